What follows belongs to an exercise in optimizing a design on an open flow for small area, a short achievable clock period and few clock cycles; a production flow would make more cautious choices. Where RTL was checked, it was by simulation tests only, not by an equivalence proof against the original. Runs are listed by start time; runs that overlapped did not see each other's results, and the first one shown may already differ from the original design. The series may have gaps, and a smaller design here may also do less where the tests do not look. No functional check of the RTL was part of runs 1 and 5. Power figures rest on the tool's default switching activity, not on a simulated workload.

==> design.v <==
module ctl_law_engine (
    input  wire        clk,
    input  wire        rst,
    input  wire        start,
    output reg  [7:0]  rd_addr,
    input  wire [39:0] rd_data,
    output reg         wr_en,
    output reg  [7:0]  wr_addr,
    output reg  [39:0] wr_data,
    output reg         done
);
    localparam [3:0] S_IDLE  = 4'd0,
                     S_CFG   = 4'd1,
                     S_STAT  = 4'd2,
                     S_DEC   = 4'd3,
                     S_LOAD  = 4'd4,
                     S_LOADW = 4'd5,
                     S_MAC   = 4'd6,
                     S_LIM1  = 4'd7,
                     S_LIM2  = 4'd8,
                     S_LIM3  = 4'd9,
                     S_LIM4  = 4'd10,
                     S_WR    = 4'd11,
                     S_STATW = 4'd12,
                     S_FIN   = 4'd13,
                     S_DONE  = 4'd14;
    localparam signed [40:0] Q_MAX = 41'sd549755813887;    
    localparam signed [40:0] Q_MIN = -41'sd549755813888;   
    reg [3:0] state;
    reg [3:0] ns;           
    reg [2:0] nm;           
    reg [1:0] no;           
    reg [7:0] intmask;
    reg [7:0] intlnk;
    reg       frozen;
    reg [39:0] stat;
    reg [39:0] v [0:13];
    reg [3:0] row;
    reg [3:0] col;
    reg       p1_ld, p1_mac;
    reg       p2_ld, p2_mac;
    reg [3:0] p1_col, p2_col;
    reg       first;
    reg signed [87:0] acc;
    reg [39:0] lim_a;       
    reg [39:0] lim_b;       
    reg [7:0] msgn0, msgn1, mnz0, mnz1;
    reg [1:0] lim_hi, lim_lo;
    reg       lim_any;
    function [3:0] next_col;
        input [3:0] c;
        begin
            if (c + 4'd1 < ns)
                next_col = c + 4'd1;
            else if (c < 4'd8)
                next_col = 4'd8;
            else if (c + 4'd1 < 4'd8 + {1'b0, nm})
                next_col = c + 4'd1;
            else if (c < 4'd12)
                next_col = 4'd12;
            else
                next_col = 4'd13;
        end
    endfunction
    function [7:0] col_addr;
        input [3:0] c;
        begin
            if (c < 4'd8)
                col_addr = 8'h20 + {4'd0, c};
            else if (c < 4'd12)
                col_addr = 8'h10 + {4'd0, c - 4'd8};
            else if (c == 4'd12)
                col_addr = 8'h03;
            else
                col_addr = 8'h06;
        end
    endfunction
    function [3:0] state_row_from;
        input [3:0] i;
        integer k;
        reg found;
        begin
            state_row_from = 4'd8;
            found = 1'b0;
            for (k = 0; k < 8; k = k + 1) begin
                if (!found && k >= i && k < ns && !(frozen && intmask[k])) begin
                    state_row_from = k[3:0];
                    found = 1'b1;
                end
            end
        end
    endfunction
    wire signed [53:0] q_floor = acc[87:34];
    wire               rnd_up  = acc[33] & ((|acc[32:0]) | acc[34]);
    wire signed [54:0] q_rnd   = {q_floor[53], q_floor} + {54'd0, rnd_up};
    wire signed [54:0] q_max   = Q_MAX;
    wire signed [54:0] q_min   = Q_MIN;
    wire               sat_hi  = q_rnd > q_max;
    wire               sat_lo  = q_rnd < q_min;
    wire [39:0]        rs      = sat_hi ? Q_MAX[39:0] :
                                 sat_lo ? Q_MIN[39:0] : q_rnd[39:0];
    wire               sat_any = sat_hi | sat_lo;
    wire out_hi = $signed(rs) > $signed(lim_b);
    wire out_lo = !out_hi && ($signed(rs) < $signed(lim_a));
    wire [39:0] u_lim = out_hi ? lim_b : (out_lo ? lim_a : rs);
    wire [2:0]  si      = row[2:0];
    wire [39:0] x_old   = v[{1'b0, si}];
    wire        is_int  = intmask[si];
    wire        lnk     = intlnk[si];
    wire signed [40:0] dx = {rs[39], rs} - {x_old[39], x_old};
    wire        d_pos   = !dx[40] && (dx != 41'sd0);
    wire        d_neg   = dx[40];
    wire        m_nz    = lnk ? mnz1[si]  : mnz0[si];
    wire        m_neg   = lnk ? msgn1[si] : msgn0[si];
    wire        m_pos   = m_nz && !m_neg;
    wire        drv_up  = (d_pos && m_pos) || (d_neg && m_neg && m_nz);
    wire        drv_dn  = (d_pos && m_neg && m_nz) || (d_neg && m_pos);
    wire        j_hi    = lnk ? lim_hi[1] : lim_hi[0];
    wire        j_lo    = lnk ? lim_lo[1] : lim_lo[0];
    wire        hold    = is_int && ((j_hi && drv_up) || (j_lo && drv_dn));
    wire [39:0] x_h     = hold ? x_old : rs;
    wire signed [40:0] ilim_s = {lim_a[39], lim_a};
    wire signed [40:0] ilim_m = lim_a[39] ? -ilim_s : ilim_s;
    wire signed [40:0] x_hs   = {x_h[39], x_h};
    wire        cl_hi   = is_int && (x_hs > ilim_m);
    wire        cl_lo   = is_int && !cl_hi && (x_hs < -ilim_m);
    wire signed [40:0] ilim_n = -ilim_m;    
    wire [39:0] x_new   = cl_hi ? ilim_m[39:0] : (cl_lo ? ilim_n[39:0] : x_h);
    wire [1:0]  lim_inc = {1'b0, hold} + {1'b0, cl_hi | cl_lo};
    wire [16:0] limcnt_sum  = {1'b0, stat[39:24]} + {15'd0, lim_inc};
    wire [15:0] limcnt_next = limcnt_sum[16] ? 16'hFFFF : limcnt_sum[15:0];
    wire [15:0] asat_next   = (stat[23:8] == 16'hFFFF) ? 16'hFFFF : stat[23:8] + 16'd1;
    wire signed [79:0] prod = $signed(rd_data) * $signed(v[p2_col]);
    wire [3:0] first_state = state_row_from(4'd0);
    wire [3:0] next_state  = state_row_from(row + 4'd1);
    always @(posedge clk) begin
        wr_en  <= 1'b0;
        done   <= 1'b0;
        p1_ld  <= 1'b0;
        p1_mac <= 1'b0;
        p2_ld  <= p1_ld;
        p2_mac <= p1_mac;
        p2_col <= p1_col;
        if (p2_ld)
            v[p2_col] <= rd_data;
        if (p2_mac) begin
            acc   <= first ? {{8{prod[79]}}, prod} : acc + {{8{prod[79]}}, prod};
            first <= 1'b0;
            if (row == 4'd8 && p2_col < 4'd8) begin
                msgn0[p2_col[2:0]] <= rd_data[39];
                mnz0[p2_col[2:0]]  <= |rd_data;
            end
            if (row == 4'd9 && p2_col < 4'd8) begin
                msgn1[p2_col[2:0]] <= rd_data[39];
                mnz1[p2_col[2:0]]  <= |rd_data;
            end
        end
        if (rst) begin
            state   <= S_IDLE;
            rd_addr <= 8'h00;
            p1_ld  <= 1'b0;
            p1_mac <= 1'b0;
            p2_ld  <= 1'b0;
            p2_mac <= 1'b0;
        end else begin
            case (state)
                S_IDLE, S_DONE: begin
                    if (start) begin
                        rd_addr <= 8'h00;
                        state   <= S_CFG;
                    end else begin
                        state   <= S_IDLE;
                    end
                end
                S_CFG: begin
                    rd_addr <= 8'h01;
                    state   <= S_STAT;
                end
                S_STAT: begin
                    ns      <= (rd_data[3:0] == 4'd0) ? 4'd1 :
                               (rd_data[3:0] > 4'd8)  ? 4'd8 : rd_data[3:0];
                    nm      <= (rd_data[6:4] == 3'd0) ? 3'd1 :
                               (rd_data[6:4] > 3'd4)  ? 3'd4 : rd_data[6:4];
                    no      <= (rd_data[8:7] == 2'd0) ? 2'd1 :
                               (rd_data[8:7] == 2'd3) ? 2'd2 : rd_data[8:7];
                    intmask <= rd_data[18:11];
                    intlnk  <= rd_data[26:19];
                    state   <= S_DEC;
                end
                S_DEC: begin
                    stat    <= rd_data;
                    frozen  <= (rd_data[2:0] == 3'b100);
                    lim_hi  <= 2'b00;
                    lim_lo  <= 2'b00;
                    lim_any <= 1'b0;
                    if (rd_data[2:0] == 3'b001 || rd_data[2:0] == 3'b010 ||
                        rd_data[2:0] == 3'b100) begin
                        col   <= 4'd0;
                        state <= S_LOAD;
                    end else begin
                        state <= S_DONE;
                        done  <= 1'b1;
                    end
                end
                S_LOAD: begin
                    rd_addr <= col_addr(col);
                    p1_ld   <= 1'b1;
                    p1_col  <= col;
                    if (col == 4'd13)
                        state <= S_LOADW;
                    else
                        col <= next_col(col);
                end
                S_LOADW: begin
                    col   <= 4'd0;
                    first <= 1'b1;
                    if (!frozen) begin
                        row   <= 4'd8;
                        state <= S_MAC;
                    end else if (first_state != 4'd8) begin
                        row   <= first_state;
                        state <= S_MAC;
                    end else begin
                        state <= S_STATW;
                    end
                end
                S_MAC: begin
                    rd_addr <= 8'h40 + {row, col};
                    p1_mac  <= 1'b1;
                    p1_col  <= col;
                    if (col == 4'd13)
                        state <= S_LIM1;
                    else
                        col <= next_col(col);
                end
                S_LIM1: begin
                    if (row[3])
                        rd_addr <= 8'h15 + {5'd0, row[0], 2'b00};
                    else
                        rd_addr <= 8'h30 + {5'd0, row[2:0]};
                    state <= S_LIM2;
                end
                S_LIM2: begin
                    rd_addr <= 8'h16 + {5'd0, row[0], 2'b00};
                    state   <= S_LIM3;
                end
                S_LIM3: begin
                    lim_a <= rd_data;       
                    state <= S_LIM4;
                end
                S_LIM4: begin
                    lim_b <= rd_data;       
                    state <= S_WR;
                end
                S_WR: begin
                    wr_en <= 1'b1;
                    if (sat_any) begin
                        stat[23:8] <= asat_next;
                        stat[4]    <= 1'b1;
                    end
                    if (row[3]) begin
                        wr_addr         <= 8'h1C + {7'd0, row[0]};
                        wr_data         <= u_lim;
                        lim_hi[row[0]]  <= out_hi;
                        lim_lo[row[0]]  <= out_lo;
                        if (out_hi || out_lo)
                            lim_any <= 1'b1;
                    end else begin
                        wr_addr     <= 8'h20 + {4'd0, row};
                        wr_data     <= x_new;
                        stat[39:24] <= limcnt_next;
                    end
                    col   <= 4'd0;
                    first <= 1'b1;
                    if (row == 4'd8 && no == 2'd2) begin
                        row   <= 4'd9;
                        state <= S_MAC;
                    end else if (row[3]) begin
                        if (first_state != 4'd8) begin
                            row   <= first_state;
                            state <= S_MAC;
                        end else begin
                            state <= S_STATW;
                        end
                    end else if (next_state != 4'd8) begin
                        row   <= next_state;
                        state <= S_MAC;
                    end else begin
                        state <= S_STATW;
                    end
                end
                S_STATW: begin
                    wr_en   <= 1'b1;
                    wr_addr <= 8'h01;
                    wr_data <= {stat[39:4], frozen ? stat[3] : lim_any, stat[2:0]};
                    state   <= S_FIN;
                end
                S_FIN: begin
                    done  <= 1'b1;
                    state <= S_DONE;
                end
                default: state <= S_IDLE;
            endcase
        end
    end
endmodule
==> run.sh <==
#!/bin/bash
# synth_recipe.tcl (not shown) runs the flow's synth.tcl, then flattens the netlist and writes it again
# the make line also repeats each setting of config.mk as NAME=value (left out here)
make -C /OpenROAD-flow-scripts/flow DESIGN_CONFIG=/design/flow/config.mk WORK_HOME=/design/flow/orfs CLKGATE_MAP_FILE= SYNTH_SCRIPT=/design/flow/synth_recipe.tcl finish
==> config.mk <==
export PLATFORM = sky130hd
export DESIGN_NAME = ctl_law_engine
export DESIGN_NICKNAME = ctl_law_engine
export VERILOG_FILES = /design/flow/design.v
export SDC_FILE = /design/flow/constraint.sdc
export NUM_CORES = 4
export LEC_CHECK = 0
export CAP_MARGIN = 20
export CORE_MARGIN = 2
export CORE_UTILIZATION = 40
export SLEW_MARGIN = 20
==> constraint.sdc <==
create_clock -name core_clock -period 20.0 [get_ports {clk}]
set_input_delay 4.0000 -clock core_clock [delete_from_list [all_inputs] [get_ports {clk}]]
set_output_delay 4.0000 -clock core_clock [all_outputs]
set_load 0.01 [all_outputs]
==> results of run 1 <==
-- sequential cells by signal, indices dropped and copies added (netlist names), 5 cells and up, named ones only --
name     count
intmask      8
lim_b       40
mnz0         8
lim_a       40
acc         88
stat        40
wr_addr      5
wr_data     40
rd_addr      8
msgn0        8
msgn1        8
v          560
mnz1         8
intlnk       8
-- path summary, 6_finish.rpt --
check / end / slack [ns] / depth (start not counted)
setup reg to reg: stat[38] / 3.36 / 58
hold reg to reg: p2_col[3] / 0.31 / 0
setup / recovery: stat[38] / 3.36 / 58
hold / removal: p2_col[3] / 0.31 / 0
-- logic make-up (layout without fill, tap and decap cells) --
group                    Yosys count  in the layout
adder cells (fa/ha/maj)         2249           2249
flip-flops                       914            914
AND/OR/NAND/NOR                 3060           3060
multiplexers                     430            430
other                              2             34
buffers and inverters           2309           2236
AO/OA/AOI/OAI                   1416           1416
XOR/XNOR                         343            343
-- worst register-to-register path: cells and delay by family, from the launching register on --
kind,cells,cell delay (ns)
simple gates,15,4.84
compound gates,27,6.40
flops,1,0.54
fa+ha+maj,5,1.73
buf+inv,9,2.05
mux,2,0.83
-- routing by layer --
| metal | share of wire [%] | GRT usage, % | wire length, microns |
|---|---|---|---|
| met3 | 8.7 | 4.897 | 32980 |
| met1 | 41 | 36.45 | 154700 |
| met5 | 0.010 | 0 | 38 |
| met2 | 46 | 43.80 | 175500 |
| met4 | 4.5 | 11.00 | 16930 |
-- cell type report --
class                   instances  area (sq um)  area share [%]
inverters                    1729          6490           5.441
clock buffers                 121          2601           2.181
diodes                         31         77.57         0.06504
clock inverters                66         691.9          0.5801
multi-input cells            7501         75070           62.94
well taps                    3705          4636           3.887
flip-flops and latches        914         27220           22.82
repair buffers                320          2495           2.092
-- placed cells by master (no fill, tap or decap), drive strengths merged, types with 18 or more instances in the layout --
cell,count
a211oi,56
nand4,100
clkbuf,121
or4,18
o21a,42
clkinv,45
nand3,130
nor3,95
and3,69
o21ai,310
or2,55
nor2,390
or3,29
nor2b,309
dfxtp,26
nand2b,79
and2,142
a21oi,423
diode,31
o211ai,32
a221oi,42
xor2,108
a21o,193
buf,262
ha,548
mux4,246
xnor2,235
nor4,58
clkdlybuf4s50,58
o21bai,34
nand2,1527
edfxtp,888
fa,1692
o31ai,28
a31oi,42
mux2,68
inv,1738
mux2i,116
-- per-stage QoR --
stage	hold WS (ns)	setup slack [ns]	instances
final	0.3128	3.357	14390
after global routing	0.3312	2.537	14380
after CTS	0.3161	3.496	14360
after detailed placement	0.3555	2.743	14170
after global placement	0.3378	2.769	14170
after floorplan	0.3233	5.096	10720
==> out/metrics.yaml, run 1 <==
sta:
  report.final.slew_viol_count: 0
  period_share_pct: 83.21
  setup-tns-final_ns: 0
  setup_viol: 0
  hold_violations: 0
  clock_skew_ns: 0.07931
  fmax_ghz: 0.06009
  rsz0062_at_grt: "no"
  tightest_slew_ns: 1.217
  layout_min_cycle_time_ns: 16.64
  slew_headroom_pct: 18.35
clocking:
  cts_setup_buffers: 0
  numCtsBuffers: 99
  cts_sinks: 914
  worstSkewPairLatency_ns: 0.79
  hold_buffers: 0
  cts_buffer_depth: 3
  cts_resized: 0
  clk_pin_slew_worst_paths_ns: 0.06
  cts_tree: "done"
  cts-root-buf: "clkbuf_16"
  cts_max_level: 3
critical_path:
  startpoint: "acc[34]"
  endpoint_kind: "flop"
  path_class: "flop to flop"
  crit_required_ns: 20.50
  slowest_delay_ns: 0.87
  cp_num_buf_inv: 9
  crit_slowest_cell: "nor4_1"
  crit_fanout: 23
  cp_data_arrival_time_ns: 17.15
  crit_path_frequent_cell: "o21a_1"
  crit_path_start_kind: "flop"
  reg2reg_from: "acc[34]"
  cp_top_family: "compound AO/OA/AOI/OAI gates"
finish:
  final_util_pct: 43.25
  final_cell_area_sq_um: 119300
  nNetsFinal: 12850
  area_delta_synth_final_pct: 7.823
  drive_gt1_share_pct: 8.356
  fillerInstances: 26220
logic_synthesis:
  yosysTopAreaCell: "fa_1"
  synthArstFlopShare_pct: 0
  yosys_warnings: 1
  synth_seq_cells: 914
  syn_area_per_cell_sq_um: 10.32
  synth_comb_area_leader: "adder cells"
  yosys.area.top_type_share_pct: 30.62
  synthMuxAreaShare_pct: 6.750
  synth-simple-area-share_pct: 12.92
  synth_edf_count: 888
  synthFlopType: "edfxtp_1"
  synth_xor_area_share_pct: 2.722
  synth.top_cells.by_count: "inv_1, fa_1, nand2_1"
  synth-seq-area-share_pct: 24.58
  netlist_top_cells_area: "fa_1, edfxtp_1, ha_1, inv_1, nand2_1"
  synth_compound_gate_area_share_pct: 8.256
  synth_cell_types: 109
  synth_adder_area_share_pct: 36.90
  synthCells: 10720
  synth.cell_area_sq_um: 110600
  post-synth-top-count-cell: "inv_1"
placed_design:
  port_buffers: 98
  placed_cell_area_sq_um: 115900
  gp_routability_congestion: 1.004
  hpwl_microns: 289700
floorplan:
  die_y_microns: 529.9
  coreArea_sq_um: 275800
  std_cell_rows: 193
  dieWidth_microns: 529.9
  die-area_sq_um: 280800
  start_util_pct: 40.11
  io_pins: 101
detailed_routing:
  detail-route-antenna-nets: 0
  drtIter0Drc: 8263
  drt-total-wl_microns: 380200
  vias_per_cell: 5.727
  wire_per_inst_microns: 26.42
  drc: 0
  vias: 82400
  firstDrtPassIters: 6
worst_hold_path:
  hold_path_class: "flop to flop"
  min_from: "p1_col[3]"
global_route:
  antenna_found_initial: 32
  grt_pass1_vias: 87290
  gr-usage-all-layers_pct: 27.26
  grt_pass1_wl_microns: 566300
  overflow: 0
  grt_max_degree: 73
run_status:
  status: "no timing/DRC/antenna violations"
run:
  drv_cap: 0
Power of run 1 is not shown: default switching activity piles up to over one toggle a cycle in this logic, so the estimate is an artifact.
--- run 2: outline of the changes from run 1 ---
design.v: 306 -> 3219 lines; modules unchanged: 0
  ctl_law_engine: edited, 306 -> 3219 lines, shown in part
==> module ctl_law_engine, changes in run 2, first 54 of 3429 lines <==
@@ -9,57 +9,86 @@
     output reg  [39:0] wr_data,
     output reg         done
 );
-    localparam [3:0] S_IDLE  = 4'd0,
-                     S_CFG   = 4'd1,
-                     S_STAT  = 4'd2,
-                     S_DEC   = 4'd3,
-                     S_LOAD  = 4'd4,
-                     S_LOADW = 4'd5,
-                     S_MAC   = 4'd6,
-                     S_LIM1  = 4'd7,
-                     S_LIM2  = 4'd8,
-                     S_LIM3  = 4'd9,
-                     S_LIM4  = 4'd10,
-                     S_WR    = 4'd11,
-                     S_STATW = 4'd12,
-                     S_FIN   = 4'd13,
-                     S_DONE  = 4'd14;
-    localparam signed [40:0] Q_MAX = 41'sd549755813887;    
-    localparam signed [40:0] Q_MIN = -41'sd549755813888;   
-    reg [3:0] state;
+    localparam [2:0] I_IDLE  = 3'd0,
+                     I_STAT  = 3'd1,
+                     I_CFG   = 3'd2,
+                     I_LOADV = 3'd3,
+                     I_ROW   = 3'd4,
+                     I_LIMA  = 3'd5,
+                     I_LIMB  = 3'd6,
+                     I_END   = 3'd7;
+    localparam [2:0] K_NONE = 3'd0,
+                     K_V    = 3'd1,
+                     K_COEF = 3'd2,
+                     K_LIMA = 3'd3,
+                     K_LIMB = 3'd4;
+    localparam [3:0] C_END = 4'd15;
+    reg [2:0] ist;
+    reg [2:0] tcnt;
     reg [3:0] ns;           
     reg [2:0] nm;           
-    reg [1:0] no;           
+    reg       no2;          
     reg [7:0] intmask;
     reg [7:0] intlnk;
     reg       frozen;
     reg [39:0] stat;
     reg [39:0] v [0:13];
-    reg [3:0] row;
+    reg [3:0] row;          
     reg [3:0] col;
-    reg       p1_ld, p1_mac;
-    reg       p2_ld, p2_mac;
-    reg [3:0] p1_col, p2_col;
-    reg       first;
==> run 2 against run 1 <==
Compared with the run above:
- sequential cell count up 261
- sequential share of layout area up 6.2 points
- register-to-register slack better by 9.3 ns
- cell area down 10%
- critical path depth down 38
- die area down 11%
- via count down 7.3%
- core utilization up 0.80 points
- highest routed layer unchanged
==> out/metrics.yaml, run 2 <==
sta:
  clock_skew_ns: 0.04705  # -0.03226 ns
  period_share_pct: 36.93  # -46 points
  report.final.slew_viol_count: 0  # unchanged
  hold_violations: 0  # unchanged
  tightest_slew_ns: 1.257  # +0.04075 ns
  setup-tns-final_ns: 0  # unchanged
  layout_min_cycle_time_ns: 7.386  # -9.256 ns
  fmax_ghz: 0.1354  # +130%
  rsz0062_at_grt: "no"
  slew_headroom_pct: 16.18  # -2.2 points
  whs_ns: 0.3266  # +0.01380 ns
  setup_viol: 0  # unchanged
run:
  drv_cap: 0  # unchanged
finish:
  final_cells: 12350  # -14%
  drive_gt1_share_pct: 10.28  # +1.9 points
  area_delta_synth_final_pct: 9.408
  final_cell_area_sq_um: 107100  # -10%
  final_util_pct: 44.05  # +0.80 points
  top_register: "v"
  nNetsFinal: 10360  # -19%
  fillerInstances: 22780  # -13%
  reg_top3: "v: 560 flops, acc_s: 83 flops, acc_c: 82 flops"
  mostFrequentLayoutCells: "inv_1, fa_1, a22oi_1"
  final_common_cell: "inv_1"
  largest_reg_flops: 560  # unchanged
critical_path:
  cp_data_arrival_time_ns: 8.11  # -9.04 ns
  endpoint_kind: "flop"
  crit_fanout: 45  # +96%
  reg2reg_from: "r4[0]"
  crit_required_ns: 20.72  # +0.22 ns
  path_class: "flop to flop"
  crit_path_start_kind: "flop"
  startpoint: "r4[0]"
global_route:
  grt_max_degree: 71  # -2.7%
  gr-usage-all-layers_pct: 31.28  # +4.0 points
  antenna_found_initial: 42  # +31%
  grt_pass1_wl_microns: 561600  # -0.83%
  overflow: 0  # unchanged
  grt_pass1_vias: 77220  # -12%
floorplan:
  start_util_pct: 40.26  # +0.15 points
  io_pins: 101  # unchanged
  std_cell_rows: 181  # -6.2%
  coreArea_sq_um: 243200  # -12%
  die_y_microns: 498.8  # -5.9%
  dieWidth_microns: 498.8  # -5.9%
  die-area_sq_um: 248800  # -11%
clocking:
  cts-root-buf: "clkbuf_16"
  cts_tree: "done"
  cts_sinks: 1175  # +29%
  cts_buffer_depth: 3  # unchanged
  worstSkewPairLatency_ns: 0.82  # +0.03 ns
  cts_setup_buffers: 0  # unchanged
  clk_pin_slew_worst_paths_ns: 0.06  # about the same
  cts_resized: 0  # unchanged
  cts_max_level: 4  # +1
  numCtsBuffers: 141  # +42%
  hold_buffers: 0  # unchanged
logic_synthesis:
  yosys_warnings: 1  # unchanged
  synthFlopType: "edfxtp_1"
  synthArstFlopShare_pct: 0  # unchanged
  synth_seq_cells: 1175  # +29%
  synth_cell_types: 81  # -26%
  netlist_top_cells_area: "edfxtp_1, fa_1, dfxtp_1, ha_1, a22oi_1"
  synth_edf_count: 747  # -16%
  synth.cell_area_sq_um: 97920  # -11%
  post-synth-top-count-cell: "inv_1"
  yosys.area.top_type_share_pct: 22.91  # -7.7 points
  yosysTopAreaCell: "edfxtp_1"
  syn_area_per_cell_sq_um: 10.59  # +2.7%
  synth-seq-area-share_pct: 31.66  # +7.1 points
  synth.top_cells.by_count: "inv_1, fa_1, a22oi_1"
  synthCells: 9245  # -14%
power:
  worst_ir_drop_vdd_v: 0.0001843
  power_switching_mw: 9.485
  seqPwrFrac_pct: 19.4
  p_sw_share_pct: 49.96
  p_int_mw: 9.501
  powerDensity_nw_per_um2: 177.2
  power_frac_comb_pct: 66.2
  power_leakage_nw: 41.99
  clockPowerShare_pct: 14.4
detailed_routing:
  drtIter0Drc: 9519  # +15%
  firstDrtPassIters: 8  # +2
  vias_per_cell: 6.188  # +8.1%
  drt-total-wl_microns: 397100  # +4.4%
  detail-route-antenna-nets: 0  # unchanged
  drc: 0  # unchanged
  wire_per_inst_microns: 32.16  # +22%
  vias: 76410  # -7.3%
worst_hold_path:
  hold_path_class: "flop to flop"
  min_from: "r1[1]"
placed_design:
  placed_cell_area_sq_um: 102100  # -12%
  port_buffers: 100  # +2.0%
  hpwl_microns: 279500  # -3.5%
  placed_cells: 12040  # -15%
  gp_routability_congestion: 0.9907  # -1.3%
run_status:
  status: "no timing/DRC/antenna violations"
[run 2: cell types whose count changed after synthesis, sizes merged, moves of 96 or more]
cell / change
clkbuf: +126
edfxtp: -141
xor2: +491
dfxtp: +402
a21oi: -96
nand2: -1290
nor2b: -191
a22oi: +792
xnor2: +142
fa: -859
inv: -470
mux2i: +129
[run 2: cell families (layout without fill, tap and decap cells)]
group                      after synthesis  count (layout)  synth area share, %
DFF                                   1175            1175                31.66
muxes                                  576             576                8.703
xor gates and xnor gates               976             976                8.729
adders and majority gates             1336            1336                23.46
and+or+nand+nor                       1286            1286                6.514
buffers and inverters                 1992            1846                7.693
other                                    0              46                    0
AOI/OAI and AO/OA                     1904            1904                13.25
[run 2: path summary, 6_finish.rpt]
kind                       to  slack (ns)  depth (start not counted)
setup reg to reg  wr_data[26]       12.61                         20
setup / recovery  wr_data[26]       12.61                         20
hold reg to reg         r2[1]        0.33                          0
hold / removal          r2[1]        0.33                          0
[run 2: metal layers]
metal | global-route usage [%] | vias to the layer above | routed length (microns)
met3 | 10.10 | 1291 | 47940
met4 | 20.45 | 14 | 30360
met5 | 0.07718 | - | 94
li1 | - | 31460 | -
met1 | 40.15 | 38590 | 152900
met2 | 45.12 | 5058 | 165800
[run 2: per-stage QoR]
stage	setup WS (ns)	total power [mW]
2_1_floorplan	14.18	11.82
3_3_place_gp	12.60	15.64
3_5_place_dp	12.67	15.98
4_1_cts	12.64	18.78
5_1_grt	12.16	20.76
6_report	12.61	18.99
[run 2: power groups by stage]
stage	registers (mW)	logic (mW)	clock network, mW
2_1_floorplan	3.40	8.42	0
3_3_place_gp	3.70	11.9	0
3_5_place_dp	3.70	12.3	0
4_1_cts	3.66	12.4	2.77
5_1_grt	3.69	14.2	2.85
6_report	3.68	12.6	2.74
[run 2: area by class of cell]
cell class	count	area [sq um]	area share (%)
diodes	46	115.1	0.1074
clock buffers	174	3817	3.563
clock inverters	87	1101	1.028
inverters	1261	4733	4.418
multi-input cells	6078	59600	55.63
flip-flops and latches	1175	31110	29.03
well taps	3202	4006	3.739
repair buffers	324	2658	2.481
[run 2: critical path, stage by stage (launching register included)]
cell	delay [ns]
dfxtp_4	0.61
buf_4	0.81
buf_4	0.72
mux4_2	0.59
mux2_2	0.33
inv_1	0.08
ha_1	0.25
a21o_1	0.17
a2111oi_0	0.44
nor4_1	0.14
o31ai_1	0.29
a41oi_1	0.17
o221a_2	0.35
a32o_2	0.32
mux2i_1	0.20
buf_4	0.23
and2_1	0.15
buf_4	0.40
or2_2	0.55
o21ai_1	0.17
a22oi_1	0.17
Testbench counts for the RTL of run 2, summed over its fixed seeds: cycles 125,635.
## Run 3: large edit since run 2, in outline
design.v: 3219 -> 3223 lines; modules unchanged: 0
  ctl_law_engine: edited, 3219 -> 3223 lines, shown in part
==> module ctl_law_engine, changes in run 3, first 46 of 3731 lines <==
@@ -55,8 +55,11 @@
     reg [3:0] r4;
     reg [39:0] rs;
     reg        sat4;
-    reg [39:0] lim_a;       
-    reg [40:0] lim_b;       
+    reg [39:0] xo;          
+    reg        is_int4, m_pos4, m_neg4, j_hi4, j_lo4;
+    reg        chx4, clx4;  
+    reg [40:0] lim_a;
+    reg [40:0] lim_b;
     reg       v5;
     reg       sat5;
     reg [1:0] inc5;
@@ -137,6 +140,7 @@
                         (~vy[2*bj+2] & vy[2*bj+1] & vy[2*bj]);
         end
     end
+    wire [40:0] lim_neg = -lim_a;
     wire [82:0] acc_si = first2 ? 83'd0 : acc_s;
     wire [82:0] acc_ci = first2 ? 83'd0 : acc_c;
     wire [82:0] t_s, t_c;
@@ -962,1682 +966,1682 @@
     wire pp19_40 = ~((mreg[39] & (b_one[19] | b_two[19])) ^ b_neg[19]);
     wire hs0 = pp0_32 ^ pp1_30;
     wire hc0 = pp0_32 & pp1_30;
-    wire fs1 = pp0_33 ^ pp1_31 ^ pp2_29;
-    wire fc1 = (pp0_33 & pp1_31) | (pp0_33 & pp2_29) | (pp1_31 & pp2_29);
-    wire fs2 = pp0_34 ^ pp1_32 ^ pp2_30;
-    wire fc2 = (pp0_34 & pp1_32) | (pp0_34 & pp2_30) | (pp1_32 & pp2_30);
+    wire fs1, fc1;
+    assign {fc1, fs1} = {1'b0, pp0_33} + {1'b0, pp1_31} + {1'b0, pp2_29};
+    wire fs2, fc2;
+    assign {fc2, fs2} = {1'b0, pp0_34} + {1'b0, pp1_32} + {1'b0, pp2_30};
     wire hs3 = pp3_28 ^ pp4_26;
     wire hc3 = pp3_28 & pp4_26;
-    wire fs4 = pp0_35 ^ pp1_33 ^ pp2_31;
-    wire fc4 = (pp0_35 & pp1_33) | (pp0_35 & pp2_31) | (pp1_33 & pp2_31);
+    wire fs4, fc4;
+    assign {fc4, fs4} = {1'b0, pp0_35} + {1'b0, pp1_33} + {1'b0, pp2_31};
     wire hs5 = pp3_29 ^ pp4_27;
     wire hc5 = pp3_29 & pp4_27;
-    wire fs6 = pp0_36 ^ pp1_34 ^ pp2_32;
-    wire fc6 = (pp0_36 & pp1_34) | (pp0_36 & pp2_32) | (pp1_34 & pp2_32);
-    wire fs7 = pp3_30 ^ pp4_28 ^ pp5_26;
-    wire fc7 = (pp3_30 & pp4_28) | (pp3_30 & pp5_26) | (pp4_28 & pp5_26);
==> run 3 against run 2 <==
Compared with the run above:
- still clean on timing, DRC and antenna
- via count shrank 5.9%
- maximum frequency increased by 21%
- register-to-register slack better by 1.8 ns
- sequential cell count rose by 48
- clock-buffer cell count is 16 higher
- critical path depth is 11 lower
- cell count shrank 7.2%
- sequential share of layout area rose by 2.3 points
- wire length is 8.5% lower
- synthesized cell count decreased by 8.2%
- global-route usage shrank 1.2 points
- clock skew is 0.036 ns higher
- critical path type is now input pin to flop
- critical endpoint is now col[1]
- highest routed layer unchanged
==> out/metrics.yaml, run 3 <==
logic_synthesis:
  yosys_warnings: 1  # unchanged
  synthCells: 8489  # -8.2%
  syn_area_per_cell_sq_um: 11.08  # +4.6%
  post-synth-top-count-cell: "fa_1"
  synth.top_cells.by_count: "fa_1, a22oi_1, edfxtp_1"
  synth_edf_count: 748  # +0.13%
  synthFlopType: "edfxtp_1"
  synth_seq_cells: 1223  # +4.1%
  synth.cell_area_sq_um: 94020  # -4.0%
  synth_cell_types: 98  # +21%
  netlist_top_cells_area: "edfxtp_1, fa_1, dfxtp_1, xor2_1, a22oi_1"
  yosys.area.top_type_share_pct: 23.89  # +0.98 points
  yosysTopAreaCell: "edfxtp_1"
  synthArstFlopShare_pct: 0  # unchanged
  synth-seq-area-share_pct: 34.01  # +2.3 points
finish:
  multiInputGateArea_sq_um: 56860  # -4.6%
  reg_top3: "v: 560 flops, acc_s: 83 flops, acc_c: 82 flops"
  drive_gt1_share_pct: 9.928  # -0.35 points
  seq_area_sq_um: 32180  # +3.4%
  final_common_cell: "fa_1"
  largest_reg_flops: 560  # unchanged
  nNetsFinal: 9504  # -8.3%
  top_register: "v"
  area_delta_synth_final_pct: 9.084
  mostFrequentLayoutCells: "fa_1, a22oi_1, edfxtp_1"
  fillerInstances: 21500  # -5.6%
sta:
  fmax_ghz: 0.1640  # +21%
  rsz0062_at_grt: "no"
  layout_min_cycle_time_ns: 6.096  # -1.290 ns
  slew_headroom_pct: 15.70  # -0.48 points
  setup-tns-final_ns: 0  # unchanged
  setup_viol: 0  # unchanged
  tightest_slew_ns: 1.265  # +0.007244 ns
  hold_violations: 0  # unchanged
  clock_skew_ns: 0.08287  # +0.03583 ns
  period_share_pct: 30.48  # -6.5 points
  report.final.slew_viol_count: 0  # unchanged
detailed_routing:
  drtIter0Drc: 9789  # +2.8%
  vias_per_cell: 6.272  # +1.3%
  wire_per_inst_microns: 31.71  # -1.4%
  drc: 0  # unchanged
  firstDrtPassIters: 10  # +2
  vias: 71890  # -5.9%
  detail-route-antenna-nets: 0  # unchanged
  drt-total-wl_microns: 363500  # -8.5%
global_route:
  gr-usage-all-layers_pct: 30.13  # -1.2 points
  grt_max_degree: 123  # +73%
  antenna_found_initial: 27  # -36%
  grt_pass1_wl_microns: 520200  # -7.4%
  grt_pass1_vias: 73160  # -5.3%
  overflow: 0  # unchanged
run_status:
  status: "no timing/DRC/antenna violations"
floorplan:
  coreArea_sq_um: 233200  # -4.1%
  start_util_pct: 40.32  # +0.055 points
  std_cell_rows: 177  # -2.2%
  dieWidth_microns: 488.8  # -2.0%
  die-area_sq_um: 238900  # -4.0%
  io_pins: 101  # unchanged
  die_y_microns: 488.8  # -2.0%
run:
  drv_cap: 0  # unchanged
worst_hold_path:
  hold_path_class: "flop to flop"
critical_path:
  path_cells: "clkdlybuf4s50_1 > nor2_1 > nor2_1 > a21oi_1 > and2_1 > nor2_1 > nor2_1 > nor2_1 > a21oi_1"
  cp_num_buf_inv: 1  # -4
  cp_top_family: "simple AND/OR/NAND/NOR gates"
  crit_slowest_cell: "clkdlybuf4s50_1"
  path_class: "input pin to flop"
  crit_required_ns: 20.45  # -0.27 ns
  endpoint_kind: "flop"
  crit_fanout: 21  # -53%
  cp_data_arrival_time_ns: 6.55  # -1.56 ns
  crit_path_start_kind: "input pin"
  crit_path_frequent_cell: "nor2_1"
  slowest_delay_ns: 0.93  # +0.12 ns
clocking:
  worstSkewPairLatency_ns: 0.85  # +0.03 ns
  cts_sinks: 1223  # +4.1%
  clk_pin_slew_worst_paths_ns: 0.06  # about the same
  cts_resized: 0  # unchanged
  cts-root-buf: "clkbuf_16"
  cts_max_level: 4  # unchanged
  hold_buffers: 0  # unchanged
  cts_buffer_depth: 3  # unchanged
  cts_setup_buffers: 0  # unchanged
  cts_tree: "done"
  numCtsBuffers: 139  # -1.4%
placed_design:
  hpwl_microns: 247000  # -12%
  gp_routability_congestion: 1.007  # +1.6%
  port_buffers: 100  # unchanged
## run 3: kinds of logic after synthesis
| group | after synthesis | synth area share [%] |
|---|---|---|
| buffers and inverters | 1407 | 5.711 |
| XOR/XNOR | 1016 | 9.465 |
| multiplexers | 373 | 6.962 |
| AND/OR/NAND/NOR | 1341 | 6.940 |
| AO/OA/AOI/OAI | 1873 | 13.55 |
| adder cells (fa/ha/maj) | 1256 | 23.37 |
| flip-flops | 1223 | 34.01 |
## run 3: path summary, 6_finish.rpt
kind,from,endpoint,slack (ns),cells after the start
max reg2reg,b_one[6],acc_c[39],14.46,12
max,rd_data[0],col[1],13.90,9
min,r1[2],r2[2],0.32,0
min reg2reg,r1[2],r2[2],0.32,0
## run 3: per-stage QoR
stage          instance area, sq um  worst slack [ns]  util (%)  hold slack [ns]  cells
2_1_floorplan                 94020             14.70         -           0.3096   8489
3_3_place_gp                  97960             13.12     42.01           0.3104  11200
3_5_place_dp                  97960             13.13     42.01           0.3121  11200
4_1_cts                      102500             13.96     43.97           0.3230  11450
5_1_grt                      102500             13.87     43.97           0.3235  11460
6_report                     102600             13.90     43.98           0.3177  11460
## run 3: area by class of cell
cell class	count	share of cell area (%)
diodes	10	0.02440
clock buffers	190	3.666
clock inverters	66	0.7881
inverters	701	2.566
multi-input cells	5859	55.44
flip-flops and latches	1223	31.37
well taps	3132	3.821
repair buffers	281	2.317
## run 3: worst register-to-register path: cells and delay by family, from the launching register on
kind / cells / cell delay, ns
compound gates: 1 / 0.22
xor+xnor: 1 / 0.20
fa+ha+maj: 7 / 3.23
flops: 1 / 1.00
buf+inv: 3 / 0.74
## run 3: routing by layer
metal	vias to the layer above	part of all wire, %	track usage [%]
li1	29290	-	-
met1	36580	38	39.24
met2	4860	44	45.40
met3	1132	12	8.837
met4	22	6.3	15.67
met5	-	0.045	0
Testbench counts for the RTL of run 3, summed over its fixed seeds: cycles 125,635.
Power of run 3 is not shown: default switching activity piles up to over one toggle a cycle in this logic, so the estimate is an artifact.
==> run 4, diff against run 3 <==
--- a/design.v
+++ b/design.v
@@ -32,10 +32,14 @@
     reg [7:0] intlnk;
     reg       frozen;
     reg [39:0] stat;
-    reg [39:0] v [0:13];
+    reg [39:0] rv [0:13];
+    reg [3:0]  ncols;       
+    reg [3:0]  tailpos;     
+    reg [39:0] xo_cap;      
     reg [3:0] row;          
-    reg [3:0] col;
-    reg [1:0] kpos;         
+    reg [3:0] col;          
+    reg [3:0] kc;           
+    reg       fin;          
     reg [2:0] k0;
     reg [3:0] c0, r0;
     reg       f0, l0;
@@ -57,7 +61,6 @@
     reg        sat4;
     reg [39:0] xo;          
     reg        is_int4, m_pos4, m_neg4, j_hi4, j_lo4;
-    reg        chx4, clx4;  
     reg [40:0] lim_a;
     reg [40:0] lim_b;
     reg       v5;
@@ -123,12 +126,13 @@
         end
     endfunction
     wire [3:0] ncol      = next_col(col, ns, nm);
+    wire [3:0] ccol      = (ncol == C_END) ? 4'd0 : ncol;    
     wire [3:0] first_row = frozen ? state_row_from(4'd0) : 4'd8;
     wire [3:0] nxt_state = state_row_from(row + 4'd1);
     wire [3:0] next_row  = (row == 4'd8 && no2) ? 4'd9 :
                            row[3] ? state_row_from(4'd0) : nxt_state;
     wire       row_lim   = row[3] || intmask[row[2:0]];
-    wire [39:0] vsel = v[c1];
+    wire [39:0] vsel = rv[0];
     wire [40:0] vy   = {vsel, 1'b0};
     reg  [19:0] e_neg, e_one, e_two;
     integer bj;
@@ -2982,32 +2986,495 @@
     assign t_c[81] = fs924;
     assign t_s[82] = fc924;
     assign t_c[82] = fs925;
-    wire [82:0] tsum = acc_s + acc_c;
+    wire [48:0] hs = acc_s[82:34];
+    wire [48:0] hc = acc_c[82:34];
+    wire [48:0] thi;
+    wire ct_g0 = acc_s[0] & acc_c[0];
+    wire ct_p0 = acc_s[0] | acc_c[0];
+    wire ct_g1 = acc_s[1] & acc_c[1];
+    wire ct_p1 = acc_s[1] | acc_c[1];
+    wire ct_g2 = acc_s[2] & acc_c[2];
+    wire ct_p2 = acc_s[2] | acc_c[2];
+    wire ct_g3 = acc_s[3] & acc_c[3];
+    wire ct_p3 = acc_s[3] | acc_c[3];
+    wire ct_g4 = acc_s[4] & acc_c[4];
+    wire ct_p4 = acc_s[4] | acc_c[4];
+    wire ct_g5 = acc_s[5] & acc_c[5];
+    wire ct_p5 = acc_s[5] | acc_c[5];
+    wire ct_g6 = acc_s[6] & acc_c[6];
+    wire ct_p6 = acc_s[6] | acc_c[6];
+    wire ct_g7 = acc_s[7] & acc_c[7];
+    wire ct_p7 = acc_s[7] | acc_c[7];
+    wire ct_g8 = acc_s[8] & acc_c[8];
+    wire ct_p8 = acc_s[8] | acc_c[8];
+    wire ct_g9 = acc_s[9] & acc_c[9];
+    wire ct_p9 = acc_s[9] | acc_c[9];
+    wire ct_g10 = acc_s[10] & acc_c[10];
+    wire ct_p10 = acc_s[10] | acc_c[10];
+    wire ct_g11 = acc_s[11] & acc_c[11];
+    wire ct_p11 = acc_s[11] | acc_c[11];
+    wire ct_g12 = acc_s[12] & acc_c[12];
+    wire ct_p12 = acc_s[12] | acc_c[12];
+    wire ct_g13 = acc_s[13] & acc_c[13];
+    wire ct_p13 = acc_s[13] | acc_c[13];
+    wire ct_g14 = acc_s[14] & acc_c[14];
+    wire ct_p14 = acc_s[14] | acc_c[14];
+    wire ct_g15 = acc_s[15] & acc_c[15];
+    wire ct_p15 = acc_s[15] | acc_c[15];
+    wire ct_g16 = acc_s[16] & acc_c[16];
+    wire ct_p16 = acc_s[16] | acc_c[16];
+    wire ct_g17 = acc_s[17] & acc_c[17];
+    wire ct_p17 = acc_s[17] | acc_c[17];
+    wire ct_g18 = acc_s[18] & acc_c[18];
+    wire ct_p18 = acc_s[18] | acc_c[18];
+    wire ct_g19 = acc_s[19] & acc_c[19];
+    wire ct_p19 = acc_s[19] | acc_c[19];
+    wire ct_g20 = acc_s[20] & acc_c[20];
+    wire ct_p20 = acc_s[20] | acc_c[20];
+    wire ct_g21 = acc_s[21] & acc_c[21];
+    wire ct_p21 = acc_s[21] | acc_c[21];
+    wire ct_g22 = acc_s[22] & acc_c[22];
+    wire ct_p22 = acc_s[22] | acc_c[22];
+    wire ct_g23 = acc_s[23] & acc_c[23];
+    wire ct_p23 = acc_s[23] | acc_c[23];
+    wire ct_g24 = acc_s[24] & acc_c[24];
+    wire ct_p24 = acc_s[24] | acc_c[24];
+    wire ct_g25 = acc_s[25] & acc_c[25];
+    wire ct_p25 = acc_s[25] | acc_c[25];
+    wire ct_g26 = acc_s[26] & acc_c[26];
+    wire ct_p26 = acc_s[26] | acc_c[26];
+    wire ct_g27 = acc_s[27] & acc_c[27];
+    wire ct_p27 = acc_s[27] | acc_c[27];
+    wire ct_g28 = acc_s[28] & acc_c[28];
+    wire ct_p28 = acc_s[28] | acc_c[28];
+    wire ct_g29 = acc_s[29] & acc_c[29];
+    wire ct_p29 = acc_s[29] | acc_c[29];
+    wire ct_g30 = acc_s[30] & acc_c[30];
+    wire ct_p30 = acc_s[30] | acc_c[30];
+    wire ct_g31 = acc_s[31] & acc_c[31];
+    wire ct_p31 = acc_s[31] | acc_c[31];
+    wire ct_g32 = acc_s[32] & acc_c[32];
+    wire ct_p32 = acc_s[32] | acc_c[32];
+    wire ct_g33 = acc_s[33] & acc_c[33];
+    wire ct_p33 = acc_s[33] | acc_c[33];
+    wire ct_G0 = ct_g1 | (ct_p1 & ct_g0);
+    wire ct_P0 = ct_p1 & ct_p0;
+    wire ct_G1 = ct_g3 | (ct_p3 & ct_g2);
+    wire ct_P1 = ct_p3 & ct_p2;
+    wire ct_G2 = ct_g5 | (ct_p5 & ct_g4);
+    wire ct_P2 = ct_p5 & ct_p4;
+    wire ct_G3 = ct_g7 | (ct_p7 & ct_g6);
+    wire ct_P3 = ct_p7 & ct_p6;
+    wire ct_G4 = ct_g9 | (ct_p9 & ct_g8);
+    wire ct_P4 = ct_p9 & ct_p8;
+    wire ct_G5 = ct_g11 | (ct_p11 & ct_g10);
+    wire ct_P5 = ct_p11 & ct_p10;
+    wire ct_G6 = ct_g13 | (ct_p13 & ct_g12);
+    wire ct_P6 = ct_p13 & ct_p12;
+    wire ct_G7 = ct_g15 | (ct_p15 & ct_g14);
+    wire ct_P7 = ct_p15 & ct_p14;
+    wire ct_G8 = ct_g17 | (ct_p17 & ct_g16);
+    wire ct_P8 = ct_p17 & ct_p16;
+    wire ct_G9 = ct_g19 | (ct_p19 & ct_g18);
+    wire ct_P9 = ct_p19 & ct_p18;
+    wire ct_G10 = ct_g21 | (ct_p21 & ct_g20);
+    wire ct_P10 = ct_p21 & ct_p20;
+    wire ct_G11 = ct_g23 | (ct_p23 & ct_g22);
+    wire ct_P11 = ct_p23 & ct_p22;
+    wire ct_G12 = ct_g25 | (ct_p25 & ct_g24);
+    wire ct_P12 = ct_p25 & ct_p24;
+    wire ct_G13 = ct_g27 | (ct_p27 & ct_g26);
+    wire ct_P13 = ct_p27 & ct_p26;
+    wire ct_G14 = ct_g29 | (ct_p29 & ct_g28);
+    wire ct_P14 = ct_p29 & ct_p28;
+    wire ct_G15 = ct_g31 | (ct_p31 & ct_g30);
+    wire ct_P15 = ct_p31 & ct_p30;
+    wire ct_G16 = ct_g33 | (ct_p33 & ct_g32);
+    wire ct_P16 = ct_p33 & ct_p32;
+    wire ct_G17 = ct_G1 | (ct_P1 & ct_G0);
+    wire ct_P17 = ct_P1 & ct_P0;
+    wire ct_G18 = ct_G3 | (ct_P3 & ct_G2);
+    wire ct_P18 = ct_P3 & ct_P2;
+    wire ct_G19 = ct_G5 | (ct_P5 & ct_G4);
+    wire ct_P19 = ct_P5 & ct_P4;
+    wire ct_G20 = ct_G7 | (ct_P7 & ct_G6);
+    wire ct_P20 = ct_P7 & ct_P6;
+    wire ct_G21 = ct_G9 | (ct_P9 & ct_G8);
+    wire ct_P21 = ct_P9 & ct_P8;
+    wire ct_G22 = ct_G11 | (ct_P11 & ct_G10);
+    wire ct_P22 = ct_P11 & ct_P10;
+    wire ct_G23 = ct_G13 | (ct_P13 & ct_G12);
+    wire ct_P23 = ct_P13 & ct_P12;
+    wire ct_G24 = ct_G15 | (ct_P15 & ct_G14);
+    wire ct_P24 = ct_P15 & ct_P14;
+    wire ct_G25 = ct_G18 | (ct_P18 & ct_G17);
+    wire ct_P25 = ct_P18 & ct_P17;
+    wire ct_G26 = ct_G20 | (ct_P20 & ct_G19);
+    wire ct_P26 = ct_P20 & ct_P19;
+    wire ct_G27 = ct_G22 | (ct_P22 & ct_G21);
+    wire ct_P27 = ct_P22 & ct_P21;
+    wire ct_G28 = ct_G24 | (ct_P24 & ct_G23);
+    wire ct_P28 = ct_P24 & ct_P23;
+    wire ct_G29 = ct_G26 | (ct_P26 & ct_G25);
+    wire ct_P29 = ct_P26 & ct_P25;
+    wire ct_G30 = ct_G28 | (ct_P28 & ct_G27);
+    wire ct_P30 = ct_P28 & ct_P27;
+    wire ct_G31 = ct_G30 | (ct_P30 & ct_G29);
+    wire ct_P31 = ct_P30 & ct_P29;
+    wire ct_G32 = ct_G16 | (ct_P16 & ct_G31);
+    wire ct_P32 = ct_P16 & ct_P31;
+    wire c34 = ct_G32;
+    wire bk_p0 = hs[0] ^ hc[0];
+    wire bk_g0 = (hs[0] & hc[0]) | (bk_p0 & c34);
+    wire bk_p1 = hs[1] ^ hc[1];
+    wire bk_g1 = hs[1] & hc[1];
+    wire bk_p2 = hs[2] ^ hc[2];
+    wire bk_g2 = hs[2] & hc[2];
+    wire bk_p3 = hs[3] ^ hc[3];
+    wire bk_g3 = hs[3] & hc[3];
+    wire bk_p4 = hs[4] ^ hc[4];
+    wire bk_g4 = hs[4] & hc[4];
+    wire bk_p5 = hs[5] ^ hc[5];
+    wire bk_g5 = hs[5] & hc[5];
+    wire bk_p6 = hs[6] ^ hc[6];
+    wire bk_g6 = hs[6] & hc[6];
+    wire bk_p7 = hs[7] ^ hc[7];
+    wire bk_g7 = hs[7] & hc[7];
+    wire bk_p8 = hs[8] ^ hc[8];
+    wire bk_g8 = hs[8] & hc[8];
+    wire bk_p9 = hs[9] ^ hc[9];
+    wire bk_g9 = hs[9] & hc[9];
+    wire bk_p10 = hs[10] ^ hc[10];
+    wire bk_g10 = hs[10] & hc[10];
+    wire bk_p11 = hs[11] ^ hc[11];
+    wire bk_g11 = hs[11] & hc[11];
+    wire bk_p12 = hs[12] ^ hc[12];
+    wire bk_g12 = hs[12] & hc[12];
+    wire bk_p13 = hs[13] ^ hc[13];
+    wire bk_g13 = hs[13] & hc[13];
+    wire bk_p14 = hs[14] ^ hc[14];
+    wire bk_g14 = hs[14] & hc[14];
+    wire bk_p15 = hs[15] ^ hc[15];
+    wire bk_g15 = hs[15] & hc[15];
+    wire bk_p16 = hs[16] ^ hc[16];
+    wire bk_g16 = hs[16] & hc[16];
+    wire bk_p17 = hs[17] ^ hc[17];
+    wire bk_g17 = hs[17] & hc[17];
+    wire bk_p18 = hs[18] ^ hc[18];
+    wire bk_g18 = hs[18] & hc[18];
+    wire bk_p19 = hs[19] ^ hc[19];
+    wire bk_g19 = hs[19] & hc[19];
+    wire bk_p20 = hs[20] ^ hc[20];
+    wire bk_g20 = hs[20] & hc[20];
+    wire bk_p21 = hs[21] ^ hc[21];
+    wire bk_g21 = hs[21] & hc[21];
+    wire bk_p22 = hs[22] ^ hc[22];
+    wire bk_g22 = hs[22] & hc[22];
+    wire bk_p23 = hs[23] ^ hc[23];
+    wire bk_g23 = hs[23] & hc[23];
+    wire bk_p24 = hs[24] ^ hc[24];
+    wire bk_g24 = hs[24] & hc[24];
+    wire bk_p25 = hs[25] ^ hc[25];
+    wire bk_g25 = hs[25] & hc[25];
+    wire bk_p26 = hs[26] ^ hc[26];
+    wire bk_g26 = hs[26] & hc[26];
+    wire bk_p27 = hs[27] ^ hc[27];
+    wire bk_g27 = hs[27] & hc[27];
+    wire bk_p28 = hs[28] ^ hc[28];
+    wire bk_g28 = hs[28] & hc[28];
+    wire bk_p29 = hs[29] ^ hc[29];
+    wire bk_g29 = hs[29] & hc[29];
+    wire bk_p30 = hs[30] ^ hc[30];
+    wire bk_g30 = hs[30] & hc[30];
+    wire bk_p31 = hs[31] ^ hc[31];
+    wire bk_g31 = hs[31] & hc[31];
+    wire bk_p32 = hs[32] ^ hc[32];
+    wire bk_g32 = hs[32] & hc[32];
+    wire bk_p33 = hs[33] ^ hc[33];
+    wire bk_g33 = hs[33] & hc[33];
+    wire bk_p34 = hs[34] ^ hc[34];
+    wire bk_g34 = hs[34] & hc[34];
+    wire bk_p35 = hs[35] ^ hc[35];
+    wire bk_g35 = hs[35] & hc[35];
+    wire bk_p36 = hs[36] ^ hc[36];
+    wire bk_g36 = hs[36] & hc[36];
+    wire bk_p37 = hs[37] ^ hc[37];
+    wire bk_g37 = hs[37] & hc[37];
+    wire bk_p38 = hs[38] ^ hc[38];
+    wire bk_g38 = hs[38] & hc[38];
+    wire bk_p39 = hs[39] ^ hc[39];
+    wire bk_g39 = hs[39] & hc[39];
+    wire bk_p40 = hs[40] ^ hc[40];
+    wire bk_g40 = hs[40] & hc[40];
+    wire bk_p41 = hs[41] ^ hc[41];
+    wire bk_g41 = hs[41] & hc[41];
+    wire bk_p42 = hs[42] ^ hc[42];
+    wire bk_g42 = hs[42] & hc[42];
+    wire bk_p43 = hs[43] ^ hc[43];
+    wire bk_g43 = hs[43] & hc[43];
+    wire bk_p44 = hs[44] ^ hc[44];
+    wire bk_g44 = hs[44] & hc[44];
+    wire bk_p45 = hs[45] ^ hc[45];
+    wire bk_g45 = hs[45] & hc[45];
+    wire bk_p46 = hs[46] ^ hc[46];
+    wire bk_g46 = hs[46] & hc[46];
+    wire bk_p47 = hs[47] ^ hc[47];
+    wire bk_g47 = hs[47] & hc[47];
+    wire bk_p48 = hs[48] ^ hc[48];
+    wire bk_g48 = hs[48] & hc[48];
+    wire bk_G0 = bk_g1 | (bk_p1 & bk_g0);
+    wire bk_P0 = bk_p1 & bk_p0;
+    wire bk_G1 = bk_g3 | (bk_p3 & bk_g2);
+    wire bk_P1 = bk_p3 & bk_p2;
+    wire bk_G2 = bk_g5 | (bk_p5 & bk_g4);
+    wire bk_P2 = bk_p5 & bk_p4;
+    wire bk_G3 = bk_g7 | (bk_p7 & bk_g6);
+    wire bk_P3 = bk_p7 & bk_p6;
+    wire bk_G4 = bk_g9 | (bk_p9 & bk_g8);
+    wire bk_P4 = bk_p9 & bk_p8;
+    wire bk_G5 = bk_g11 | (bk_p11 & bk_g10);
+    wire bk_P5 = bk_p11 & bk_p10;
+    wire bk_G6 = bk_g13 | (bk_p13 & bk_g12);
+    wire bk_P6 = bk_p13 & bk_p12;
+    wire bk_G7 = bk_g15 | (bk_p15 & bk_g14);
+    wire bk_P7 = bk_p15 & bk_p14;
+    wire bk_G8 = bk_g17 | (bk_p17 & bk_g16);
+    wire bk_P8 = bk_p17 & bk_p16;
+    wire bk_G9 = bk_g19 | (bk_p19 & bk_g18);
+    wire bk_P9 = bk_p19 & bk_p18;
+    wire bk_G10 = bk_g21 | (bk_p21 & bk_g20);
+    wire bk_P10 = bk_p21 & bk_p20;
+    wire bk_G11 = bk_g23 | (bk_p23 & bk_g22);
+    wire bk_P11 = bk_p23 & bk_p22;
+    wire bk_G12 = bk_g25 | (bk_p25 & bk_g24);
+    wire bk_P12 = bk_p25 & bk_p24;
+    wire bk_G13 = bk_g27 | (bk_p27 & bk_g26);
+    wire bk_P13 = bk_p27 & bk_p26;
+    wire bk_G14 = bk_g29 | (bk_p29 & bk_g28);
+    wire bk_P14 = bk_p29 & bk_p28;
+    wire bk_G15 = bk_g31 | (bk_p31 & bk_g30);
+    wire bk_P15 = bk_p31 & bk_p30;
+    wire bk_G16 = bk_g33 | (bk_p33 & bk_g32);
+    wire bk_P16 = bk_p33 & bk_p32;
+    wire bk_G17 = bk_g35 | (bk_p35 & bk_g34);
+    wire bk_P17 = bk_p35 & bk_p34;
+    wire bk_G18 = bk_g37 | (bk_p37 & bk_g36);
+    wire bk_P18 = bk_p37 & bk_p36;
+    wire bk_G19 = bk_g39 | (bk_p39 & bk_g38);
+    wire bk_P19 = bk_p39 & bk_p38;
+    wire bk_G20 = bk_g41 | (bk_p41 & bk_g40);
+    wire bk_P20 = bk_p41 & bk_p40;
+    wire bk_G21 = bk_g43 | (bk_p43 & bk_g42);
+    wire bk_P21 = bk_p43 & bk_p42;
+    wire bk_G22 = bk_g45 | (bk_p45 & bk_g44);
+    wire bk_P22 = bk_p45 & bk_p44;
+    wire bk_G23 = bk_g47 | (bk_p47 & bk_g46);
+    wire bk_P23 = bk_p47 & bk_p46;
+    wire bk_G24 = bk_G1 | (bk_P1 & bk_G0);
+    wire bk_P24 = bk_P1 & bk_P0;
+    wire bk_G25 = bk_G3 | (bk_P3 & bk_G2);
+    wire bk_P25 = bk_P3 & bk_P2;
+    wire bk_G26 = bk_G5 | (bk_P5 & bk_G4);
+    wire bk_P26 = bk_P5 & bk_P4;
+    wire bk_G27 = bk_G7 | (bk_P7 & bk_G6);
+    wire bk_P27 = bk_P7 & bk_P6;
+    wire bk_G28 = bk_G9 | (bk_P9 & bk_G8);
+    wire bk_P28 = bk_P9 & bk_P8;
+    wire bk_G29 = bk_G11 | (bk_P11 & bk_G10);
+    wire bk_P29 = bk_P11 & bk_P10;
+    wire bk_G30 = bk_G13 | (bk_P13 & bk_G12);
+    wire bk_P30 = bk_P13 & bk_P12;
+    wire bk_G31 = bk_G15 | (bk_P15 & bk_G14);
+    wire bk_P31 = bk_P15 & bk_P14;
+    wire bk_G32 = bk_G17 | (bk_P17 & bk_G16);
+    wire bk_P32 = bk_P17 & bk_P16;
+    wire bk_G33 = bk_G19 | (bk_P19 & bk_G18);
+    wire bk_P33 = bk_P19 & bk_P18;
+    wire bk_G34 = bk_G21 | (bk_P21 & bk_G20);
+    wire bk_P34 = bk_P21 & bk_P20;
+    wire bk_G35 = bk_G23 | (bk_P23 & bk_G22);
+    wire bk_P35 = bk_P23 & bk_P22;
+    wire bk_G36 = bk_G25 | (bk_P25 & bk_G24);
+    wire bk_P36 = bk_P25 & bk_P24;
+    wire bk_G37 = bk_G27 | (bk_P27 & bk_G26);
+    wire bk_P37 = bk_P27 & bk_P26;
+    wire bk_G38 = bk_G29 | (bk_P29 & bk_G28);
+    wire bk_P38 = bk_P29 & bk_P28;
+    wire bk_G39 = bk_G31 | (bk_P31 & bk_G30);
+    wire bk_P39 = bk_P31 & bk_P30;
+    wire bk_G40 = bk_G33 | (bk_P33 & bk_G32);
+    wire bk_P40 = bk_P33 & bk_P32;
+    wire bk_G41 = bk_G35 | (bk_P35 & bk_G34);
+    wire bk_P41 = bk_P35 & bk_P34;
+    wire bk_G42 = bk_G37 | (bk_P37 & bk_G36);
+    wire bk_P42 = bk_P37 & bk_P36;
+    wire bk_G43 = bk_G39 | (bk_P39 & bk_G38);
+    wire bk_P43 = bk_P39 & bk_P38;
+    wire bk_G44 = bk_G41 | (bk_P41 & bk_G40);
+    wire bk_P44 = bk_P41 & bk_P40;
+    wire bk_G45 = bk_G43 | (bk_P43 & bk_G42);
+    wire bk_P45 = bk_P43 & bk_P42;
+    wire bk_G46 = bk_G44 | (bk_P44 & bk_G45);
+    wire bk_P46 = bk_P44 & bk_P45;
+    wire bk_G47 = bk_G38 | (bk_P38 & bk_G42);
+    wire bk_P47 = bk_P38 & bk_P42;
+    wire bk_G48 = bk_G40 | (bk_P40 & bk_G45);
+    wire bk_P48 = bk_P40 & bk_P45;
+    wire bk_G49 = bk_G26 | (bk_P26 & bk_G36);
+    wire bk_P49 = bk_P26 & bk_P36;
+    wire bk_G50 = bk_G28 | (bk_P28 & bk_G42);
+    wire bk_P50 = bk_P28 & bk_P42;
+    wire bk_G51 = bk_G30 | (bk_P30 & bk_G47);
+    wire bk_P51 = bk_P30 & bk_P47;
+    wire bk_G52 = bk_G32 | (bk_P32 & bk_G45);
+    wire bk_P52 = bk_P32 & bk_P45;
+    wire bk_G53 = bk_G34 | (bk_P34 & bk_G48);
+    wire bk_P53 = bk_P34 & bk_P48;
+    wire bk_G54 = bk_G2 | (bk_P2 & bk_G24);
+    wire bk_P54 = bk_P2 & bk_P24;
+    wire bk_G55 = bk_G4 | (bk_P4 & bk_G36);
+    wire bk_P55 = bk_P4 & bk_P36;
+    wire bk_G56 = bk_G6 | (bk_P6 & bk_G49);
+    wire bk_P56 = bk_P6 & bk_P49;
+    wire bk_G57 = bk_G8 | (bk_P8 & bk_G42);
+    wire bk_P57 = bk_P8 & bk_P42;
+    wire bk_G58 = bk_G10 | (bk_P10 & bk_G50);
+    wire bk_P58 = bk_P10 & bk_P50;
+    wire bk_G59 = bk_G12 | (bk_P12 & bk_G47);
+    wire bk_P59 = bk_P12 & bk_P47;
+    wire bk_G60 = bk_G14 | (bk_P14 & bk_G51);
+    wire bk_P60 = bk_P14 & bk_P51;
+    wire bk_G61 = bk_G16 | (bk_P16 & bk_G45);
+    wire bk_P61 = bk_P16 & bk_P45;
+    wire bk_G62 = bk_G18 | (bk_P18 & bk_G52);
+    wire bk_P62 = bk_P18 & bk_P52;
+    wire bk_G63 = bk_G20 | (bk_P20 & bk_G48);
+    wire bk_P63 = bk_P20 & bk_P48;
+    wire bk_G64 = bk_G22 | (bk_P22 & bk_G53);
+    wire bk_P64 = bk_P22 & bk_P53;
+    wire bk_G65 = bk_g2 | (bk_p2 & bk_G0);
+    wire bk_P65 = bk_p2 & bk_P0;
+    wire bk_G66 = bk_g4 | (bk_p4 & bk_G24);
+    wire bk_P66 = bk_p4 & bk_P24;
+    wire bk_G67 = bk_g6 | (bk_p6 & bk_G54);
+    wire bk_P67 = bk_p6 & bk_P54;
+    wire bk_G68 = bk_g8 | (bk_p8 & bk_G36);
+    wire bk_P68 = bk_p8 & bk_P36;
+    wire bk_G69 = bk_g10 | (bk_p10 & bk_G55);
+    wire bk_P69 = bk_p10 & bk_P55;
+    wire bk_G70 = bk_g12 | (bk_p12 & bk_G49);
+    wire bk_P70 = bk_p12 & bk_P49;
+    wire bk_G71 = bk_g14 | (bk_p14 & bk_G56);
+    wire bk_P71 = bk_p14 & bk_P56;
+    wire bk_G72 = bk_g16 | (bk_p16 & bk_G42);
+    wire bk_P72 = bk_p16 & bk_P42;
+    wire bk_G73 = bk_g18 | (bk_p18 & bk_G57);
+    wire bk_P73 = bk_p18 & bk_P57;
+    wire bk_G74 = bk_g20 | (bk_p20 & bk_G50);
+    wire bk_P74 = bk_p20 & bk_P50;
+    wire bk_G75 = bk_g22 | (bk_p22 & bk_G58);
+    wire bk_P75 = bk_p22 & bk_P58;
+    wire bk_G76 = bk_g24 | (bk_p24 & bk_G47);
+    wire bk_P76 = bk_p24 & bk_P47;
+    wire bk_G77 = bk_g26 | (bk_p26 & bk_G59);
+    wire bk_P77 = bk_p26 & bk_P59;
+    wire bk_G78 = bk_g28 | (bk_p28 & bk_G51);
+    wire bk_P78 = bk_p28 & bk_P51;
+    wire bk_G79 = bk_g30 | (bk_p30 & bk_G60);
+    wire bk_P79 = bk_p30 & bk_P60;
+    wire bk_G80 = bk_g32 | (bk_p32 & bk_G45);
+    wire bk_P80 = bk_p32 & bk_P45;
+    wire bk_G81 = bk_g34 | (bk_p34 & bk_G61);
+    wire bk_P81 = bk_p34 & bk_P61;
+    wire bk_G82 = bk_g36 | (bk_p36 & bk_G52);
+    wire bk_P82 = bk_p36 & bk_P52;
+    wire bk_G83 = bk_g38 | (bk_p38 & bk_G62);
+    wire bk_P83 = bk_p38 & bk_P62;
+    wire bk_G84 = bk_g40 | (bk_p40 & bk_G48);
+    wire bk_P84 = bk_p40 & bk_P48;
+    wire bk_G85 = bk_g42 | (bk_p42 & bk_G63);
+    wire bk_P85 = bk_p42 & bk_P63;
+    wire bk_G86 = bk_g44 | (bk_p44 & bk_G53);
+    wire bk_P86 = bk_p44 & bk_P53;
+    wire bk_G87 = bk_g46 | (bk_p46 & bk_G64);
+    wire bk_P87 = bk_p46 & bk_P64;
+    wire bk_G88 = bk_g48 | (bk_p48 & bk_G46);
+    wire bk_P88 = bk_p48 & bk_P46;
+    assign thi[0] = bk_p0 ^ c34;
+    assign thi[1] = bk_p1 ^ bk_g0;
+    assign thi[2] = bk_p2 ^ bk_G0;
+    assign thi[3] = bk_p3 ^ bk_G65;
+    assign thi[4] = bk_p4 ^ bk_G24;
+    assign thi[5] = bk_p5 ^ bk_G66;
+    assign thi[6] = bk_p6 ^ bk_G54;
+    assign thi[7] = bk_p7 ^ bk_G67;
+    assign thi[8] = bk_p8 ^ bk_G36;
+    assign thi[9] = bk_p9 ^ bk_G68;
+    assign thi[10] = bk_p10 ^ bk_G55;
+    assign thi[11] = bk_p11 ^ bk_G69;
+    assign thi[12] = bk_p12 ^ bk_G49;
+    assign thi[13] = bk_p13 ^ bk_G70;
+    assign thi[14] = bk_p14 ^ bk_G56;
+    assign thi[15] = bk_p15 ^ bk_G71;
+    assign thi[16] = bk_p16 ^ bk_G42;
+    assign thi[17] = bk_p17 ^ bk_G72;
+    assign thi[18] = bk_p18 ^ bk_G57;
+    assign thi[19] = bk_p19 ^ bk_G73;
+    assign thi[20] = bk_p20 ^ bk_G50;
+    assign thi[21] = bk_p21 ^ bk_G74;
+    assign thi[22] = bk_p22 ^ bk_G58;
+    assign thi[23] = bk_p23 ^ bk_G75;
+    assign thi[24] = bk_p24 ^ bk_G47;
+    assign thi[25] = bk_p25 ^ bk_G76;
+    assign thi[26] = bk_p26 ^ bk_G59;
+    assign thi[27] = bk_p27 ^ bk_G77;
+    assign thi[28] = bk_p28 ^ bk_G51;
+    assign thi[29] = bk_p29 ^ bk_G78;
+    assign thi[30] = bk_p30 ^ bk_G60;
+    assign thi[31] = bk_p31 ^ bk_G79;
+    assign thi[32] = bk_p32 ^ bk_G45;
+    assign thi[33] = bk_p33 ^ bk_G80;
+    assign thi[34] = bk_p34 ^ bk_G61;
+    assign thi[35] = bk_p35 ^ bk_G81;
+    assign thi[36] = bk_p36 ^ bk_G52;
+    assign thi[37] = bk_p37 ^ bk_G82;
+    assign thi[38] = bk_p38 ^ bk_G62;
+    assign thi[39] = bk_p39 ^ bk_G83;
+    assign thi[40] = bk_p40 ^ bk_G48;
+    assign thi[41] = bk_p41 ^ bk_G84;
+    assign thi[42] = bk_p42 ^ bk_G63;
+    assign thi[43] = bk_p43 ^ bk_G85;
+    assign thi[44] = bk_p44 ^ bk_G53;
+    assign thi[45] = bk_p45 ^ bk_G86;
+    assign thi[46] = bk_p46 ^ bk_G64;
+    assign thi[47] = bk_p47 ^ bk_G87;
+    assign thi[48] = bk_p48 ^ bk_G46;
     wire [33:0] zx   = acc_s[33:0] ^ acc_c[33:0];
     wire [33:0] zc   = {acc_s[32:0] | acc_c[32:0], 1'b0};
     wire        tie  = (zx == zc);
-    wire        s_hi = !tsum[82] && (|tsum[81:73]);
-    wire        s_lo = tsum[82] && !(&tsum[81:73]);
+    wire        s_hi = !thi[48] && (|thi[47:39]);
+    wire        s_lo = thi[48] && !(&thi[47:39]);
     wire [39:0] rs3  = s_hi ? 40'h7F_FFFF_FFFF :
                        s_lo ? 40'h80_0000_0000 :
-                       {tsum[73:35], tsum[34] & !tie};
+                       {thi[39:1], thi[0] & !tie};
     wire [2:0]  si3    = r3[2:0];
-    wire [39:0] x_old3 = v[{1'b0, si3}];
     wire        lnk3   = intlnk[si3];
     wire        m_nz3  = lnk3 ? mnz1[si3]  : mnz0[si3];
     wire        m_neg3 = lnk3 ? mneg1[si3] : mneg0[si3];
-    wire signed [40:0] xo3_41 = {x_old3[39], x_old3};
     wire signed [40:0] rs41 = {rs[39], rs};
-    wire        gt     = $signed(rs) > $signed(xo);
     wire        lt     = $signed(rs) < $signed(xo);
+    wire        gt     = !lt && (rs != xo);
     wire        hold   = !r4[3] && is_int4 &&
                          ((j_hi4 && ((gt && m_pos4) || (lt && m_neg4))) ||
                           (j_lo4 && ((gt && m_neg4) || (lt && m_pos4))));
+    wire signed [40:0] xo41 = {xo[39], xo};
     wire        chr    = rs41 > $signed(lim_a);
     wire        clr    = rs41 < $signed(lim_b);
+    wire        chx    = xo41 > $signed(lim_a);
+    wire        clx    = xo41 < $signed(lim_b);
     wire        lim_on = r4[3] || is_int4;
-    wire        p_hi   = lim_on && (hold ? chx4 : chr);
-    wire        p_lo   = lim_on && !p_hi && (hold ? clx4 : clr);
+    wire        p_hi   = lim_on && (hold ? chx : chr);
+    wire        p_lo   = lim_on && !p_hi && (hold ? clx : clr);
     wire [39:0] base   = hold ? xo : rs;
     wire [39:0] p_out  = p_hi ? lim_a[39:0] : (p_lo ? lim_b[39:0] : base);
     wire [1:0]  inc4   = {1'b0, hold} + {1'b0, p_hi | p_lo};
@@ -3017,15 +3484,24 @@
     wire [15:0] limcnt_n    = v5 ? limcnt_next : stat[39:24];
     wire [15:0] asat_n      = (v5 && sat5) ? asat_next : stat[23:8];
     wire        asat_f      = (v5 && sat5) | stat[4];
+    wire [39:0] ring_in = (k1 == K_V) ? rd_data : rv[0];
+    integer ri;
+    wire [3:0] cfg_ns = (rd_data[3:0] == 4'd0) ? 4'd1 :
+                        (rd_data[3:0] > 4'd8)  ? 4'd8 : rd_data[3:0];
+    wire [2:0] cfg_nm = (rd_data[6:4] == 3'd0) ? 3'd1 :
+                        (rd_data[6:4] > 3'd4)  ? 3'd4 : rd_data[6:4];
     always @(posedge clk) begin
         k1 <= k0;
         c1 <= c0;
         r1 <= r0;
         f1 <= f0;
         l1 <= l0;
-        if (k1 == K_V)
-            v[c1] <= rd_data;
-        mreg   <= (k1 == K_COEF) ? rd_data : 40'd0;
+        for (ri = 0; ri < 13; ri = ri + 1)
+            rv[ri] <= (ri == tailpos) ? ring_in : rv[ri+1];
+        rv[13] <= ring_in;
+        if (k1 == K_COEF && !r1[3] && c1 == {1'b0, r1[2:0]})
+            xo_cap <= rv[0];
+        mreg   <= rd_data;
         b_neg  <= e_neg;
         b_one  <= e_one;
         b_two  <= e_two;
@@ -3056,16 +3532,15 @@
         end
         v3 <= last2;
         r3 <= r2;
+        if (last2)
+            xo <= xo_cap;
         rs   <= rs3;
         sat4 <= s_hi | s_lo;
-        xo      <= x_old3;
         is_int4 <= intmask[si3];
         m_pos4  <= m_nz3 && !m_neg3;
         m_neg4  <= m_nz3 && m_neg3;
         j_hi4   <= lnk3 ? lim_hi[1] : lim_hi[0];
         j_lo4   <= lnk3 ? lim_lo[1] : lim_lo[0];
-        chx4    <= xo3_41 > $signed(lim_a);
-        clx4    <= xo3_41 < $signed(lim_b);
         v4   <= v3;
         r4   <= r3;
         wr_en <= 1'b0;
@@ -3092,6 +3567,8 @@
             end
             stat[39:24] <= limcnt_next;
         end
+        if (fin)
+            tcnt <= tcnt + 3'd1;
         done <= 1'b0;
         k0   <= K_NONE;
         f0   <= 1'b0;
@@ -3124,13 +3601,13 @@
                 end
             end
             I_CFG: begin
-                ns      <= (rd_data[3:0] == 4'd0) ? 4'd1 :
-                           (rd_data[3:0] > 4'd8)  ? 4'd8 : rd_data[3:0];
-                nm      <= (rd_data[6:4] == 3'd0) ? 3'd1 :
-                           (rd_data[6:4] > 3'd4)  ? 3'd4 : rd_data[6:4];
+                ns      <= cfg_ns;
+                nm      <= cfg_nm;
                 no2     <= rd_data[8];
                 intmask <= rd_data[18:11];
                 intlnk  <= rd_data[26:19];
+                ncols   <= cfg_ns + {1'b0, cfg_nm} + 4'd2;
+                tailpos <= cfg_ns + {1'b0, cfg_nm} + 4'd1;
                 rd_addr <= 8'h10;
                 k0      <= K_V;
                 c0      <= 4'd8;
@@ -3138,19 +3615,21 @@
                 ist     <= I_LOADV;
             end
             I_LOADV: begin
-                if (ncol != C_END) begin
-                    rd_addr <= col_addr(ncol);
-                    k0      <= K_V;
-                    c0      <= ncol;
-                    col     <= ncol;
-                end else if (first_row != 4'd15) begin
-                    row  <= first_row;
+                rd_addr <= col_addr(ncol);
+                k0      <= K_V;
+                c0      <= ncol;
+                col     <= ncol;
+                if (next_col(ncol, ns, nm) == C_END) begin
                     col  <= 4'd0;
-                    kpos <= 2'd0;
-                    ist  <= I_ROW;
-                end else begin
-                    tcnt <= 3'd0;
-                    ist  <= I_END;
+                    row  <= first_row;
+                    kc   <= 4'd0;
+                    if (first_row != 4'd15) begin
+                        ist <= I_ROW;
+                    end else begin
+                        fin  <= 1'b1;
+                        tcnt <= 3'd0;
+                        ist  <= I_END;
+                    end
                 end
             end
             I_ROW: begin
@@ -3158,21 +3637,22 @@
                 k0      <= K_COEF;
                 c0      <= col;
                 r0      <= row;
-                f0      <= (kpos == 2'd0);
-                l0      <= (ncol == C_END);
-                if (kpos != 2'd2)
-                    kpos <= kpos + 2'd1;
-                if (ncol != C_END) begin
-                    col <= ncol;
-                    if (kpos == 2'd1 && row_lim)
+                f0      <= (kc == 4'd0);
+                l0      <= (kc == tailpos);
+                col     <= ccol;
+                kc      <= kc + 4'd1;
+                if (kc == tailpos) begin
+                    kc <= 4'd0;
+                    if (next_row == 4'd15) begin
+                        fin  <= 1'b1;
+                        tcnt <= 3'd0;
+                    end
+                    if (row_lim)
                         ist <= I_LIMA;
-                end else if (next_row != 4'd15) begin
-                    row  <= next_row;
-                    col  <= 4'd0;
-                    kpos <= 2'd0;
-                end else begin
-                    tcnt <= 3'd0;
-                    ist  <= I_END;
+                    else if (next_row != 4'd15)
+                        row <= next_row;
+                    else
+                        ist <= I_END;
                 end
             end
             I_LIMA: begin
@@ -3180,16 +3660,27 @@
                                     (8'h30 + {5'd0, row[2:0]});
                 k0      <= K_LIMA;
                 r0      <= row;
-                ist     <= row[3] ? I_LIMB : I_ROW;
+                col     <= ccol;
+                if (row[3])
+                    ist <= I_LIMB;
+                else if (next_row != 4'd15) begin
+                    row <= next_row;
+                    ist <= I_ROW;
+                end else
+                    ist <= I_END;
             end
             I_LIMB: begin
                 rd_addr <= 8'h15 + {5'd0, row[0], 2'b00};
                 k0      <= K_LIMB;
                 r0      <= row;
-                ist     <= I_ROW;
+                col     <= ccol;
+                if (next_row != 4'd15) begin
+                    row <= next_row;
+                    ist <= I_ROW;
+                end else
+                    ist <= I_END;
             end
             I_END: begin
-                tcnt <= tcnt + 3'd1;
                 if (tcnt == 3'd5) begin
                     wr_en   <= 1'b1;
                     wr_addr <= 8'h01;
@@ -3199,6 +3690,7 @@
                 if (tcnt == 3'd6) begin
                     done    <= 1'b1;
                     rd_addr <= 8'h01;
+                    fin     <= 1'b0;
                     ist     <= I_IDLE;
                 end
             end
@@ -3208,6 +3700,7 @@
             ist     <= I_IDLE;
             rd_addr <= 8'h01;
             done    <= 1'b0;
+            fin     <= 1'b0;
             wr_en   <= 1'b0;
             k0      <= K_NONE;
             k1      <= K_NONE;
==> run 4 against run 3 <==
Compared with the run above:
- first-iteration DRC count shrank 21%
- sequential share of layout area fell by 2.0 points
- maximum frequency fell by 17%
- via count is 5.8% lower
- clock skew is 0.015 ns lower
- wire length shrank 19%
- area after synthesis decreased by 6.9%
- die area decreased by 6.9%
- critical path depth up 18
- largest cell class unchanged
- global-route usage fell by 3.9 points
==> out/metrics.yaml, run 4 <==
run_status:
  status: "no timing/DRC/antenna violations"
clocking:
  cts_max_level: 4  # unchanged
  cts_setup_buffers: 0  # unchanged
  cts_tree: "done"
  hold_buffers: 0  # unchanged
  cts_buffer_depth: 3  # unchanged
  cts_resized: 0  # unchanged
  numCtsBuffers: 144  # +3.6%
  worstSkewPairLatency_ns: 0.84  # about the same
  cts-root-buf: "clkbuf_16"
  cts_sinks: 1268  # +3.7%
  clk_pin_slew_worst_paths_ns: 0.06  # about the same
sta:
  fmax_ghz: 0.1356  # -17%
  period_share_pct: 36.87  # +6.4 points
  hold_violations: 0  # unchanged
  layout_min_cycle_time_ns: 7.373  # +1.277 ns
  setup-tns-final_ns: 0  # unchanged
  report.final.slew_viol_count: 0  # unchanged
  rsz0062_at_grt: "no"
  whs_ns: 0.3274  # +0.009692 ns
  tightest_slew_ns: 1.124  # -0.1403 ns
  clock_skew_ns: 0.06783  # -0.01504 ns
  setup_viol: 0  # unchanged
  slew_headroom_pct: 25.05  # +9.4 points
floorplan:
  die_y_microns: 471.7  # -3.5%
  die-area_sq_um: 222500  # -6.9%
  io_pins: 101  # unchanged
  start_util_pct: 40.25  # -0.068 points
  coreArea_sq_um: 217400  # -6.8%
  dieWidth_microns: 471.7  # -3.5%
  std_cell_rows: 171  # -3.4%
placed_design:
  placed_cell_area_sq_um: 90790  # -7.3%
  gp_routability_congestion: 0.9599  # -4.6%
  hpwl_microns: 193300  # -22%
  port_buffers: 100  # unchanged
critical_path:
  crit_required_ns: 20.64  # +0.19 ns
  rrSetupSlack_ns: 12.63  # -1.83 ns
  timing.rr.end: "rs[38]"
  crit_path_start_kind: "flop"
  path_class: "flop to flop"
  startpoint: "acc_s[2]"
  endpoint_kind: "flop"
  cp_data_arrival_time_ns: 8.02  # +1.47 ns
  rr_worst_depth: 27  # +15
  crit_fanout: 40  # +90%
  crit_path_end: "rs[38]"
  reg2reg_from: "acc_s[2]"
finish:
  area_delta_synth_final_pct: 9.637
  final_common_cell: "dfxtp_1"
  top_register: "rv"
  final_cell_area_sq_um: 95920  # -6.5%
  mostFrequentLayoutCells: "dfxtp_1, fa_1, a22oi_1"
  reg_top3: "rv: 560 flops, acc_s: 83 flops, acc_c: 82 flops"
  drive_gt1_share_pct: 6.645  # -3.3 points
  nNetsFinal: 9898  # +4.1%
  largest_reg_flops: 560  # unchanged
logic_synthesis:
  synthArstFlopShare_pct: 0  # unchanged
  synth.top_cells.by_count: "dfxtp_1, fa_1, a22oi_1"
  synth_seq_cells: 1268  # +3.7%
  synth_cell_types: 87  # -11%
  yosys_warnings: 2  # +1
  synth-seq-area-share_pct: 32.11  # -1.9 points
  synthCells: 8891  # +4.7%
  syn_area_per_cell_sq_um: 9.840  # -11%
  synth.cell_area_sq_um: 87490  # -6.9%
  yosysTopAreaCell: "dfxtp_1"
  post-synth-top-count-cell: "dfxtp_1"
  yosys.area.top_type_share_pct: 22.81  # -1.1 points
  synth_edf_count: 271  # -64%
  synthFlopType: "dfxtp_1"
  netlist_top_cells_area: "dfxtp_1, fa_1, edfxtp_1, xor2_1, a22oi_1"
global_route:
  antenna_found_initial: 10  # -63%
  grt_max_degree: 81  # -34%
  grt_pass1_wl_microns: 443200  # -15%
  overflow: 0  # unchanged
  gr-usage-all-layers_pct: 26.23  # -3.9 points
  grt_pass1_vias: 68960  # -5.7%
run:
  drv_cap: 0  # unchanged
worst_hold_path:
  hold_depth: 0  # unchanged
  hold_path_class: "flop to flop"
detailed_routing:
  drt-total-wl_microns: 295300  # -19%
  wire_per_inst_microns: 25.58  # -19%
  vias: 67700  # -5.8%
  vias_per_cell: 5.864  # -6.5%
  firstDrtPassIters: 9  # -1
  detail-route-antenna-nets: 0  # unchanged
  drtIter0Drc: 7760  # -21%
  drc: 0  # unchanged
## run 4: cell types whose count changed after synthesis, sizes merged, moves of 67 or more
cell and delta:
a21oi +282, buf -67, clkbuf +125, dfxtp +522
o21ai +134, mux4 -202, edfxtp -477, a21o -68
nor2 +276
## run 4: worst min path at each step
stage                     startpoint     to
after floorplan                   f0     f1
after global placement         r2[2]  r3[2]
after detailed placement       r2[1]  r3[1]
after CTS                      r2[1]  r3[1]
after global routing           r2[1]  r3[1]
final                          r2[1]  r3[1]
## run 4: worst max-delay path, cell delays in order (launching register included)
cell and delay, ns:
dfxtp_1 0.36, inv_1 0.06, ha_1 0.21, nand2b_1 0.15, a21oi_1 0.15, o21bai_1 0.08
a21oi_1 0.17, o21bai_1 0.08, a21oi_1 0.16, o31ai_1 0.09, a221o_1 0.33, a2111oi_0 0.52
nor3_1 0.27, fa_1 0.45, fa_1 0.46, nor2b_1 0.13, o21ai_0 0.11, o21ai_0 0.32
a211o_1 0.25, a41o_1 0.49, a21o_1 0.29, nand3_1 0.11, o21a_1 0.23, o21ai_0 0.21
fa_1 0.48, nor3_1 0.20, a31o_2 0.61, o21ai_0 0.25
## run 4: layer usage
| metal | GRT usage [%] | share of wire (%) | vias to the layer above |
|---|---|---|---|
| li1 | - | - | 29290 |
| met1 | 34.18 | 40 | 33420 |
| met2 | 40.25 | 44 | 3870 |
| met3 | 6.931 | 11 | 1117 |
| met4 | 12.95 | 5.6 | 2 |
| met5 | 0.02163 | 0.0044 | - |
## run 4: cell type report
class	count	area (sq um)
sequential	1268	28160
clock inverter	53	805.8
tap	2854	3571
multi-input combinational	6095	53810
timing repair buffer	292	2442
clock buffer	211	4249
antenna	7	17.52
inverter	764	2868
fill	20470	121500
## run 4: logic make-up after synthesis
family                   count (synthesis)  synth area share, %
AO/OA/AOI/OAI                         2124                15.54
XOR/XNOR                              1009                10.10
adder cells (fa/ha/maj)               1290                25.82
buffers and inverters                 1528                6.604
flip-flops                            1268                32.11
multiplexers                           138                1.848
AND/OR/NAND/NOR                       1534                7.979
## run 4: metrics by stage
step,setup slack [ns],cells,utilization [%]
after detailed placement,12.42,11270,41.76
after global routing,12.26,11540,44.12
final,12.63,11540,44.13
after CTS,12.38,11540,44.09
after floorplan,14.27,8891,-
after global placement,12.45,11270,41.76
Testbench counts for the RTL of run 4, summed over its fixed seeds: cycles 123,247.
Power of run 4 is left out for the same reason.
==> run 5, diff against run 4 <==
--- a/design.v
+++ b/design.v
@@ -25,6 +25,9 @@
     localparam [3:0] C_END = 4'd15;
     reg [2:0] ist;
     reg [2:0] tcnt;
+    reg [3:0] cfg_ns_r;     
+    reg [2:0] cfg_nm_r;
+    reg       valid;        
     reg [3:0] ns;           
     reg [2:0] nm;           
     reg       no2;          
@@ -33,7 +36,6 @@
     reg       frozen;
     reg [39:0] stat;
     reg [39:0] rv [0:13];
-    reg [3:0]  ncols;       
     reg [3:0]  tailpos;     
     reg [39:0] xo_cap;      
     reg [3:0] row;          
@@ -2986,469 +2988,8 @@
     assign t_c[81] = fs924;
     assign t_s[82] = fc924;
     assign t_c[82] = fs925;
-    wire [48:0] hs = acc_s[82:34];
-    wire [48:0] hc = acc_c[82:34];
-    wire [48:0] thi;
-    wire ct_g0 = acc_s[0] & acc_c[0];
-    wire ct_p0 = acc_s[0] | acc_c[0];
-    wire ct_g1 = acc_s[1] & acc_c[1];
-    wire ct_p1 = acc_s[1] | acc_c[1];
-    wire ct_g2 = acc_s[2] & acc_c[2];
-    wire ct_p2 = acc_s[2] | acc_c[2];
-    wire ct_g3 = acc_s[3] & acc_c[3];
-    wire ct_p3 = acc_s[3] | acc_c[3];
-    wire ct_g4 = acc_s[4] & acc_c[4];
-    wire ct_p4 = acc_s[4] | acc_c[4];
-    wire ct_g5 = acc_s[5] & acc_c[5];
-    wire ct_p5 = acc_s[5] | acc_c[5];
-    wire ct_g6 = acc_s[6] & acc_c[6];
-    wire ct_p6 = acc_s[6] | acc_c[6];
-    wire ct_g7 = acc_s[7] & acc_c[7];
-    wire ct_p7 = acc_s[7] | acc_c[7];
-    wire ct_g8 = acc_s[8] & acc_c[8];
-    wire ct_p8 = acc_s[8] | acc_c[8];
-    wire ct_g9 = acc_s[9] & acc_c[9];
-    wire ct_p9 = acc_s[9] | acc_c[9];
-    wire ct_g10 = acc_s[10] & acc_c[10];
-    wire ct_p10 = acc_s[10] | acc_c[10];
-    wire ct_g11 = acc_s[11] & acc_c[11];
-    wire ct_p11 = acc_s[11] | acc_c[11];
-    wire ct_g12 = acc_s[12] & acc_c[12];
-    wire ct_p12 = acc_s[12] | acc_c[12];
-    wire ct_g13 = acc_s[13] & acc_c[13];
-    wire ct_p13 = acc_s[13] | acc_c[13];
-    wire ct_g14 = acc_s[14] & acc_c[14];
-    wire ct_p14 = acc_s[14] | acc_c[14];
-    wire ct_g15 = acc_s[15] & acc_c[15];
-    wire ct_p15 = acc_s[15] | acc_c[15];
-    wire ct_g16 = acc_s[16] & acc_c[16];
-    wire ct_p16 = acc_s[16] | acc_c[16];
-    wire ct_g17 = acc_s[17] & acc_c[17];
-    wire ct_p17 = acc_s[17] | acc_c[17];
-    wire ct_g18 = acc_s[18] & acc_c[18];
-    wire ct_p18 = acc_s[18] | acc_c[18];
-    wire ct_g19 = acc_s[19] & acc_c[19];
-    wire ct_p19 = acc_s[19] | acc_c[19];
-    wire ct_g20 = acc_s[20] & acc_c[20];
-    wire ct_p20 = acc_s[20] | acc_c[20];
-    wire ct_g21 = acc_s[21] & acc_c[21];
-    wire ct_p21 = acc_s[21] | acc_c[21];
-    wire ct_g22 = acc_s[22] & acc_c[22];
-    wire ct_p22 = acc_s[22] | acc_c[22];
-    wire ct_g23 = acc_s[23] & acc_c[23];
-    wire ct_p23 = acc_s[23] | acc_c[23];
-    wire ct_g24 = acc_s[24] & acc_c[24];
-    wire ct_p24 = acc_s[24] | acc_c[24];
-    wire ct_g25 = acc_s[25] & acc_c[25];
-    wire ct_p25 = acc_s[25] | acc_c[25];
-    wire ct_g26 = acc_s[26] & acc_c[26];
-    wire ct_p26 = acc_s[26] | acc_c[26];
-    wire ct_g27 = acc_s[27] & acc_c[27];
-    wire ct_p27 = acc_s[27] | acc_c[27];
-    wire ct_g28 = acc_s[28] & acc_c[28];
-    wire ct_p28 = acc_s[28] | acc_c[28];
-    wire ct_g29 = acc_s[29] & acc_c[29];
-    wire ct_p29 = acc_s[29] | acc_c[29];
-    wire ct_g30 = acc_s[30] & acc_c[30];
-    wire ct_p30 = acc_s[30] | acc_c[30];
-    wire ct_g31 = acc_s[31] & acc_c[31];
-    wire ct_p31 = acc_s[31] | acc_c[31];
-    wire ct_g32 = acc_s[32] & acc_c[32];
-    wire ct_p32 = acc_s[32] | acc_c[32];
-    wire ct_g33 = acc_s[33] & acc_c[33];
-    wire ct_p33 = acc_s[33] | acc_c[33];
-    wire ct_G0 = ct_g1 | (ct_p1 & ct_g0);
-    wire ct_P0 = ct_p1 & ct_p0;
-    wire ct_G1 = ct_g3 | (ct_p3 & ct_g2);
-    wire ct_P1 = ct_p3 & ct_p2;
-    wire ct_G2 = ct_g5 | (ct_p5 & ct_g4);
-    wire ct_P2 = ct_p5 & ct_p4;
-    wire ct_G3 = ct_g7 | (ct_p7 & ct_g6);
-    wire ct_P3 = ct_p7 & ct_p6;
-    wire ct_G4 = ct_g9 | (ct_p9 & ct_g8);
-    wire ct_P4 = ct_p9 & ct_p8;
-    wire ct_G5 = ct_g11 | (ct_p11 & ct_g10);
-    wire ct_P5 = ct_p11 & ct_p10;
-    wire ct_G6 = ct_g13 | (ct_p13 & ct_g12);
-    wire ct_P6 = ct_p13 & ct_p12;
-    wire ct_G7 = ct_g15 | (ct_p15 & ct_g14);
-    wire ct_P7 = ct_p15 & ct_p14;
-    wire ct_G8 = ct_g17 | (ct_p17 & ct_g16);
-    wire ct_P8 = ct_p17 & ct_p16;
-    wire ct_G9 = ct_g19 | (ct_p19 & ct_g18);
-    wire ct_P9 = ct_p19 & ct_p18;
-    wire ct_G10 = ct_g21 | (ct_p21 & ct_g20);
-    wire ct_P10 = ct_p21 & ct_p20;
-    wire ct_G11 = ct_g23 | (ct_p23 & ct_g22);
-    wire ct_P11 = ct_p23 & ct_p22;
-    wire ct_G12 = ct_g25 | (ct_p25 & ct_g24);
-    wire ct_P12 = ct_p25 & ct_p24;
-    wire ct_G13 = ct_g27 | (ct_p27 & ct_g26);
-    wire ct_P13 = ct_p27 & ct_p26;
-    wire ct_G14 = ct_g29 | (ct_p29 & ct_g28);
-    wire ct_P14 = ct_p29 & ct_p28;
-    wire ct_G15 = ct_g31 | (ct_p31 & ct_g30);
-    wire ct_P15 = ct_p31 & ct_p30;
-    wire ct_G16 = ct_g33 | (ct_p33 & ct_g32);
-    wire ct_P16 = ct_p33 & ct_p32;
-    wire ct_G17 = ct_G1 | (ct_P1 & ct_G0);
-    wire ct_P17 = ct_P1 & ct_P0;
-    wire ct_G18 = ct_G3 | (ct_P3 & ct_G2);
-    wire ct_P18 = ct_P3 & ct_P2;
-    wire ct_G19 = ct_G5 | (ct_P5 & ct_G4);
-    wire ct_P19 = ct_P5 & ct_P4;
-    wire ct_G20 = ct_G7 | (ct_P7 & ct_G6);
-    wire ct_P20 = ct_P7 & ct_P6;
-    wire ct_G21 = ct_G9 | (ct_P9 & ct_G8);
-    wire ct_P21 = ct_P9 & ct_P8;
-    wire ct_G22 = ct_G11 | (ct_P11 & ct_G10);
-    wire ct_P22 = ct_P11 & ct_P10;
-    wire ct_G23 = ct_G13 | (ct_P13 & ct_G12);
-    wire ct_P23 = ct_P13 & ct_P12;
-    wire ct_G24 = ct_G15 | (ct_P15 & ct_G14);
-    wire ct_P24 = ct_P15 & ct_P14;
-    wire ct_G25 = ct_G18 | (ct_P18 & ct_G17);
-    wire ct_P25 = ct_P18 & ct_P17;
-    wire ct_G26 = ct_G20 | (ct_P20 & ct_G19);
-    wire ct_P26 = ct_P20 & ct_P19;
-    wire ct_G27 = ct_G22 | (ct_P22 & ct_G21);
-    wire ct_P27 = ct_P22 & ct_P21;
-    wire ct_G28 = ct_G24 | (ct_P24 & ct_G23);
-    wire ct_P28 = ct_P24 & ct_P23;
-    wire ct_G29 = ct_G26 | (ct_P26 & ct_G25);
-    wire ct_P29 = ct_P26 & ct_P25;
-    wire ct_G30 = ct_G28 | (ct_P28 & ct_G27);
-    wire ct_P30 = ct_P28 & ct_P27;
-    wire ct_G31 = ct_G30 | (ct_P30 & ct_G29);
-    wire ct_P31 = ct_P30 & ct_P29;
-    wire ct_G32 = ct_G16 | (ct_P16 & ct_G31);
-    wire ct_P32 = ct_P16 & ct_P31;
-    wire c34 = ct_G32;
-    wire bk_p0 = hs[0] ^ hc[0];
-    wire bk_g0 = (hs[0] & hc[0]) | (bk_p0 & c34);
-    wire bk_p1 = hs[1] ^ hc[1];
-    wire bk_g1 = hs[1] & hc[1];
-    wire bk_p2 = hs[2] ^ hc[2];
-    wire bk_g2 = hs[2] & hc[2];
-    wire bk_p3 = hs[3] ^ hc[3];
-    wire bk_g3 = hs[3] & hc[3];
-    wire bk_p4 = hs[4] ^ hc[4];
-    wire bk_g4 = hs[4] & hc[4];
-    wire bk_p5 = hs[5] ^ hc[5];
-    wire bk_g5 = hs[5] & hc[5];
-    wire bk_p6 = hs[6] ^ hc[6];
-    wire bk_g6 = hs[6] & hc[6];
-    wire bk_p7 = hs[7] ^ hc[7];
-    wire bk_g7 = hs[7] & hc[7];
-    wire bk_p8 = hs[8] ^ hc[8];
-    wire bk_g8 = hs[8] & hc[8];
-    wire bk_p9 = hs[9] ^ hc[9];
-    wire bk_g9 = hs[9] & hc[9];
-    wire bk_p10 = hs[10] ^ hc[10];
-    wire bk_g10 = hs[10] & hc[10];
-    wire bk_p11 = hs[11] ^ hc[11];
-    wire bk_g11 = hs[11] & hc[11];
-    wire bk_p12 = hs[12] ^ hc[12];
-    wire bk_g12 = hs[12] & hc[12];
-    wire bk_p13 = hs[13] ^ hc[13];
-    wire bk_g13 = hs[13] & hc[13];
-    wire bk_p14 = hs[14] ^ hc[14];
-    wire bk_g14 = hs[14] & hc[14];
-    wire bk_p15 = hs[15] ^ hc[15];
-    wire bk_g15 = hs[15] & hc[15];
-    wire bk_p16 = hs[16] ^ hc[16];
-    wire bk_g16 = hs[16] & hc[16];
-    wire bk_p17 = hs[17] ^ hc[17];
-    wire bk_g17 = hs[17] & hc[17];
-    wire bk_p18 = hs[18] ^ hc[18];
-    wire bk_g18 = hs[18] & hc[18];
-    wire bk_p19 = hs[19] ^ hc[19];
-    wire bk_g19 = hs[19] & hc[19];
-    wire bk_p20 = hs[20] ^ hc[20];
-    wire bk_g20 = hs[20] & hc[20];
-    wire bk_p21 = hs[21] ^ hc[21];
-    wire bk_g21 = hs[21] & hc[21];
-    wire bk_p22 = hs[22] ^ hc[22];
-    wire bk_g22 = hs[22] & hc[22];
-    wire bk_p23 = hs[23] ^ hc[23];
-    wire bk_g23 = hs[23] & hc[23];
-    wire bk_p24 = hs[24] ^ hc[24];
-    wire bk_g24 = hs[24] & hc[24];
-    wire bk_p25 = hs[25] ^ hc[25];
-    wire bk_g25 = hs[25] & hc[25];
-    wire bk_p26 = hs[26] ^ hc[26];
-    wire bk_g26 = hs[26] & hc[26];
-    wire bk_p27 = hs[27] ^ hc[27];
-    wire bk_g27 = hs[27] & hc[27];
-    wire bk_p28 = hs[28] ^ hc[28];
-    wire bk_g28 = hs[28] & hc[28];
-    wire bk_p29 = hs[29] ^ hc[29];
-    wire bk_g29 = hs[29] & hc[29];
-    wire bk_p30 = hs[30] ^ hc[30];
-    wire bk_g30 = hs[30] & hc[30];
-    wire bk_p31 = hs[31] ^ hc[31];
-    wire bk_g31 = hs[31] & hc[31];
-    wire bk_p32 = hs[32] ^ hc[32];
-    wire bk_g32 = hs[32] & hc[32];
-    wire bk_p33 = hs[33] ^ hc[33];
-    wire bk_g33 = hs[33] & hc[33];
-    wire bk_p34 = hs[34] ^ hc[34];
-    wire bk_g34 = hs[34] & hc[34];
-    wire bk_p35 = hs[35] ^ hc[35];
-    wire bk_g35 = hs[35] & hc[35];
-    wire bk_p36 = hs[36] ^ hc[36];
-    wire bk_g36 = hs[36] & hc[36];
-    wire bk_p37 = hs[37] ^ hc[37];
-    wire bk_g37 = hs[37] & hc[37];
-    wire bk_p38 = hs[38] ^ hc[38];
-    wire bk_g38 = hs[38] & hc[38];
-    wire bk_p39 = hs[39] ^ hc[39];
-    wire bk_g39 = hs[39] & hc[39];
-    wire bk_p40 = hs[40] ^ hc[40];
-    wire bk_g40 = hs[40] & hc[40];
-    wire bk_p41 = hs[41] ^ hc[41];
-    wire bk_g41 = hs[41] & hc[41];
-    wire bk_p42 = hs[42] ^ hc[42];
-    wire bk_g42 = hs[42] & hc[42];
-    wire bk_p43 = hs[43] ^ hc[43];
-    wire bk_g43 = hs[43] & hc[43];
-    wire bk_p44 = hs[44] ^ hc[44];
-    wire bk_g44 = hs[44] & hc[44];
-    wire bk_p45 = hs[45] ^ hc[45];
-    wire bk_g45 = hs[45] & hc[45];
-    wire bk_p46 = hs[46] ^ hc[46];
-    wire bk_g46 = hs[46] & hc[46];
-    wire bk_p47 = hs[47] ^ hc[47];
-    wire bk_g47 = hs[47] & hc[47];
-    wire bk_p48 = hs[48] ^ hc[48];
-    wire bk_g48 = hs[48] & hc[48];
-    wire bk_G0 = bk_g1 | (bk_p1 & bk_g0);
-    wire bk_P0 = bk_p1 & bk_p0;
-    wire bk_G1 = bk_g3 | (bk_p3 & bk_g2);
-    wire bk_P1 = bk_p3 & bk_p2;
-    wire bk_G2 = bk_g5 | (bk_p5 & bk_g4);
-    wire bk_P2 = bk_p5 & bk_p4;
-    wire bk_G3 = bk_g7 | (bk_p7 & bk_g6);
-    wire bk_P3 = bk_p7 & bk_p6;
-    wire bk_G4 = bk_g9 | (bk_p9 & bk_g8);
-    wire bk_P4 = bk_p9 & bk_p8;
-    wire bk_G5 = bk_g11 | (bk_p11 & bk_g10);
-    wire bk_P5 = bk_p11 & bk_p10;
-    wire bk_G6 = bk_g13 | (bk_p13 & bk_g12);
-    wire bk_P6 = bk_p13 & bk_p12;
-    wire bk_G7 = bk_g15 | (bk_p15 & bk_g14);
-    wire bk_P7 = bk_p15 & bk_p14;
-    wire bk_G8 = bk_g17 | (bk_p17 & bk_g16);
-    wire bk_P8 = bk_p17 & bk_p16;
-    wire bk_G9 = bk_g19 | (bk_p19 & bk_g18);
-    wire bk_P9 = bk_p19 & bk_p18;
-    wire bk_G10 = bk_g21 | (bk_p21 & bk_g20);
-    wire bk_P10 = bk_p21 & bk_p20;
-    wire bk_G11 = bk_g23 | (bk_p23 & bk_g22);
-    wire bk_P11 = bk_p23 & bk_p22;
-    wire bk_G12 = bk_g25 | (bk_p25 & bk_g24);
-    wire bk_P12 = bk_p25 & bk_p24;
-    wire bk_G13 = bk_g27 | (bk_p27 & bk_g26);
-    wire bk_P13 = bk_p27 & bk_p26;
-    wire bk_G14 = bk_g29 | (bk_p29 & bk_g28);
-    wire bk_P14 = bk_p29 & bk_p28;
-    wire bk_G15 = bk_g31 | (bk_p31 & bk_g30);
-    wire bk_P15 = bk_p31 & bk_p30;
-    wire bk_G16 = bk_g33 | (bk_p33 & bk_g32);
-    wire bk_P16 = bk_p33 & bk_p32;
-    wire bk_G17 = bk_g35 | (bk_p35 & bk_g34);
-    wire bk_P17 = bk_p35 & bk_p34;
-    wire bk_G18 = bk_g37 | (bk_p37 & bk_g36);
-    wire bk_P18 = bk_p37 & bk_p36;
-    wire bk_G19 = bk_g39 | (bk_p39 & bk_g38);
-    wire bk_P19 = bk_p39 & bk_p38;
-    wire bk_G20 = bk_g41 | (bk_p41 & bk_g40);
-    wire bk_P20 = bk_p41 & bk_p40;
-    wire bk_G21 = bk_g43 | (bk_p43 & bk_g42);
-    wire bk_P21 = bk_p43 & bk_p42;
-    wire bk_G22 = bk_g45 | (bk_p45 & bk_g44);
-    wire bk_P22 = bk_p45 & bk_p44;
-    wire bk_G23 = bk_g47 | (bk_p47 & bk_g46);
-    wire bk_P23 = bk_p47 & bk_p46;
-    wire bk_G24 = bk_G1 | (bk_P1 & bk_G0);
-    wire bk_P24 = bk_P1 & bk_P0;
-    wire bk_G25 = bk_G3 | (bk_P3 & bk_G2);
-    wire bk_P25 = bk_P3 & bk_P2;
-    wire bk_G26 = bk_G5 | (bk_P5 & bk_G4);
-    wire bk_P26 = bk_P5 & bk_P4;
-    wire bk_G27 = bk_G7 | (bk_P7 & bk_G6);
-    wire bk_P27 = bk_P7 & bk_P6;
-    wire bk_G28 = bk_G9 | (bk_P9 & bk_G8);
-    wire bk_P28 = bk_P9 & bk_P8;
-    wire bk_G29 = bk_G11 | (bk_P11 & bk_G10);
-    wire bk_P29 = bk_P11 & bk_P10;
-    wire bk_G30 = bk_G13 | (bk_P13 & bk_G12);
-    wire bk_P30 = bk_P13 & bk_P12;
-    wire bk_G31 = bk_G15 | (bk_P15 & bk_G14);
-    wire bk_P31 = bk_P15 & bk_P14;
-    wire bk_G32 = bk_G17 | (bk_P17 & bk_G16);
-    wire bk_P32 = bk_P17 & bk_P16;
-    wire bk_G33 = bk_G19 | (bk_P19 & bk_G18);
-    wire bk_P33 = bk_P19 & bk_P18;
-    wire bk_G34 = bk_G21 | (bk_P21 & bk_G20);
-    wire bk_P34 = bk_P21 & bk_P20;
-    wire bk_G35 = bk_G23 | (bk_P23 & bk_G22);
-    wire bk_P35 = bk_P23 & bk_P22;
-    wire bk_G36 = bk_G25 | (bk_P25 & bk_G24);
-    wire bk_P36 = bk_P25 & bk_P24;
-    wire bk_G37 = bk_G27 | (bk_P27 & bk_G26);
-    wire bk_P37 = bk_P27 & bk_P26;
-    wire bk_G38 = bk_G29 | (bk_P29 & bk_G28);
-    wire bk_P38 = bk_P29 & bk_P28;
-    wire bk_G39 = bk_G31 | (bk_P31 & bk_G30);
-    wire bk_P39 = bk_P31 & bk_P30;
-    wire bk_G40 = bk_G33 | (bk_P33 & bk_G32);
-    wire bk_P40 = bk_P33 & bk_P32;
-    wire bk_G41 = bk_G35 | (bk_P35 & bk_G34);
-    wire bk_P41 = bk_P35 & bk_P34;
-    wire bk_G42 = bk_G37 | (bk_P37 & bk_G36);
-    wire bk_P42 = bk_P37 & bk_P36;
-    wire bk_G43 = bk_G39 | (bk_P39 & bk_G38);
-    wire bk_P43 = bk_P39 & bk_P38;
-    wire bk_G44 = bk_G41 | (bk_P41 & bk_G40);
-    wire bk_P44 = bk_P41 & bk_P40;
-    wire bk_G45 = bk_G43 | (bk_P43 & bk_G42);
-    wire bk_P45 = bk_P43 & bk_P42;
-    wire bk_G46 = bk_G44 | (bk_P44 & bk_G45);
-    wire bk_P46 = bk_P44 & bk_P45;
-    wire bk_G47 = bk_G38 | (bk_P38 & bk_G42);
-    wire bk_P47 = bk_P38 & bk_P42;
-    wire bk_G48 = bk_G40 | (bk_P40 & bk_G45);
-    wire bk_P48 = bk_P40 & bk_P45;
-    wire bk_G49 = bk_G26 | (bk_P26 & bk_G36);
-    wire bk_P49 = bk_P26 & bk_P36;
-    wire bk_G50 = bk_G28 | (bk_P28 & bk_G42);
-    wire bk_P50 = bk_P28 & bk_P42;
-    wire bk_G51 = bk_G30 | (bk_P30 & bk_G47);
-    wire bk_P51 = bk_P30 & bk_P47;
-    wire bk_G52 = bk_G32 | (bk_P32 & bk_G45);
-    wire bk_P52 = bk_P32 & bk_P45;
-    wire bk_G53 = bk_G34 | (bk_P34 & bk_G48);
-    wire bk_P53 = bk_P34 & bk_P48;
-    wire bk_G54 = bk_G2 | (bk_P2 & bk_G24);
-    wire bk_P54 = bk_P2 & bk_P24;
-    wire bk_G55 = bk_G4 | (bk_P4 & bk_G36);
-    wire bk_P55 = bk_P4 & bk_P36;
-    wire bk_G56 = bk_G6 | (bk_P6 & bk_G49);
-    wire bk_P56 = bk_P6 & bk_P49;
-    wire bk_G57 = bk_G8 | (bk_P8 & bk_G42);
-    wire bk_P57 = bk_P8 & bk_P42;
-    wire bk_G58 = bk_G10 | (bk_P10 & bk_G50);
-    wire bk_P58 = bk_P10 & bk_P50;
-    wire bk_G59 = bk_G12 | (bk_P12 & bk_G47);
-    wire bk_P59 = bk_P12 & bk_P47;
-    wire bk_G60 = bk_G14 | (bk_P14 & bk_G51);
-    wire bk_P60 = bk_P14 & bk_P51;
-    wire bk_G61 = bk_G16 | (bk_P16 & bk_G45);
-    wire bk_P61 = bk_P16 & bk_P45;
-    wire bk_G62 = bk_G18 | (bk_P18 & bk_G52);
-    wire bk_P62 = bk_P18 & bk_P52;
-    wire bk_G63 = bk_G20 | (bk_P20 & bk_G48);
-    wire bk_P63 = bk_P20 & bk_P48;
-    wire bk_G64 = bk_G22 | (bk_P22 & bk_G53);
-    wire bk_P64 = bk_P22 & bk_P53;
-    wire bk_G65 = bk_g2 | (bk_p2 & bk_G0);
-    wire bk_P65 = bk_p2 & bk_P0;
-    wire bk_G66 = bk_g4 | (bk_p4 & bk_G24);
-    wire bk_P66 = bk_p4 & bk_P24;
-    wire bk_G67 = bk_g6 | (bk_p6 & bk_G54);
-    wire bk_P67 = bk_p6 & bk_P54;
-    wire bk_G68 = bk_g8 | (bk_p8 & bk_G36);
-    wire bk_P68 = bk_p8 & bk_P36;
-    wire bk_G69 = bk_g10 | (bk_p10 & bk_G55);
-    wire bk_P69 = bk_p10 & bk_P55;
-    wire bk_G70 = bk_g12 | (bk_p12 & bk_G49);
-    wire bk_P70 = bk_p12 & bk_P49;
-    wire bk_G71 = bk_g14 | (bk_p14 & bk_G56);
-    wire bk_P71 = bk_p14 & bk_P56;
-    wire bk_G72 = bk_g16 | (bk_p16 & bk_G42);
-    wire bk_P72 = bk_p16 & bk_P42;
-    wire bk_G73 = bk_g18 | (bk_p18 & bk_G57);
-    wire bk_P73 = bk_p18 & bk_P57;
-    wire bk_G74 = bk_g20 | (bk_p20 & bk_G50);
-    wire bk_P74 = bk_p20 & bk_P50;
-    wire bk_G75 = bk_g22 | (bk_p22 & bk_G58);
-    wire bk_P75 = bk_p22 & bk_P58;
-    wire bk_G76 = bk_g24 | (bk_p24 & bk_G47);
-    wire bk_P76 = bk_p24 & bk_P47;
-    wire bk_G77 = bk_g26 | (bk_p26 & bk_G59);
-    wire bk_P77 = bk_p26 & bk_P59;
-    wire bk_G78 = bk_g28 | (bk_p28 & bk_G51);
-    wire bk_P78 = bk_p28 & bk_P51;
-    wire bk_G79 = bk_g30 | (bk_p30 & bk_G60);
-    wire bk_P79 = bk_p30 & bk_P60;
-    wire bk_G80 = bk_g32 | (bk_p32 & bk_G45);
-    wire bk_P80 = bk_p32 & bk_P45;
-    wire bk_G81 = bk_g34 | (bk_p34 & bk_G61);
-    wire bk_P81 = bk_p34 & bk_P61;
-    wire bk_G82 = bk_g36 | (bk_p36 & bk_G52);
-    wire bk_P82 = bk_p36 & bk_P52;
-    wire bk_G83 = bk_g38 | (bk_p38 & bk_G62);
-    wire bk_P83 = bk_p38 & bk_P62;
-    wire bk_G84 = bk_g40 | (bk_p40 & bk_G48);
-    wire bk_P84 = bk_p40 & bk_P48;
-    wire bk_G85 = bk_g42 | (bk_p42 & bk_G63);
-    wire bk_P85 = bk_p42 & bk_P63;
-    wire bk_G86 = bk_g44 | (bk_p44 & bk_G53);
-    wire bk_P86 = bk_p44 & bk_P53;
-    wire bk_G87 = bk_g46 | (bk_p46 & bk_G64);
-    wire bk_P87 = bk_p46 & bk_P64;
-    wire bk_G88 = bk_g48 | (bk_p48 & bk_G46);
-    wire bk_P88 = bk_p48 & bk_P46;
-    assign thi[0] = bk_p0 ^ c34;
-    assign thi[1] = bk_p1 ^ bk_g0;
-    assign thi[2] = bk_p2 ^ bk_G0;
-    assign thi[3] = bk_p3 ^ bk_G65;
-    assign thi[4] = bk_p4 ^ bk_G24;
-    assign thi[5] = bk_p5 ^ bk_G66;
-    assign thi[6] = bk_p6 ^ bk_G54;
-    assign thi[7] = bk_p7 ^ bk_G67;
-    assign thi[8] = bk_p8 ^ bk_G36;
-    assign thi[9] = bk_p9 ^ bk_G68;
-    assign thi[10] = bk_p10 ^ bk_G55;
-    assign thi[11] = bk_p11 ^ bk_G69;
-    assign thi[12] = bk_p12 ^ bk_G49;
-    assign thi[13] = bk_p13 ^ bk_G70;
-    assign thi[14] = bk_p14 ^ bk_G56;
-    assign thi[15] = bk_p15 ^ bk_G71;
-    assign thi[16] = bk_p16 ^ bk_G42;
-    assign thi[17] = bk_p17 ^ bk_G72;
-    assign thi[18] = bk_p18 ^ bk_G57;
-    assign thi[19] = bk_p19 ^ bk_G73;
-    assign thi[20] = bk_p20 ^ bk_G50;
-    assign thi[21] = bk_p21 ^ bk_G74;
-    assign thi[22] = bk_p22 ^ bk_G58;
-    assign thi[23] = bk_p23 ^ bk_G75;
-    assign thi[24] = bk_p24 ^ bk_G47;
-    assign thi[25] = bk_p25 ^ bk_G76;
-    assign thi[26] = bk_p26 ^ bk_G59;
-    assign thi[27] = bk_p27 ^ bk_G77;
-    assign thi[28] = bk_p28 ^ bk_G51;
-    assign thi[29] = bk_p29 ^ bk_G78;
-    assign thi[30] = bk_p30 ^ bk_G60;
-    assign thi[31] = bk_p31 ^ bk_G79;
-    assign thi[32] = bk_p32 ^ bk_G45;
-    assign thi[33] = bk_p33 ^ bk_G80;
-    assign thi[34] = bk_p34 ^ bk_G61;
-    assign thi[35] = bk_p35 ^ bk_G81;
-    assign thi[36] = bk_p36 ^ bk_G52;
-    assign thi[37] = bk_p37 ^ bk_G82;
-    assign thi[38] = bk_p38 ^ bk_G62;
-    assign thi[39] = bk_p39 ^ bk_G83;
-    assign thi[40] = bk_p40 ^ bk_G48;
-    assign thi[41] = bk_p41 ^ bk_G84;
-    assign thi[42] = bk_p42 ^ bk_G63;
-    assign thi[43] = bk_p43 ^ bk_G85;
-    assign thi[44] = bk_p44 ^ bk_G53;
-    assign thi[45] = bk_p45 ^ bk_G86;
-    assign thi[46] = bk_p46 ^ bk_G64;
-    assign thi[47] = bk_p47 ^ bk_G87;
-    assign thi[48] = bk_p48 ^ bk_G46;
+    wire [82:0] tsum = acc_s + acc_c;
+    wire [48:0] thi  = tsum[82:34];
     wire [33:0] zx   = acc_s[33:0] ^ acc_c[33:0];
     wire [33:0] zc   = {acc_s[32:0] | acc_c[32:0], 1'b0};
     wire        tie  = (zx == zc);
@@ -3486,17 +3027,19 @@
     wire        asat_f      = (v5 && sat5) | stat[4];
     wire [39:0] ring_in = (k1 == K_V) ? rd_data : rv[0];
     integer ri;
-    wire [3:0] cfg_ns = (rd_data[3:0] == 4'd0) ? 4'd1 :
-                        (rd_data[3:0] > 4'd8)  ? 4'd8 : rd_data[3:0];
-    wire [2:0] cfg_nm = (rd_data[6:4] == 3'd0) ? 3'd1 :
-                        (rd_data[6:4] > 3'd4)  ? 3'd4 : rd_data[6:4];
+    wire [3:0] cfg_ns = (cfg_ns_r == 4'd0) ? 4'd1 :
+                        (cfg_ns_r > 4'd8)  ? 4'd8 : cfg_ns_r;
+    wire [2:0] cfg_nm = (cfg_nm_r == 3'd0) ? 3'd1 :
+                        (cfg_nm_r > 3'd4)  ? 3'd4 : cfg_nm_r;
     always @(posedge clk) begin
         k1 <= k0;
         c1 <= c0;
         r1 <= r0;
         f1 <= f0;
         l1 <= l0;
-        for (ri = 0; ri < 13; ri = ri + 1)
+        for (ri = 0; ri < 3; ri = ri + 1)
+            rv[ri] <= rv[ri+1];
+        for (ri = 3; ri < 13; ri = ri + 1)
             rv[ri] <= (ri == tailpos) ? ring_in : rv[ri+1];
         rv[13] <= ring_in;
         if (k1 == K_COEF && !r1[3] && c1 == {1'b0, r1[2:0]})
@@ -3575,38 +3118,34 @@
         l0   <= 1'b0;
         case (ist)
             I_IDLE: begin
-                rd_addr <= 8'h01;
+                rd_addr <= 8'h00;
                 if (start) begin
-                    rd_addr <= 8'h00;
-                    ist     <= I_STAT;
+                    rd_addr <= 8'h01;
+                    ist     <= I_CFG;
                 end
             end
+            I_CFG: begin
+                cfg_ns_r <= rd_data[3:0];
+                cfg_nm_r <= rd_data[6:4];
+                no2      <= rd_data[8];
+                intmask  <= rd_data[18:11];
+                intlnk   <= rd_data[26:19];
+                lim_hi   <= 2'b00;
+                lim_lo   <= 2'b00;
+                lim_any  <= 1'b0;
+                rd_addr  <= 8'h20;
+                k0       <= K_V;
+                c0       <= 4'd0;
+                col      <= 4'd0;
+                ist      <= I_STAT;
+            end
             I_STAT: begin
                 stat    <= rd_data;
                 frozen  <= (rd_data[2:0] == 3'b100);
-                lim_hi  <= 2'b00;
-                lim_lo  <= 2'b00;
-                lim_any <= 1'b0;
-                if (rd_data[2:0] == 3'b001 || rd_data[2:0] == 3'b010 ||
-                    rd_data[2:0] == 3'b100) begin
-                    rd_addr <= 8'h20;
-                    k0      <= K_V;
-                    c0      <= 4'd0;
-                    col     <= 4'd0;
-                    ist     <= I_CFG;
-                end else begin
-                    rd_addr <= 8'h01;
-                    done    <= 1'b1;
-                    ist     <= I_IDLE;
-                end
-            end
-            I_CFG: begin
+                valid   <= (rd_data[2:0] == 3'b001 || rd_data[2:0] == 3'b010 ||
+                            rd_data[2:0] == 3'b100);
                 ns      <= cfg_ns;
                 nm      <= cfg_nm;
-                no2     <= rd_data[8];
-                intmask <= rd_data[18:11];
-                intlnk  <= rd_data[26:19];
-                ncols   <= cfg_ns + {1'b0, cfg_nm} + 4'd2;
                 tailpos <= cfg_ns + {1'b0, cfg_nm} + 4'd1;
                 rd_addr <= 8'h10;
                 k0      <= K_V;
@@ -3614,7 +3153,11 @@
                 col     <= 4'd8;
                 ist     <= I_LOADV;
             end
-            I_LOADV: begin
+            I_LOADV: if (!valid) begin
+                rd_addr <= 8'h00;
+                done    <= 1'b1;
+                ist     <= I_IDLE;
+            end else begin
                 rd_addr <= col_addr(ncol);
                 k0      <= K_V;
                 c0      <= ncol;
@@ -3689,7 +3232,7 @@
                 end
                 if (tcnt == 3'd6) begin
                     done    <= 1'b1;
-                    rd_addr <= 8'h01;
+                    rd_addr <= 8'h00;
                     fin     <= 1'b0;
                     ist     <= I_IDLE;
                 end
@@ -3698,7 +3241,7 @@
         endcase
         if (rst) begin
             ist     <= I_IDLE;
-            rd_addr <= 8'h01;
+            rd_addr <= 8'h00;
             done    <= 1'b0;
             fin     <= 1'b0;
             wr_en   <= 1'b0;
==> flow/run.sh (new file) <==
#!/bin/bash
set -euo pipefail
export BUFFER_PORTS_ARGS="-buffer_cell sky130_fd_sc_hd__buf_4"
bash standard.sh > layout.log 2>&1
==> standard.sh (new file) <==
#!/bin/bash
# synth_recipe.tcl (not shown) runs the flow's synth.tcl, then flattens the netlist and writes it again
# the make line also repeats each setting of config.mk as NAME=value (left out here)
make -C /OpenROAD-flow-scripts/flow DESIGN_CONFIG=/design/flow/config.mk WORK_HOME=/design/flow/orfs CLKGATE_MAP_FILE= SYNTH_SCRIPT=/design/flow/synth_recipe.tcl "${@:-finish}"
removed: run.sh
==> run 5 against run 4 <==
Compared with the run above:
- still clean on timing, DRC and antenna
- global-route usage increased by 2.0 points
- register-to-register slack improved by 2.0 ns
- clock-buffer cell count decreased by 12
- synthesized cell count increased by 1.4%
- die area increased by 0.92%
- maximum frequency increased by 35%
- clock skew decreased by 0.014 ns
- setup slack improved by 1.9 ns
- cell count increased by 0.86%
- core utilization decreased by 0.40 points
- first-iteration DRC count increased by 2.6%
- via count increased by 2.3%
- critical path type is now flop to output port
- critical endpoint is now wr_data[14]
==> out/metrics.yaml, run 5 <==
finish:
  reg_top3: "rv: 560 flops, acc_s: 83 flops, acc_c: 82 flops"
  largest_reg_flops: 560  # unchanged
  final_common_cell: "dfxtp_1"
  drive_gt1_share_pct: 7.237  # +0.59 points
  mostFrequentLayoutCells: "dfxtp_1, fa_1, a22oi_1"
  multiInputGateArea_sq_um: 54500  # +1.3%
  area_delta_synth_final_pct: 8.700
  nNetsFinal: 9953  # +0.56%
  top_register: "rv"
  final_cells: 11640  # +0.86%
  seq_area_sq_um: 28440  # +1.0%
  final_cell_area_sq_um: 95990  # about the same
  fillerInstances: 20790  # +1.6%
logic_synthesis:
  synth.cell_area_sq_um: 88300  # +0.93%
  synth_seq_cells: 1276  # +0.63%
  netlist_top_cells_area: "dfxtp_1, fa_1, edfxtp_1, xor2_1, a22oi_1"
  yosys.area.top_type_share_pct: 22.60  # -0.21 points
  synthArstFlopShare_pct: 0  # unchanged
  synth_cell_types: 99  # +14%
  synth.top_cells.by_count: "dfxtp_1, fa_1, a22oi_1"
  synth-seq-area-share_pct: 32.09  # about the same
  syn_area_per_cell_sq_um: 9.796  # -0.45%
  post-synth-top-count-cell: "dfxtp_1"
  synthFlopType: "dfxtp_1"
  synth_edf_count: 279  # +3.0%
  yosysTopAreaCell: "dfxtp_1"
  yosys_warnings: 2  # unchanged
  synthCells: 9014  # +1.4%
critical_path:
  path_class: "flop to output port"
  slowest_delay_ns: 0.47  # -0.14 ns
  startpoint: "wr_data[14]"
  cp.depth: 1  # -96%
  cp_top_family: "flip-flops"
  reg2reg_from: "b_neg[10]"
  path_cells: "buf_4"
  crit_required_ns: 16.00  # -4.64 ns
  rrSetupSlack_ns: 14.62  # +1.99 ns
  crit_path_start_kind: "flop"
  crit_fanout: 2  # -95%
  cp_num_buf_inv: 1  # unchanged
  crit_slowest_cell: "dfxtp_1"
  endpoint_kind: "output port"
  crit_path_end: "wr_data[14]"
  cp_data_arrival_time_ns: 1.45  # -6.57 ns
  rr_worst_depth: 10  # -63%
  timing.rr.end: "acc_c[43]"
placed_design:
  port_buffers: 100  # unchanged
  placed_cells: 11370  # +0.87%
  hpwl_microns: 214100  # +11%
  placed_cell_area_sq_um: 91060  # +0.30%
  gp_routability_congestion: 0.9585  # -0.15%
clocking:
  cts_resized: 0  # unchanged
  worstSkewPairLatency_ns: 0.81  # -0.03 ns
  cts_tree: "done"
  cts-root-buf: "clkbuf_16"
  hold_buffers: 0  # unchanged
  cts_setup_buffers: 0  # unchanged
  cts_buffer_depth: 3  # unchanged
  numCtsBuffers: 141  # -2.1%
  cts_sinks: 1276  # +0.63%
  cts_max_level: 4  # unchanged
  clk_pin_slew_worst_paths_ns: 0.07  # about the same
run_status:
  status: "no timing/DRC/antenna violations"
floorplan:
  std_cell_rows: 172  # +0.58%
  io_pins: 101  # unchanged
  die-area_sq_um: 224500  # +0.92%
  die_y_microns: 473.9  # +0.46%
  start_util_pct: 40.23  # about the same
  coreArea_sq_um: 219500  # +0.98%
  dieWidth_microns: 473.9  # +0.46%
sta:
  layout_min_cycle_time_ns: 5.451  # -1.922 ns
  report.final.slew_viol_count: 0  # unchanged
  slew_headroom_pct: 25.00  # -0.052 points
  clock_skew_ns: 0.05402  # -0.01381 ns
  period_share_pct: 27.26  # -9.6 points
  hold_violations: 0  # unchanged
  rsz0062_at_grt: "no"
  tightest_slew_ns: 1.125  # +0.0007860 ns
  whs_ns: 0.3096  # -0.01776 ns
  setup_viol: 0  # unchanged
  fmax_ghz: 0.1834  # +35%
  setup-tns-final_ns: 0  # unchanged
detailed_routing:
  drtIter0Drc: 7959  # +2.6%
  drc: 0  # unchanged
  wire_per_inst_microns: 27.56  # +7.7%
  vias_per_cell: 5.949  # +1.4%
  firstDrtPassIters: 7  # -2
  drt-total-wl_microns: 320900  # +8.7%
  detail-route-antenna-nets: 0  # unchanged
  vias: 69260  # +2.3%
global_route:
  grt_pass1_wl_microns: 471800  # +6.5%
  overflow: 0  # unchanged
  gr-usage-all-layers_pct: 28.27  # +2.0 points
  grt_max_degree: 93  # +15%
  grt_pass1_vias: 70670  # +2.5%
  antenna_found_initial: 18  # +8
run:
  drv_cap: 0  # unchanged
worst_hold_path:
  hold_path_class: "flop to flop"
==> run 5: changes by cell type in the layout (fill, tap and decap cells not counted), moves of 44 or more <==
cell and change:
nand2_1 +105, clkdlybuf4s50_1 -100, a21o_1 +60, buf_4 +50, o21ai_0 -47, inv_1 -44
==> run 5: kinds of logic after synthesis <==
kind of cell	Yosys count	synth area share, %
simple gates	1646	8.606
fa+ha+maj	1266	25.03
xor+xnor	1031	10.23
buf+inv	1478	6.334
flops	1276	32.09
mux	99	1.379
compound gates	2218	16.34
==> run 5: how the worst min path moves through the flow <==
stage | startpoint | end | cells after the start
2_1_floorplan | f0 | f1 | 0
3_3_place_gp | rv[2][32] | rv[1][32] | 0
3_5_place_dp | rv[1][0] | rv[0][0] | 0
4_1_cts | rv[2][28] | rv[1][28] | 0
5_1_grt | rv[2][28] | rv[1][28] | 0
6_report | rv[1][15] | rv[0][15] | 0
==> run 5: stage by stage <==
stage                     worst slack (ns)  utilization [%]
final                                14.55            43.73
after detailed placement             14.59            41.48
after floorplan                      14.84                -
after global routing                 14.33            43.71
after global placement               14.51            41.48
after CTS                            14.52            43.71
==> run 5: area by class of cell <==
type	instances	share of cell area (%)
clock buffer	199	4.221
sequential	1276	29.63
inverter	722	2.823
timing repair buffer	243	1.901
tap	2871	3.742
multi-input combinational	6260	56.78
antenna	11	0.02868
clock inverter	61	0.8734
==> run 5: layer usage <==
layer  wire [microns]  share of wire, %  track usage, %
met1           125900                39           36.21
met2           142900                45           43.88
met3            34040                11           7.629
met4            18050               5.6           14.14
met5               39             0.012               0
Power of run 5 is left out for the same reason.
## Run 6: large edit since run 5, in outline
design.v: 3259 -> 3265 lines; modules unchanged: 0
  ctl_law_engine: edited, 3259 -> 3265 lines, shown in part
==> module ctl_law_engine, changes in run 6, first 35 of 1050 lines <==
@@ -50,6 +50,7 @@
     reg       f1, l1;
     reg [39:0] mreg;
     reg [19:0] b_neg, b_one, b_two;
+    reg [19:0] b_negn, b_onen, b_twon;    
     reg [3:0] c2, r2;
     reg       cf2;          
     reg       first2, last2;
@@ -62,7 +63,9 @@
     reg [39:0] rs;
     reg        sat4;
     reg [39:0] xo;          
-    reg        is_int4, m_pos4, m_neg4, j_hi4, j_lo4;
+    reg        h_gt4;       
+    reg        h_lt4;       
+    reg        lim_on4;     
     reg [40:0] lim_a;
     reg [40:0] lim_b;
     reg       v5;
@@ -171,26 +174,26 @@
     wire pp0_18 = ((mreg[18] & b_one[0]) | (mreg[17] & b_two[0])) ^ b_neg[0];
     wire pp0_19 = ((mreg[19] & b_one[0]) | (mreg[18] & b_two[0])) ^ b_neg[0];
     wire pp0_20 = ((mreg[20] & b_one[0]) | (mreg[19] & b_two[0])) ^ b_neg[0];
-    wire pp0_21 = ((mreg[21] & b_one[0]) | (mreg[20] & b_two[0])) ^ b_neg[0];
-    wire pp0_22 = ((mreg[22] & b_one[0]) | (mreg[21] & b_two[0])) ^ b_neg[0];
-    wire pp0_23 = ((mreg[23] & b_one[0]) | (mreg[22] & b_two[0])) ^ b_neg[0];
-    wire pp0_24 = ((mreg[24] & b_one[0]) | (mreg[23] & b_two[0])) ^ b_neg[0];
-    wire pp0_25 = ((mreg[25] & b_one[0]) | (mreg[24] & b_two[0])) ^ b_neg[0];
-    wire pp0_26 = ((mreg[26] & b_one[0]) | (mreg[25] & b_two[0])) ^ b_neg[0];
-    wire pp0_27 = ((mreg[27] & b_one[0]) | (mreg[26] & b_two[0])) ^ b_neg[0];
-    wire pp0_28 = ((mreg[28] & b_one[0]) | (mreg[27] & b_two[0])) ^ b_neg[0];
-    wire pp0_29 = ((mreg[29] & b_one[0]) | (mreg[28] & b_two[0])) ^ b_neg[0];
-    wire pp0_30 = ((mreg[30] & b_one[0]) | (mreg[29] & b_two[0])) ^ b_neg[0];
-    wire pp0_31 = ((mreg[31] & b_one[0]) | (mreg[30] & b_two[0])) ^ b_neg[0];
-    wire pp0_32 = ((mreg[32] & b_one[0]) | (mreg[31] & b_two[0])) ^ b_neg[0];
==> run 6 against run 5 <==
Compared with the run above:
- still clean on timing, DRC and antenna
- register-to-register slack lost 0.19 ns
- critical path depth stayed put
- sequential share of layout area up 0.58 points
- critical path type unchanged
- critical endpoint is now wr_data[37]
==> out/metrics.yaml, run 6 <==
sta:
  hold_violations: 0  # unchanged
  setup_viol: 0  # unchanged
  layout_min_cycle_time_ns: 5.615  # +0.1641 ns
  period_share_pct: 28.08  # +0.82 points
  report.final.slew_viol_count: 0  # unchanged
  setup-tns-final_ns: 0  # unchanged
  clock_skew_ns: 0.06549  # +0.01147 ns
  fmax_ghz: 0.1781  # -2.9%
  tightest_slew_ns: 1.177  # +0.05227 ns
  slew_headroom_pct: 20.69  # -4.3 points
  rsz0062_at_grt: "no"
global_route:
  grt_max_degree: 81  # -13%
  overflow: 0  # unchanged
  gr-usage-all-layers_pct: 27.89  # -0.38 points
  antenna_found_initial: 18  # unchanged
  grt_pass1_vias: 69920  # -1.1%
  grt_pass1_wl_microns: 476800  # +1.1%
finish:
  fillerInstances: 21150  # +1.7%
  mostFrequentLayoutCells: "dfxtp_1, fa_1, inv_1"
  reg_top3: "rv: 560 flops, acc_s: 83 flops, acc_c: 82 flops"
  final_cell_area_sq_um: 97510  # +1.6%
  drive_gt1_share_pct: 6.944  # -0.29 points
  top_register: "rv"
  final_cells: 11940  # +2.5%
  largest_reg_flops: 560  # unchanged
  area_delta_synth_final_pct: 8.883
  multiInputGateArea_sq_um: 54420  # -0.14%
  seq_area_sq_um: 29460  # +3.6%
  nNetsFinal: 10150  # +2.0%
  final_common_cell: "dfxtp_1"
logic_synthesis:
  syn_area_per_cell_sq_um: 9.773  # -0.24%
  synth_seq_cells: 1331  # +4.3%
  yosys.area.top_type_share_pct: 23.52  # +0.91 points
  post-synth-top-count-cell: "dfxtp_1"
  synthArstFlopShare_pct: 0  # unchanged
  netlist_top_cells_area: "dfxtp_1, fa_1, edfxtp_1, xor2_1, ha_1"
  synth.top_cells.by_count: "dfxtp_1, fa_1, inv_1"
  synth-seq-area-share_pct: 32.87  # +0.78 points
  synth_edf_count: 279  # unchanged
  synthFlopType: "dfxtp_1"
  yosysTopAreaCell: "dfxtp_1"
  synthCells: 9164  # +1.7%
  synth.cell_area_sq_um: 89560  # +1.4%
  synth_cell_types: 107  # +8.1%
  yosys_warnings: 2  # unchanged
critical_path:
  path_cells: "buf_4"
  cp_num_buf_inv: 1  # unchanged
  cp_data_arrival_time_ns: 1.62  # +0.17 ns
  crit_fanout: 1  # -1
  path_class: "flop to output port"
  rrSetupSlack_ns: 14.43  # -0.19 ns
  crit_slowest_cell: "dfxtp_1"
  crit_path_start_kind: "flop"
  cp_top_family: "flip-flops"
  crit_required_ns: 16.00  # about the same
  endpoint_kind: "output port"
  slowest_delay_ns: 0.58  # +0.11 ns
detailed_routing:
  firstDrtPassIters: 8  # +1
  drc: 0  # unchanged
  detail-route-antenna-nets: 0  # unchanged
  drt-total-wl_microns: 322800  # +0.62%
  drtIter0Drc: 8154  # +2.5%
  vias_per_cell: 5.866  # -1.4%
  vias: 70020  # +1.1%
  wire_per_inst_microns: 27.05  # -1.9%
floorplan:
  io_pins: 101  # unchanged
  dieWidth_microns: 477.2  # +0.70%
  coreArea_sq_um: 222300  # +1.3%
  die-area_sq_um: 227700  # +1.4%
  die_y_microns: 477.2  # +0.70%
  start_util_pct: 40.29  # +0.059 points
  std_cell_rows: 173  # +0.58%
clocking:
  hold_buffers: 0  # unchanged
  worstSkewPairLatency_ns: 0.82  # about the same
  cts_resized: 0  # unchanged
  cts_max_level: 4  # unchanged
  numCtsBuffers: 140  # -0.71%
  cts_tree: "done"
  cts_buffer_depth: 3  # unchanged
  cts_setup_buffers: 0  # unchanged
  cts_sinks: 1331  # +4.3%
  cts-root-buf: "clkbuf_16"
  clk_pin_slew_worst_paths_ns: 0.07  # about the same
worst_hold_path:
  hold_path_class: "flop to flop"
placed_design:
  port_buffers: 98  # -2.0%
  placed_cell_area_sq_um: 92670  # +1.8%
  gp_routability_congestion: 0.9905  # +3.3%
  hpwl_microns: 235900  # +10%
  placed_cells: 11670  # +2.7%
run:
  drv_cap: 0  # unchanged
run_status:
  status: "no timing/DRC/antenna violations"
==> run 6: changes by cell type in the layout (fill, tap and decap cells not counted), moves of 31 or more <==
cell / delta
dfxtp_2: -44
dfxtp_1: +107
xor2_1: +46
o22ai_1: +390
inv_1: +85
a22oi_1: -351
o21bai_1: +40
nor2_1: -47
xnor2_1: -48
a221oi_1: +31
==> run 6: stage by stage <==
stage | hold slack, ns | setup slack, ns | utilization [%]
after floorplan | 0.3096 | 14.84 | -
after global placement | 0.3100 | 14.67 | 41.67
after detailed placement | 0.3121 | 14.60 | 41.69
after CTS | 0.3226 | 14.37 | 43.84
after global routing | 0.3253 | 14.28 | 43.86
final | 0.3153 | 14.38 | 43.86
==> run 6: path summary, 6_finish.rpt <==
kind                from     endpoint  depth (start not counted)
max          wr_data[37]  wr_data[37]                          1
min            rv[1][38]    rv[0][38]                          0
min reg2reg    rv[1][38]    rv[0][38]                          0
max reg2reg       xo[39]  wr_data[10]                         14
==> run 6: cell families (layout without fill, tap and decap cells) <==
family | count (synthesis) | after routing | share of synthesized area, %
AO/OA/AOI/OAI | 2252 | 2252 | 15.95
AND/OR/NAND/NOR | 1656 | 1656 | 8.680
buffers and inverters | 1545 | 1337 | 6.557
flip-flops | 1331 | 1331 | 32.87
adder cells (fa/ha/maj) | 1264 | 1264 | 24.65
XOR/XNOR | 1029 | 1029 | 10.06
multiplexers | 86 | 86 | 1.224
other | 1 | 6 | 0.004187
==> run 6: per-layer routing <==
layer,global-route usage (%),vias up,routed length (microns)
li1,-,30390,-
met4,13.03,20,17330
met1,37.82,35050,133900
met3,6.040,826,30410
met2,42.37,3731,141100
met5,0,-,126
==> run 6: cell type report <==
cell class / count / share of cell area, %
antenna: 4 / 0.01026
clock buffer: 197 / 4.169
clock inverter: 59 / 0.7365
inverter: 807 / 3.106
multi-input combinational: 6289 / 55.81
sequential: 1331 / 30.21
tap: 2975 / 3.817
timing repair buffer: 274 / 2.136
==> run 6: worst reg2reg max path, cell delays in order (launching register included) <==
cell and delay, ns:
edfxtp_1 0.57, inv_1 0.13, ha_1 0.46, nand4_1 0.20
nor4_1 0.61, buf_4 0.28, nand4_1 0.19, o31a_1 0.43
and2_1 0.19, o32ai_1 0.15, nand3_1 0.48, mux2_2 0.39
buf_4 0.48, a22oi_1 0.23, a31oi_1 0.54
Testbench counts for the RTL of run 6, summed over its fixed seeds: cycles 123,401.
Power of run 6 is left out for the same reason.
==> run 7, diff against run 6 <==
--- a/config.mk
+++ b/config.mk
@@ -8,4 +8,6 @@
 export CAP_MARGIN = 20
 export CORE_MARGIN = 2
 export CORE_UTILIZATION = 40
+export CTS_CLUSTER_DIAMETER = 80
+export CTS_CLUSTER_SIZE = 24
 export SLEW_MARGIN = 20
==> run 7 against run 6 <==
Compared with the run above:
- global-route usage decreased by 0.21 points
- via count decreased by 0.63%
- setup slack got worse by 0.044 ns
- wire length decreased by 0.53%
- core utilization decreased by 0.81 points
- area after synthesis unchanged
- maximum frequency decreased by 0.78%
==> out/metrics.yaml, run 7 <==
floorplan:
  die-area_sq_um: 227700  # unchanged
  std_cell_rows: 173  # unchanged
  io_pins: 101  # unchanged
  start_util_pct: 40.29  # unchanged
  coreArea_sq_um: 222300  # unchanged
  dieWidth_microns: 477.2  # unchanged
  die_y_microns: 477.2  # unchanged
detailed_routing:
  firstDrtPassIters: 8  # unchanged
  vias_per_cell: 5.880  # +0.24%
  detail-route-antenna-nets: 0  # unchanged
  vias: 69570  # -0.63%
  drtIter0Drc: 7867  # -3.5%
  drt-total-wl_microns: 321100  # -0.53%
  drc: 0  # unchanged
  wire_per_inst_microns: 27.14  # +0.34%
clocking:
  cts_tree: "done"
  cts_buffer_depth: 3  # unchanged
  clk_pin_slew_worst_paths_ns: 0.09  # +0.02 ns
  cts_sinks: 1331  # unchanged
  hold_buffers: 0  # unchanged
  worstSkewPairLatency_ns: 0.77  # -0.05 ns
  cts-root-buf: "clkbuf_16"
  cts_resized: 0  # unchanged
  cts_setup_buffers: 0  # unchanged
  cts_max_level: 3  # -1
  numCtsBuffers: 85  # -39%
finish:
  largest_reg_flops: 560  # unchanged
  area_delta_synth_final_pct: 6.861
  nNetsFinal: 10100  # -0.54%
  drive_gt1_share_pct: 6.032  # -0.91 points
  final_common_cell: "dfxtp_1"
  fillerInstances: 21320  # +0.78%
  mostFrequentLayoutCells: "dfxtp_1, fa_1, inv_1"
  final_cells: 11830  # -0.86%
  top_register: "rv"
  reg_top3: "rv: 560 flops, acc_s: 83 flops, acc_c: 82 flops"
worst_hold_path:
  hold_path_class: "flop to flop"
logic_synthesis:
  yosysTopAreaCell: "dfxtp_1"
  synthCells: 9164  # unchanged
  syn_area_per_cell_sq_um: 9.773  # unchanged
  synth.cell_area_sq_um: 89560  # unchanged
  synthFlopType: "dfxtp_1"
  synth_seq_cells: 1331  # unchanged
  synthArstFlopShare_pct: 0  # unchanged
  post-synth-top-count-cell: "dfxtp_1"
  yosys.area.top_type_share_pct: 23.52  # unchanged
  synth-seq-area-share_pct: 32.87  # unchanged
  synth.top_cells.by_count: "dfxtp_1, fa_1, inv_1"
  yosys_warnings: 2  # unchanged
  synth_cell_types: 107  # unchanged
  netlist_top_cells_area: "dfxtp_1, fa_1, edfxtp_1, xor2_1, ha_1"
  synth_edf_count: 279  # unchanged
sta:
  setup-tns-final_ns: 0  # unchanged
  fmax_ghz: 0.1767  # -0.78%
  layout_min_cycle_time_ns: 5.659  # +0.04410 ns
  period_share_pct: 28.30  # +0.22 points
  whs_ns: 0.3204  # +0.005104 ns
  clock_skew_ns: 0.07273  # +0.007235 ns
  setup_viol: 0  # unchanged
  tightest_slew_ns: 1.233  # +0.05533 ns
  rsz0062_at_grt: "no"
  report.final.slew_viol_count: 0  # unchanged
  slew_headroom_pct: 16.96  # -3.7 points
  hold_violations: 0  # unchanged
global_route:
  grt_pass1_wl_microns: 473800  # -0.65%
  overflow: 0  # unchanged
  grt_pass1_vias: 69290  # -0.91%
  gr-usage-all-layers_pct: 27.68  # -0.21 points
  antenna_found_initial: 14  # -4
  grt_max_degree: 81  # unchanged
run_status:
  status: "no timing/DRC/antenna violations"
critical_path:
  crit_path_start_kind: "flop"
  path_class: "flop to flop"
  cp_data_arrival_time_ns: 6.20  # +4.58 ns
  crit_required_ns: 20.54  # +4.54 ns
  rrSetupSlack_ns: 14.34  # -0.09 ns
  timing.rr.end: "wr_data[10]"
  endpoint_kind: "flop"
  crit_fanout: 42  # +41
  reg2reg_from: "xo[39]"
  startpoint: "xo[39]"
  rr_worst_depth: 14  # unchanged
  crit_path_end: "wr_data[10]"
placed_design:
  hpwl_microns: 235900  # unchanged
  placed_cells: 11670  # unchanged
  gp_routability_congestion: 0.9905  # unchanged
  port_buffers: 98  # unchanged
run:
  drv_cap: 0  # unchanged
-- run 7: how the worst min path moves through the flow --
stage	startpoint	cells past startpoint	end
after global routing	rv[2][31]	0	rv[1][31]
after global placement	rv[3][20]	0	rv[2][20]
final	rv[1][35]	0	rv[0][35]
after floorplan	f0	0	f1
after CTS	rv[2][31]	0	rv[1][31]
after detailed placement	rv[2][14]	0	rv[1][14]
-- run 7: stage by stage --
stage               utilization, %  instance area, sq um  worst slack [ns]
floorplan                        -                 89560             14.84
global placement             41.67                 92640             14.67
detailed placement           41.69                 92670             14.60
CTS                          43.02                 95640             14.43
global route                 43.04                 95690             14.27
finish                       43.05                 95700             14.34
-- run 7: cells by family (layout without fill, tap and decap cells) --
logic type,Yosys count,after routing,share of synthesized area [%]
AOI/OAI and AO/OA,2252,2252,15.95
xor gates and xnor gates,1029,1029,10.06
adders and majority gates,1264,1264,24.65
buffers and inverters,1545,1233,6.557
DFF,1331,1331,32.87
muxes,86,86,1.224
other,1,7,0.004187
and+or+nand+nor,1656,1656,8.680
-- run 7: cell type report --
class	instances	area [sq um]	share of cell area, %
Antenna cell	5	12.51	0.01307
Clock buffer	112	2344	2.449
Clock inverter	40	629.4	0.6576
Inverter	807	3029	3.165
Multi-Input combinational cell	6289	54420	56.87
Sequential cell	1331	29460	30.78
Tap cell	2975	3722	3.889
Timing Repair Buffer	274	2081	2.174
-- run 7: worst max-delay path, stage by stage, from the launching register on --
cell	delay (ns)
edfxtp_1	0.58
inv_1	0.12
ha_1	0.46
nand4_1	0.20
nor4_1	0.66
buf_4	0.27
nand4_1	0.19
o31a_1	0.43
and2_1	0.19
o32ai_1	0.16
nand3_1	0.48
mux2_2	0.38
buf_4	0.48
a22oi_1	0.18
a31oi_1	0.56
-- run 7: routing by layer --
layer	up-vias	GRT usage, %	wire length [microns]
li1	30260	-	-
met1	34900	37.51	133300
met2	3597	42.05	140300
met3	815	5.927	29420
met4	10	13.08	18080
met5	-	0	64
Power of run 7 is left out for the same reason.
==> run 8, diff against run 7 <==
--- a/design.v
+++ b/design.v
@@ -42,6 +42,8 @@
     reg [3:0] col;          
     reg [3:0] kc;           
     reg       fin;          
+    reg       npass;        
+    reg       early;        
     reg [2:0] k0;
     reg [3:0] c0, r0;
     reg       f0, l0;
@@ -60,8 +62,8 @@
     reg [3:0] r3;
     reg       v4;
     reg [3:0] r4;
-    reg [39:0] rs;
-    reg        sat4;
+    reg [39:0] q4;          
+    reg        shi4, slo4;  
     reg [39:0] xo;          
     reg        h_gt4;       
     reg        h_lt4;       
@@ -69,8 +71,12 @@
     reg [40:0] lim_a;
     reg [40:0] lim_b;
     reg       v5;
+    reg [3:0] r5;
     reg       sat5;
-    reg [1:0] inc5;
+    reg       hold5, chr5, clr5, chx5, clx5;
+    reg       v6;
+    reg       sat6;
+    reg [1:0] inc6;
     reg [7:0] mneg0, mneg1, mnz0, mnz1;
     reg [1:0] lim_hi, lim_lo;
     reg       lim_any;
@@ -117,13 +123,14 @@
     endfunction
     function [3:0] state_row_from;
         input [3:0] i;
+        input       ig;
         integer k;
         reg found;
         begin
             state_row_from = 4'd15;
             found = 1'b0;
             for (k = 0; k < 8; k = k + 1) begin
-                if (!found && k >= i && k < ns && !(frozen && intmask[k])) begin
+                if (!found && k >= i && k < ns && intmask[k] == ig) begin
                     state_row_from = k[3:0];
                     found = 1'b1;
                 end
@@ -132,10 +139,28 @@
     endfunction
     wire [3:0] ncol      = next_col(col, ns, nm);
     wire [3:0] ccol      = (ncol == C_END) ? 4'd0 : ncol;    
-    wire [3:0] first_row = frozen ? state_row_from(4'd0) : 4'd8;
-    wire [3:0] nxt_state = state_row_from(row + 4'd1);
-    wire [3:0] next_row  = (row == 4'd8 && no2) ? 4'd9 :
-                           row[3] ? state_row_from(4'd0) : nxt_state;
+    wire [3:0] first_row = frozen ? state_row_from(4'd0, 1'b0) : 4'd8;
+    wire [3:0] first_int = frozen ? 4'd15 : state_row_from(4'd0, 1'b1);
+    wire [3:0] next_int  = state_row_from(row + 4'd1, 1'b1);
+    wire [3:0] first_non = state_row_from(4'd0, 1'b0);
+    wire [3:0] next_non  = state_row_from(row + 4'd1, 1'b0);
+    reg  [3:0] nrow_c;
+    reg        npass_c;
+    always @(*) begin
+        if (row == 4'd8 && no2) begin
+            nrow_c = 4'd9;       npass_c = 1'b0;
+        end else if (npass) begin
+            nrow_c = next_non;   npass_c = 1'b1;
+        end else if (row[3]) begin
+            nrow_c  = (first_int != 4'd15) ? first_int : first_non;
+            npass_c = (first_int == 4'd15);
+        end else begin
+            nrow_c  = (next_int != 4'd15) ? next_int : first_non;
+            npass_c = (next_int == 4'd15);
+        end
+    end
+    reg  [3:0] next_row;
+    reg        next_pass;
     wire       row_lim   = row[3] || intmask[row[2:0]];
     wire [39:0] vsel = rv[0];
     wire [40:0] vy   = {vsel, 1'b0};
@@ -2998,9 +3023,9 @@
     wire        tie  = (zx == zc);
     wire        s_hi = !thi[48] && (|thi[47:39]);
     wire        s_lo = thi[48] && !(&thi[47:39]);
-    wire [39:0] rs3  = s_hi ? 40'h7F_FFFF_FFFF :
-                       s_lo ? 40'h80_0000_0000 :
-                       {thi[39:1], thi[0] & !tie};
+    wire [39:0] q3   = {thi[39:1], thi[0] & !tie};
+    wire [39:0] rs   = shi4 ? 40'h7F_FFFF_FFFF :
+                       slo4 ? 40'h80_0000_0000 : q4;
     wire [2:0]  si3    = r3[2:0];
     wire        lnk3   = intlnk[si3];
     wire        m_nz3  = lnk3 ? mnz1[si3]  : mnz0[si3];
@@ -3018,19 +3043,20 @@
     wire        clr    = lim_on4 && (rs41 < $signed(lim_b));
     wire        chx    = xo41 > $signed(lim_a);
     wire        clx    = xo41 < $signed(lim_b);
-    wire [39:0] out_r  = chr ? lim_a[39:0] : (clr ? lim_b[39:0] : rs);
-    wire [39:0] out_x  = chx ? lim_a[39:0] : (clx ? lim_b[39:0] : xo);
-    wire [39:0] p_out  = hold ? out_x : out_r;
-    wire        p_hi   = hold ? chx : chr;
-    wire        p_lo   = hold ? (!chx && clx) : (!chr && clr);
-    wire [1:0]  inc4   = hold ? ((chx || clx) ? 2'd2 : 2'd1) :
-                                ((chr || clr) ? 2'd1 : 2'd0);
-    wire [16:0] limcnt_sum  = {1'b0, stat[39:24]} + {15'd0, inc5};
+    wire [39:0] out_r  = chr5 ? lim_a[39:0] : (clr5 ? lim_b[39:0] : rs);
+    wire [39:0] out_x  = chx5 ? lim_a[39:0] : (clx5 ? lim_b[39:0] : xo);
+    wire [39:0] p_out  = hold5 ? out_x : out_r;
+    wire        p_hi   = hold5 ? chx5 : chr5;
+    wire        p_lo   = hold5 ? (!chx5 && clx5) : (!chr5 && clr5);
+    wire [1:0]  inc5   = hold5 ? ((chx5 || clx5) ? 2'd2 : 2'd1) :
+                                 ((chr5 || clr5) ? 2'd1 : 2'd0);
+    wire [16:0] limcnt_sum  = {1'b0, stat[39:24]} + {15'd0, inc6};
     wire [15:0] limcnt_next = limcnt_sum[16] ? 16'hFFFF : limcnt_sum[15:0];
     wire [15:0] asat_next   = (stat[23:8] == 16'hFFFF) ? 16'hFFFF : stat[23:8] + 16'd1;
-    wire [15:0] limcnt_n    = v5 ? limcnt_next : stat[39:24];
-    wire [15:0] asat_n      = (v5 && sat5) ? asat_next : stat[23:8];
-    wire        asat_f      = (v5 && sat5) | stat[4];
+    wire [15:0] limcnt_n    = v6 ? limcnt_next : stat[39:24];
+    wire [15:0] asat_n      = (v6 && sat6) ? asat_next : stat[23:8];
+    wire        asat_f      = (v6 && sat6) | stat[4];
+    wire        sat_last    = shi4 | slo4;
     wire [39:0] ring_in = (k1 == K_V) ? rd_data : rv[0];
     integer ri;
     wire [3:0] cfg_ns = (cfg_ns_r == 4'd0) ? 4'd1 :
@@ -3086,35 +3112,48 @@
         r3 <= r2;
         if (last2)
             xo <= xo_cap;
-        rs   <= rs3;
-        sat4 <= s_hi | s_lo;
+        if (v3) begin
+            q4   <= q3;
+            shi4 <= s_hi;
+            slo4 <= s_lo;
+        end
         h_gt4   <= is_int3 && ((j_hi3 && m_pos3) || (j_lo3 && m_neg3));
         h_lt4   <= is_int3 && ((j_hi3 && m_neg3) || (j_lo3 && m_pos3));
         lim_on4 <= r3[3] || intmask[si3];
         v4   <= v3;
         r4   <= r3;
-        wr_en <= 1'b0;
         v5    <= v4;
-        sat5  <= sat4;
-        inc5  <= r4[3] ? 2'd0 : inc4;
+        r5    <= r4;
+        sat5  <= shi4 | slo4;
+        hold5 <= hold;
+        chr5  <= chr;
+        clr5  <= clr;
+        chx5  <= chx;
+        clx5  <= clx;
+        wr_en <= 1'b0;
+        v6    <= v5;
+        sat6  <= sat5;
+        inc6  <= r5[3] ? 2'd0 : inc5;
         wr_data <= p_out;
-        wr_addr <= r4[3] ? (8'h1C + {7'd0, r4[0]}) : (8'h20 + {5'd0, r4[2:0]});
-        if (v4) begin
+        wr_addr <= r5[3] ? (8'h1C + {7'd0, r5[0]}) : (8'h20 + {5'd0, r5[2:0]});
+        if (v5) begin
             wr_en <= 1'b1;
-            if (r4[3]) begin
-                lim_hi[r4[0]]  <= p_hi;
-                lim_lo[r4[0]]  <= p_lo;
+            if (r5[3]) begin
+                lim_hi[r5[0]]  <= p_hi;
+                lim_lo[r5[0]]  <= p_lo;
                 if (p_hi || p_lo)
                     lim_any <= 1'b1;
             end
         end
-        if (v5) begin
-            if (sat5) begin
+        if (v6) begin
+            if (sat6) begin
                 stat[23:8] <= asat_next;
                 stat[4]    <= 1'b1;
             end
             stat[39:24] <= limcnt_next;
         end
+        next_row  <= nrow_c;
+        next_pass <= npass_c;
         if (fin)
             tcnt <= tcnt + 3'd1;
         done <= 1'b0;
@@ -3169,15 +3208,17 @@
                 c0      <= ncol;
                 col     <= ncol;
                 if (next_col(ncol, ns, nm) == C_END) begin
-                    col  <= 4'd0;
-                    row  <= first_row;
-                    kc   <= 4'd0;
+                    col   <= 4'd0;
+                    row   <= first_row;
+                    npass <= frozen;
+                    kc    <= 4'd0;
                     if (first_row != 4'd15) begin
                         ist <= I_ROW;
                     end else begin
-                        fin  <= 1'b1;
-                        tcnt <= 3'd0;
-                        ist  <= I_END;
+                        fin   <= 1'b1;
+                        early <= 1'b0;
+                        tcnt  <= 3'd0;
+                        ist   <= I_END;
                     end
                 end
             end
@@ -3193,14 +3234,16 @@
                 if (kc == tailpos) begin
                     kc <= 4'd0;
                     if (next_row == 4'd15) begin
-                        fin  <= 1'b1;
-                        tcnt <= 3'd0;
+                        fin   <= 1'b1;
+                        early <= npass;
+                        tcnt  <= 3'd0;
                     end
                     if (row_lim)
                         ist <= I_LIMA;
-                    else if (next_row != 4'd15)
-                        row <= next_row;
-                    else
+                    else if (next_row != 4'd15) begin
+                        row   <= next_row;
+                        npass <= next_pass;
+                    end else
                         ist <= I_END;
                 end
             end
@@ -3213,8 +3256,9 @@
                 if (row[3])
                     ist <= I_LIMB;
                 else if (next_row != 4'd15) begin
-                    row <= next_row;
-                    ist <= I_ROW;
+                    row   <= next_row;
+                    npass <= next_pass;
+                    ist   <= I_ROW;
                 end else
                     ist <= I_END;
             end
@@ -3224,19 +3268,27 @@
                 r0      <= row;
                 col     <= ccol;
                 if (next_row != 4'd15) begin
-                    row <= next_row;
-                    ist <= I_ROW;
+                    row   <= next_row;
+                    npass <= next_pass;
+                    ist   <= I_ROW;
                 end else
                     ist <= I_END;
             end
             I_END: begin
-                if (tcnt == 3'd5) begin
+                if (early && tcnt == 3'd4) begin
+                    wr_en   <= 1'b1;
+                    wr_addr <= 8'h01;
+                    wr_data <= {stat[39:24], sat_last ? asat_next : stat[23:8],
+                                stat[7:5], sat_last | stat[4],
+                                frozen ? stat[3] : lim_any, stat[2:0]};
+                end
+                if (!early && tcnt == 3'd6) begin
                     wr_en   <= 1'b1;
                     wr_addr <= 8'h01;
                     wr_data <= {limcnt_n, asat_n, stat[7:5], asat_f,
                                 frozen ? stat[3] : lim_any, stat[2:0]};
                 end
-                if (tcnt == 3'd6) begin
+                if (early ? (tcnt == 3'd6) : (tcnt == 3'd7)) begin
                     done    <= 1'b1;
                     rd_addr <= 8'h00;
                     fin     <= 1'b0;
@@ -3260,6 +3312,7 @@
             v3      <= 1'b0;
             v4      <= 1'b0;
             v5      <= 1'b0;
+            v6      <= 1'b0;
         end
     end
 endmodule
==> run 8 against run 7 <==
Compared with the run above:
- setup slack got worse by 0.77 ns
- global-route usage fell by 1.1 points
- wire length fell by 3.7%
- still clean
- register-to-register slack got worse by 0.77 ns
- critical path type unchanged
- clock skew fell by 0.026 ns
- hold slack got worse by 0.014 ns
- cell count fell by 0.57%
- area after synthesis barely moved
- sequential cell count rose by 19
==> out/metrics.yaml, run 8 <==
detailed_routing:
  firstDrtPassIters: 10  # +2
  drtIter0Drc: 7821  # -0.58%
  vias_per_cell: 5.840  # -0.68%
  wire_per_inst_microns: 26.29  # -3.1%
  drc: 0  # unchanged
  detail-route-antenna-nets: 0  # unchanged
  vias: 68710  # -1.2%
  drt-total-wl_microns: 309300  # -3.7%
logic_synthesis:
  synthArstFlopShare_pct: 0  # unchanged
  post-synth-top-count-cell: "dfxtp_1"
  yosys_warnings: 2  # unchanged
  synthFlopType: "dfxtp_1"
  netlist_top_cells_area: "dfxtp_1, fa_1, edfxtp_1, xor2_1, ha_1"
  synth.top_cells.by_count: "dfxtp_1, fa_1, inv_1"
  yosys.area.top_type_share_pct: 22.97  # -0.55 points
  synthCells: 9078  # -0.94%
  synth_cell_types: 86  # -20%
  syn_area_per_cell_sq_um: 9.859  # +0.89%
  synth_edf_count: 323  # +16%
  synth.cell_area_sq_um: 89500  # about the same
  synth_seq_cells: 1350  # +1.4%
  synth-seq-area-share_pct: 33.81  # +0.94 points
  yosysTopAreaCell: "dfxtp_1"
global_route:
  antenna_found_initial: 13  # -1
  grt_pass1_vias: 69460  # +0.26%
  gr-usage-all-layers_pct: 26.62  # -1.1 points
  grt_max_degree: 93  # +15%
  grt_pass1_wl_microns: 458500  # -3.2%
  overflow: 0  # unchanged
finish:
  area_delta_synth_final_pct: 7.018
  final_util_pct: 43.09  # about the same
  drive_gt1_share_pct: 6.011  # -0.021 points
  final_common_cell: "dfxtp_1"
  top_register: "rv"
  mostFrequentLayoutCells: "dfxtp_1, fa_1, inv_1"
  fillerInstances: 21220  # -0.47%
  nNetsFinal: 10020  # -0.71%
  reg_top3: "rv: 560 flops, acc_s: 83 flops, acc_c: 82 flops"
  largest_reg_flops: 560  # unchanged
clocking:
  cts_setup_buffers: 0  # unchanged
  cts_sinks: 1350  # +1.4%
  cts_buffer_depth: 3  # unchanged
  clk_pin_slew_worst_paths_ns: 0.09  # about the same
  cts-root-buf: "clkbuf_16"
  cts_max_level: 3  # unchanged
  hold_buffers: 0  # unchanged
  cts_resized: 0  # unchanged
  worstSkewPairLatency_ns: 0.75  # -0.02 ns
  cts_tree: "done"
  numCtsBuffers: 87  # +2.4%
placed_design:
  gp_routability_congestion: 0.9528  # -3.8%
  hpwl_microns: 221000  # -6.3%
  port_buffers: 98  # unchanged
floorplan:
  coreArea_sq_um: 222300  # unchanged
  io_pins: 101  # unchanged
  start_util_pct: 40.26  # about the same
  die-area_sq_um: 227600  # about the same
  std_cell_rows: 173  # unchanged
  die_y_microns: 477.0  # about the same
  dieWidth_microns: 477.0  # about the same
critical_path:
  crit_path_start_kind: "flop"
  endpoint_kind: "flop"
  crit_fanout: 9  # -79%
  cp_data_arrival_time_ns: 6.84  # +0.64 ns
  rr_worst_depth: 19  # +5
  path_class: "flop to flop"
  crit_required_ns: 20.41  # -0.13 ns
run:
  drv_cap: 0  # unchanged
sta:
  period_share_pct: 32.14  # +3.8 points
  layout_min_cycle_time_ns: 6.427  # +0.7680 ns
  setup-tns-final_ns: 0  # unchanged
  report.final.slew_viol_count: 0  # unchanged
  slew_headroom_pct: 13.05  # -3.9 points
  setup_viol: 0  # unchanged
  hold_violations: 0  # unchanged
  tightest_slew_ns: 1.304  # +0.07173 ns
  clock_skew_ns: 0.04693  # -0.02580 ns
  fmax_ghz: 0.1556  # -12%
  rsz0062_at_grt: "no"
run_status:
  status: "no timing/DRC/antenna violations"
worst_hold_path:
  hold_path_class: "flop to flop"
  hold_depth: 0  # unchanged
[run 8: changes by cell type after synthesis, moves of 17 or more]
cell      previous run  this run
a21o_1              99       150
a221oi_1            40         7
a222oi_1             0        23
dfxtp_1           1052      1027
edfxtp_1           279       323
nand2_1            401       349
nor2_1             635       652
nor2b_1             62        81
o21bai_1            60        14
[run 8: stage by stage]
step,hold slack [ns],std cells,area [sq um],setup slack (ns)
global route,0.3081,11760,95770,13.09
global placement,0.3103,11600,92670,13.41
finish,0.3063,11770,95780,13.57
detailed placement,0.3121,11600,92690,13.60
floorplan,0.3096,9079,89510,14.80
CTS,0.2976,11760,95730,13.58
[run 8: metal layers]
| metal | vias up | global-route usage (%) | part of all wire (%) |
|---|---|---|---|
| met5 | - | 0 | 0.0045 |
| met2 | 3566 | 42.34 | 45 |
| met4 | 2 | 13.65 | 6.1 |
| li1 | 29930 | - | - |
| met1 | 34250 | 34.21 | 40 |
| met3 | 968 | 5.483 | 8.8 |
[run 8: worst paths after layout]
kind	from	to	slack, ns
max reg2reg	col[0]	row[2]	13.57
min	rv[1][4]	rv[0][4]	0.31
min reg2reg	rv[1][4]	rv[0][4]	0.31
max	col[0]	row[2]	13.57
[run 8: cell families (layout without fill, tap and decap cells)]
group                    count (synthesis)  count (layout)  share of synthesized area, %
AO/OA/AOI/OAI                         2195            2195                         15.43
XOR/XNOR                              1032            1032                         10.11
adder cells (fa/ha/maj)               1266            1266                         24.69
buffers and inverters                 1538            1243                         6.470
flip-flops                            1350            1350                         33.81
multiplexers                            66              66                        0.9869
other                                    1               9                      0.004190
AND/OR/NAND/NOR                       1630            1630                         8.508
[run 8: final cells by class]
type                       count  area (sq um)  area share [%]
clock buffer                 116          2442           2.550
inverter                     811          3044           3.178
tap                         2975          3722           3.886
multi-input combinational   6191         53590           55.95
timing repair buffer         274          2064           2.155
clock inverter                42         605.6          0.6322
sequential                  1350         30300           31.63
antenna                        7         17.52         0.01829
[run 8: critical path, cell delays in order (launching register included)]
cell	delay, ns
edfxtp_1	0.55
inv_1	0.13
ha_1	0.36
ha_1	0.19
or3_1	0.36
o22ai_1	0.39
nor2_1	0.15
o41ai_2	0.48
and2_1	0.27
a31oi_1	0.13
or2_2	0.34
ha_1	0.30
nand3_1	0.11
o21ai_0	0.23
a21oi_1	0.09
a2111oi_0	0.62
o31ai_1	0.19
a21oi_1	0.54
a31oi_1	0.29
a21oi_1	0.37
Testbench counts for the RTL of run 8, summed over its fixed seeds: cycles 123,961.
Power of run 8 is left out for the same reason.
==> run 9, diff against run 8 <==
--- a/config.mk
+++ b/config.mk
@@ -7,7 +7,8 @@
 export LEC_CHECK = 0
 export CAP_MARGIN = 20
 export CORE_MARGIN = 2
-export CORE_UTILIZATION = 40
+export CORE_UTILIZATION = 60
 export CTS_CLUSTER_DIAMETER = 80
 export CTS_CLUSTER_SIZE = 24
+export PLACE_DENSITY = 0.7
 export SLEW_MARGIN = 20
==> run 9 against run 8 <==
Compared with the run above:
- die area decreased by 33%
- clock skew down 0.010 ns
- sequential share of layout area grew 0.45 points
- global-route usage up 13 points
- cell area down 1.5%
- setup slack better by 0.14 ns
- maximum frequency rose by 2.2%
- sequential cell count stayed put
- register-to-register slack gained 0.14 ns
- non-clock buffer count rose by 8
- hold slack better by 0.0078 ns
- core utilization up 21 points
- critical path type unchanged
==> out/metrics.yaml, run 9 <==
logic_synthesis:
  synth_compound_gate_area_share_pct: 15.43  # unchanged
  yosys_warnings: 2  # unchanged
  synth_seq_cells: 1350  # unchanged
  synthFlopType: "dfxtp_1"
  synth_adder_area_share_pct: 24.69  # unchanged
  post-synth-top-count-cell: "dfxtp_1"
  synthArstFlopShare_pct: 0  # unchanged
  synthMuxAreaShare_pct: 0.9869  # unchanged
  synth_xor_area_share_pct: 10.11  # unchanged
  synth_comb_area_leader: "adder cells"
  syn_area_per_cell_sq_um: 9.859  # unchanged
  synth_cell_types: 86  # unchanged
  synth.cell_area_sq_um: 89500  # unchanged
  yosysTopAreaCell: "dfxtp_1"
  synth-seq-area-share_pct: 33.81  # unchanged
  synth-simple-area-share_pct: 8.508  # unchanged
  yosys.area.top_type_share_pct: 22.97  # unchanged
  synth.top_cells.by_count: "dfxtp_1, fa_1, inv_1"
  synth_edf_count: 323  # unchanged
  netlist_top_cells_area: "dfxtp_1, fa_1, edfxtp_1, xor2_1, ha_1"
  synthCells: 9078  # unchanged
detailed_routing:
  firstDrtPassIters: 10  # unchanged
  detail-route-antenna-nets: 0  # unchanged
  drtIter0Drc: 8567  # +9.5%
  drc: 0  # unchanged
  drt-total-wl_microns: 301400  # -2.6%
  vias: 70520  # +2.6%
  wire_per_inst_microns: 28.12  # +7.0%
  vias_per_cell: 6.579  # +13%
global_route:
  globalRouteMet1Util_pct: 52.26  # +18 points
  grt.met2_usage_pct: 59.24  # +17 points
  grt_max_degree: 111  # +19%
  grt-busiest-layer: "met2"
  grt_use_met3_pct: 8.889  # +3.4 points
  antenna_found_initial: 9  # -4
  overflow: 0  # unchanged
  gr-usage-all-layers_pct: 39.32  # +13 points
  grt_pass1_wl_microns: 449200  # -2.0%
  grt_pass1_vias: 70430  # +1.4%
critical_path:
  crit_required_ns: 20.38  # -0.03 ns
  cp_data_arrival_time_ns: 6.68  # -0.16 ns
  endpoint_kind: "flop"
  crit_fanout: 9  # unchanged
  path_class: "flop to flop"
  crit_path_start_kind: "flop"
finish:
  reg_top3: "rv: 560 flops, acc_s: 83 flops, acc_c: 82 flops"
  top_register: "rv"
  final_common_cell: "dfxtp_1"
  area_delta_synth_final_pct: 5.418
  mostFrequentLayoutCells: "dfxtp_1, fa_1, inv_1"
  nNetsFinal: 10030  # +0.040%
  drive_gt1_share_pct: 5.751  # -0.26 points
  final_cells: 10720  # -8.9%
  largest_reg_flops: 560  # unchanged
  fillerInstances: 12140  # -43%
  final_cell_area_sq_um: 94350  # -1.5%
sta:
  hold_violations: 0  # unchanged
  rsz0062_at_grt: "no"
  period_share_pct: 31.46  # -0.68 points
  setup_viol: 0  # unchanged
  whs_ns: 0.3140  # +0.007773 ns
  fmax_ghz: 0.1589  # +2.2%
  tightest_slew_ns: 1.207  # -0.09733 ns
  layout_min_cycle_time_ns: 6.292  # -0.1356 ns
  slew_headroom_pct: 18.91  # +5.9 points
  setup-tns-final_ns: 0  # unchanged
  clock_skew_ns: 0.03644  # -0.01049 ns
  report.final.slew_viol_count: 0  # unchanged
clocking:
  cts-root-buf: "clkbuf_16"
  hold_buffers: 0  # unchanged
  cts_tree: "done"
  clk_pin_slew_worst_paths_ns: 0.09  # about the same
  numCtsBuffers: 83  # -4.6%
  worstSkewPairLatency_ns: 0.73  # -0.02 ns
  cts_resized: 0  # unchanged
  cts_buffer_depth: 3  # unchanged
  cts_sinks: 1350  # unchanged
  cts_setup_buffers: 0  # unchanged
  cts_max_level: 3  # unchanged
worst_hold_path:
  hold_path_class: "flop to flop"
floorplan:
  die_y_microns: 390.2  # -18%
  io_pins: 101  # unchanged
  coreArea_sq_um: 147800  # -33%
  std_cell_rows: 141  # -18%
  start_util_pct: 60.54  # +20 points
  die-area_sq_um: 152300  # -33%
  dieWidth_microns: 390.2  # -18%
placed_design:
  placed_cell_area_sq_um: 91420  # -1.4%
  gp_routability_congestion: 1.004  # +5.4%
  port_buffers: 98  # unchanged
  hpwl_microns: 211000  # -4.5%
  placed_cells: 10560  # -8.9%
run:
  drv_cap: 0  # unchanged
run_status:
  status: "no timing/DRC/antenna violations"
==> run 9: logic make-up (layout without fill, tap and decap cells) <==
| family | count (synthesis) | after routing |
|---|---|---|
| AO/OA/AOI/OAI | 2195 | 2195 |
| AND/OR/NAND/NOR | 1630 | 1630 |
| buffers and inverters | 1538 | 1240 |
| flip-flops | 1350 | 1350 |
| adder cells (fa/ha/maj) | 1266 | 1266 |
| XOR/XNOR | 1032 | 1032 |
| multiplexers | 66 | 66 |
| other | 1 | 10 |
==> run 9: worst paths after layout <==
kind / startpoint / end / slack (ns) / depth (start not counted)
hold reg to reg: f0 / f1 / 0.31 / 0
setup reg to reg: col[0] / row[0] / 13.71 / 19
hold / removal: f0 / f1 / 0.31 / 0
setup / recovery: col[0] / row[0] / 13.71 / 19
==> run 9: cell type report <==
class                      count  area (sq um)  share of cell area (%)
timing repair buffer         282          2135                   2.262
inverter                     811          3044                   3.226
tap                         1930          2415                   2.559
clock buffer                 111          2288                   2.425
sequential                  1350         30280                   32.09
antenna                        8         20.02                 0.02122
multi-input combinational   6191         53580                   56.78
clock inverter                36         598.1                  0.6339
==> run 9: through the flow <==
step	utilization [%]	setup slack (ns)
3_3_place_gp	61.84	13.78
2_1_floorplan	-	14.80
4_1_cts	63.79	13.71
3_5_place_dp	61.84	13.74
6_report	63.82	13.71
5_1_grt	63.81	12.98
==> run 9: routing by layer <==
| layer | routed length, microns | part of all wire (%) |
|---|---|---|
| met5 | 23 | 0.0076 |
| met4 | 21490 | 7.1 |
| met3 | 32900 | 11 |
| met2 | 130900 | 43 |
| met1 | 116200 | 39 |
==> run 9: critical path, cell delays in order, from the launching register on <==
cell and delay (ns):
edfxtp_1 0.57, ha_1 0.29, xor2_1 0.33, ha_1 0.31
o21a_1 0.17, o22ai_1 0.34, nor2_1 0.14, o41ai_2 0.50
and2_1 0.29, a31oi_1 0.13, or2_2 0.34, ha_1 0.29
nand3_1 0.10, o21ai_0 0.17, a21oi_1 0.07, a2111oi_0 0.57
o31ai_1 0.16, a21oi_1 0.59, a31oi_1 0.24, a21oi_1 0.36
Power of run 9 is left out for the same reason.
==> run 10: too many edits to list; what changed since run 9 <==
design.v: 3318 -> 3333 lines; modules unchanged: 0
  ctl_law_engine: edited, 3318 -> 3314 lines, shown in part
  ctl_law_fa: new, 10 lines
  ctl_law_ha: new, 9 lines
==> module ctl_law_engine as of run 10, first 64 of 3314 lines <==
module ctl_law_engine (
    input  wire        clk,
    input  wire        rst,
    input  wire        start,
    output reg  [7:0]  rd_addr,
    input  wire [39:0] rd_data,
    output reg         wr_en,
    output reg  [7:0]  wr_addr,
    output reg  [39:0] wr_data,
    output reg         done
);
    localparam [2:0] I_IDLE  = 3'd0,
                     I_STAT  = 3'd1,
                     I_CFG   = 3'd2,
                     I_LOADV = 3'd3,
                     I_ROW   = 3'd4,
                     I_LIMA  = 3'd5,
                     I_LIMB  = 3'd6,
                     I_END   = 3'd7;
    localparam [2:0] K_NONE = 3'd0,
                     K_V    = 3'd1,
                     K_COEF = 3'd2,
                     K_LIMA = 3'd3,
                     K_LIMB = 3'd4;
    localparam [3:0] C_END = 4'd15;
    reg [2:0] ist;
    reg [2:0] tcnt;
    reg [3:0] cfg_ns_r;     
    reg [2:0] cfg_nm_r;
    reg       valid;        
    reg [3:0] ns;           
    reg [2:0] nm;           
    reg       no2;          
    reg [7:0] intmask;
    reg [7:0] intlnk;
    reg       frozen;
    reg [39:0] stat;
    reg [39:0] rv [0:13];
    reg [3:0]  tailpos;     
    reg [39:0] xo_cap;      
    reg [3:0] row;          
    reg [3:0] col;          
    reg [3:0] kc;           
    reg       fin;          
    reg       npass;        
    reg       early;        
    reg [2:0] k0;
    reg [3:0] c0, r0;
    reg       f0, l0;
    reg [2:0] k1;
    reg [3:0] c1, r1;
    reg       f1, l1;
    reg [39:0] mreg;
    reg [19:0] b_neg, b_one, b_two;
    reg [3:0] c2, r2;
    reg       cf2;          
    reg       first2, last2;
    reg       neg2;         
    reg [82:0] acc_s, acc_c;
    reg       v3;
    reg [3:0] r3;
    reg       v4;
    reg [3:0] r4;
    reg [39:0] q4;          
==> module ctl_law_fa as of run 10 <==
module ctl_law_fa (
    input  wire a,
    input  wire b,
    input  wire c,
    output wire s,
    output wire co
);
    assign s  = a ^ b ^ c;
    assign co = (a & b) | (a & c) | (b & c);
endmodule
==> module ctl_law_ha as of run 10 <==
module ctl_law_ha (
    input  wire a,
    input  wire b,
    output wire s,
    output wire co
);
    assign s  = a ^ b;
    assign co = a & b;
endmodule
--- a/config.mk
+++ b/config.mk
@@ -7,8 +7,8 @@
 export LEC_CHECK = 0
 export CAP_MARGIN = 20
 export CORE_MARGIN = 2
-export CORE_UTILIZATION = 60
+export CORE_UTILIZATION = 40
 export CTS_CLUSTER_DIAMETER = 80
 export CTS_CLUSTER_SIZE = 24
-export PLACE_DENSITY = 0.7
 export SLEW_MARGIN = 20
+export SYNTH_HIERARCHICAL = 1
==> run 10 against run 9 <==
Compared with the run above:
- still clean
- first-iteration DRC count down 5.9%
- clock skew increased by 0.029 ns
- register-to-register slack improved by 0.86 ns
- non-clock buffer count is 38 lower
- cell area is 3.3% lower
- critical endpoint is now acc_c[40]
==> out/metrics.yaml, run 10 <==
run_status:
  status: "no timing/DRC/antenna violations"
logic_synthesis:
  synth-seq-area-share_pct: 34.20  # +0.39 points
  synthMuxAreaShare_pct: 1.722  # +0.74 points
  synthCells: 8330  # -8.2%
  synth_xor_area_share_pct: 10.55  # +0.44 points
  synth.cell_area_sq_um: 85580  # -4.4%
  synth_comb_area_leader: "adder cells"
  synth_adder_area_share_pct: 24.82  # +0.13 points
  yosysTopAreaCell: "dfxtp_1"
  netlist_top_cells_area: "dfxtp_1, fa_1, edfxtp_1, xnor2_1, a22oi_1"
  synth_edf_count: 330  # +2.2%
  synth_seq_cells: 1297  # -3.9%
  syn_area_per_cell_sq_um: 10.27  # +4.2%
  synth.top_cells.by_count: "dfxtp_1, xnor2_1, fa_1"
  synth-simple-area-share_pct: 8.073  # -0.43 points
  yosys.area.top_type_share_pct: 22.62  # -0.35 points
  synth_cell_types: 93  # +8.1%
  synthArstFlopShare_pct: 0  # unchanged
  synth_compound_gate_area_share_pct: 15.53  # +0.11 points
  post-synth-top-count-cell: "dfxtp_1"
  yosys_warnings: 8  # +6
  synthFlopType: "dfxtp_1"
global_route:
  overflow: 0  # unchanged
  grt_pass1_wl_microns: 432000  # -3.8%
  grt_pass1_vias: 66050  # -6.2%
  antenna_found_initial: 10  # +1
  grt_max_degree: 68  # -39%
  gr-usage-all-layers_pct: 26.29  # -13 points
critical_path:
  cp_data_arrival_time_ns: 6.05  # -0.63 ns
  crit_path_frequent_cell: "fa_1"
  crit_slowest_cell: "dfxtp_2"
  crit_required_ns: 20.61  # +0.23 ns
  rrSetupSlack_ns: 14.57  # +0.86 ns
  timing.rr.end: "acc_c[40]"
  rr_worst_depth: 9  # -10
  cp_num_buf_inv: 1  # +1
  path_class: "flop to flop"
  path_cells: "buf_4 > xnor2_1 > fa_1 > fa_1 > fa_1 > fa_1 > fa_1 > fa_1 > fa_1"
  slowest_delay_ns: 1.00  # +0.41 ns
  cp_top_family: "adder cells"
  crit_fanout: 22  # +13
  reg2reg_from: "b_neg[7]"
  endpoint_kind: "flop"
  crit_path_start_kind: "flop"
worst_hold_path:
  holdPathEnd: "rv[2][23]"
  hold_depth: 0  # unchanged
  min_from: "rv[3][23]"
  hold_path_class: "flop to flop"
clocking:
  cts_resized: 0  # unchanged
  numCtsBuffers: 83  # unchanged
  cts_max_level: 3  # unchanged
  cts-root-buf: "clkbuf_16"
  cts_buffer_depth: 3  # unchanged
  cts_sinks: 1297  # -3.9%
  worstSkewPairLatency_ns: 0.77  # +0.04 ns
  hold_buffers: 0  # unchanged
  cts_setup_buffers: 0  # unchanged
  clk_pin_slew_worst_paths_ns: 0.10  # about the same
  cts_tree: "done"
detailed_routing:
  vias_per_cell: 6.024  # -8.4%
  drtIter0Drc: 8064  # -5.9%
  vias: 65090  # -7.7%
  firstDrtPassIters: 8  # -2
  drc: 0  # unchanged
  drt-total-wl_microns: 290800  # -3.5%
  wire_per_inst_microns: 26.91  # -4.3%
  detail-route-antenna-nets: 0  # unchanged
sta:
  setup_viol: 0  # unchanged
  rsz0062_at_grt: "no"
  tightest_slew_ns: 1.075  # -0.1319 ns
  layout_min_cycle_time_ns: 5.434  # -0.8580 ns
  hold_violations: 0  # unchanged
  report.final.slew_viol_count: 0  # unchanged
  clock_skew_ns: 0.06529  # +0.02885 ns
  setup-tns-final_ns: 0  # unchanged
  period_share_pct: 27.17  # -4.3 points
  fmax_ghz: 0.1840  # +16%
  slew_headroom_pct: 28.32  # +9.4 points
floorplan:
  io_pins: 101  # unchanged
  dieWidth_microns: 466.5  # +20%
  start_util_pct: 40.31  # -20 points
  die_y_microns: 466.5  # +20%
  coreArea_sq_um: 212300  # +44%
  die-area_sq_um: 217700  # +43%
  std_cell_rows: 169  # +20%
placed_design:
  placed_cells: 10660  # +0.89%
  gp_routability_congestion: 0.9527  # -5.1%
  port_buffers: 98  # unchanged
  hpwl_microns: 194900  # -7.6%
finish:
  mostFrequentLayoutCells: "xnor2_1, dfxtp_1, fa_1"
  drive_gt1_share_pct: 6.765  # +1.0 points
  largest_reg_flops: 560  # unchanged
  final_cells: 10800  # +0.79%
  reg_top3: "rv: 560 flops, acc_s: 83 flops, acc_c: 82 flops"
  final_util_pct: 42.96  # -21 points
  nNetsFinal: 9153  # -8.7%
  final_common_cell: "xnor2_1"
  top_register: "rv"
  area_delta_synth_final_pct: 6.572
run:
  drv_cap: 0  # unchanged
run 10: how the worst max path moves through the flow:
| stage | startpoint | to | slack, ns | cells past startpoint |
|---|---|---|---|---|
| final | b_neg[7] | acc_c[40] | 14.57 | 9 |
| after global routing | b_two[0] | acc_c[38] | 14.45 | 10 |
| after CTS | wr_data[15] | wr_data[15] | 14.63 | 1 |
| after detailed placement | b_neg[7] | acc_c[40] | 14.70 | 9 |
| after global placement | b_neg[7] | acc_c[40] | 14.74 | 9 |
| after floorplan | k1[1] | xo_cap[0] | 14.84 | 2 |
run 10: cell families (layout without fill, tap and decap cells):
logic type               after synthesis  count (layout)
flip-flops                          1297            1297
buffers and inverters               1149             800
AND/OR/NAND/NOR                     1505            1505
AO/OA/AOI/OAI                       2030            2030
other                                  1               3
multiplexers                         125             125
XOR/XNOR                            1031            1031
adder cells (fa/ha/maj)             1192            1192
run 10: metrics by stage:
stage                     setup WS (ns)  hold WS (ns)  cell area [sq um]
after global placement            14.74        0.3097              88310
after global routing              14.45        0.3222              91200
after detailed placement          14.70        0.3121              88320
after CTS                         14.63        0.3160              91170
after floorplan                   14.84        0.3096              85580
final                             14.57        0.3226              91200
run 10: final cells by class:
| cell class | count | area [sq um] |
|---|---|---|
| clock buffer | 107 | 2240 |
| multi-input combinational | 5885 | 52080 |
| tap | 2821 | 3530 |
| clock inverter | 40 | 609.3 |
| fill | 20150 | 121100 |
| sequential | 1297 | 29370 |
| inverter | 409 | 1535 |
| timing repair buffer | 244 | 1832 |
| antenna | 1 | 2.502 |
run 10: routing by layer:
layer  track usage [%]  wire length, microns  up-vias
li1                  -                     -    27700
met1             35.37                118400    32680
met2             40.27                127600     3821
met3             6.309                 30130      883
met4             11.31                 14630        6
met5           0.06588                    41        -
run 10: modules after synthesis, one instance, submodules excluded:
module | flip-flops and latches | cells inside | area, sq um
ctl_law_engine | 1297 | 7428 | 67980
ctl_law_fa | 0 | 1 | 20.02
ctl_law_ha | 0 | 1 | 12.51
Testbench counts for the RTL of run 10, summed over its fixed seeds: cycles 123,961.
Power of run 10 is left out for the same reason.
--- run 11: outline of the changes from run 10 ---
design.v: 3333 -> 3337 lines; modules unchanged: 2
  ctl_law_engine: edited, 3314 -> 3318 lines, shown in part
==> module ctl_law_engine, changes in run 11, first 28 of 958 lines <==
@@ -52,6 +52,7 @@
     reg       f1, l1;
     reg [39:0] mreg;
     reg [19:0] b_neg, b_one, b_two;
+    reg [19:0] b_negn, b_onen, b_twon;    
     reg [3:0] c2, r2;
     reg       cf2;          
     reg       first2, last2;
@@ -199,26 +200,26 @@
     wire pp0_18 = ((mreg[18] & b_one[0]) | (mreg[17] & b_two[0])) ^ b_neg[0];
     wire pp0_19 = ((mreg[19] & b_one[0]) | (mreg[18] & b_two[0])) ^ b_neg[0];
     wire pp0_20 = ((mreg[20] & b_one[0]) | (mreg[19] & b_two[0])) ^ b_neg[0];
-    wire pp0_21 = ((mreg[21] & b_one[0]) | (mreg[20] & b_two[0])) ^ b_neg[0];
-    wire pp0_22 = ((mreg[22] & b_one[0]) | (mreg[21] & b_two[0])) ^ b_neg[0];
-    wire pp0_23 = ((mreg[23] & b_one[0]) | (mreg[22] & b_two[0])) ^ b_neg[0];
-    wire pp0_24 = ((mreg[24] & b_one[0]) | (mreg[23] & b_two[0])) ^ b_neg[0];
-    wire pp0_25 = ((mreg[25] & b_one[0]) | (mreg[24] & b_two[0])) ^ b_neg[0];
-    wire pp0_26 = ((mreg[26] & b_one[0]) | (mreg[25] & b_two[0])) ^ b_neg[0];
-    wire pp0_27 = ((mreg[27] & b_one[0]) | (mreg[26] & b_two[0])) ^ b_neg[0];
-    wire pp0_28 = ((mreg[28] & b_one[0]) | (mreg[27] & b_two[0])) ^ b_neg[0];
-    wire pp0_29 = ((mreg[29] & b_one[0]) | (mreg[28] & b_two[0])) ^ b_neg[0];
-    wire pp0_30 = ((mreg[30] & b_one[0]) | (mreg[29] & b_two[0])) ^ b_neg[0];
-    wire pp0_31 = ((mreg[31] & b_one[0]) | (mreg[30] & b_two[0])) ^ b_neg[0];
-    wire pp0_32 = ((mreg[32] & b_one[0]) | (mreg[31] & b_two[0])) ^ b_neg[0];
-    wire pp0_33 = ((mreg[33] & b_one[0]) | (mreg[32] & b_two[0])) ^ b_neg[0];
-    wire pp0_34 = ((mreg[34] & b_one[0]) | (mreg[33] & b_two[0])) ^ b_neg[0];
-    wire pp0_35 = ((mreg[35] & b_one[0]) | (mreg[34] & b_two[0])) ^ b_neg[0];
-    wire pp0_36 = ((mreg[36] & b_one[0]) | (mreg[35] & b_two[0])) ^ b_neg[0];
==> flow/run.sh (replaced) <==
#!/bin/bash
set -euo pipefail
export BUFFER_PORTS_ARGS="-buffer_cell sky130_fd_sc_hd__buf_4"
export PRE_DETAIL_PLACE_TCL="$PWD/flow/resize_io.tcl"
bash standard.sh > layout.log 2>&1
==> flow/resize_io.tcl (new file) <==
# Hook run before detailed placement (PRE_DETAIL_PLACE_TCL): the flip-flops
# that drive the output ports' buffers get a stronger drive of the same cell
# (sky130_fd_sc_hd__dfxtp_1 -> dfxtp_4); their names and function stay.
set n_up 0
foreach port [get_ports -filter "direction == output"] {
  set pnet [get_nets -quiet [get_full_name $port]]
  if {$pnet eq ""} { continue }
  foreach bpin [get_pins -quiet -of_objects $pnet -filter "direction == output"] {
    set buf [get_cells -of_objects $bpin]
    foreach ipin [get_pins -of_objects $buf -filter "direction == input"] {
      set inet [get_nets -of_objects $ipin]
      foreach dpin [get_pins -quiet -of_objects $inet -filter "direction == output"] {
        set ff [get_cells -of_objects $dpin]
        if {[get_property $ff ref_name] eq "sky130_fd_sc_hd__dfxtp_1"} {
          replace_cell $ff sky130_fd_sc_hd__dfxtp_4
          incr n_up
        }
      }
    }
  }
}
puts "resize_io: $n_up output flip-flops set to dfxtp_4"
==> run 11 against run 10 <==
Compared with the run above:
- global-route usage hardly changed
- first-iteration DRC count is 9.4% lower
- critical path depth is 4 higher
- critical path type unchanged
- die area is 1.7% higher
- via count is 1.9% higher
- cell count is 2.6% higher
- core utilization is 0.14 points lower
- hold slack worse by 0.0024 ns
- cell area is 1.8% higher
- sequential share of layout area is 0.89 points higher
==> out/metrics.yaml, run 11 <==
run_status:
  status: "no timing/DRC/antenna violations"
logic_synthesis:
  yosysTopAreaCell: "dfxtp_1"
  synth-simple-area-share_pct: 8.310  # +0.24 points
  synth_comb_area_leader: "adder cells"
  post-synth-top-count-cell: "dfxtp_1"
  synth_edf_count: 330  # unchanged
  yosys_warnings: 8  # unchanged
  synth.top_cells.by_count: "dfxtp_1, xnor2_1, fa_1"
  synthMuxAreaShare_pct: 0.9843  # -0.74 points
  synth_adder_area_share_pct: 24.38  # -0.43 points
  synth_cell_types: 92  # -1.1%
  yosys.area.top_type_share_pct: 23.61  # +0.99 points
  synthCells: 8548  # +2.6%
  syn_area_per_cell_sq_um: 10.19  # -0.85%
  netlist_top_cells_area: "dfxtp_1, fa_1, edfxtp_1, xnor2_1, ha_1"
  synth_xor_area_share_pct: 10.33  # -0.22 points
  synth.cell_area_sq_um: 87070  # +1.7%
  synthFlopType: "dfxtp_1"
  synth_compound_gate_area_share_pct: 15.64  # +0.11 points
  synthArstFlopShare_pct: 0  # unchanged
  synth-seq-area-share_pct: 34.99  # +0.79 points
  synth_seq_cells: 1357  # +4.6%
clocking:
  cts_max_level: 3  # unchanged
  clk_pin_slew_worst_paths_ns: 0.10  # about the same
  cts_setup_buffers: 0  # unchanged
  cts_tree: "done"
  cts_resized: 0  # unchanged
  cts-root-buf: "clkbuf_16"
  numCtsBuffers: 76  # -8.4%
  cts_buffer_depth: 3  # unchanged
  cts_sinks: 1357  # +4.6%
  hold_buffers: 0  # unchanged
  worstSkewPairLatency_ns: 0.75  # -0.02 ns
sta:
  setup-tns-final_ns: 0  # unchanged
  period_share_pct: 27.01  # -0.16 points
  hold_violations: 0  # unchanged
  setup_viol: 0  # unchanged
  timing.final.ws_setup_ns: 14.60  # +0.03240 ns
  slew_headroom_pct: 11.95  # -16 points
  rsz0062_at_grt: "no"
  layout_min_cycle_time_ns: 5.401  # -0.03240 ns
  report.final.slew_viol_count: 0  # unchanged
  fmax_ghz: 0.1851  # +0.60%
  tightest_slew_ns: 1.304  # +0.2286 ns
  clock_skew_ns: 0.04548  # -0.01980 ns
critical_path:
  slowest_delay_ns: 0.90  # -0.10 ns
  crit_fanout: 41  # +86%
  path_cells: "buf_4 > a221oi_1 > inv_1 > ha_1 > a21oi_1 > o21ai_0 > a211oi_1 > o21ai_0 > nor4_1 > o21ai_0 > nor3_2 > a221oi_1 > a21oi_1"
  cp_top_family: "compound AO/OA/AOI/OAI gates"
  path_class: "flop to flop"
  crit_path_frequent_cell: "o21ai_0"
  crit_slowest_cell: "nor3_2"
  crit_path_start_kind: "flop"
  cp_data_arrival_time_ns: 5.93  # -0.12 ns
  crit_required_ns: 20.53  # -0.08 ns
  cp_num_buf_inv: 2  # +1
  endpoint_kind: "flop"
finish:
  largest_reg_flops: 560  # unchanged
  top_register: "rv"
  fillerInstances: 20720  # +2.8%
  final_common_cell: "xnor2_1"
  final_cell_area_sq_um: 92800  # +1.8%
  drive_gt1_share_pct: 6.432  # -0.33 points
  final_util_pct: 42.82  # -0.14 points
  seq_area_sq_um: 30710  # +4.6%
  multiInputGateArea_sq_um: 52100  # about the same
  area_delta_synth_final_pct: 6.577  # about the same
  mostFrequentLayoutCells: "xnor2_1, dfxtp_1, fa_1"
  reg_top3: "rv: 560 flops, acc_s: 83 flops, acc_c: 82 flops"
  nNetsFinal: 9401  # +2.7%
placed_design:
  gp_routability_congestion: 0.9664  # +1.4%
  hpwl_microns: 214000  # +9.8%
  placed_cell_area_sq_um: 90230  # +2.2%
  pre_cts_ws_ns: 14.61  # -0.08720 ns
  port_buffers: 98  # unchanged
global_route:
  grt_max_degree: 84  # +24%
  grt_pass1_vias: 67120  # +1.6%
  overflow: 0  # unchanged
  grt_pass1_wl_microns: 440400  # +1.9%
  antenna_found_initial: 15  # +5
  gr-usage-all-layers_pct: 26.30  # about the same
floorplan:
  start_util_pct: 40.17  # -0.14 points
  die_y_microns: 470.6  # +0.86%
  std_cell_rows: 171  # +1.2%
  io_pins: 101  # unchanged
  dieWidth_microns: 470.6  # +0.86%
  die-area_sq_um: 221400  # +1.7%
  coreArea_sq_um: 216700  # +2.1%
run:
  drv_cap: 0  # unchanged
detailed_routing:
  vias: 66320  # +1.9%
  drc: 0  # unchanged
  detail-route-antenna-nets: 0  # unchanged
  firstDrtPassIters: 6  # -2
  vias_per_cell: 5.983  # -0.69%
  drtIter0Drc: 7308  # -9.4%
  wire_per_inst_microns: 26.88  # -0.12%
  drt-total-wl_microns: 297900  # +2.5%
worst_hold_path:
  hold_path_class: "flop to flop"
-- run 11: changes by cell type in the layout (fill, tap and decap cells not counted), moves of 25 or more --
cell | before | now
dfxtp_4 | 5 | 58
inv_1 | 408 | 508
nand2_1 | 329 | 354
o21ai_1 | 28 | 3
a21o_1 | 62 | 98
a22oi_1 | 802 | 426
mux2i_1 | 93 | 43
dfxtp_2 | 68 | 22
o21ai_0 | 281 | 252
o22ai_1 | 54 | 427
dfxtp_1 | 894 | 947
-- run 11: per-stage QoR --
step                      cells  hold WS, ns
after floorplan            8549       0.3096
after global placement    10940       0.3096
after detailed placement  10940       0.3121
after CTS                 11080       0.3160
after global routing      11080       0.3178
final                     11080       0.3202
-- run 11: worst reg2reg max path, stage by stage, from the launching register on --
cell and delay [ns]:
dfxtp_1 0.31, buf_4 0.25, a221oi_1 0.55, inv_1 0.16
ha_1 0.33, a21oi_1 0.18, o21ai_0 0.11, a211oi_1 0.29
o21ai_0 0.30, nor4_1 0.51, o21ai_0 0.28, nor3_2 0.90
a221oi_1 0.20, a21oi_1 0.81
-- run 11: final cells by class --
type,instances,area share (%)
repair buffers,264,2.148
flip-flops and latches,1357,33.10
diodes,5,0.01348
multi-input cells,5959,56.14
inverters,509,2.059
clock buffers,108,2.225
well taps,2854,3.848
clock inverters,28,0.4732
-- run 11: kinds of logic (layout without fill, tap and decap cells) --
logic type      after synthesis  after routing
compound gates             2113           2113
simple gates               1561           1561
flops                      1357           1357
buf+inv                    1233            909
fa+ha+maj                  1191           1191
xor+xnor                   1027           1027
mux                          65             65
other cells                   1              7
-- run 11: final timing paths --
check                 start         end  slack, ns  cells after the start
setup reg to reg      hold5  wr_data[7]      14.60                     13
hold / removal    rv[2][12]   rv[1][12]       0.32                      0
setup / recovery      hold5  wr_data[7]      14.60                     13
hold reg to reg   rv[2][12]   rv[1][12]       0.32                      0
-- run 11: Yosys stat by module (local to each module, per instance) --
| module | cells | copies in the design | flip-flops and latches |
|---|---|---|---|
| ctl_law_engine | 7646 | 1 | 1357 |
| ctl_law_fa | 1 | 841 | 0 |
| ctl_law_ha | 1 | 61 | 0 |
-- run 11: layer usage --
layer | track usage [%] | share of wire [%] | up-vias
met5 | 0.4543 | 0.078 | -
met4 | 13.41 | 5.9 | 14
met3 | 6.766 | 10 | 904
met2 | 40.62 | 44 | 3774
met1 | 33.96 | 40 | 33120
li1 | - | - | 28510
Testbench counts for the RTL of run 11, summed over its fixed seeds: cycles 123,961.
Power of run 11 is left out for the same reason.
==> run 12, diff against run 11 <==
--- a/design.v
+++ b/design.v
@@ -73,7 +73,7 @@
     reg       v5;
     reg [3:0] r5;
     reg       sat5;
-    reg       hold5, lim_on5;
+    reg       hold5, p_hi5, p_lo5;
     reg       s_xo5, s_q5, s_max5, s_min5;
     reg       v6;
     reg       sat6;
@@ -3040,12 +3040,23 @@
     wire        lt     = shi4 ? 1'b0   : slo4 ? !xo_min : lt_q;
     wire        eq     = shi4 ? xo_max : slo4 ? xo_min  : eq_q;
     wire        hold   = (h_lt4 && lt) || (h_gt4 && !lt && !eq);
+    wire signed [40:0] q4_41 = {q4[39], q4};
+    wire signed [40:0] xo41  = {xo[39], xo};
+    wire signed [40:0] smax  = 41'h07F_FFFF_FFFF;
+    wire signed [40:0] smin  = 41'h180_0000_0000;
+    wire        chr    = shi4 ? (smax > $signed(lim_a)) :
+                         slo4 ? (smin > $signed(lim_a)) : (q4_41 > $signed(lim_a));
+    wire        clr    = shi4 ? (smax < $signed(lim_b)) :
+                         slo4 ? (smin < $signed(lim_b)) : (q4_41 < $signed(lim_b));
+    wire        chx    = xo41 > $signed(lim_a);
+    wire        clx    = xo41 < $signed(lim_b);
+    wire        p_hi4  = lim_on4 && (hold ? chx : chr);
+    wire        p_lo4  = lim_on4 && !p_hi4 && (hold ? clx : clr);
     wire [39:0] x5     = ({40{s_xo5}} & xo) | ({40{s_q5}} & q4) |
                          ({40{s_max5}} & 40'h7F_FFFF_FFFF) |
                          ({40{s_min5}} & 40'h80_0000_0000);
-    wire signed [40:0] x5_41 = {x5[39], x5};
-    wire        p_hi   = lim_on5 && (x5_41 > $signed(lim_a));
-    wire        p_lo   = lim_on5 && !p_hi && (x5_41 < $signed(lim_b));
+    wire        p_hi   = p_hi5;
+    wire        p_lo   = p_lo5;
     wire [39:0] p_out  = p_hi ? lim_a[39:0] : (p_lo ? lim_b[39:0] : x5);
     wire [1:0]  inc5   = {1'b0, hold5} + {1'b0, p_hi | p_lo};
     wire [16:0] limcnt_sum  = {1'b0, stat[39:24]} + {15'd0, inc6};
@@ -3123,7 +3134,8 @@
         r5    <= r4;
         sat5  <= shi4 | slo4;
         hold5   <= hold;
-        lim_on5 <= lim_on4;
+        p_hi5   <= p_hi4;
+        p_lo5   <= p_lo4;
         s_xo5   <= hold;
         s_q5    <= !hold && !shi4 && !slo4;
         s_max5  <= !hold && shi4;
==> run 12 against run 11 <==
Compared with the run above:
- clock-buffer cell count is 1 lower
- largest cell class unchanged
- still clean
- hold slack better by 0.0028 ns
- critical path type unchanged
- first-iteration DRC count rose by 5.7%
- sequential share of layout area down 0.90 points
==> out/metrics.yaml, run 12 <==
global_route:
  overflow: 0  # unchanged
  gr-usage-all-layers_pct: 26.35  # +0.050 points
  grt_max_degree: 84  # unchanged
  grt_pass1_vias: 68550  # +2.1%
  grt_pass1_wl_microns: 448800  # +1.9%
  antenna_found_initial: 9  # -6
sta:
  layout_min_cycle_time_ns: 5.316  # -0.08500 ns
  slew_headroom_pct: 15.16  # +3.2 points
  setup-tns-final_ns: 0  # unchanged
  setup_viol: 0  # unchanged
  report.final.slew_viol_count: 0  # unchanged
  rsz0062_at_grt: "no"
  clock_skew_ns: 0.05747  # +0.01199 ns
  hold_violations: 0  # unchanged
  period_share_pct: 26.58  # -0.43 points
  fmax_ghz: 0.1881  # +1.6%
  tightest_slew_ns: 1.271  # -0.03279 ns
clocking:
  numCtsBuffers: 88  # +16%
  cts_max_level: 3  # unchanged
  cts_resized: 0  # unchanged
  cts-root-buf: "clkbuf_16"
  cts_setup_buffers: 0  # unchanged
  hold_buffers: 0  # unchanged
  cts_tree: "done"
  cts_sinks: 1358  # +0.074%
  worstSkewPairLatency_ns: 0.77  # +0.02 ns
  cts_buffer_depth: 3  # unchanged
  clk_pin_slew_worst_paths_ns: 0.10  # about the same
logic_synthesis:
  yosysTopAreaCell: "dfxtp_1"
  synthCells: 8840  # +3.4%
  yosys_warnings: 8  # unchanged
  synth_cell_types: 104  # +13%
  synth_comb_area_leader: "adder cells"
  netlist_top_cells_area: "dfxtp_1, fa_1, edfxtp_1, xnor2_1, ha_1"
  synthArstFlopShare_pct: 0  # unchanged
  synth_compound_gate_area_share_pct: 15.44  # -0.20 points
  synth.top_cells.by_count: "dfxtp_1, xnor2_1, fa_1"
  synth-seq-area-share_pct: 34.25  # -0.74 points
  synth_seq_cells: 1358  # +0.074%
  synth_adder_area_share_pct: 24.99  # +0.61 points
  synth_edf_count: 330  # unchanged
  synthFlopType: "dfxtp_1"
  synthMuxAreaShare_pct: 1.060  # +0.076 points
  synth-simple-area-share_pct: 8.850  # +0.54 points
  post-synth-top-count-cell: "dfxtp_1"
  synth_xor_area_share_pct: 10.18  # -0.15 points
  yosys.area.top_type_share_pct: 23.12  # -0.49 points
  syn_area_per_cell_sq_um: 10.07  # -1.2%
  synth.cell_area_sq_um: 89010  # +2.2%
run_status:
  status: "no timing/DRC/antenna violations"
floorplan:
  die_y_microns: 475.7  # +1.1%
  io_pins: 101  # unchanged
  coreArea_sq_um: 221700  # +2.3%
  std_cell_rows: 173  # +1.2%
  dieWidth_microns: 475.7  # +1.1%
  die-area_sq_um: 226300  # +2.2%
  start_util_pct: 40.16  # about the same
detailed_routing:
  drt-met1-wl_microns: 123700  # +4.8%
  drc: 0  # unchanged
  dr_wl_met2_microns: 131300  # -0.64%
  drt-total-wl_microns: 302900  # +1.7%
  top_layer_used: "met5"
  wire_per_inst_microns: 26.32  # -2.1%
  dr_wl_met3_microns: 35490  # +18%
  vias: 68350  # +3.1%
  detail-route-antenna-nets: 0  # unchanged
  firstDrtPassIters: 7  # +1
  vias_per_cell: 5.938  # -0.75%
  drtIter0Drc: 7728  # +5.7%
worst_hold_path:
  hold_depth: 0  # unchanged
  min_from: "rv[3][1]"
  hold_path_class: "flop to flop"
  holdPathEnd: "rv[2][1]"
placed_design:
  port_buffers: 98  # unchanged
  hpwl_microns: 216200  # +1.0%
  gp_routability_congestion: 1.017  # +5.2%
critical_path:
  cp_data_arrival_time_ns: 5.96  # +0.03 ns
  endpoint_kind: "flop"
  path_class: "flop to flop"
  crit_path_start_kind: "flop"
  timing.rr.end: "acc_c[40]"
  rr_worst_depth: 11  # -2
  crit_required_ns: 20.64  # +0.11 ns
  rrSetupSlack_ns: 14.68  # +0.09 ns
  crit_fanout: 22  # -46%
  reg2reg_from: "mreg[20]"
finish:
  mostFrequentLayoutCells: "dfxtp_1, xnor2_1, fa_1"
  reg_top3: "rv: 560 flops, acc_s: 83 flops, acc_c: 82 flops"
  top_register: "rv"
  largest_reg_flops: 560  # unchanged
  final_common_cell: "dfxtp_1"
  area_delta_synth_final_pct: 7.187
  drive_gt1_share_pct: 6.957  # +0.53 points
  nNetsFinal: 9773  # +4.0%
run:
  drv_cap: 0  # unchanged
[run 12: cell count changes in the layout (fill, tap and decap cells not counted), moves of 18 or more]
cell,change
nor2_1,+97
ha_1,+81
a21oi_1,+73
a211oi_1,+43
a221o_1,-37
nand4_1,+29
inv_1,-25
nand3_1,+23
o22ai_1,+23
clkbuf_1,-19
xor2_1,+19
o2bb2ai_1,-18
[run 12: kinds of logic after synthesis]
family,count (synthesis)
AO/OA/AOI/OAI,2167
XOR/XNOR,1035
multiplexers,71
AND/OR/NAND/NOR,1707
flip-flops,1358
other,1
adder cells (fa/ha/maj),1272
buffers and inverters,1229
[run 12: Yosys stat by module (local to each module, per instance)]
module / cell area (sq um) / cells / flip-flops and latches
ctl_law_ha: 12.51 / 1 / 0
ctl_law_engine: 71410 / 7938 / 1358
ctl_law_fa: 20.02 / 1 / 0
[run 12: stage by stage]
| stage | utilization, % | instances | hold WS, ns | worst slack [ns] | instance area (sq um) |
|---|---|---|---|---|---|
| after detailed placement | 41.63 | 11340 | 0.3121 | 14.63 | 92280 |
| after floorplan | - | 8841 | 0.3096 | 14.84 | 89010 |
| final | 43.04 | 11510 | 0.3230 | 14.68 | 95410 |
| after global placement | 41.54 | 11340 | 0.3096 | 14.71 | 92070 |
| after CTS | 43.02 | 11500 | 0.3153 | 14.67 | 95370 |
| after global routing | 43.03 | 11500 | 0.3126 | 14.52 | 95380 |
[run 12: final cells by class]
class / instances / area, sq um
well taps: 2975 / 3722
fillers: 21140 / 126200
inverters: 487 / 1828
repair buffers: 269 / 2019
clock buffers: 107 / 2399
clock inverters: 49 / 686.9
diodes: 11 / 27.53
flip-flops and latches: 1358 / 30720
multi-input cells: 6254 / 54000
[run 12: routing by layer]
metal,global-route usage [%],up-vias
met3,8.474,804
li1,-,29570
met2,39.90,4031
met5,0,-
met1,34.99,33930
met4,9.931,6
[run 12: how the worst max path moves through the flow]
stage	startpoint	endpoint	slack, ns	depth (start not counted)
after global routing	mreg[28]	acc_c[34]	14.52	11
final	mreg[20]	acc_c[40]	14.68	11
after CTS	wr_data[29]	wr_data[29]	14.67	1
after floorplan	k1[1]	xo_cap[0]	14.84	2
after global placement	mreg[28]	acc_c[35]	14.71	11
after detailed placement	rd_data[18]	rv[7][18]	14.63	3
[run 12: worst max-delay path, stage by stage, from the launching register on]
cell,delay (ns)
dfxtp_1,0.31
buf_4,0.28
inv_1,0.91
o22ai_1,0.25
xnor2_1,0.18
ha_1,0.33
fa_1,0.58
fa_1,0.47
fa_1,0.51
fa_1,0.40
fa_1,0.54
fa_1,0.41
Testbench counts for the RTL of run 12, summed over its fixed seeds: cycles 123,961.
Power of run 12 is left out for the same reason.
==> run 13, diff against run 12 <==
==> design.v: back to that of run 10 <==
==> flow/run.sh (replaced) <==
#!/bin/bash
set -euo pipefail
export BUFFER_PORTS_ARGS="-buffer_cell sky130_fd_sc_hd__buf_4"
bash standard.sh > layout.log 2>&1
--- a/config.mk
+++ b/config.mk
@@ -8,7 +8,7 @@
 export CAP_MARGIN = 20
 export CORE_MARGIN = 2
 export CORE_UTILIZATION = 40
-export CTS_CLUSTER_DIAMETER = 80
-export CTS_CLUSTER_SIZE = 24
+export CTS_CLUSTER_DIAMETER = 90
+export CTS_CLUSTER_SIZE = 28
 export SLEW_MARGIN = 20
 export SYNTH_HIERARCHICAL = 1
removed: flow/resize_io.tcl
==> run 13 against run 12 <==
Compared with the run above:
- global-route usage fell by 0.090 points
- clock skew grew 0.0027 ns
- setup slack worse by 0.18 ns
- core utilization fell by 0.38 points
==> out/metrics.yaml, run 13 <==
logic_synthesis:
  netlist_top_cells_area: "dfxtp_1, fa_1, edfxtp_1, xnor2_1, a22oi_1"
  yosys.area.top_type_share_pct: 22.62  # -0.50 points
  synth-seq-area-share_pct: 34.20  # -0.054 points
  synth_seq_cells: 1297  # -4.5%
  synthCells: 8330  # -5.8%
  synth.cell_area_sq_um: 85580  # -3.9%
  yosys_warnings: 8  # unchanged
  synth.top_cells.by_count: "dfxtp_1, xnor2_1, fa_1"
  post-synth-top-count-cell: "dfxtp_1"
  synth_cell_types: 93  # -11%
  synthFlopType: "dfxtp_1"
  synth_edf_count: 330  # unchanged
  yosysTopAreaCell: "dfxtp_1"
  synthArstFlopShare_pct: 0  # unchanged
  syn_area_per_cell_sq_um: 10.27  # +2.0%
critical_path:
  cp.depth: 9  # -2
  slowest_delay_ns: 0.95  # +0.04 ns
  path_cells: "buf_4 > xnor2_1 > fa_1 > fa_1 > fa_1 > fa_1 > fa_1 > fa_1 > fa_1"
  cp_num_buf_inv: 1  # -1
  crit_fanout: 24  # +9.1%
  crit_path_start_kind: "flop"
  crit_slowest_cell: "dfxtp_2"
  rr_worst_depth: 9  # -2
  path_class: "flop to flop"
  crit_required_ns: 20.58  # -0.06 ns
  crit_path_frequent_cell: "fa_1"
  endpoint_kind: "flop"
  cp_data_arrival_time_ns: 6.07  # +0.11 ns
  cp_top_family: "adder cells"
global_route:
  gr-usage-all-layers_pct: 26.26  # -0.090 points
  antenna_found_initial: 10  # +1
  grt_max_degree: 68  # -19%
  overflow: 0  # unchanged
  grt_pass1_vias: 65880  # -3.9%
  grt_pass1_wl_microns: 430900  # -4.0%
detailed_routing:
  wire_per_inst_microns: 26.95  # +2.4%
  detail-route-antenna-nets: 0  # unchanged
  dr_wl_met2_microns: 127900  # -2.6%
  vias: 64810  # -5.2%
  drt-met1-wl_microns: 118300  # -4.4%
  drt-total-wl_microns: 290500  # -4.1%
  dr_wl_met3_microns: 30380  # -14%
  drc: 0  # unchanged
  vias_per_cell: 6.014  # +1.3%
  firstDrtPassIters: 6  # -1
  top_layer_used: "met5"
  drtIter0Drc: 7978  # +3.2%
sta:
  report.final.slew_viol_count: 0  # unchanged
  clock_skew_ns: 0.06020  # +0.002725 ns
  rsz0062_at_grt: "no"
  tightest_slew_ns: 1.083  # -0.1882 ns
  setup_viol: 0  # unchanged
  layout_min_cycle_time_ns: 5.492  # +0.1759 ns
  whs_ns: 0.3253  # +0.002259 ns
  setup-tns-final_ns: 0  # unchanged
  fmax_ghz: 0.1821  # -3.2%
  hold_violations: 0  # unchanged
  slew_headroom_pct: 27.82  # +13 points
  period_share_pct: 27.46  # +0.88 points
clocking:
  cts-root-buf: "clkbuf_16"
  cts_buffer_depth: 3  # unchanged
  cts_tree: "done"
  hold_buffers: 0  # unchanged
  cts_setup_buffers: 0  # unchanged
  cts_sinks: 1297  # -4.5%
  worstSkewPairLatency_ns: 0.73  # -0.04 ns
  clk_pin_slew_worst_paths_ns: 0.11  # about the same
  cts_max_level: 3  # unchanged
  cts_resized: 0  # unchanged
  numCtsBuffers: 69  # -22%
placed_design:
  gp_routability_congestion: 0.9527  # -6.3%
  hpwl_microns: 194900  # -9.9%
  placed_cell_area_sq_um: 88320  # -4.3%
  port_buffers: 98  # unchanged
floorplan:
  coreArea_sq_um: 212300  # -4.2%
  io_pins: 101  # unchanged
  std_cell_rows: 169  # -2.3%
  dieWidth_microns: 466.5  # -1.9%
  die-area_sq_um: 217700  # -3.8%
  start_util_pct: 40.31  # +0.15 points
  die_y_microns: 466.5  # -1.9%
worst_hold_path:
  hold_path_class: "flop to flop"
  hold_depth: 0  # unchanged
finish:
  reg_top3: "rv: 560 flops, acc_s: 83 flops, acc_c: 82 flops"
  drive_gt1_share_pct: 6.486  # -0.47 points
  top_register: "rv"
  final_cell_area_sq_um: 90580  # -5.1%
  largest_reg_flops: 560  # unchanged
  final_common_cell: "xnor2_1"
  nNetsFinal: 9139  # -6.5%
  mostFrequentLayoutCells: "xnor2_1, dfxtp_1, fa_1"
  area_delta_synth_final_pct: 5.845
run_status:
  status: "no timing/DRC/antenna violations"
run:
  drv_cap: 0  # unchanged
[run 13: worst paths after layout]
| check | slack, ns | end | startpoint |
|---|---|---|---|
| max | 14.51 | acc_c[40] | b_neg[6] |
| min | 0.33 | rv[2][5] | rv[3][5] |
| max reg2reg | 14.51 | acc_c[40] | b_neg[6] |
| min reg2reg | 0.33 | rv[2][5] | rv[3][5] |
[run 13: modules after synthesis (local to each module, per instance)]
module	flops+latches	cell area, sq um	times used	cells
ctl_law_engine	1297	67980	1	7428
ctl_law_ha	0	12.51	61	1
ctl_law_fa	0	20.02	841	1
[run 13: logic make-up after synthesis]
group	after synthesis	synth area share [%]
XOR/XNOR	1031	10.55
adder cells (fa/ha/maj)	1192	24.82
flip-flops	1297	34.20
multiplexers	125	1.722
AND/OR/NAND/NOR	1505	8.073
buffers and inverters	1149	5.097
other	1	0.004382
AO/OA/AOI/OAI	2030	15.53
[run 13: through the flow]
step,utilization [%],instances,setup slack [ns]
2_1_floorplan,-,8331,14.84
3_3_place_gp,41.60,10660,14.74
3_5_place_dp,41.60,10660,14.70
4_1_cts,42.65,10780,14.64
5_1_grt,42.67,10780,14.44
6_report,42.67,10780,14.51
[run 13: cell type report]
| type | instances | area (sq um) |
|---|---|---|
| repair buffers | 244 | 1832 |
| inverters | 409 | 1535 |
| diodes | 1 | 2.502 |
| flip-flops and latches | 1297 | 29370 |
| clock buffers | 88 | 1849 |
| fillers | 20220 | 121700 |
| clock inverters | 32 | 377.9 |
| multi-input cells | 5885 | 52080 |
| well taps | 2821 | 3530 |
[run 13: worst register-to-register path, stage by stage, from the launching register on]
cell	delay, ns
dfxtp_2	0.95
buf_4	0.62
xnor2_1	0.23
fa_1	0.62
fa_1	0.46
fa_1	0.53
fa_1	0.46
fa_1	0.43
fa_1	0.61
fa_1	0.44
[run 13: metal layers]
layer / track usage, % / up-vias
li1: - / 27640
met1: 35.39 / 32650
met2: 40.24 / 3713
met3: 6.371 / 803
met4: 11.02 / 6
met5: 0.02196 / -
Testbench counts for the RTL of run 13, summed over its fixed seeds: cycles 123,961.
Power of run 13 is left out for the same reason.
==> run 14, diff against run 13 <==
==> design.v: back to that of run 11 <==
--- a/config.mk
+++ b/config.mk
@@ -8,7 +8,7 @@
 export CAP_MARGIN = 20
 export CORE_MARGIN = 2
 export CORE_UTILIZATION = 40
-export CTS_CLUSTER_DIAMETER = 90
-export CTS_CLUSTER_SIZE = 28
+export CTS_CLUSTER_DIAMETER = 80
+export CTS_CLUSTER_SIZE = 24
 export SLEW_MARGIN = 20
 export SYNTH_HIERARCHICAL = 1
==> run 14 against run 13 <==
Compared with the run above:
- still clean
- clock-buffer cell count increased by 16
- clock skew increased by 0.0015 ns
- cell area increased by 2.2%
- global-route usage increased by 0.14 points
- sequential share of layout area increased by 0.52 points
- hold slack got worse by 0.0066 ns
- via count increased by 2.1%
- first-iteration DRC count decreased by 8.9%
- register-to-register slack got worse by 0.13 ns
- area after synthesis increased by 1.7%
- critical endpoint is now wr_data[31]
- largest cell class unchanged
==> out/metrics.yaml, run 14 <==
sta:
  rsz0062_at_grt: "no"
  tightest_slew_ns: 1.227  # +0.1448 ns
  clock_skew_ns: 0.06168  # +0.001483 ns
  setup-tns-final_ns: 0  # unchanged
  hold_violations: 0  # unchanged
  report.final.slew_viol_count: 0  # unchanged
  fmax_ghz: 0.1752  # -3.8%
  layout_min_cycle_time_ns: 5.707  # +0.2151 ns
  period_share_pct: 28.54  # +1.1 points
  slew_headroom_pct: 18.06  # -9.8 points
  setup_viol: 0  # unchanged
floorplan:
  die-area_sq_um: 221400  # +1.7%
  coreArea_sq_um: 216700  # +2.1%
  io_pins: 101  # unchanged
  start_util_pct: 40.17  # -0.14 points
  dieWidth_microns: 470.6  # +0.86%
  die_y_microns: 470.6  # +0.86%
  std_cell_rows: 171  # +1.2%
finish:
  drive_gt1_share_pct: 5.812  # -0.67 points
  nNetsFinal: 9401  # +2.9%
  largest_reg_flops: 560  # unchanged
  final_cell_area_sq_um: 92620  # +2.2%
  final_common_cell: "dfxtp_1"
  area_delta_synth_final_pct: 6.367
  reg_top3: "rv: 560 flops, acc_s: 83 flops, acc_c: 82 flops"
  mostFrequentLayoutCells: "dfxtp_1, xnor2_1, fa_1"
  top_register: "rv"
global_route:
  overflow: 0  # unchanged
  grt_pass1_wl_microns: 441500  # +2.5%
  grt_max_degree: 84  # +24%
  antenna_found_initial: 15  # +5
  gr-usage-all-layers_pct: 26.40  # +0.14 points
  grt_pass1_vias: 66980  # +1.7%
logic_synthesis:
  yosys_warnings: 8  # unchanged
  synth_seq_cells: 1357  # +4.6%
  syn_area_per_cell_sq_um: 10.19  # -0.85%
  synth_cell_types: 92  # -1.1%
  synth-seq-area-share_pct: 34.99  # +0.79 points
  synth_edf_count: 330  # unchanged
  synth.top_cells.by_count: "dfxtp_1, xnor2_1, fa_1"
  yosys.area.top_type_share_pct: 23.61  # +0.99 points
  synthArstFlopShare_pct: 0  # unchanged
  yosysTopAreaCell: "dfxtp_1"
  synth.cell_area_sq_um: 87070  # +1.7%
  netlist_top_cells_area: "dfxtp_1, fa_1, edfxtp_1, xnor2_1, ha_1"
  synthCells: 8548  # +2.6%
  post-synth-top-count-cell: "dfxtp_1"
  synthFlopType: "dfxtp_1"
critical_path:
  endpoint_kind: "output port"
  crit_fanout: 1  # -96%
  cp_top_family: "flip-flops"
  cp_data_arrival_time_ns: 1.71  # -4.36 ns
  cp_num_buf_inv: 1  # unchanged
  crit_slowest_cell: "dfxtp_1"
  crit_path_start_kind: "flop"
  crit_required_ns: 16.00  # -4.58 ns
  slowest_delay_ns: 0.73  # -0.22 ns
  path_cells: "buf_4"
  path_class: "flop to output port"
detailed_routing:
  drc: 0  # unchanged
  drt-total-wl_microns: 298600  # +2.8%
  drtIter0Drc: 7269  # -8.9%
  wire_per_inst_microns: 26.94  # about the same
  vias: 66150  # +2.1%
  vias_per_cell: 5.967  # -0.77%
  detail-route-antenna-nets: 0  # unchanged
  firstDrtPassIters: 7  # +1
clocking:
  cts_max_level: 3  # unchanged
  cts_tree: "done"
  numCtsBuffers: 77  # +12%
  hold_buffers: 0  # unchanged
  cts-root-buf: "clkbuf_16"
  cts_resized: 0  # unchanged
  cts_buffer_depth: 3  # unchanged
  worstSkewPairLatency_ns: 0.76  # +0.03 ns
  clk_pin_slew_worst_paths_ns: 0.10  # about the same
  cts_sinks: 1357  # +4.6%
  cts_setup_buffers: 0  # unchanged
worst_hold_path:
  hold_path_class: "flop to flop"
placed_design:
  hpwl_microns: 213800  # +9.7%
  gp_routability_congestion: 0.9664  # +1.4%
  placed_cell_area_sq_um: 90030  # +1.9%
  port_buffers: 98  # unchanged
run_status:
  status: "no timing/DRC/antenna violations"
run:
  drv_cap: 0  # unchanged
run 14: changes by cell type in the layout (fill, tap and decap cells not counted), sizes merged, moves of 23 or more:
cell / previous run / this run
a22oi: 802 / 426
o22ai: 54 / 427
inv: 427 / 526
dfxtp: 967 / 1027
o21ai: 312 / 256
mux2i: 94 / 44
a21o: 63 / 99
nand2: 329 / 357
o21a: 20 / 44
xor2: 94 / 70
a221o: 40 / 63
or3: 12 / 35
run 14: metal layers:
layer  track usage (%)  up-vias  part of all wire, %
met5           0.04326        -                0.030
met4             12.58       12                  5.4
met3             7.306      868                   10
met2             40.90     3658                   45
met1             34.03    33110                   40
li1                  -    28500                    -
run 14: final cells by class:
class / instances / area, sq um
Clock inverter: 32 / 464.2
Clock buffer: 104 / 2071
Inverter: 509 / 1911
Timing Repair Buffer: 263 / 1982
Sequential cell: 1357 / 30510
Antenna cell: 7 / 17.52
Fill cell: 20770 / 124100
Tap cell: 2854 / 3571
Multi-Input combinational cell: 5959 / 52090
run 14: cells by family (layout without fill, tap and decap cells):
logic type                 Yosys count  after routing  synth area share, %
and+or+nand+nor                   1561           1561                8.310
muxes                               65             65               0.9843
buffers and inverters             1233            908                5.355
AOI/OAI and AO/OA                 2113           2113                15.64
other                                1              9             0.004307
xor gates and xnor gates          1027           1027                10.33
adders and majority gates         1191           1191                24.38
DFF                               1357           1357                34.99
run 14: path summary, 6_finish.rpt:
check,from,end,slack (ns),depth (start not counted)
worst max-delay path,wr_data[31],wr_data[31],14.29,1
worst min register to register,rv[1][20],rv[0][20],0.32,0
worst max register to register,hold5,wr_data[8],14.38,14
worst min-delay path,rv[1][20],rv[0][20],0.32,0
run 14: Yosys stat by module, one instance, submodules excluded:
module,flip-flops and latches,cells
ctl_law_engine,1357,7646
ctl_law_ha,0,1
ctl_law_fa,0,1
run 14: stage by stage:
step | utilization (%) | hold WS, ns | std cells | setup WS, ns
after floorplan | - | 0.3096 | 8549 | 15.09
after global placement | 41.53 | 0.3096 | 10940 | 14.62
after detailed placement | 41.54 | 0.3121 | 10940 | 14.60
after CTS | 42.71 | 0.3250 | 11080 | 14.20
after global routing | 42.73 | 0.3304 | 11080 | 14.24
final | 42.73 | 0.3187 | 11090 | 14.29
Testbench counts for the RTL of run 14, summed over its fixed seeds: cycles 123,961.
Power of run 14 is left out for the same reason.

[static timing again, ports no longer ideal]
Ports are ideal in the flow. The routed layouts listed here were re-timed in OpenROAD.
Step 1 assumes that a clkbuf_16 drives the clock port and a buf_2 every other input.
Step 2 adds t to the input delays and takes it off the output delays; t is the mean of the earliest and latest rising clock arrival at the registers after step 1. Input paths then give back, and output paths get back, about the clock's delay inside the block.
Three values: no drivers, after step 1, after step 2; two values: the first two.
run | t (ns) | slack for setup (ns) | worst setup path at the end
run 1 | 0.844 | 3.357 / 3.357 / 2.522 | input to register
run 2 | 0.891 | 12.614 / 12.614 / 12.614 | register to register
run 3 | 0.903 | 13.904 / 13.972 / 13.069 | input to register
run 4 | 0.893 | 12.627 / 12.627 / 12.627 | register to register
run 5 | 0.873 | 14.549 / 14.464 / 14.617 | input to register
run 6 | 0.887 | 14.385 / 14.289 / 14.427 | register to register
run 7 | 0.824 | 14.341 / 14.336 / 14.341 | register to register
run 8 | 0.814 | 13.573 / 13.573 / 13.573 | register to register
run 9 | 0.800 | 13.708 / 13.708 / 13.708 | register to register
run 10 | 0.827 | 14.566 / 14.566 / 14.566 | register to register
run 11 | 0.833 | 14.599 / 14.507 / 14.599 | register to register
run 12 | 0.836 | 14.684 / 14.649 / 14.587 | input to register
run 13 | 0.788 | 14.508 / 14.508 / 14.508 | register to register
run 14 | 0.833 | 14.293 / 14.188 / 14.379 | register to register
After both steps setup and hold are still met in every run listed.
